Background: an optimization exercise with open tools, aiming at small area and a short achievable clock period. Do not read the settings as production practice. In this exercise RTL edits were held to simulation tests only and were not proved equivalent to the original. Order is by start time. A run may have started before the one above it ended, and the first run may already hold edits. Not every run is shown, and edits may drop behaviour that the tests do not exercise.

## design/flow/config.mk

```make
export PLATFORM = sky130hd
export DESIGN_NAME = lng_unit
export DESIGN_NICKNAME = lng_unit
export VERILOG_FILES = /design/flow/design.v
export SDC_FILE = /design/flow/constraint.sdc
export NUM_CORES = 4
export LEC_CHECK = 0
export CAP_MARGIN = 20
export CORE_MARGIN = 2
export CORE_UTILIZATION = 40
export SLEW_MARGIN = 20
```

## design/flow/constraint.sdc

```tcl
create_clock -name core_clock -period 25.0 [get_ports {clk}]
set_input_delay 5.0000 -clock core_clock [delete_from_list [all_inputs] [get_ports {clk}]]
set_output_delay 5.0000 -clock core_clock [all_outputs]
set_load 0.01 [all_outputs]
```

## design/flow/design.v

```verilog
module lng_unit (
    input  wire        clk,
    input  wire        rst,         
    input  wire        issue,
    input  wire [5:0]  op,
    input  wire [14:0] m,
    input  wire [39:0] a,
    input  wire [39:0] b,
    input  wire [39:0] acc_lo,      
    input  wire [39:0] acc_hi,      
    input  wire        psn,         
    input  wire [2:0]  slot,
    input  wire [19:0] origin,      
    output wire        ready,
    output reg         done,
    output reg         trap,
    output reg         pair,
    output reg  [39:0] r0,
    output reg  [39:0] r1,
    output reg  [7:0]  cause,
    output reg  [17:0] info
);
    localparam [3:0] T_EMPTY = 4'd0, T_NAT = 4'd1, T_INT = 4'd2, T_BITS = 4'd3,
                     T_SHORT = 4'd5, T_POISON = 4'd14, T_WIDE = 4'd15;
    localparam [7:0] C_TAGV = 8'h01, C_DIVZ = 8'h0E, C_ILLOP = 8'h0F;
    localparam [5:0] OP_MUL = 6'd0, OP_MULH = 6'd1, OP_MULW = 6'd2, OP_MAC = 6'd3,
                     OP_DIV = 6'd4, OP_DIVU = 6'd5, OP_REM = 6'd6, OP_REMU = 6'd7,
                     OP_CRC = 6'd8, OP_CRCFIN = 6'd9, OP_SQRTU = 6'd10;
    reg [14:0] m_allowed;
    always @* begin
        case (op)
            OP_CRC:    m_allowed = 15'h007F;
            OP_CRCFIN: m_allowed = 15'h003F;
            default:   m_allowed = 15'h0000;
        endcase
    end
    wire illop_in = (op > OP_SQRTU)
                 || ((m & ~m_allowed) != 15'd0)
                 || ((op == OP_CRC || op == OP_CRCFIN) && m[3:0] > 4'd8)
                 || (op == OP_CRC && m[5:4] == 2'd3);
    reg [4:0] count_in;
    always @* begin
        case (op)
            OP_MUL, OP_MULH, OP_MULW, OP_MAC:  count_in = 5'd4;
            OP_DIV, OP_DIVU, OP_REM, OP_REMU:  count_in = 5'd18;
            OP_CRC, OP_CRCFIN:                 count_in = 5'd2;
            default:                           count_in = 5'd20;
        endcase
    end
    reg        busy;
    reg [4:0]  remain;      
    reg [4:0]  step;        
    reg [5:0]  op_q;
    reg [14:0] m_q;
    reg [39:0] a_q, b_q, lo_q, hi_q;
    reg        psn_q;
    reg [2:0]  slot_q;
    reg [19:0] origin_q;
    assign ready = !busy;
    wire start = issue && ready;
    wire [3:0]  ta = a_q[39:36];
    wire [3:0]  tb = b_q[39:36];
    wire [3:0]  tl = lo_q[39:36];
    wire [3:0]  th = hi_q[39:36];
    wire [35:0] pa = a_q[35:0];
    wire [35:0] pb = b_q[35:0];
    function [36:0] true_val(input [3:0] t, input [35:0] p);
        begin
            if (t == T_INT)
                true_val = {p[35], p};
            else if (t == T_SHORT)
                true_val = {{21{p[15]}}, p[15:0]};
            else
                true_val = {1'b0, p};
        end
    endfunction
    function is_nis(input [3:0] t);    
        is_nis = (t == T_NAT) || (t == T_INT) || (t == T_SHORT);
    endfunction
    function is_ni(input [3:0] t);     
        is_ni = (t == T_NAT) || (t == T_INT);
    endfunction
    function is_nbs(input [3:0] t);    
        is_nbs = (t == T_NAT) || (t == T_BITS) || (t == T_SHORT);
    endfunction
    reg        pois;
    reg [39:0] pois_w;
    always @* begin
        pois = 1'b0;
        pois_w = a_q;
        if (ta == T_POISON) begin
            pois = 1'b1; pois_w = a_q;
        end else if (op_q != OP_CRCFIN && op_q != OP_SQRTU && tb == T_POISON) begin
            pois = 1'b1; pois_w = b_q;
        end else if (op_q == OP_MAC && tl == T_POISON) begin
            pois = 1'b1; pois_w = lo_q;
        end else if (op_q == OP_MAC && th == T_POISON) begin
            pois = 1'b1; pois_w = hi_q;
        end
    end
    reg       tagv;
    reg [7:0] tv_sub;
    reg [3:0] tv_tag;
    reg [2:0] tv_role;
    always @* begin
        tagv = 1'b0;
        tv_sub = 8'h02;
        tv_tag = ta;
        tv_role = 3'd0;
        case (op_q)
            OP_MUL, OP_MULH, OP_DIV, OP_REM: begin
                if (!is_nis(ta)) begin
                    tagv = 1'b1; tv_tag = ta; tv_role = 3'd0;
                end else if (!is_nis(tb)) begin
                    tagv = 1'b1; tv_tag = tb; tv_role = 3'd1;
                end else if ((ta == T_SHORT) != (tb == T_SHORT)) begin
                    tagv = 1'b1; tv_tag = tb; tv_role = 3'd1;
                end
            end
            OP_MULW, OP_MAC: begin
                if (!is_ni(ta)) begin
                    tagv = 1'b1; tv_tag = ta; tv_role = 3'd0;
                end else if (!is_ni(tb)) begin
                    tagv = 1'b1; tv_tag = tb; tv_role = 3'd1;
                end else if (op_q == OP_MAC && !is_ni(tl)) begin
                    tagv = 1'b1; tv_tag = tl; tv_role = 3'd7;
                end else if (op_q == OP_MAC && th != T_WIDE) begin
                    tagv = 1'b1; tv_tag = th; tv_role = 3'd7;
                end
            end
            OP_DIVU, OP_REMU: begin
                if (ta != T_NAT) begin
                    tagv = 1'b1; tv_tag = ta; tv_role = 3'd0;
                end else if (tb != T_NAT) begin
                    tagv = 1'b1; tv_tag = tb; tv_role = 3'd1;
                end
            end
            OP_CRC: begin
                if (!is_nbs(ta)) begin
                    tagv = 1'b1; tv_tag = ta; tv_role = 3'd0;
                end else if (!is_nbs(tb)) begin
                    tagv = 1'b1; tv_tag = tb; tv_role = 3'd1;
                end
            end
            OP_CRCFIN: begin
                if (!is_nbs(ta)) begin
                    tagv = 1'b1; tv_tag = ta; tv_role = 3'd0;
                end
            end
            default: begin   
                if (ta != T_NAT) begin
                    tagv = 1'b1; tv_tag = ta; tv_role = 3'd0;
                end
            end
        endcase
        if (tv_tag == T_EMPTY)
            tv_sub = 8'h01;
    end
    wire        short_pair = (ta == T_SHORT);
    wire [3:0]  pair_tag = short_pair ? T_SHORT :
                           (ta == T_NAT && tb == T_NAT) ? T_NAT : T_INT;
    wire signed [36:0] mul_a = true_val(ta, pa);
    wire signed [36:0] mul_b = true_val(tb, pb);
    wire signed [73:0] mul_full = mul_a * mul_b;
    reg  [71:0] prod_q;
    always @(posedge clk)
        prod_q <= mul_full[71:0];
    wire [71:0] mac_sum = prod_q + {hi_q[35:0], lo_q[35:0]};
    wire [71:0] wide_res = (op_q == OP_MAC) ? mac_sum : prod_q;
    wire        wide_nat = (ta == T_NAT) && (tb == T_NAT) &&
                           (op_q != OP_MAC || tl == T_NAT);
    wire signed_div = (op_q == OP_DIV || op_q == OP_REM);
    wire [36:0] dv_a = signed_div ? true_val(ta, pa) : {1'b0, pa};
    wire [36:0] dv_b = signed_div ? true_val(tb, pb) : {1'b0, pb};
    wire        neg_a = dv_a[36];
    wire        neg_b = dv_b[36];
    wire [36:0] mag_a = neg_a ? -dv_a : dv_a;
    wire [36:0] mag_b = neg_b ? -dv_b : dv_b;
    wire        divz = (dv_b == 37'd0);
    reg  [35:0] div_d;      
    reg  [35:0] div_q;      
    reg  [35:0] div_r;      
    reg  [36:0] dr_t;
    reg  [35:0] dq_t;
    reg  [35:0] dr_n;
    integer k;
    always @* begin
        dr_n = div_r;
        dq_t = div_q;
        for (k = 0; k < 3; k = k + 1) begin
            dr_t = {dr_n, dq_t[35]};
            dq_t = {dq_t[34:0], 1'b0};
            if (dr_t >= {1'b0, div_d}) begin
                dr_t = dr_t - {1'b0, div_d};
                dq_t[0] = 1'b1;
            end
            dr_n = dr_t[35:0];
        end
    end
    always @(posedge clk) begin
        if (step == 5'd0) begin
            div_d <= mag_b[35:0];
            div_q <= mag_a[35:0];
            div_r <= 36'd0;
        end else if (step <= 5'd12) begin
            div_q <= dq_t;
            div_r <= dr_n;
        end
    end
    wire [35:0] quo = (neg_a ^ neg_b) ? -div_q : div_q;
    wire [35:0] rmd = neg_a ? -div_r : div_r;
    reg  [35:0] sq_x;
    reg  [19:0] sq_rem;
    reg  [17:0] sq_root;
    wire [21:0] sq_cat = {sq_rem, sq_x[35:34]};
    wire [21:0] sq_try = {2'b00, sq_root, 2'b01};
    wire        sq_ge  = (sq_cat >= sq_try);
    wire [21:0] sq_dif = sq_cat - sq_try;
    always @(posedge clk) begin
        if (start) begin
            sq_x    <= a[35:0];
            sq_rem  <= 20'd0;
            sq_root <= 18'd0;
        end else begin
            sq_x    <= {sq_x[33:0], 2'b00};
            sq_rem  <= sq_ge ? sq_dif[19:0] : sq_cat[19:0];
            sq_root <= {sq_root[16:0], sq_ge};
        end
    end
    reg [5:0]  crc_w;
    reg [31:0] crc_poly;
    always @* begin
        case (m_q[3:0])
            4'd0:    begin crc_w = 6'd8;  crc_poly = 32'h0000_0007; end
            4'd1:    begin crc_w = 6'd8;  crc_poly = 32'h0000_001D; end
            4'd2:    begin crc_w = 6'd15; crc_poly = 32'h0000_4599; end
            4'd3:    begin crc_w = 6'd16; crc_poly = 32'h0000_1021; end
            4'd4:    begin crc_w = 6'd16; crc_poly = 32'h0000_8005; end
            4'd5:    begin crc_w = 6'd17; crc_poly = 32'h0001_685B; end
            4'd6:    begin crc_w = 6'd21; crc_poly = 32'h0010_2899; end
            4'd7:    begin crc_w = 6'd32; crc_poly = 32'h04C1_1DB7; end
            default: begin crc_w = 6'd32; crc_poly = 32'h1EDC_6F41; end
        endcase
    end
    wire [5:0]  crc_sh = 6'd32 - crc_w;
    wire [31:0] crc_mask = 32'hFFFF_FFFF >> crc_sh;
    wire [31:0] crc_init = pa[31:0] & crc_mask;
    reg [5:0]  crc_dw;
    reg [31:0] crc_data;    
    reg [31:0] crc_reg;
    reg [31:0] crc_palign;
    reg [31:0] crc_out;
    reg [31:0] crc_rev;
    reg [31:0] crc_fin;
    integer i;
    always @* begin
        case (m_q[5:4])
            2'd0:    crc_dw = 6'd8;
            2'd1:    crc_dw = 6'd16;
            default: crc_dw = 6'd32;
        endcase
        crc_data = 32'd0;
        for (i = 0; i < 32; i = i + 1)
            if (i < crc_dw)
                crc_data[31 - i] = m_q[6] ? pb[i] : pb[crc_dw - 1 - i];
        crc_palign = crc_poly << crc_sh;
        crc_reg = crc_init << crc_sh;
        for (i = 0; i < 32; i = i + 1)
            if (i < crc_dw) begin
                if (crc_data[31 - i] ^ crc_reg[31])
                    crc_reg = (crc_reg << 1) ^ crc_palign;
                else
                    crc_reg = crc_reg << 1;
            end
        crc_out = crc_reg >> crc_sh;
        crc_rev = crc_init << crc_sh;
        for (i = 0; i < 32; i = i + 1)
            crc_fin[i] = crc_rev[31 - i];
        if (!m_q[4])
            crc_fin = crc_init;
        if (m_q[5])
            crc_fin = crc_fin ^ crc_mask;
    end
    reg        f_trap, f_pair;
    reg [39:0] f_r0, f_r1;
    reg [7:0]  f_cause;
    reg [17:0] f_info;
    reg [7:0]  f_sub;
    reg        f_fault;
    always @* begin
        f_trap = 1'b0;
        f_pair = (op_q == OP_MULW || op_q == OP_MAC);
        f_r0 = 40'd0;
        f_r1 = 40'd0;
        f_cause = 8'd0;
        f_info = 18'd0;
        f_sub = 8'd0;
        f_fault = 1'b0;
        if (pois) begin
            f_r0 = pois_w;
            f_r1 = pois_w;
        end else if (tagv) begin
            f_fault = 1'b1;
            f_cause = C_TAGV;
            f_sub = tv_sub;
            f_info = {tv_role, slot_q, tv_tag, tv_sub};
        end else if (op_q >= OP_DIV && op_q <= OP_REMU && divz) begin
            f_fault = 1'b1;
            f_cause = C_DIVZ;
            f_sub = 8'd0;
            f_info = {12'd0, op_q};
        end else begin
            case (op_q)
                OP_MUL:
                    f_r0 = short_pair ? {pair_tag, 20'd0, prod_q[15:0]}
                                      : {pair_tag, prod_q[35:0]};
                OP_MULH:
                    f_r0 = short_pair ? {pair_tag, 20'd0, prod_q[31:16]}
                                      : {pair_tag, prod_q[71:36]};
                OP_MULW, OP_MAC: begin
                    f_r0 = {wide_nat ? T_NAT : T_INT, wide_res[35:0]};
                    f_r1 = {T_WIDE, wide_res[71:36]};
                end
                OP_DIV:
                    f_r0 = short_pair ? {pair_tag, 20'd0, quo[15:0]} : {pair_tag, quo};
                OP_REM:
                    f_r0 = short_pair ? {pair_tag, 20'd0, rmd[15:0]} : {pair_tag, rmd};
                OP_DIVU:
                    f_r0 = {T_NAT, div_q};
                OP_REMU:
                    f_r0 = {T_NAT, div_r};
                OP_CRC:
                    f_r0 = {T_BITS, 4'd0, crc_out};
                OP_CRCFIN:
                    f_r0 = {T_BITS, 4'd0, crc_fin};
                default:
                    f_r0 = {T_NAT, 18'd0, sq_root};
            endcase
        end
        if (f_fault) begin
            if (psn_q) begin
                f_r0 = {T_POISON, origin_q, f_sub, f_cause};
                f_r1 = f_r0;
            end else begin
                f_trap = 1'b1;
            end
        end
    end
    always @(posedge clk) begin
        if (start) begin
            op_q     <= op;
            m_q      <= m;
            a_q      <= a;
            b_q      <= b;
            lo_q     <= acc_lo;
            hi_q     <= acc_hi;
            psn_q    <= psn;
            slot_q   <= slot;
            origin_q <= origin;
        end
    end
    always @(posedge clk) begin
        if (rst) begin
            busy   <= 1'b0;
            remain <= 5'd0;
            step   <= 5'd0;
            done   <= 1'b0;
            trap   <= 1'b0;
            pair   <= 1'b0;
            r0     <= 40'd0;
            r1     <= 40'd0;
            cause  <= 8'd0;
            info   <= 18'd0;
        end else if (start) begin
            step <= 5'd0;
            if (illop_in) begin
                busy  <= 1'b0;
                done  <= 1'b1;
                trap  <= 1'b1;
                pair  <= 1'b0;
                cause <= C_ILLOP;
                info  <= {3'd0, slot, 12'h001};
            end else begin
                busy   <= 1'b1;
                remain <= count_in - 5'd2;
                done   <= 1'b0;
            end
        end else if (busy) begin
            step <= step + 5'd1;
            if (remain == 5'd0) begin
                busy  <= 1'b0;
                done  <= 1'b1;
                trap  <= f_trap;
                pair  <= f_pair;
                r0    <= f_r0;
                r1    <= f_r1;
                cause <= f_cause;
                info  <= f_info;
            end else begin
                remain <= remain - 5'd1;
            end
        end else begin
            done <= 1'b0;
        end
    end
endmodule
```

## design/flow/run.sh

```bash
#!/bin/bash
# synth_recipe.tcl (not shown) runs the flow's synth.tcl, then flattens the netlist and writes it again
# the make line also repeats each setting of config.mk as NAME=value (left out here)
make -C /OpenROAD-flow-scripts/flow DESIGN_CONFIG=/design/flow/config.mk WORK_HOME=/design/flow/orfs CLKGATE_MAP_FILE= SYNTH_SCRIPT=/design/flow/synth_recipe.tcl finish
```

==> results of run 1 <==
per-layer routing:
metal,track usage [%],vias up,part of all wire (%)
li1,-,45000,-
met1,47.1,51600,39
met2,53.5,6476,42
met3,9.60,1538,11
met4,22.5,26,7.4
met5,0.225,-,0.049
state kept, by name (all words and copies together), names as in the netlist, 2 cells and up, named ones only:
| signal | count |
|---|---|
| prod_q | 72 |
| a_q | 40 |
| b_q | 40 |
| hi_q | 40 |
| lo_q | 40 |
| r0 | 40 |
| r1 | 40 |
| div_d | 36 |
| div_q | 36 |
| div_r | 36 |
| sq_x | 36 |
| origin_q | 20 |
| sq_rem | 20 |
| sq_root | 18 |
| info | 15 |
| m_q | 7 |
| op_q | 6 |
| remain | 5 |
| step | 5 |
| slot_q | 3 |
| cause | 2 |
worst max-delay path: cells and delay by family, from the launching register on:
| kind | cells | cell delay (ps) |
|---|---|---|
| adders and majority gates | 1 | 250 |
| AOI/OAI and AO/OA | 18 | 5960 |
| xor gates and xnor gates | 13 | 4490 |
| buffers and inverters | 6 | 1870 |
| and+or+nand+nor | 27 | 8570 |
| muxes | 6 | 1860 |
| DFF | 1 | 700 |
synth_stat cells (63+ instances only):
master    instances  area share (%)
or3_1            65            0.37
nor3_1          238             1.1
a31oi_1          91            0.52
a21o_1          102            0.69
dfxtp_1         313             5.7
a21oi_1         666             3.0
clkbuf_1        761             2.6
o21ai_0         494             2.2
o31ai_1          80            0.54
a221oi_1         64            0.51
buf_1           131            0.45
nand3_1         163            0.74
o22ai_1          63            0.36
ha_1            444             5.0
nand4_1          76            0.43
nand2_1        2046             7.0
a211oi_1        158             1.1
mux2_2           73            0.75
mux2i_1         241             2.2
xnor2_1        1081             8.6
edfxtp_1        269             7.3
fa_1           1437              26
xor2_1          214             1.7
nor2b_1         106            0.60
o211ai_1         71            0.48
o21bai_1         89            0.61
inv_1          1512             5.1
nand2b_1         74            0.42
nor2_1         1584             5.4
and2_1          144            0.82
final timing paths:
path	from	endpoint	slack [ps]	cells past startpoint
worst max-delay path	m_q[3]	r0[11]	1090	71
worst min-delay path	sq_x[19]	sq_x[21]	420	2
worst max register to register	m_q[3]	r0[11]	1090	71
worst min register to register	sq_x[19]	sq_x[21]	420	2
metrics by stage:
stage / worst slack [ps] / cells / TNS (ps) / area, um^2 / util [%]
final: 1090 / 17400 / 0 / 121000 / 44.1
after global routing: -4.77 / 17300 / -4.77 / 121000 / 44.1
after CTS: 976 / 17300 / 0 / 121000 / 44.0
after detailed placement: 1110 / 17200 / 0 / 118000 / 43.0
after global placement: 1510 / 17200 / 0 / 118000 / 43.0
after floorplan: 4000 / 13800 / 0 / 110000 / -
final cells by class:
class | count | area [um^2] | share of cell area, %
tap | 3589 | 4490 | 3.72
multi-input combinational | 10800 | 87200 | 72.1
sequential | 582 | 14300 | 11.9
timing repair buffer | 714 | 6150 | 5.09
inverter | 1520 | 5710 | 4.73
antenna | 58 | 145 | 0.120
clock inverter | 46 | 654 | 0.541
clock buffer | 100 | 2210 | 1.83
logic make-up (layout without fill, tap and decap cells):
kind of cell | after synthesis | in the layout | share of synthesized area (%)
flip-flops | 582 | 582 | 13.0
multiplexers | 324 | 324 | 3.10
AO/OA/AOI/OAI | 2482 | 2483 | 14.8
XOR/XNOR | 1321 | 1321 | 10.8
adder cells (fa/ha/maj) | 1881 | 1881 | 31.1
buffers and inverters | 2470 | 2380 | 8.50
AND/OR/NAND/NOR | 4764 | 4764 | 18.6
other | 1 | 64 | 0.00340
what timing repair did:
| action | 4_1_cts | 5_1_grt |
|---|---|---|
| endpoints found under the setup margin | 0 | 66 |
| setup buffers | 0 | 0 |
| resized for setup | 0 | 13 |
==> results.txt, run 1 <==
port bufs: 311
Initial Utilization: 40.3%
First-pass DRT Iterations: 10
GRT Util Overall: 36.3%
#FFs+latches synth: 582
Sink Count: 582
Slowest cell on crit path: nor4_1
Max-Cap Viols: 0
residual DRC count: 0
post-DR vias/cell: 6.02
Post-synth EDFFs: 269
WS Path Type: reg2reg
Mapped Area: 0.110 mm^2
most frequent cells in the layout: nand2_1, nor2_1, inv_1
area grow syn2layout: 9.60%
Max Freq: 0.0418 GHz
largest net degree at the start of global routing: 143
fill cell count: 27400
DP Wirelength: 395000 um
Hold WC Path Type: reg2reg
initial antenna violation count: 54
Clock Latency Late Sink: 780 ps
I/O pin count: 318
skew final: 90.6 ps
share of post-route cells with drive strength above 1: 6.19%
CTS Hold Buffers Added: 0
Num CTS Buffers: 78
status: finished clean
Die X: 529 um
die footprint: 0.280 mm^2
CP required: 25590 ps
clk root buf: clkbuf_16
hold slack: 416 ps
Tcrit/Tclk final: 95.6%
endpoints failing setup: 0
core area: 0.274 mm^2
sequential-to-total area share from yosys stat: 13.0%
first-pass GRT wire length: 737000 um
Mapped Avg Cell Area: 7.98 um^2
CTS tree: built
GRT overflow: 0
Clock Path Buffers: 3
Startpoint Class: register
DR WL/cell: 29.7 um
Critical Path Fanout Max: 30
CTS H-tree lvls: 3
minimum clock period: 23910 ps
Post-synth ARST share: 0%
post-synthesis cell type count: 133
Vias: 105000
die height: 529 um
DRT Wirelength: 516000 um
Final Hold Fails: 0
Final ANT Viol Nets: 0
Placer Congestion: 1.05
Slew headroom: 13.8%
CP Capture Type: register
Synth Instances: 13800
Worst EP arrival: 24500 ps
number of global-route vias before repair: 100000
clock-pin slew on the worst setup and hold paths: 70 ps
actual slew at the worst max-slew pin: 1290 ps
Post-layout nets: 15800
1st-iter DRT viols: 12800
commonest non-fill, non-tap cell in the layout: nand2_1
Yosys warning count: 2
Crit path largest cell delay: 880 ps
Final Max Slew Viols: 0
row count: 192
Primary FF master, synth: dfxtp_1
Power of run 1 is not shown: default switching activity piles up to over one toggle a cycle in this logic, so the estimate is an artifact.
==> run 2: changes to the inputs <==
==> design/flow/design.v (replaced) <==
module lng_unit (
    input  wire        clk,
    input  wire        rst,         
    input  wire        issue,
    input  wire [5:0]  op,
    input  wire [14:0] m,
    input  wire [39:0] a,
    input  wire [39:0] b,
    input  wire [39:0] acc_lo,      
    input  wire [39:0] acc_hi,      
    input  wire        psn,         
    input  wire [2:0]  slot,
    input  wire [19:0] origin,      
    output wire        ready,
    output wire        done,
    output wire        trap,
    output wire        pair,
    output wire [39:0] r0,
    output wire [39:0] r1,
    output wire [7:0]  cause,
    output wire [17:0] info
);
    localparam [3:0] T_EMPTY = 4'd0, T_NAT = 4'd1, T_INT = 4'd2, T_BITS = 4'd3,
                     T_SHORT = 4'd5, T_POISON = 4'd14, T_WIDE = 4'd15;
    localparam [7:0] C_TAGV = 8'h01, C_DIVZ = 8'h0E, C_ILLOP = 8'h0F;
    localparam [3:0] OP_MUL = 4'd0, OP_MULH = 4'd1, OP_MULW = 4'd2, OP_MAC = 4'd3,
                     OP_DIV = 4'd4, OP_DIVU = 4'd5, OP_REM = 4'd6, OP_REMU = 4'd7,
                     OP_CRC = 4'd8, OP_CRCFIN = 4'd9, OP_SQRTU = 4'd10;
    reg         busy, done_r, trap_r, pair_r;
    reg  [4:0]  cnt;         
    reg  [39:0] xa, xb, xl, xh;
    reg  [3:0]  opq;
    reg  [6:0]  mq;
    reg         psnq;
    reg  [2:0]  slotq;
    reg  [19:0] origq;
    reg         sgn_a;       
    assign ready = ~busy;
    assign done  = done_r;
    assign trap  = trap_r;
    assign pair  = pair_r;
    assign r0    = xl;
    assign r1    = xh;
    assign cause = xl[7:0];
    assign info  = xl[25:8];
    wire op_crc_in  = (op == 6'd8);
    wire op_crcx_in = (op == 6'd8) || (op == 6'd9);
    wire illop_in = (op > 6'd10)
                 || (m[14:7] != 8'd0)
                 || (!op_crc_in && m[6])
                 || (!op_crcx_in && (m[5:0] != 6'd0))
                 || (op_crcx_in && m[3] && (m[2:0] != 3'd0))
                 || (op_crc_in && m[5] && m[4]);
    wire start = issue && !busy && !rst;
    wire [3:0]  ta = xa[39:36];
    wire [3:0]  tb = xb[39:36];
    wire [3:0]  tl = xl[39:36];
    wire [3:0]  th = xh[39:36];
    function [36:0] true_val(input [3:0] t, input [35:0] p);
        begin
            if (t == T_INT)
                true_val = {p[35], p};
            else if (t == T_SHORT)
                true_val = {{21{p[15]}}, p[15:0]};
            else
                true_val = {1'b0, p};
        end
    endfunction
    function is_nis(input [3:0] t);
        is_nis = (t == T_NAT) || (t == T_INT) || (t == T_SHORT);
    endfunction
    function is_ni(input [3:0] t);
        is_ni = (t == T_NAT) || (t == T_INT);
    endfunction
    function is_nbs(input [3:0] t);
        is_nbs = (t == T_NAT) || (t == T_BITS) || (t == T_SHORT);
    endfunction
    wire is_mul  = (opq[3:2] == 2'b00);
    wire is_div  = (opq[3:2] == 2'b01);
    wire is_crc  = opq[3] && !opq[1];
    wire is_sqrt = opq[3] && opq[1];
    wire is_mac  = (opq == OP_MAC);
    wire is_mulh = (opq == OP_MULH);
    wire is_wide = is_mul && opq[1];           
    wire is_rem  = is_div && opq[1];           
    wire [4:0] last = is_mul ? 5'd3 : is_div ? 5'd17 : is_crc ? 5'd1 : 5'd19;
    wire fin = busy && (cnt == last);
    reg        pois;
    reg [39:0] pois_w;
    always @* begin
        pois = 1'b0;
        pois_w = xa;
        if (ta == T_POISON) begin
            pois = 1'b1; pois_w = xa;
        end else if (opq != OP_CRCFIN && opq != OP_SQRTU && tb == T_POISON) begin
            pois = 1'b1; pois_w = xb;
        end else if (is_mac && tl == T_POISON) begin
            pois = 1'b1; pois_w = xl;
        end else if (is_mac && th == T_POISON) begin
            pois = 1'b1; pois_w = xh;
        end
    end
    reg       tagv;
    reg [3:0] tv_tag;
    reg [2:0] tv_role;
    always @* begin
        tagv = 1'b0;
        tv_tag = ta;
        tv_role = 3'd0;
        case (opq)
            OP_MUL, OP_MULH, OP_DIV, OP_REM: begin
                if (!is_nis(ta)) begin
                    tagv = 1'b1; tv_tag = ta; tv_role = 3'd0;
                end else if (!is_nis(tb)) begin
                    tagv = 1'b1; tv_tag = tb; tv_role = 3'd1;
                end else if ((ta == T_SHORT) != (tb == T_SHORT)) begin
                    tagv = 1'b1; tv_tag = tb; tv_role = 3'd1;
                end
            end
            OP_MULW, OP_MAC: begin
                if (!is_ni(ta)) begin
                    tagv = 1'b1; tv_tag = ta; tv_role = 3'd0;
                end else if (!is_ni(tb)) begin
                    tagv = 1'b1; tv_tag = tb; tv_role = 3'd1;
                end else if (is_mac && !is_ni(tl)) begin
                    tagv = 1'b1; tv_tag = tl; tv_role = 3'd7;
                end else if (is_mac && th != T_WIDE) begin
                    tagv = 1'b1; tv_tag = th; tv_role = 3'd7;
                end
            end
            OP_DIVU, OP_REMU: begin
                if (ta != T_NAT) begin
                    tagv = 1'b1; tv_tag = ta; tv_role = 3'd0;
                end else if (tb != T_NAT) begin
                    tagv = 1'b1; tv_tag = tb; tv_role = 3'd1;
                end
            end
            OP_CRC: begin
                if (!is_nbs(ta)) begin
                    tagv = 1'b1; tv_tag = ta; tv_role = 3'd0;
                end else if (!is_nbs(tb)) begin
                    tagv = 1'b1; tv_tag = tb; tv_role = 3'd1;
                end
            end
            OP_CRCFIN: begin
                if (!is_nbs(ta)) begin
                    tagv = 1'b1; tv_tag = ta; tv_role = 3'd0;
                end
            end
            default: begin   
                if (ta != T_NAT) begin
                    tagv = 1'b1; tv_tag = ta; tv_role = 3'd0;
                end
            end
        endcase
    end
    wire [7:0] tv_sub = (tv_tag == T_EMPTY) ? 8'h01 : 8'h02;
    wire short_pair = (ta == T_SHORT);
    wire [3:0] pair_tag = short_pair ? T_SHORT :
                          (ta == T_NAT && tb == T_NAT) ? T_NAT : T_INT;
    wire wide_nat = (ta == T_NAT) && (tb == T_NAT) && (!is_mac || tl == T_NAT);
    wire [36:0] bv = true_val(tb, xb[35:0]);
    wire divz  = is_div && (bv == 37'd0);
    wire fault = tagv || divz;
    wire exc   = pois || fault;
    wire [7:0]  f_cause = tagv ? C_TAGV : C_DIVZ;
    wire [7:0]  f_sub   = tagv ? tv_sub : 8'h00;
    wire [9:0]  f_infoh = tagv ? {tv_role, slotq, tv_tag} : 10'd0;
    wire [7:0]  f_infol = tagv ? tv_sub : {4'd0, opq};
    wire [39:0] f_word  = psnq ? {T_POISON, origq, f_sub, f_cause}
                               : {T_POISON, origq[19:10], f_infoh, f_infol, f_cause};
    wire [36:0] av = true_val(ta, xa[35:0]);
    wire [36:0] mand = (is_mulh && short_pair) ? {xa[15], xa[15:0], 20'd0} : av;
    wire [38:0] mand39 = {{2{mand[36]}}, mand};
    wire [41:0] bx = {{5{bv[36]}}, bv};
    wire qneg = sgn_a ^ bv[36];
    reg  [14:0] chunk;       
    always @* begin
        if (is_div) begin
            if (cnt == 5'd1)
                chunk = av[36] ? 15'h7FFE : 15'h0002;           
            else if (!is_rem)
                chunk = qneg ? 15'h7FFE : 15'h0002;             
            else
                chunk = 15'h0000;
        end else begin
            case (cnt[1:0])
                2'd1:    chunk = {bx[13:0], 1'b0};
                2'd2:    chunk = bx[27:13];
                default: chunk = bx[41:27];
            endcase
        end
    end
    reg [503:0] rowe;
    reg [71:0] rowk;
    reg [38:0] u, rr;
    reg        bneg, bone, btwo;
    integer j, i;
    always @* begin
        rowk = 72'd0 - ({59'd0, 13'h1555} << 38);
        for (j = 0; j < 7; j = j + 1) begin
            bneg = chunk[2*j+2] & ~(chunk[2*j+1] & chunk[2*j]);
            bone = chunk[2*j+1] ^ chunk[2*j];
            btwo = (chunk[2*j+2] & ~chunk[2*j+1] & ~chunk[2*j]) |
                   (~chunk[2*j+2] & chunk[2*j+1] & chunk[2*j]);
            for (i = 0; i < 39; i = i + 1)
                u[i] = (bone & mand39[i]) | (btwo & ((i == 0) ? 1'b0 : mand39[i-1]));
            rr = u ^ {39{bneg}};
            rowe[72*j +: 72] = {33'd0, ~rr[38], rr[37:0]} << (2*j);
            rowk[2*j] = bneg;
        end
    end
    wire hz   = is_mul ? (cnt == 5'd1 && !is_mac) : !(is_rem && cnt == 5'd17);
    wire hinv = !is_mul && sgn_a;
    wire inc  = !is_mul && !hz && sgn_a;
    wire [71:0] hrow = hz ? 72'd0 : ({xh[35:0], xl[35:0]} ^ {72{hinv}});
    wire [71:0] rowk2 = {rowk[71:1], rowk[0] | inc};
    function [143:0] csa(input [71:0] x, input [71:0] y, input [71:0] z);
        csa = {((x & y) | (x & z) | (y & z)) << 1, x ^ y ^ z};
    endfunction
    wire [143:0] l1a = csa(hrow,    rowk2,   rowe[71:0]);
    wire [143:0] l1b = csa(rowe[143:72], rowe[215:144], rowe[287:216]);
    wire [143:0] l1c = csa(rowe[359:288], rowe[431:360], rowe[503:432]);
    wire [143:0] l2a = csa(l1a[71:0], l1a[143:72], l1b[71:0]);
    wire [143:0] l2b = csa(l1b[143:72], l1c[71:0], l1c[143:72]);
    wire [143:0] l3a = csa(l2a[71:0], l2a[143:72], l2b[71:0]);
    wire [143:0] l4a = csa(l3a[71:0], l3a[143:72], l2b[143:72]);
    wire [71:0] tsum = l4a[71:0] + l4a[143:72];
    wire [37:0] dn  = bv[36] ? {bv[36], bv} : ~{bv[36], bv};    
    wire        dci = ~bv[36];
    reg  [35:0] dq, dr;
    reg  [37:0] dx, dt;
    reg  [38:0] ds;
    reg         dok;
    integer s;
    always @* begin
        dq = xa[35:0];
        dr = xl[35:0];
        for (s = 0; s < 3; s = s + 1) begin
            dx = {1'b0, dr, dq[35]};
            ds = {dx, 1'b1} + {dn, dci};
            dt = ds[38:1];
            dok = ~dt[37];
            dr = dok ? dt[35:0] : dx[35:0];
            dq = {dq[34:0], dok};
        end
    end
    wire [21:0] sq_cat = {xh[19:0], xa[35:34]};
    wire [21:0] sq_try = {2'b00, xl[17:0], 2'b01};
    wire [22:0] sq_dif = {1'b0, sq_cat} - {1'b0, sq_try};
    wire        sq_ge  = ~sq_dif[22];
    wire [19:0] sq_rem = sq_ge ? sq_dif[19:0] : sq_cat[19:0];
    reg [31:0] c_p, c_t;     
    reg [31:0] c_r0;         
    reg [31:0] c_mask;       
    always @* begin
        case (mq[3:0])
            4'd0:    begin c_p = 32'h07000000; c_t = 32'hd0ad51c1; c_r0 = {xa[7:0],  24'd0}; c_mask = 32'h000000FF; end
            4'd1:    begin c_p = 32'h1d000000; c_t = 32'h9303a471; c_r0 = {xa[7:0],  24'd0}; c_mask = 32'h000000FF; end
            4'd2:    begin c_p = 32'h8b320000; c_t = 32'h283a5edf; c_r0 = {xa[14:0], 17'd0}; c_mask = 32'h00007FFF; end
            4'd3:    begin c_p = 32'h10210000; c_t = 32'h1c581911; c_r0 = {xa[15:0], 16'd0}; c_mask = 32'h0000FFFF; end
            4'd4:    begin c_p = 32'h80050000; c_t = 32'hcfffbfff; c_r0 = {xa[15:0], 16'd0}; c_mask = 32'h0000FFFF; end
            4'd5:    begin c_p = 32'hb42d8000; c_t = 32'h895e8c87; c_r0 = {xa[16:0], 15'd0}; c_mask = 32'h0001FFFF; end
            4'd6:    begin c_p = 32'h8144c800; c_t = 32'h8af7beff; c_r0 = {xa[20:0], 11'd0}; c_mask = 32'h001FFFFF; end
            4'd7:    begin c_p = 32'h04c11db7; c_t = 32'hf7011641; c_r0 = xa[31:0];          c_mask = 32'hFFFFFFFF; end
            default: begin c_p = 32'h1edc6f41; c_t = 32'hdea713f1; c_r0 = xa[31:0];          c_mask = 32'hFFFFFFFF; end
        endcase
    end
    reg [31:0] c_c, c_ulo, c_q, c_low, c_reg, c_out, c_rev, c_fin;
    reg        c_v;
    integer e, n;
    always @* begin
        for (e = 0; e < 32; e = e + 1) begin
            case (mq[5:4])
                2'd0:    c_c[e] = (e < 8)  ? (c_r0[24+(e%8)]  ^ (mq[6] ? xb[7-(e%8)]   : xb[e%8]))  : 1'b0;
                2'd1:    c_c[e] = (e < 16) ? (c_r0[16+(e%16)] ^ (mq[6] ? xb[15-(e%16)] : xb[e%16])) : 1'b0;
                default: c_c[e] = c_r0[e] ^ (mq[6] ? xb[31-e] : xb[e]);
            endcase
        end
        case (mq[5:4])
            2'd0:    c_ulo = {c_r0[23:0], 8'd0};
            2'd1:    c_ulo = {c_r0[15:0], 16'd0};
            default: c_ulo = 32'd0;
        endcase
        for (e = 0; e < 32; e = e + 1) begin
            c_v = 1'b0;
            for (n = 0; n < 32 - e; n = n + 1)
                c_v = c_v ^ (c_t[n] & c_c[e+n]);
            c_q[e] = c_v;
        end
        for (e = 0; e < 32; e = e + 1) begin
            c_v = 1'b0;
            for (n = 0; n <= e; n = n + 1)
                c_v = c_v ^ (c_q[n] & c_p[e-n]);
            c_low[e] = c_v;
        end
        c_reg = c_ulo ^ c_low;
        case (mq[3:0])
            4'd0, 4'd1: c_out = {24'd0, c_reg[31:24]};
            4'd2:       c_out = {17'd0, c_reg[31:17]};
            4'd3, 4'd4: c_out = {16'd0, c_reg[31:16]};
            4'd5:       c_out = {15'd0, c_reg[31:15]};
            4'd6:       c_out = {11'd0, c_reg[31:11]};
            default:    c_out = c_reg;
        endcase
        for (e = 0; e < 32; e = e + 1)
            c_rev[e] = c_r0[31-e];
        c_fin = (mq[4] ? c_rev : (xa[31:0] & c_mask)) ^ (mq[5] ? c_mask : 32'd0);
    end
    wire [31:0] crc_res = opq[0] ? c_fin : c_out;
    wire [35:0] mul_lo  = {tsum[7:0], xh[35:8]};
    wire [35:0] mul_hi  = tsum[43:8];
    reg  [39:0] res;         
    always @* begin
        case (1'b1)
            is_mul: begin
                if (is_wide)
                    res = {wide_nat ? T_NAT : T_INT, mul_lo};
                else if (is_mulh)
                    res = {pair_tag, short_pair ? {20'd0, mul_hi[15:0]} : mul_hi};
                else
                    res = {pair_tag, short_pair ? {20'd0, mul_lo[15:0]} : mul_lo};
            end
            is_div:  res = {pair_tag, short_pair ? {20'd0, tsum[15:0]} : tsum[35:0]};
            is_crc:  res = {T_BITS, 4'd0, crc_res};
            default: res = {T_NAT, xl[34:0], sq_ge};
        endcase
    end
    always @(posedge clk) begin
        if (!busy) begin
            xa    <= a;
            xb    <= b;
            xh    <= acc_hi;
            xl    <= illop_in ? {14'd0, 3'd0, slot, 4'd0, 8'h01, C_ILLOP} : acc_lo;
            opq   <= op[3:0];
            mq    <= m[6:0];
            psnq  <= psn;
            slotq <= slot;
            origq <= origin;
        end else if (fin) begin
            if (pois) begin
                xl <= pois_w;
                xh <= pois_w;
            end else if (fault) begin
                xl <= f_word;
                xh <= f_word;
            end else begin
                xl <= res;
                xh <= {T_WIDE, mul_hi};
            end
        end else if (!exc) begin
            if (is_mul) begin
                xl[35:0] <= tsum[49:14];
                if (cnt == 5'd1)
                    xh[35:0] <= {tsum[13:0], tsum[71:50]};
                else
                    xh[35:0] <= {tsum[13:0], xh[35:22], tsum[57:50]};
            end else if (is_div) begin
                if (cnt == 5'd1) begin
                    xa[35:0] <= tsum[35:0];
                    xl[35:0] <= 36'd0;
                end else if (cnt <= 5'd13) begin
                    xa[35:0] <= dq;
                    xl[35:0] <= dr;
                end
            end else if (is_sqrt) begin
                if (cnt == 5'd1) begin
                    xl[35:0] <= 36'd0;
                    xh[19:0] <= 20'd0;
                end else begin
                    xa[35:0] <= {xa[33:0], 2'b00};
                    xl[35:0] <= {xl[34:0], sq_ge};
                    xh[19:0] <= sq_rem;
                end
            end
        end
    end
    always @(posedge clk)
        if (busy && cnt == 5'd1)
            sgn_a <= av[36];
    always @(posedge clk) begin
        if (rst) begin
            busy   <= 1'b0;
            done_r <= 1'b0;
        end else if (start) begin
            cnt <= 5'd1;
            if (illop_in) begin
                busy   <= 1'b0;
                done_r <= 1'b1;
                trap_r <= 1'b1;
                pair_r <= 1'b0;
            end else begin
                busy   <= 1'b1;
                done_r <= 1'b0;
            end
        end else if (busy) begin
            cnt <= cnt + 5'd1;
            if (fin) begin
                busy   <= 1'b0;
                done_r <= 1'b1;
                trap_r <= !pois && fault && !psnq;
                pair_r <= is_wide && !(!pois && fault && !psnq);
            end
        end else begin
            done_r <= 1'b0;
        end
    end
endmodule
==> run 2 against run 1 <==
Against the previous run: first-iteration DRC count decreased by 19%; hold slack better by 260 ps; die area fell by 47%; synthesized cell count decreased by 45%; sequential cell count decreased by 377; largest cell class unchanged; highest routed layer unchanged.
==> results.txt, run 2 <==
Sink Count: 205 (-65%)
Post-layout nets: 8425 (-47%)
Post-synth EDFFs: 203 (-25%)
#FFs+latches synth: 205 (-65%)
routed wire length on met2: 145000 um (-34%)
DR WL/cell: 36.2 um (+22%)
1st-iter DRT viols: 10400 (-19%)
CP required: 25440 ps (-150 ps)
Final ANT Viol Nets: 0 (unchanged)
Fin Setup TNS: 0 ps (unchanged)
Initial Utilization: 40.2% (-0.059 points)
unrepaired setup endpoints after global routing: no
Tcrit/Tclk final: 56.1% (-40 points)
Final Max Slew Viols: 0 (unchanged)
Top Metal Used: met5
fill cell count: 14700 (-46%)
endpoints failing setup: 0 (unchanged)
most frequent cells in the layout: xnor2_1, nor2_1, nand2_1
Synth area leader: xnor2_1
Synth Instances: 7630 (-45%)
clock-pin slew on the worst setup and hold paths: 70 ps (about the same)
Slowest cell on crit path: a21oi_4
Clock Path Buffers: 3 (unchanged)
DP Wirelength: 261000 um (-34%)
die height: 386 um (-27%)
I/O pin count: 318 (unchanged)
first-pass GRT wire length: 478000 um (-35%)
Num CTS Buffers: 29 (-63%)
First-pass DRT Iterations: 9 (-1)
area grow syn2layout: 11.2%
share of the synthesized area in the top cell type: 12.1% (-14 points)
setup bufs post-CTS: 0 (unchanged)
Hold WC Path Type: reg2reg
share of post-route cells with drive strength above 1: 7.52% (+1.3 points)
Vias: 65200 (-38%)
Crit path largest cell delay: 650 ps (-230 ps)
number of global-route vias before repair: 60000 (-40%)
Placer Congestion: 1.11 (+5.6%)
post-synthesis cell type count: 122 (-8.3%)
M1 wire length: 126000 um (-38%)
Worst EP arrival: 14470 ps (-10030 ps)
minimum clock period: 14030 ps (-9890 ps)
actual slew at the worst max-slew pin: 1370 ps (+73.6 ps)
CTS tree: built
commonest non-fill, non-tap cell in the layout: xnor2_1
clk root buf: clkbuf_16
critical path's top delay family: compound AO/OA/AOI/OAI gates
multi-input logic area: 0.0479 mm^2 (-45%)
commonest cells in the netlist: xnor2_1, nor2_1, nand2_1
Primary FF master, synth: edfxtp_1
residual DRC count: 0 (unchanged)
cell with the most instances after synthesis: xnor2_1
port bufs: 317 (+1.9%)
Post-synth ARST share: 0% (unchanged)
Slew headroom: 8.36% (-5.5 points)
initial antenna violation count: 30 (-44%)
Mapped Avg Cell Area: 7.65 um^2 (-4.1%)
GRT overflow: 0 (unchanged)
CP Capture Type: register
Mapped Area: 0.0584 mm^2 (-47%)
Yosys warning count: 1 (-1)
post_cts resized: 0 (unchanged)
core area: 0.145 mm^2 (-47%)
FF+latch area: 0.00614 mm^2 (-57%)
Final Hold Fails: 0 (unchanged)
CTS H-tree lvls: 1 (-2)
Critical Path Fanout Max: 54 (+80%)
CTS Hold Buffers Added: 0 (unchanged)
WP buf/inv: 4 (-2)
row count: 140 (-27%)
status: finished clean
Max Freq: 0.0713 GHz (+70%)
WS Path Type: reg2reg
Clock Latency Late Sink: 700 ps (-80 ps)
die footprint: 0.149 mm^2 (-47%)
skew final: 39.6 ps (-51.1 ps)
DRT Wirelength: 348000 um (-33%)
Max-Cap Viols: 0 (unchanged)
GRT Util Overall: 45.1% (+8.9 points)
Startpoint Class: register
Die X: 386 um (-27%)
largest net degree at the start of global routing: 126 (-12%)
ranking of synthesized cells by area: xnor2_1, edfxtp_1, fa_1
sequential-to-total area share from yosys stat: 10.5% (-2.5 points)
routed wl met3: 45100 um (-20%)
post-DR vias/cell: 6.78 (+13%)
run 2: cell count changes after synthesis, moves of 113 or more:
cell	before	now
nand2_1	2046	671
fa_1	1437	237
inv_1	1512	503
nor2_1	1584	739
clkbuf_1	761	398
dfxtp_1	313	2
xnor2_1	1081	806
a22oi_1	39	302
nor3_1	238	107
ha_1	444	327
mux2i_1	241	124
and2_1	144	31
run 2: logic make-up (layout without fill, tap and decap cells):
kind of cell    Yosys count  in the layout  synth area share [%]
other cells               0             23                     0
xor+xnor               1239           1239                  21.9
flops                   205            205                  10.5
fa+ha+maj               564            564                  15.1
compound gates         2261           2261                  25.6
simple gates           2041           2041                  15.6
buf+inv                1146           1190                  8.15
mux                     174            174                  3.11
run 2: final timing paths:
check             slack (ps)   start    end  depth (start not counted)
setup / recovery       10970  xb[38]  xl[3]                         45
hold / removal           680   xa[0]  xa[2]                          2
setup reg to reg       10970  xb[38]  xl[3]                         45
hold reg to reg          680   xa[0]  xa[2]                          2
run 2: stage by stage:
stage	cells	utilization, %	hold slack [ps]	worst slack (ps)	area, um^2
finish	9614	44.7	679	10970	64900
global route	9591	44.7	712	10120	64900
CTS	9589	44.6	678	10690	64800
detailed placement	9537	43.9	664	10740	63800
global placement	9536	43.9	642	10980	63800
floorplan	7630	-	539	13610	58400
run 2: layer usage:
| metal | vias to the layer above | GRT usage [%] |
|---|---|---|
| li1 | 26900 | - |
| met1 | 31500 | 55.0 |
| met2 | 5286 | 66.2 |
| met3 | 1446 | 15.0 |
| met4 | 26 | 32.8 |
| met5 | - | 0.520 |
run 2: cell type report:
class	instances	share of cell area [%]
timing repair buffer	630	8.54
clock buffer	29	1.12
clock inverter	23	0.407
antenna	23	0.0887
sequential	205	9.45
tap	1917	3.69
multi-input combinational	6279	73.8
inverter	508	2.95
run 2: worst register-to-register path, delay by kind of cell, from the launching register on:
| family | cells | cell delay, ps |
|---|---|---|
| and+or+nand+nor | 12 | 2680 |
| buffers and inverters | 4 | 1850 |
| muxes | 1 | 500 |
| DFF | 1 | 580 |
| xor gates and xnor gates | 1 | 290 |
| adders and majority gates | 3 | 1130 |
| AOI/OAI and AO/OA | 24 | 6770 |
Power of run 2 is left out for the same reason.
==> run 3: changes to the inputs <==
==> design/flow/design.v (replaced) <==
module lng_unit (
    input  wire        clk,
    input  wire        rst,         
    input  wire        issue,
    input  wire [5:0]  op,
    input  wire [14:0] m,
    input  wire [39:0] a,
    input  wire [39:0] b,
    input  wire [39:0] acc_lo,      
    input  wire [39:0] acc_hi,      
    input  wire        psn,         
    input  wire [2:0]  slot,
    input  wire [19:0] origin,      
    output wire        ready,
    output wire        done,
    output wire        trap,
    output wire        pair,
    output wire [39:0] r0,
    output wire [39:0] r1,
    output wire [7:0]  cause,
    output wire [17:0] info
);
    localparam [3:0] T_EMPTY = 4'd0, T_NAT = 4'd1, T_INT = 4'd2, T_BITS = 4'd3,
                     T_SHORT = 4'd5, T_POISON = 4'd14, T_WIDE = 4'd15;
    localparam [7:0] C_TAGV = 8'h01, C_DIVZ = 8'h0E, C_ILLOP = 8'h0F;
    localparam [3:0] OP_MUL = 4'd0, OP_MULH = 4'd1, OP_MULW = 4'd2, OP_MAC = 4'd3,
                     OP_DIV = 4'd4, OP_DIVU = 4'd5, OP_REM = 4'd6, OP_REMU = 4'd7,
                     OP_CRC = 4'd8, OP_CRCFIN = 4'd9, OP_SQRTU = 4'd10;
    reg         busy, rdy, done_r, trap_r, pair_r;
    reg  [4:0]  cnt;         
    reg  [39:0] xa, xb, xl, xh;
    reg  [3:0]  opq;
    reg  [6:0]  mq;
    reg         psnq;
    reg  [2:0]  slotq;
    reg  [19:0] origq;
    reg         sgn_a;       
    reg  [20:0] bctl;        
    reg         hz, hinv;    
    reg         msel_b;      
    reg         bsign;       
    reg         divz_r;      
    reg         k_c0, k_c1;          
    reg  [2:0]  k_i0;                
    reg  [3:0]  k_tag;               
    reg  [2:0]  k_slot;              
    reg         k_r0, k_r7;          
    assign ready = rdy;
    assign done  = done_r;
    assign trap  = trap_r;
    assign pair  = pair_r;
    assign r0    = xl;
    assign r1    = xh;
    assign cause = {4'd0, k_c1, k_c1, k_c1, k_c0};
    assign info  = {k_r7, k_r7, k_r0, k_slot, k_tag, 5'd0, k_i0};
    wire op_crc_in  = (op == 6'd8);
    wire op_crcx_in = (op == 6'd8) || (op == 6'd9);
    wire illop_in = (op > 6'd10)
                 || (m[14:7] != 8'd0)
                 || (!op_crc_in && m[6])
                 || (!op_crcx_in && (m[5:0] != 6'd0))
                 || (op_crcx_in && m[3] && (m[2:0] != 3'd0))
                 || (op_crc_in && m[5] && m[4]);
    wire [3:0]  ta = xa[39:36];
    wire [3:0]  tb = xb[39:36];
    wire [3:0]  tl = xl[39:36];
    wire [3:0]  th = xh[39:36];
    function [36:0] true_val(input [3:0] t, input [35:0] p);
        begin
            if (t == T_INT)
                true_val = {p[35], p};
            else if (t == T_SHORT)
                true_val = {{21{p[15]}}, p[15:0]};
            else
                true_val = {1'b0, p};
        end
    endfunction
    function is_nis(input [3:0] t);
        is_nis = (t == T_NAT) || (t == T_INT) || (t == T_SHORT);
    endfunction
    function is_ni(input [3:0] t);
        is_ni = (t == T_NAT) || (t == T_INT);
    endfunction
    function is_nbs(input [3:0] t);
        is_nbs = (t == T_NAT) || (t == T_BITS) || (t == T_SHORT);
    endfunction
    function [20:0] booth(input [14:0] w);
        integer j;
        begin
            for (j = 0; j < 7; j = j + 1) begin
                booth[3*j+2] = w[2*j+2] & ~(w[2*j+1] & w[2*j]);
                booth[3*j+1] = (w[2*j+2] & ~w[2*j+1] & ~w[2*j]) | (~w[2*j+2] & w[2*j+1] & w[2*j]);
                booth[3*j]   = w[2*j+1] ^ w[2*j];
            end
        end
    endfunction
    wire is_mul  = (opq[3:2] == 2'b00);
    wire is_div  = (opq[3:2] == 2'b01);
    wire is_crc  = opq[3] && !opq[1];
    wire is_mac  = (opq == OP_MAC);
    wire is_mulh = (opq == OP_MULH);
    wire is_wide = is_mul && opq[1];           
    wire is_rem  = is_div && opq[1];           
    wire [4:0] last = is_mul ? 5'd3 : is_div ? 5'd17 : is_crc ? 5'd1 : 5'd19;
    wire fin = (cnt == last);                  
    reg        pois;
    reg [39:0] pois_w;
    always @* begin
        pois = 1'b0;
        pois_w = xa;
        if (ta == T_POISON) begin
            pois = 1'b1; pois_w = xa;
        end else if (opq != OP_CRCFIN && opq != OP_SQRTU && tb == T_POISON) begin
            pois = 1'b1; pois_w = xb;
        end else if (is_mac && tl == T_POISON) begin
            pois = 1'b1; pois_w = xl;
        end else if (is_mac && th == T_POISON) begin
            pois = 1'b1; pois_w = xh;
        end
    end
    reg       tagv;
    reg [3:0] tv_tag;
    reg [2:0] tv_role;
    always @* begin
        tagv = 1'b0;
        tv_tag = ta;
        tv_role = 3'd0;
        case (opq)
            OP_MUL, OP_MULH, OP_DIV, OP_REM: begin
                if (!is_nis(ta)) begin
                    tagv = 1'b1; tv_tag = ta; tv_role = 3'd0;
                end else if (!is_nis(tb)) begin
                    tagv = 1'b1; tv_tag = tb; tv_role = 3'd1;
                end else if ((ta == T_SHORT) != (tb == T_SHORT)) begin
                    tagv = 1'b1; tv_tag = tb; tv_role = 3'd1;
                end
            end
            OP_MULW, OP_MAC: begin
                if (!is_ni(ta)) begin
                    tagv = 1'b1; tv_tag = ta; tv_role = 3'd0;
                end else if (!is_ni(tb)) begin
                    tagv = 1'b1; tv_tag = tb; tv_role = 3'd1;
                end else if (is_mac && !is_ni(tl)) begin
                    tagv = 1'b1; tv_tag = tl; tv_role = 3'd7;
                end else if (is_mac && th != T_WIDE) begin
                    tagv = 1'b1; tv_tag = th; tv_role = 3'd7;
                end
            end
            OP_DIVU, OP_REMU: begin
                if (ta != T_NAT) begin
                    tagv = 1'b1; tv_tag = ta; tv_role = 3'd0;
                end else if (tb != T_NAT) begin
                    tagv = 1'b1; tv_tag = tb; tv_role = 3'd1;
                end
            end
            OP_CRC: begin
                if (!is_nbs(ta)) begin
                    tagv = 1'b1; tv_tag = ta; tv_role = 3'd0;
                end else if (!is_nbs(tb)) begin
                    tagv = 1'b1; tv_tag = tb; tv_role = 3'd1;
                end
            end
            OP_CRCFIN: begin
                if (!is_nbs(ta)) begin
                    tagv = 1'b1; tv_tag = ta; tv_role = 3'd0;
                end
            end
            default: begin   
                if (ta != T_NAT) begin
                    tagv = 1'b1; tv_tag = ta; tv_role = 3'd0;
                end
            end
        endcase
    end
    wire tv_empty = (tv_tag == T_EMPTY);
    wire short_pair = (ta == T_SHORT);
    wire [3:0] pair_tag = short_pair ? T_SHORT :
                          (ta == T_NAT && tb == T_NAT) ? T_NAT : T_INT;
    wire wide_nat = (ta == T_NAT) && (tb == T_NAT) && (!is_mac || tl == T_NAT);
    wire [36:0] bv = true_val(tb, xb[35:0]);
    wire divz  = is_div && divz_r;           
    wire fault = tagv || divz;
    wire exc   = pois || fault;
    wire ftrap = !pois && fault && !psnq;
    wire [39:0] p_word = {T_POISON, origq, 6'd0, tagv && !tv_empty, tagv && tv_empty,
                          tagv ? C_TAGV : C_DIVZ};
    wire [36:0] av = true_val(ta, xa[35:0]);
    wire [36:0] mand = msel_b ? bv :
                       (is_mulh && short_pair) ? {xa[15], xa[15:0], 20'd0} : av;
    wire [38:0] mand39 = {{2{mand[36]}}, mand};
    wire [41:0] bx = {{5{bv[36]}}, bv};
    reg [272:0] rowe;
    reg [6:0]   rneg;
    reg [38:0]  u;
    integer j, i;
    always @* begin
        for (j = 0; j < 7; j = j + 1) begin
            for (i = 0; i < 39; i = i + 1)
                u[i] = (bctl[3*j] & mand39[i]) | (bctl[3*j+1] & ((i == 0) ? 1'b0 : mand39[i-1]));
            u = u ^ {39{bctl[3*j+2]}};
            rowe[39*j +: 39] = {~u[38], u[37:0]};
            rneg[j] = bctl[3*j+2];
        end
    end
    wire        inc  = !hz && hinv;
    wire [71:0] hrow = hz ? 72'd0 : ({xh[35:0], xl[35:0]} ^ {72{hinv}});
    wire [53:0] tx, ty;
    lng_mtree u_tree (.e(rowe), .h(hrow[51:0]), .ng({rneg[6:1], rneg[0] | inc}), .x(tx), .y(ty));
    wire [53:0] tlow;
    lng_add #(54) u_mcpa (.x(tx), .y(ty), .ci(1'b0), .s(tlow), .co());
    wire [19:0] hup = hrow[71:52];
    wire [19:0] hup_m = hup - 20'd1;
    wire [19:0] hup_p = hup + 20'd1;
    wire [19:0] tup = tlow[53] ? hup_p : tlow[52] ? hup : hup_m;
    wire [71:0] tsum = {tup, tlow[51:0]};
    wire        dci  = ~bsign;
    wire [38:0] dn39 = {3'b111, xb[35:0]};
    wire [38:0] dx   = {1'b0, xl[35:0], xa[35:34]};
    wire [38:0] dt1, dt2, dt3;
    lng_add #(39) u_d1 (.x(dx), .y(dn39),              .ci(dci),  .s(dt1), .co());
    lng_add #(39) u_d2 (.x(dx), .y({dn39[37:0], dci}), .ci(dci),  .s(dt2), .co());
    lng_add #(39) u_d3 (.x(dx), .y(xh[38:0]),          .ci(1'b0), .s(dt3), .co());
    wire [1:0]  dqa = !dt3[38] ? 2'd3 : !dt2[38] ? 2'd2 : !dt1[38] ? 2'd1 : 2'd0;
    wire [35:0] dra = !dt3[38] ? dt3[35:0] : !dt2[38] ? dt2[35:0] :
                      !dt1[38] ? dt1[35:0] : dx[35:0];
    wire [37:0] dy   = {1'b0, dra, xa[33]};
    wire [37:0] dtb;
    lng_add #(38) u_db (.x(dy), .y(dn39[37:0]), .ci(dci), .s(dtb), .co());
    wire [35:0] dr = dtb[37] ? dy[35:0] : dtb[35:0];
    wire [35:0] dq = {xa[32:0], dqa, ~dtb[37]};
    wire [21:0] sq_cat = {xh[19:0], xa[35:34]};
    wire [22:0] sq_dif;
    lng_add #(23) u_sq (.x({1'b0, sq_cat}), .y(~{3'b000, xl[17:0], 2'b01}), .ci(1'b1), .s(sq_dif), .co());
    wire        sq_ge  = ~sq_dif[22];
    wire [19:0] sq_rem = sq_ge ? sq_dif[19:0] : sq_cat[19:0];
    reg [31:0] c_pr, c_t;    
    reg [31:0] c_r0;         
    reg [31:0] c_mask;       
    always @* begin
        case (mq[3:0])
            4'd0:    begin c_pr = 32'h00000007; c_t = 32'hd0ad51c1; c_r0 = {xa[7:0],  24'd0}; c_mask = 32'h000000FF; end
            4'd1:    begin c_pr = 32'h0000001d; c_t = 32'h9303a471; c_r0 = {xa[7:0],  24'd0}; c_mask = 32'h000000FF; end
            4'd2:    begin c_pr = 32'h00004599; c_t = 32'h283a5edf; c_r0 = {xa[14:0], 17'd0}; c_mask = 32'h00007FFF; end
            4'd3:    begin c_pr = 32'h00001021; c_t = 32'h1c581911; c_r0 = {xa[15:0], 16'd0}; c_mask = 32'h0000FFFF; end
            4'd4:    begin c_pr = 32'h00008005; c_t = 32'hcfffbfff; c_r0 = {xa[15:0], 16'd0}; c_mask = 32'h0000FFFF; end
            4'd5:    begin c_pr = 32'h0001685b; c_t = 32'h895e8c87; c_r0 = {xa[16:0], 15'd0}; c_mask = 32'h0001FFFF; end
            4'd6:    begin c_pr = 32'h00102899; c_t = 32'h8af7beff; c_r0 = {xa[20:0], 11'd0}; c_mask = 32'h001FFFFF; end
            4'd7:    begin c_pr = 32'h04c11db7; c_t = 32'hf7011641; c_r0 = xa[31:0];          c_mask = 32'hFFFFFFFF; end
            default: begin c_pr = 32'h1edc6f41; c_t = 32'hdea713f1; c_r0 = xa[31:0];          c_mask = 32'hFFFFFFFF; end
        endcase
    end
    reg [31:0] c_c, c_ulo, c_q, c_low, c_out, c_rev, c_fin;
    reg        c_v;
    integer e, n;
    always @* begin
        for (e = 0; e < 32; e = e + 1) begin
            case (mq[5:4])
                2'd0:    c_c[e] = (e < 8)  ? (c_r0[24+(e%8)]  ^ (mq[6] ? xb[7-(e%8)]   : xb[e%8]))  : 1'b0;
                2'd1:    c_c[e] = (e < 16) ? (c_r0[16+(e%16)] ^ (mq[6] ? xb[15-(e%16)] : xb[e%16])) : 1'b0;
                default: c_c[e] = c_r0[e] ^ (mq[6] ? xb[31-e] : xb[e]);
            endcase
        end
        case (mq[5:4])
            2'd0:    c_ulo = {xa[23:0], 8'd0};
            2'd1:    c_ulo = {xa[15:0], 16'd0};
            default: c_ulo = 32'd0;
        endcase
        for (e = 0; e < 32; e = e + 1) begin
            c_v = 1'b0;
            for (n = 0; n < 32 - e; n = n + 1)
                c_v = c_v ^ (c_t[n] & c_c[e+n]);
            c_q[e] = c_v;
        end
        for (e = 0; e < 32; e = e + 1) begin
            c_v = 1'b0;
            for (n = 0; n <= e; n = n + 1)
                c_v = c_v ^ (c_q[n] & c_pr[e-n]);
            c_low[e] = c_v;
        end
        c_out = (c_ulo ^ c_low) & c_mask;
        for (e = 0; e < 32; e = e + 1)
            c_rev[e] = c_r0[31-e];
        c_fin = (mq[4] ? c_rev : (xa[31:0] & c_mask)) ^ (mq[5] ? c_mask : 32'd0);
    end
    wire [31:0] crc_res = opq[0] ? c_fin : c_out;
    wire [35:0] mul_lo  = {tsum[7:0], xh[35:8]};
    wire [35:0] mul_hi  = tsum[43:8];
    reg  [39:0] res;         
    always @* begin
        case (1'b1)
            is_mul: begin
                if (is_wide)
                    res = {wide_nat ? T_NAT : T_INT, mul_lo};
                else if (is_mulh)
                    res = {pair_tag, short_pair ? {20'd0, mul_hi[15:0]} : mul_hi};
                else
                    res = {pair_tag, short_pair ? {20'd0, mul_lo[15:0]} : mul_lo};
            end
            is_div:  res = {pair_tag, short_pair ? {20'd0, tsum[15:0]} : tsum[35:0]};
            is_crc:  res = {T_BITS, 4'd0, crc_res};
            default: res = {T_NAT, xl[34:0], sq_ge};
        endcase
    end
    wire [20:0] dpat = (cnt == 5'd1) ? {15'd0, ~bv[36], 2'b01, bv[36], 2'b01} :    
                       (cnt == 5'd2) ? {18'd0, sgn_a, 2'b01} :                       
                       is_rem        ? 21'd0 :                                       
                                       {18'd0, sgn_a ^ bsign, 2'b01};                
    always @(posedge clk) begin
        if (!busy) begin
            xa     <= a;
            xb     <= b;
            xl     <= acc_lo;
            xh     <= acc_hi;
            opq    <= op[3:0];
            mq     <= m[6:0];
            psnq   <= psn;
            slotq  <= slot;
            origq  <= origin;
            bctl   <= booth({b[13:0], 1'b0});
            hz     <= (op != 6'd3);
            hinv   <= 1'b0;
            msel_b <= 1'b0;
        end else begin
            bctl   <= is_div ? dpat : booth(cnt[0] ? bx[27:13] : bx[41:27]);
            hz     <= is_div && !(cnt == 5'd16 && is_rem);
            hinv   <= is_div && sgn_a;
            msel_b <= is_div && (cnt == 5'd1);
            if (fin) begin
                if (pois) begin
                    xl <= pois_w;
                    xh <= pois_w;
                end else if (fault) begin
                    xl <= p_word;
                    xh <= p_word;
                end else begin
                    xl <= res;
                    xh <= {T_WIDE, mul_hi};
                end
            end else if (!exc) begin
                if (is_mul) begin
                    xl[35:0] <= tsum[49:14];
                    if (cnt[0])
                        xh[35:0] <= {tsum[13:0], tsum[71:50]};
                    else
                        xh[35:0] <= {tsum[13:0], xh[35:22], tsum[57:50]};
                end else if (is_div) begin
                    if (cnt == 5'd2) begin
                        xh[38:0] <= tsum[38:0];
                        xb[35:0] <= bsign ? bv[35:0] : ~bv[35:0];
                    end else if (cnt == 5'd3) begin
                        xa[35:0] <= tsum[35:0];
                        xl[35:0] <= 36'd0;
                    end else if (cnt >= 5'd4 && cnt <= 5'd15) begin
                        xa[35:0] <= dq;
                        xl[35:0] <= dr;
                    end
                end else begin       
                    if (cnt == 5'd1) begin
                        xl[35:0] <= 36'd0;
                        xh[19:0] <= 20'd0;
                    end else begin
                        xa[35:0] <= {xa[33:0], 2'b00};
                        xl[35:0] <= {xl[34:0], sq_ge};
                        xh[19:0] <= sq_rem;
                    end
                end
            end
        end
    end
    always @(posedge clk) begin
        if (!busy) begin
            k_c0   <= 1'b1;
            k_c1   <= 1'b1;
            k_i0   <= 3'b001;
            k_tag  <= 4'd0;
            k_slot <= slot;
            k_r0   <= 1'b0;
            k_r7   <= 1'b0;
        end else if (fin) begin
            k_c0   <= tagv;
            k_c1   <= !tagv;
            k_i0   <= tagv ? {1'b0, !tv_empty, tv_empty} : opq[2:0];
            k_tag  <= tagv ? tv_tag : 4'd0;
            k_slot <= tagv ? slotq : 3'd0;
            k_r0   <= tagv && (tv_role != 3'd0);
            k_r7   <= tagv && (tv_role == 3'd7);
        end
    end
    always @(posedge clk)
        if (cnt == 5'd1) begin
            sgn_a  <= av[36];
            bsign  <= bv[36];
            divz_r <= (bv == 37'd0);
        end
    always @(posedge clk) begin
        if (!busy)
            cnt <= 5'd1;
        else
            cnt <= cnt + 5'd1;
    end
    always @(posedge clk) begin
        if (rst) begin
            busy   <= 1'b0;
            rdy    <= 1'b1;
            done_r <= 1'b0;
        end else if (!busy) begin
            trap_r <= 1'b1;
            done_r <= issue && illop_in;
            busy   <= issue && !illop_in;
            rdy    <= !(issue && !illop_in);
        end else if (fin) begin
            busy   <= 1'b0;
            rdy    <= 1'b1;
            done_r <= 1'b1;
            trap_r <= ftrap;
            pair_r <= is_wide && !ftrap;
        end
    end
endmodule
module lng_add #(parameter W = 8) (
    input  wire [W-1:0] x,
    input  wire [W-1:0] y,
    input  wire         ci,
    output wire [W-1:0] s,
    output wire         co
);
    reg [W-1:0] g, p, gg, pp;
    integer d, i;
    always @* begin
        g = x & y;
        p = x ^ y;
        gg = g;
        pp = p;
        gg[0] = g[0] | (p[0] & ci);
        for (d = 1; d < W; d = d * 2)
            for (i = 0; i < W; i = i + 1)
                if ((i & d) != 0) begin
                    gg[i] = gg[i] | (pp[i] & gg[(i & ~(2*d - 1)) + d - 1]);
                    pp[i] = pp[i] & pp[(i & ~(2*d - 1)) + d - 1];
                end
    end
    assign s  = p ^ {gg[W-2:0], ci};
    assign co = gg[W-1];
endmodule
module lng_mtree (
    input  wire [272:0] e,
    input  wire [51:0]  h,
    input  wire [6:0]   ng,
    output wire [53:0]  x,
    output wire [53:0]  y
);
    wire t1 = h[8] ^ ng[4];
    wire t2 = h[8] & ng[4];
    wire t3 = h[9] ^ e[9];
    wire t4 = h[9] & e[9];
    wire t5 = h[10] ^ ng[5] ^ e[10];
    wire t6 = (h[10] & ng[5]) | (h[10] & e[10]) | (ng[5] & e[10]);
    wire t7 = e[47] ^ e[84];
    wire t8 = e[47] & e[84];
    wire t9 = h[11] ^ e[11] ^ e[48];
    wire t10 = (h[11] & e[11]) | (h[11] & e[48]) | (e[11] & e[48]);
    wire t11 = e[85] ^ e[122];
    wire t12 = e[85] & e[122];
    wire t13 = h[12] ^ ng[6] ^ e[12];
    wire t14 = (h[12] & ng[6]) | (h[12] & e[12]) | (ng[6] & e[12]);
    wire t15 = e[49] ^ e[86] ^ e[123];
    wire t16 = (e[49] & e[86]) | (e[49] & e[123]) | (e[86] & e[123]);
    wire t17 = e[160] ^ e[197];
    wire t18 = e[160] & e[197];
    wire t19 = h[13] ^ e[13] ^ e[50];
    wire t20 = (h[13] & e[13]) | (h[13] & e[50]) | (e[13] & e[50]);
    wire t21 = e[87] ^ e[124] ^ e[161];
    wire t22 = (e[87] & e[124]) | (e[87] & e[161]) | (e[124] & e[161]);
    wire t23 = e[198] ^ e[235];
    wire t24 = e[198] & e[235];
    wire t25 = h[14] ^ e[14] ^ e[51];
    wire t26 = (h[14] & e[14]) | (h[14] & e[51]) | (e[14] & e[51]);
    wire t27 = e[88] ^ e[125] ^ e[162];
    wire t28 = (e[88] & e[125]) | (e[88] & e[162]) | (e[125] & e[162]);
    wire t29 = e[199] ^ e[236];
    wire t30 = e[199] & e[236];
    wire t31 = h[15] ^ e[15] ^ e[52];
    wire t32 = (h[15] & e[15]) | (h[15] & e[52]) | (e[15] & e[52]);
    wire t33 = e[89] ^ e[126] ^ e[163];
    wire t34 = (e[89] & e[126]) | (e[89] & e[163]) | (e[126] & e[163]);
    wire t35 = e[200] ^ e[237];
    wire t36 = e[200] & e[237];
    wire t37 = h[16] ^ e[16] ^ e[53];
    wire t38 = (h[16] & e[16]) | (h[16] & e[53]) | (e[16] & e[53]);
    wire t39 = e[90] ^ e[127] ^ e[164];
    wire t40 = (e[90] & e[127]) | (e[90] & e[164]) | (e[127] & e[164]);
    wire t41 = e[201] ^ e[238];
    wire t42 = e[201] & e[238];
    wire t43 = h[17] ^ e[17] ^ e[54];
    wire t44 = (h[17] & e[17]) | (h[17] & e[54]) | (e[17] & e[54]);
    wire t45 = e[91] ^ e[128] ^ e[165];
    wire t46 = (e[91] & e[128]) | (e[91] & e[165]) | (e[128] & e[165]);
    wire t47 = e[202] ^ e[239];
    wire t48 = e[202] & e[239];
    wire t49 = h[18] ^ e[18] ^ e[55];
    wire t50 = (h[18] & e[18]) | (h[18] & e[55]) | (e[18] & e[55]);
    wire t51 = e[92] ^ e[129] ^ e[166];
    wire t52 = (e[92] & e[129]) | (e[92] & e[166]) | (e[129] & e[166]);
    wire t53 = e[203] ^ e[240];
    wire t54 = e[203] & e[240];
    wire t55 = h[19] ^ e[19] ^ e[56];
    wire t56 = (h[19] & e[19]) | (h[19] & e[56]) | (e[19] & e[56]);
    wire t57 = e[93] ^ e[130] ^ e[167];
    wire t58 = (e[93] & e[130]) | (e[93] & e[167]) | (e[130] & e[167]);
    wire t59 = e[204] ^ e[241];
    wire t60 = e[204] & e[241];
    wire t61 = h[20] ^ e[20] ^ e[57];
    wire t62 = (h[20] & e[20]) | (h[20] & e[57]) | (e[20] & e[57]);
    wire t63 = e[94] ^ e[131] ^ e[168];
    wire t64 = (e[94] & e[131]) | (e[94] & e[168]) | (e[131] & e[168]);
    wire t65 = e[205] ^ e[242];
    wire t66 = e[205] & e[242];
    wire t67 = h[21] ^ e[21] ^ e[58];
    wire t68 = (h[21] & e[21]) | (h[21] & e[58]) | (e[21] & e[58]);
    wire t69 = e[95] ^ e[132] ^ e[169];
    wire t70 = (e[95] & e[132]) | (e[95] & e[169]) | (e[132] & e[169]);
    wire t71 = e[206] ^ e[243];
    wire t72 = e[206] & e[243];
    wire t73 = h[22] ^ e[22] ^ e[59];
    wire t74 = (h[22] & e[22]) | (h[22] & e[59]) | (e[22] & e[59]);
    wire t75 = e[96] ^ e[133] ^ e[170];
    wire t76 = (e[96] & e[133]) | (e[96] & e[170]) | (e[133] & e[170]);
    wire t77 = e[207] ^ e[244];
    wire t78 = e[207] & e[244];
    wire t79 = h[23] ^ e[23] ^ e[60];
    wire t80 = (h[23] & e[23]) | (h[23] & e[60]) | (e[23] & e[60]);
    wire t81 = e[97] ^ e[134] ^ e[171];
    wire t82 = (e[97] & e[134]) | (e[97] & e[171]) | (e[134] & e[171]);
    wire t83 = e[208] ^ e[245];
    wire t84 = e[208] & e[245];
    wire t85 = h[24] ^ e[24] ^ e[61];
    wire t86 = (h[24] & e[24]) | (h[24] & e[61]) | (e[24] & e[61]);
    wire t87 = e[98] ^ e[135] ^ e[172];
    wire t88 = (e[98] & e[135]) | (e[98] & e[172]) | (e[135] & e[172]);
    wire t89 = e[209] ^ e[246];
    wire t90 = e[209] & e[246];
    wire t91 = h[25] ^ e[25] ^ e[62];
    wire t92 = (h[25] & e[25]) | (h[25] & e[62]) | (e[25] & e[62]);
    wire t93 = e[99] ^ e[136] ^ e[173];
    wire t94 = (e[99] & e[136]) | (e[99] & e[173]) | (e[136] & e[173]);
    wire t95 = e[210] ^ e[247];
    wire t96 = e[210] & e[247];
    wire t97 = h[26] ^ e[26] ^ e[63];
    wire t98 = (h[26] & e[26]) | (h[26] & e[63]) | (e[26] & e[63]);
    wire t99 = e[100] ^ e[137] ^ e[174];
    wire t100 = (e[100] & e[137]) | (e[100] & e[174]) | (e[137] & e[174]);
    wire t101 = e[211] ^ e[248];
    wire t102 = e[211] & e[248];
    wire t103 = h[27] ^ e[27] ^ e[64];
    wire t104 = (h[27] & e[27]) | (h[27] & e[64]) | (e[27] & e[64]);
    wire t105 = e[101] ^ e[138] ^ e[175];
    wire t106 = (e[101] & e[138]) | (e[101] & e[175]) | (e[138] & e[175]);
    wire t107 = e[212] ^ e[249];
    wire t108 = e[212] & e[249];
    wire t109 = h[28] ^ e[28] ^ e[65];
    wire t110 = (h[28] & e[28]) | (h[28] & e[65]) | (e[28] & e[65]);
    wire t111 = e[102] ^ e[139] ^ e[176];
    wire t112 = (e[102] & e[139]) | (e[102] & e[176]) | (e[139] & e[176]);
    wire t113 = e[213] ^ e[250];
    wire t114 = e[213] & e[250];
    wire t115 = h[29] ^ e[29] ^ e[66];
    wire t116 = (h[29] & e[29]) | (h[29] & e[66]) | (e[29] & e[66]);
    wire t117 = e[103] ^ e[140] ^ e[177];
    wire t118 = (e[103] & e[140]) | (e[103] & e[177]) | (e[140] & e[177]);
    wire t119 = e[214] ^ e[251];
    wire t120 = e[214] & e[251];
    wire t121 = h[30] ^ e[30] ^ e[67];
    wire t122 = (h[30] & e[30]) | (h[30] & e[67]) | (e[30] & e[67]);
    wire t123 = e[104] ^ e[141] ^ e[178];
    wire t124 = (e[104] & e[141]) | (e[104] & e[178]) | (e[141] & e[178]);
    wire t125 = e[215] ^ e[252];
    wire t126 = e[215] & e[252];
    wire t127 = h[31] ^ e[31] ^ e[68];
    wire t128 = (h[31] & e[31]) | (h[31] & e[68]) | (e[31] & e[68]);
    wire t129 = e[105] ^ e[142] ^ e[179];
    wire t130 = (e[105] & e[142]) | (e[105] & e[179]) | (e[142] & e[179]);
    wire t131 = e[216] ^ e[253];
    wire t132 = e[216] & e[253];
    wire t133 = h[32] ^ e[32] ^ e[69];
    wire t134 = (h[32] & e[32]) | (h[32] & e[69]) | (e[32] & e[69]);
    wire t135 = e[106] ^ e[143] ^ e[180];
    wire t136 = (e[106] & e[143]) | (e[106] & e[180]) | (e[143] & e[180]);
    wire t137 = e[217] ^ e[254];
    wire t138 = e[217] & e[254];
    wire t139 = h[33] ^ e[33] ^ e[70];
    wire t140 = (h[33] & e[33]) | (h[33] & e[70]) | (e[33] & e[70]);
    wire t141 = e[107] ^ e[144] ^ e[181];
    wire t142 = (e[107] & e[144]) | (e[107] & e[181]) | (e[144] & e[181]);
    wire t143 = e[218] ^ e[255];
    wire t144 = e[218] & e[255];
    wire t145 = h[34] ^ e[34] ^ e[71];
    wire t146 = (h[34] & e[34]) | (h[34] & e[71]) | (e[34] & e[71]);
    wire t147 = e[108] ^ e[145] ^ e[182];
    wire t148 = (e[108] & e[145]) | (e[108] & e[182]) | (e[145] & e[182]);
    wire t149 = e[219] ^ e[256];
    wire t150 = e[219] & e[256];
    wire t151 = h[35] ^ e[35] ^ e[72];
    wire t152 = (h[35] & e[35]) | (h[35] & e[72]) | (e[35] & e[72]);
    wire t153 = e[109] ^ e[146] ^ e[183];
    wire t154 = (e[109] & e[146]) | (e[109] & e[183]) | (e[146] & e[183]);
    wire t155 = e[220] ^ e[257];
    wire t156 = e[220] & e[257];
    wire t157 = h[36] ^ e[36] ^ e[73];
    wire t158 = (h[36] & e[36]) | (h[36] & e[73]) | (e[36] & e[73]);
    wire t159 = e[110] ^ e[147] ^ e[184];
    wire t160 = (e[110] & e[147]) | (e[110] & e[184]) | (e[147] & e[184]);
    wire t161 = e[221] ^ e[258];
    wire t162 = e[221] & e[258];
    wire t163 = h[37] ^ e[37] ^ e[74];
    wire t164 = (h[37] & e[37]) | (h[37] & e[74]) | (e[37] & e[74]);
    wire t165 = e[111] ^ e[148] ^ e[185];
    wire t166 = (e[111] & e[148]) | (e[111] & e[185]) | (e[148] & e[185]);
    wire t167 = e[222] ^ e[259];
    wire t168 = e[222] & e[259];
    wire t169 = 1'b1 ^ h[38] ^ e[38];
    wire t170 = (1'b1 & h[38]) | (1'b1 & e[38]) | (h[38] & e[38]);
    wire t171 = e[75] ^ e[112] ^ e[149];
    wire t172 = (e[75] & e[112]) | (e[75] & e[149]) | (e[112] & e[149]);
    wire t173 = e[186] ^ e[223] ^ e[260];
    wire t174 = (e[186] & e[223]) | (e[186] & e[260]) | (e[223] & e[260]);
    wire t175 = 1'b1 ^ h[39] ^ e[76];
    wire t176 = (1'b1 & h[39]) | (1'b1 & e[76]) | (h[39] & e[76]);
    wire t177 = e[113] ^ e[150] ^ e[187];
    wire t178 = (e[113] & e[150]) | (e[113] & e[187]) | (e[150] & e[187]);
    wire t179 = e[224] ^ e[261];
    wire t180 = e[224] & e[261];
    wire t181 = h[40] ^ e[77] ^ e[114];
    wire t182 = (h[40] & e[77]) | (h[40] & e[114]) | (e[77] & e[114]);
    wire t183 = e[151] ^ e[188] ^ e[225];
    wire t184 = (e[151] & e[188]) | (e[151] & e[225]) | (e[188] & e[225]);
    wire t185 = 1'b1 ^ h[41] ^ e[115];
    wire t186 = (1'b1 & h[41]) | (1'b1 & e[115]) | (h[41] & e[115]);
    wire t187 = e[152] ^ e[189];
    wire t188 = e[152] & e[189];
    wire t189 = h[42] ^ e[116] ^ e[153];
    wire t190 = (h[42] & e[116]) | (h[42] & e[153]) | (e[116] & e[153]);
    wire t191 = 1'b1 ^ h[43];
    wire t192 = 1'b1 & h[43];
    wire t193 = h[4] ^ ng[2];
    wire t194 = h[4] & ng[2];
    wire t195 = h[5] ^ e[5];
    wire t196 = h[5] & e[5];
    wire t197 = h[6] ^ ng[3] ^ e[6];
    wire t198 = (h[6] & ng[3]) | (h[6] & e[6]) | (ng[3] & e[6]);
    wire t199 = e[43] ^ e[80];
    wire t200 = e[43] & e[80];
    wire t201 = h[7] ^ e[7] ^ e[44];
    wire t202 = (h[7] & e[7]) | (h[7] & e[44]) | (e[7] & e[44]);
    wire t203 = e[81] ^ e[118];
    wire t204 = e[81] & e[118];
    wire t205 = t1 ^ e[8] ^ e[45];
    wire t206 = (t1 & e[8]) | (t1 & e[45]) | (e[8] & e[45]);
    wire t207 = e[82] ^ e[119] ^ e[156];
    wire t208 = (e[82] & e[119]) | (e[82] & e[156]) | (e[119] & e[156]);
    wire t209 = t2 ^ t3 ^ e[46];
    wire t210 = (t2 & t3) | (t2 & e[46]) | (t3 & e[46]);
    wire t211 = e[83] ^ e[120] ^ e[157];
    wire t212 = (e[83] & e[120]) | (e[83] & e[157]) | (e[120] & e[157]);
    wire t213 = t4 ^ t5 ^ t7;
    wire t214 = (t4 & t5) | (t4 & t7) | (t5 & t7);
    wire t215 = e[121] ^ e[158] ^ e[195];
    wire t216 = (e[121] & e[158]) | (e[121] & e[195]) | (e[158] & e[195]);
    wire t217 = t6 ^ t8 ^ t9;
    wire t218 = (t6 & t8) | (t6 & t9) | (t8 & t9);
    wire t219 = t11 ^ e[159] ^ e[196];
    wire t220 = (t11 & e[159]) | (t11 & e[196]) | (e[159] & e[196]);
    wire t221 = t10 ^ t12 ^ t13;
    wire t222 = (t10 & t12) | (t10 & t13) | (t12 & t13);
    wire t223 = t15 ^ t17 ^ e[234];
    wire t224 = (t15 & t17) | (t15 & e[234]) | (t17 & e[234]);
    wire t225 = t14 ^ t16 ^ t18;
    wire t226 = (t14 & t16) | (t14 & t18) | (t16 & t18);
    wire t227 = t19 ^ t21 ^ t23;
    wire t228 = (t19 & t21) | (t19 & t23) | (t21 & t23);
    wire t229 = t20 ^ t22 ^ t24;
    wire t230 = (t20 & t22) | (t20 & t24) | (t22 & t24);
    wire t231 = t25 ^ t27 ^ t29;
    wire t232 = (t25 & t27) | (t25 & t29) | (t27 & t29);
    wire t233 = t26 ^ t28 ^ t30;
    wire t234 = (t26 & t28) | (t26 & t30) | (t28 & t30);
    wire t235 = t31 ^ t33 ^ t35;
    wire t236 = (t31 & t33) | (t31 & t35) | (t33 & t35);
    wire t237 = t32 ^ t34 ^ t36;
    wire t238 = (t32 & t34) | (t32 & t36) | (t34 & t36);
    wire t239 = t37 ^ t39 ^ t41;
    wire t240 = (t37 & t39) | (t37 & t41) | (t39 & t41);
    wire t241 = t38 ^ t40 ^ t42;
    wire t242 = (t38 & t40) | (t38 & t42) | (t40 & t42);
    wire t243 = t43 ^ t45 ^ t47;
    wire t244 = (t43 & t45) | (t43 & t47) | (t45 & t47);
    wire t245 = t44 ^ t46 ^ t48;
    wire t246 = (t44 & t46) | (t44 & t48) | (t46 & t48);
    wire t247 = t49 ^ t51 ^ t53;
    wire t248 = (t49 & t51) | (t49 & t53) | (t51 & t53);
    wire t249 = t50 ^ t52 ^ t54;
    wire t250 = (t50 & t52) | (t50 & t54) | (t52 & t54);
    wire t251 = t55 ^ t57 ^ t59;
    wire t252 = (t55 & t57) | (t55 & t59) | (t57 & t59);
    wire t253 = t56 ^ t58 ^ t60;
    wire t254 = (t56 & t58) | (t56 & t60) | (t58 & t60);
    wire t255 = t61 ^ t63 ^ t65;
    wire t256 = (t61 & t63) | (t61 & t65) | (t63 & t65);
    wire t257 = t62 ^ t64 ^ t66;
    wire t258 = (t62 & t64) | (t62 & t66) | (t64 & t66);
    wire t259 = t67 ^ t69 ^ t71;
    wire t260 = (t67 & t69) | (t67 & t71) | (t69 & t71);
    wire t261 = t68 ^ t70 ^ t72;
    wire t262 = (t68 & t70) | (t68 & t72) | (t70 & t72);
    wire t263 = t73 ^ t75 ^ t77;
    wire t264 = (t73 & t75) | (t73 & t77) | (t75 & t77);
    wire t265 = t74 ^ t76 ^ t78;
    wire t266 = (t74 & t76) | (t74 & t78) | (t76 & t78);
    wire t267 = t79 ^ t81 ^ t83;
    wire t268 = (t79 & t81) | (t79 & t83) | (t81 & t83);
    wire t269 = t80 ^ t82 ^ t84;
    wire t270 = (t80 & t82) | (t80 & t84) | (t82 & t84);
    wire t271 = t85 ^ t87 ^ t89;
    wire t272 = (t85 & t87) | (t85 & t89) | (t87 & t89);
    wire t273 = t86 ^ t88 ^ t90;
    wire t274 = (t86 & t88) | (t86 & t90) | (t88 & t90);
    wire t275 = t91 ^ t93 ^ t95;
    wire t276 = (t91 & t93) | (t91 & t95) | (t93 & t95);
    wire t277 = t92 ^ t94 ^ t96;
    wire t278 = (t92 & t94) | (t92 & t96) | (t94 & t96);
    wire t279 = t97 ^ t99 ^ t101;
    wire t280 = (t97 & t99) | (t97 & t101) | (t99 & t101);
    wire t281 = t98 ^ t100 ^ t102;
    wire t282 = (t98 & t100) | (t98 & t102) | (t100 & t102);
    wire t283 = t103 ^ t105 ^ t107;
    wire t284 = (t103 & t105) | (t103 & t107) | (t105 & t107);
    wire t285 = t104 ^ t106 ^ t108;
    wire t286 = (t104 & t106) | (t104 & t108) | (t106 & t108);
    wire t287 = t109 ^ t111 ^ t113;
    wire t288 = (t109 & t111) | (t109 & t113) | (t111 & t113);
    wire t289 = t110 ^ t112 ^ t114;
    wire t290 = (t110 & t112) | (t110 & t114) | (t112 & t114);
    wire t291 = t115 ^ t117 ^ t119;
    wire t292 = (t115 & t117) | (t115 & t119) | (t117 & t119);
    wire t293 = t116 ^ t118 ^ t120;
    wire t294 = (t116 & t118) | (t116 & t120) | (t118 & t120);
    wire t295 = t121 ^ t123 ^ t125;
    wire t296 = (t121 & t123) | (t121 & t125) | (t123 & t125);
    wire t297 = t122 ^ t124 ^ t126;
    wire t298 = (t122 & t124) | (t122 & t126) | (t124 & t126);
    wire t299 = t127 ^ t129 ^ t131;
    wire t300 = (t127 & t129) | (t127 & t131) | (t129 & t131);
    wire t301 = t128 ^ t130 ^ t132;
    wire t302 = (t128 & t130) | (t128 & t132) | (t130 & t132);
    wire t303 = t133 ^ t135 ^ t137;
    wire t304 = (t133 & t135) | (t133 & t137) | (t135 & t137);
    wire t305 = t134 ^ t136 ^ t138;
    wire t306 = (t134 & t136) | (t134 & t138) | (t136 & t138);
    wire t307 = t139 ^ t141 ^ t143;
    wire t308 = (t139 & t141) | (t139 & t143) | (t141 & t143);
    wire t309 = t140 ^ t142 ^ t144;
    wire t310 = (t140 & t142) | (t140 & t144) | (t142 & t144);
    wire t311 = t145 ^ t147 ^ t149;
    wire t312 = (t145 & t147) | (t145 & t149) | (t147 & t149);
    wire t313 = t146 ^ t148 ^ t150;
    wire t314 = (t146 & t148) | (t146 & t150) | (t148 & t150);
    wire t315 = t151 ^ t153 ^ t155;
    wire t316 = (t151 & t153) | (t151 & t155) | (t153 & t155);
    wire t317 = t152 ^ t154 ^ t156;
    wire t318 = (t152 & t154) | (t152 & t156) | (t154 & t156);
    wire t319 = t157 ^ t159 ^ t161;
    wire t320 = (t157 & t159) | (t157 & t161) | (t159 & t161);
    wire t321 = t158 ^ t160 ^ t162;
    wire t322 = (t158 & t160) | (t158 & t162) | (t160 & t162);
    wire t323 = t163 ^ t165 ^ t167;
    wire t324 = (t163 & t165) | (t163 & t167) | (t165 & t167);
    wire t325 = t164 ^ t166 ^ t168;
    wire t326 = (t164 & t166) | (t164 & t168) | (t166 & t168);
    wire t327 = t169 ^ t171 ^ t173;
    wire t328 = (t169 & t171) | (t169 & t173) | (t171 & t173);
    wire t329 = t170 ^ t172 ^ t174;
    wire t330 = (t170 & t172) | (t170 & t174) | (t172 & t174);
    wire t331 = t175 ^ t177 ^ t179;
    wire t332 = (t175 & t177) | (t175 & t179) | (t177 & t179);
    wire t333 = t176 ^ t178 ^ t180;
    wire t334 = (t176 & t178) | (t176 & t180) | (t178 & t180);
    wire t335 = t181 ^ t183 ^ e[262];
    wire t336 = (t181 & t183) | (t181 & e[262]) | (t183 & e[262]);
    wire t337 = t182 ^ t184 ^ t185;
    wire t338 = (t182 & t184) | (t182 & t185) | (t184 & t185);
    wire t339 = t187 ^ e[226] ^ e[263];
    wire t340 = (t187 & e[226]) | (t187 & e[263]) | (e[226] & e[263]);
    wire t341 = t186 ^ t188 ^ t189;
    wire t342 = (t186 & t188) | (t186 & t189) | (t188 & t189);
    wire t343 = e[190] ^ e[227] ^ e[264];
    wire t344 = (e[190] & e[227]) | (e[190] & e[264]) | (e[227] & e[264]);
    wire t345 = t190 ^ t191 ^ e[154];
    wire t346 = (t190 & t191) | (t190 & e[154]) | (t191 & e[154]);
    wire t347 = e[191] ^ e[228] ^ e[265];
    wire t348 = (e[191] & e[228]) | (e[191] & e[265]) | (e[228] & e[265]);
    wire t349 = t192 ^ h[44] ^ e[155];
    wire t350 = (t192 & h[44]) | (t192 & e[155]) | (h[44] & e[155]);
    wire t351 = e[192] ^ e[229] ^ e[266];
    wire t352 = (e[192] & e[229]) | (e[192] & e[266]) | (e[229] & e[266]);
    wire t353 = 1'b1 ^ h[45] ^ e[193];
    wire t354 = (1'b1 & h[45]) | (1'b1 & e[193]) | (h[45] & e[193]);
    wire t355 = e[230] ^ e[267];
    wire t356 = e[230] & e[267];
    wire t357 = h[46] ^ e[194] ^ e[231];
    wire t358 = (h[46] & e[194]) | (h[46] & e[231]) | (e[194] & e[231]);
    wire t359 = 1'b1 ^ h[47];
    wire t360 = 1'b1 & h[47];
    wire t361 = h[2] ^ ng[1];
    wire t362 = h[2] & ng[1];
    wire t363 = h[3] ^ e[3];
    wire t364 = h[3] & e[3];
    wire t365 = t193 ^ e[4] ^ e[41];
    wire t366 = (t193 & e[4]) | (t193 & e[41]) | (e[4] & e[41]);
    wire t367 = t194 ^ t195 ^ e[42];
    wire t368 = (t194 & t195) | (t194 & e[42]) | (t195 & e[42]);
    wire t369 = t196 ^ t197 ^ t199;
    wire t370 = (t196 & t197) | (t196 & t199) | (t197 & t199);
    wire t371 = t198 ^ t200 ^ t201;
    wire t372 = (t198 & t200) | (t198 & t201) | (t200 & t201);
    wire t373 = t202 ^ t204 ^ t205;
    wire t374 = (t202 & t204) | (t202 & t205) | (t204 & t205);
    wire t375 = t206 ^ t208 ^ t209;
    wire t376 = (t206 & t208) | (t206 & t209) | (t208 & t209);
    wire t377 = t210 ^ t212 ^ t213;
    wire t378 = (t210 & t212) | (t210 & t213) | (t212 & t213);
    wire t379 = t214 ^ t216 ^ t217;
    wire t380 = (t214 & t216) | (t214 & t217) | (t216 & t217);
    wire t381 = t218 ^ t220 ^ t221;
    wire t382 = (t218 & t220) | (t218 & t221) | (t220 & t221);
    wire t383 = t222 ^ t224 ^ t225;
    wire t384 = (t222 & t224) | (t222 & t225) | (t224 & t225);
    wire t385 = t226 ^ t228 ^ t229;
    wire t386 = (t226 & t228) | (t226 & t229) | (t228 & t229);
    wire t387 = t230 ^ t232 ^ t233;
    wire t388 = (t230 & t232) | (t230 & t233) | (t232 & t233);
    wire t389 = t234 ^ t236 ^ t237;
    wire t390 = (t234 & t236) | (t234 & t237) | (t236 & t237);
    wire t391 = t238 ^ t240 ^ t241;
    wire t392 = (t238 & t240) | (t238 & t241) | (t240 & t241);
    wire t393 = t242 ^ t244 ^ t245;
    wire t394 = (t242 & t244) | (t242 & t245) | (t244 & t245);
    wire t395 = t246 ^ t248 ^ t249;
    wire t396 = (t246 & t248) | (t246 & t249) | (t248 & t249);
    wire t397 = t250 ^ t252 ^ t253;
    wire t398 = (t250 & t252) | (t250 & t253) | (t252 & t253);
    wire t399 = t254 ^ t256 ^ t257;
    wire t400 = (t254 & t256) | (t254 & t257) | (t256 & t257);
    wire t401 = t258 ^ t260 ^ t261;
    wire t402 = (t258 & t260) | (t258 & t261) | (t260 & t261);
    wire t403 = t262 ^ t264 ^ t265;
    wire t404 = (t262 & t264) | (t262 & t265) | (t264 & t265);
    wire t405 = t266 ^ t268 ^ t269;
    wire t406 = (t266 & t268) | (t266 & t269) | (t268 & t269);
    wire t407 = t270 ^ t272 ^ t273;
    wire t408 = (t270 & t272) | (t270 & t273) | (t272 & t273);
    wire t409 = t274 ^ t276 ^ t277;
    wire t410 = (t274 & t276) | (t274 & t277) | (t276 & t277);
    wire t411 = t278 ^ t280 ^ t281;
    wire t412 = (t278 & t280) | (t278 & t281) | (t280 & t281);
    wire t413 = t282 ^ t284 ^ t285;
    wire t414 = (t282 & t284) | (t282 & t285) | (t284 & t285);
    wire t415 = t286 ^ t288 ^ t289;
    wire t416 = (t286 & t288) | (t286 & t289) | (t288 & t289);
    wire t417 = t290 ^ t292 ^ t293;
    wire t418 = (t290 & t292) | (t290 & t293) | (t292 & t293);
    wire t419 = t294 ^ t296 ^ t297;
    wire t420 = (t294 & t296) | (t294 & t297) | (t296 & t297);
    wire t421 = t298 ^ t300 ^ t301;
    wire t422 = (t298 & t300) | (t298 & t301) | (t300 & t301);
    wire t423 = t302 ^ t304 ^ t305;
    wire t424 = (t302 & t304) | (t302 & t305) | (t304 & t305);
    wire t425 = t306 ^ t308 ^ t309;
    wire t426 = (t306 & t308) | (t306 & t309) | (t308 & t309);
    wire t427 = t310 ^ t312 ^ t313;
    wire t428 = (t310 & t312) | (t310 & t313) | (t312 & t313);
    wire t429 = t314 ^ t316 ^ t317;
    wire t430 = (t314 & t316) | (t314 & t317) | (t316 & t317);
    wire t431 = t318 ^ t320 ^ t321;
    wire t432 = (t318 & t320) | (t318 & t321) | (t320 & t321);
    wire t433 = t322 ^ t324 ^ t325;
    wire t434 = (t322 & t324) | (t322 & t325) | (t324 & t325);
    wire t435 = t326 ^ t328 ^ t329;
    wire t436 = (t326 & t328) | (t326 & t329) | (t328 & t329);
    wire t437 = t330 ^ t332 ^ t333;
    wire t438 = (t330 & t332) | (t330 & t333) | (t332 & t333);
    wire t439 = t334 ^ t336 ^ t337;
    wire t440 = (t334 & t336) | (t334 & t337) | (t336 & t337);
    wire t441 = t338 ^ t340 ^ t341;
    wire t442 = (t338 & t340) | (t338 & t341) | (t340 & t341);
    wire t443 = t342 ^ t344 ^ t345;
    wire t444 = (t342 & t344) | (t342 & t345) | (t344 & t345);
    wire t445 = t346 ^ t348 ^ t349;
    wire t446 = (t346 & t348) | (t346 & t349) | (t348 & t349);
    wire t447 = t350 ^ t352 ^ t353;
    wire t448 = (t350 & t352) | (t350 & t353) | (t352 & t353);
    wire t449 = t354 ^ t356 ^ t357;
    wire t450 = (t354 & t356) | (t354 & t357) | (t356 & t357);
    wire t451 = t358 ^ t359 ^ e[232];
    wire t452 = (t358 & t359) | (t358 & e[232]) | (t359 & e[232]);
    wire t453 = t360 ^ h[48] ^ e[233];
    wire t454 = (t360 & h[48]) | (t360 & e[233]) | (h[48] & e[233]);
    wire t455 = 1'b1 ^ h[49];
    wire t456 = 1'b1 & h[49];
    wire t457 = h[0] ^ ng[0];
    wire t458 = h[0] & ng[0];
    wire t459 = h[1] ^ e[1];
    wire t460 = h[1] & e[1];
    wire t461 = t361 ^ e[2] ^ e[39];
    wire t462 = (t361 & e[2]) | (t361 & e[39]) | (e[2] & e[39]);
    wire t463 = t362 ^ t363 ^ e[40];
    wire t464 = (t362 & t363) | (t362 & e[40]) | (t363 & e[40]);
    wire t465 = t364 ^ t365 ^ e[78];
    wire t466 = (t364 & t365) | (t364 & e[78]) | (t365 & e[78]);
    wire t467 = t366 ^ t367 ^ e[79];
    wire t468 = (t366 & t367) | (t366 & e[79]) | (t367 & e[79]);
    wire t469 = t368 ^ t369 ^ e[117];
    wire t470 = (t368 & t369) | (t368 & e[117]) | (t369 & e[117]);
    wire t471 = t370 ^ t371 ^ t203;
    wire t472 = (t370 & t371) | (t370 & t203) | (t371 & t203);
    wire t473 = t372 ^ t373 ^ t207;
    wire t474 = (t372 & t373) | (t372 & t207) | (t373 & t207);
    wire t475 = t374 ^ t375 ^ t211;
    wire t476 = (t374 & t375) | (t374 & t211) | (t375 & t211);
    wire t477 = t376 ^ t377 ^ t215;
    wire t478 = (t376 & t377) | (t376 & t215) | (t377 & t215);
    wire t479 = t378 ^ t379 ^ t219;
    wire t480 = (t378 & t379) | (t378 & t219) | (t379 & t219);
    wire t481 = t380 ^ t381 ^ t223;
    wire t482 = (t380 & t381) | (t380 & t223) | (t381 & t223);
    wire t483 = t382 ^ t383 ^ t227;
    wire t484 = (t382 & t383) | (t382 & t227) | (t383 & t227);
    wire t485 = t384 ^ t385 ^ t231;
    wire t486 = (t384 & t385) | (t384 & t231) | (t385 & t231);
    wire t487 = t386 ^ t387 ^ t235;
    wire t488 = (t386 & t387) | (t386 & t235) | (t387 & t235);
    wire t489 = t388 ^ t389 ^ t239;
    wire t490 = (t388 & t389) | (t388 & t239) | (t389 & t239);
    wire t491 = t390 ^ t391 ^ t243;
    wire t492 = (t390 & t391) | (t390 & t243) | (t391 & t243);
    wire t493 = t392 ^ t393 ^ t247;
    wire t494 = (t392 & t393) | (t392 & t247) | (t393 & t247);
    wire t495 = t394 ^ t395 ^ t251;
    wire t496 = (t394 & t395) | (t394 & t251) | (t395 & t251);
    wire t497 = t396 ^ t397 ^ t255;
    wire t498 = (t396 & t397) | (t396 & t255) | (t397 & t255);
    wire t499 = t398 ^ t399 ^ t259;
    wire t500 = (t398 & t399) | (t398 & t259) | (t399 & t259);
    wire t501 = t400 ^ t401 ^ t263;
    wire t502 = (t400 & t401) | (t400 & t263) | (t401 & t263);
    wire t503 = t402 ^ t403 ^ t267;
    wire t504 = (t402 & t403) | (t402 & t267) | (t403 & t267);
    wire t505 = t404 ^ t405 ^ t271;
    wire t506 = (t404 & t405) | (t404 & t271) | (t405 & t271);
    wire t507 = t406 ^ t407 ^ t275;
    wire t508 = (t406 & t407) | (t406 & t275) | (t407 & t275);
    wire t509 = t408 ^ t409 ^ t279;
    wire t510 = (t408 & t409) | (t408 & t279) | (t409 & t279);
    wire t511 = t410 ^ t411 ^ t283;
    wire t512 = (t410 & t411) | (t410 & t283) | (t411 & t283);
    wire t513 = t412 ^ t413 ^ t287;
    wire t514 = (t412 & t413) | (t412 & t287) | (t413 & t287);
    wire t515 = t414 ^ t415 ^ t291;
    wire t516 = (t414 & t415) | (t414 & t291) | (t415 & t291);
    wire t517 = t416 ^ t417 ^ t295;
    wire t518 = (t416 & t417) | (t416 & t295) | (t417 & t295);
    wire t519 = t418 ^ t419 ^ t299;
    wire t520 = (t418 & t419) | (t418 & t299) | (t419 & t299);
    wire t521 = t420 ^ t421 ^ t303;
    wire t522 = (t420 & t421) | (t420 & t303) | (t421 & t303);
    wire t523 = t422 ^ t423 ^ t307;
    wire t524 = (t422 & t423) | (t422 & t307) | (t423 & t307);
    wire t525 = t424 ^ t425 ^ t311;
    wire t526 = (t424 & t425) | (t424 & t311) | (t425 & t311);
    wire t527 = t426 ^ t427 ^ t315;
    wire t528 = (t426 & t427) | (t426 & t315) | (t427 & t315);
    wire t529 = t428 ^ t429 ^ t319;
    wire t530 = (t428 & t429) | (t428 & t319) | (t429 & t319);
    wire t531 = t430 ^ t431 ^ t323;
    wire t532 = (t430 & t431) | (t430 & t323) | (t431 & t323);
    wire t533 = t432 ^ t433 ^ t327;
    wire t534 = (t432 & t433) | (t432 & t327) | (t433 & t327);
    wire t535 = t434 ^ t435 ^ t331;
    wire t536 = (t434 & t435) | (t434 & t331) | (t435 & t331);
    wire t537 = t436 ^ t437 ^ t335;
    wire t538 = (t436 & t437) | (t436 & t335) | (t437 & t335);
    wire t539 = t438 ^ t439 ^ t339;
    wire t540 = (t438 & t439) | (t438 & t339) | (t439 & t339);
    wire t541 = t440 ^ t441 ^ t343;
    wire t542 = (t440 & t441) | (t440 & t343) | (t441 & t343);
    wire t543 = t442 ^ t443 ^ t347;
    wire t544 = (t442 & t443) | (t442 & t347) | (t443 & t347);
    wire t545 = t444 ^ t445 ^ t351;
    wire t546 = (t444 & t445) | (t444 & t351) | (t445 & t351);
    wire t547 = t446 ^ t447 ^ t355;
    wire t548 = (t446 & t447) | (t446 & t355) | (t447 & t355);
    wire t549 = t448 ^ t449 ^ e[268];
    wire t550 = (t448 & t449) | (t448 & e[268]) | (t449 & e[268]);
    wire t551 = t450 ^ t451 ^ e[269];
    wire t552 = (t450 & t451) | (t450 & e[269]) | (t451 & e[269]);
    wire t553 = t452 ^ t453 ^ e[270];
    wire t554 = (t452 & t453) | (t452 & e[270]) | (t453 & e[270]);
    wire t555 = t454 ^ t455 ^ e[271];
    wire t556 = (t454 & t455) | (t454 & e[271]) | (t455 & e[271]);
    wire t557 = t456 ^ h[50] ^ e[272];
    wire t558 = (t456 & h[50]) | (t456 & e[272]) | (h[50] & e[272]);
    wire t559 = 1'b1 ^ h[51];
    wire t560 = 1'b1 & h[51];
    assign x = {1'b0, t560, t558, t556, t554, t552, t550, t548, t546, t544, t542, t540, t538, t536, t534, t532, t530, t528, t526, t524, t522, t520, t518, t516, t514, t512, t510, t508, t506, t504, t502, t500, t498, t496, t494, t492, t490, t488, t486, t484, t482, t480, t478, t476, t474, t472, t470, t468, t466, t464, t462, t460, t458, t457};
    assign y = {1'b0, 1'b0, t559, t557, t555, t553, t551, t549, t547, t545, t543, t541, t539, t537, t535, t533, t531, t529, t527, t525, t523, t521, t519, t517, t515, t513, t511, t509, t507, t505, t503, t501, t499, t497, t495, t493, t491, t489, t487, t485, t483, t481, t479, t477, t475, t473, t471, t469, t467, t465, t463, t461, t459, e[0]};
endmodule
==> run 3 against run 2 <==
Against the previous run: clock skew fell by 6.9 ps; final cell count rose by 0.67%; non-clock buffer count rose by 81; critical endpoint is now xl[25]; cell area rose by 1.5%; global-route usage rose by 5.4 points; utilization rose by 0.66 points; still clean; largest cell class unchanged; die area barely moved; sequential share of layout area rose by 1.1 points; wire length rose by 12%; maximum frequency rose by 19%; highest routed layer unchanged; sequential cell count rose by 41.
==> results.txt, run 3 <==
first-pass GRT wire length: 524000 um (+9.6%)
#FFs+latches synth: 246 (+20%)
CP Capture Type: register
skew final: 32.6 ps (-6.93 ps)
share of the synthesized area in the top cell type: 11.5% (-0.60 points)
Mapped Avg Cell Area: 7.68 um^2 (+0.39%)
1st-iter DRT viols: 11900 (+14%)
post-DR vias/cell: 7.01 (+3.3%)
CTS Hold Buffers Added: 0 (unchanged)
CTS tree: built
actual slew at the worst max-slew pin: 1320 ps (-48.5 ps)
Hold WC Path Type: reg2reg
post_cts resized: 0 (unchanged)
critical path's top delay family: compound AO/OA/AOI/OAI gates
Post-synth EDFFs: 203 (unchanged)
commonest cells in the netlist: xnor2_1, nor2_1, nand2_1
area grow syn2layout: 12.8%
sequential-to-total area share from yosys stat: 11.9% (+1.4 points)
Slowest cell on crit path: a2111oi_2
Yosys warning count: 5 (+4)
initial antenna violation count: 68 (+130%)
Vias: 67800 (+4.0%)
DP Wirelength: 288000 um (+10%)
Initial Utilization: 40.2% (about the same)
GRT Util Overall: 50.5% (+5.4 points)
hold slack: 459 ps (-221 ps)
First-pass DRT Iterations: 12 (+3)
hold path start: rdy
Max-Cap Viols: 0 (unchanged)
WP buf/inv: 3 (-1)
die height: 386 um (about the same)
final cell count without fillers: 9678 (+0.67%)
unrepaired setup endpoints after global routing: no
core area: 0.145 mm^2 (unchanged)
most frequent cells in the layout: xnor2_1, nor2_1, nand2_1
Clock Latency Late Sink: 640 ps (-60 ps)
Final Hold Fails: 0 (unchanged)
post-synthesis cell type count: 123 (+0.82%)
cell area after layout: 0.0659 mm^2 (+1.5%)
Startpoint Class: register
Post-layout nets: 8433 (+0.095%)
Tcrit/Tclk final: 47.1% (-9.0 points)
Num CTS Buffers: 36 (+24%)
Crit Reg-Reg Startpoint: xh[0]
ranking of synthesized cells by area: xnor2_1, edfxtp_1, fa_1
Primary FF master, synth: edfxtp_1
Placer Congestion: 1.10 (-0.58%)
WS Path Type: reg2reg
Cells after DPL: 9559 (+0.23%)
minimum clock period: 11780 ps (-2250 ps)
row count: 140 (unchanged)
clock-pin slew on the worst setup and hold paths: 60 ps (about the same)
hold path cells: 2 (unchanged)
largest net degree at the start of global routing: 102 (-19%)
residual DRC count: 0 (unchanged)
CP required: 25510 ps (+70 ps)
Clock Path Buffers: 3 (unchanged)
Critical Path Fanout Max: 47 (-13%)
Slew headroom: 11.8% (+3.5 points)
hold path endpoint: rdy
Fin Setup TNS: 0 ps (unchanged)
commonest non-fill, non-tap cell in the layout: xnor2_1
Max Freq: 0.0849 GHz (+19%)
status: finished clean
DR WL/cell: 40.3 um (+11%)
Post-DP Area: 0.0645 mm^2 (+1.0%)
R2R Setup Slk: 13220 ps (+2250 ps)
Post-synth ARST share: 0% (unchanged)
CTS H-tree lvls: 2 (+1)
Die X: 386 um (about the same)
die footprint: 0.149 mm^2 (about the same)
Crit path largest cell delay: 920 ps (+270 ps)
Synth Instances: 7602 (-0.37%)
setup bufs post-CTS: 0 (unchanged)
Worst R2R End: xl[25]
Final Max Slew Viols: 0 (unchanged)
I/O pin count: 318 (unchanged)
endpoints failing setup: 0 (unchanged)
Worst EP arrival: 12290 ps (-2180 ps)
Mapped Area: 0.0584 mm^2 (about the same)
share of post-route cells with drive strength above 1: 9.04% (+1.5 points)
cells on worst reg2reg path: 34 (-24%)
clk root buf: clkbuf_16
Final ANT Viol Nets: 0 (unchanged)
DRT Wirelength: 390000 um (+12%)
GRT overflow: 0 (unchanged)
cell with the most instances after synthesis: xnor2_1
number of global-route vias before repair: 62000 (+3.3%)
Sink Count: 246 (+20%)
Synth area leader: xnor2_1
port bufs: 308 (-2.8%)
## run 3: cell count changes after synthesis, sizes merged, moves of 31 or more
cell    previous run  this run
inv              507       400
xor2             291       364
nand2b            90        35
ha               327       277
clkbuf           399       446
xnor2            818       773
a21oi            573       615
dfxtp              2        43
xnor3            121        90
## run 3: area by class of cell
class / count / area (um^2)
Timing Repair Buffer: 711 / 6120
Clock buffer: 46 / 1030
Multi-Input combinational cell: 6282 / 47500
Tap cell: 1917 / 2400
Sequential cell: 246 / 6980
Inverter: 404 / 1520
Clock inverter: 20 / 215
Fill cell: 14700 / 79300
Antenna cell: 52 / 130
## run 3: how the worst max path moves through the flow
stage	start	end	slack (ps)	cells past startpoint
floorplan	xh[0]	xl[17]	16380	33
global placement	xa[34]	xl[25]	13110	35
detailed placement	opq[0]	xh[18]	13670	37
CTS	opq[0]	xh[18]	13590	37
global route	opq[0]	xh[18]	12880	34
finish	xh[0]	xl[25]	13220	34
## run 3: through the flow
step                utilization (%)  setup slack [ps]
finish                         45.4             13220
global placement               44.4             13110
global route                   45.3             12880
CTS                            45.3             13590
floorplan                         -             16380
detailed placement             44.4             13670
## run 3: cells by family (layout without fill, tap and decap cells)
| group | after synthesis | in the layout | synth area share (%) |
|---|---|---|---|
| adders and majority gates | 544 | 544 | 15.1 |
| xor gates and xnor gates | 1230 | 1230 | 20.8 |
| muxes | 152 | 152 | 2.88 |
| AOI/OAI and AO/OA | 2263 | 2263 | 25.6 |
| buffers and inverters | 1082 | 1181 | 7.69 |
| DFF | 246 | 246 | 11.9 |
| other | 1 | 61 | 0.00642 |
| and+or+nand+nor | 2084 | 2084 | 16.0 |
## run 3: worst min-delay path, cell delays in order, from the launching register on
cell and delay (ps):
dfxtp_1 310, nand2_1 50, nand2_1 50
## run 3: routing by layer
layer  vias up  global-route usage [%]  part of all wire (%)  routed length [um]
met5         -                       0                  0.15                 572
met4        50                    34.0                   8.3               32300
met1     33100                    63.3                    37              144000
li1      27100                       -                     -                   -
met2      6021                    70.6                    40              156000
met3      1525                    20.3                    15               57500
Power of run 3 is left out for the same reason.
==> run 4: changes to the inputs <==
--- a/design/flow/design.v
+++ b/design/flow/design.v
@@ -37,9 +37,10 @@
     reg         sgn_a;       
     reg  [20:0] bctl;        
     reg         hz, hinv;    
-    reg         msel_b;      
     reg         bsign;       
     reg         divz_r;      
+    reg         sa_int, sa_short, sb_int, sb_short;    
+    reg  [36:0] mand;        
     reg         k_c0, k_c1;          
     reg  [2:0]  k_i0;                
     reg  [3:0]  k_tag;               
@@ -97,6 +98,7 @@
     wire is_mul  = (opq[3:2] == 2'b00);
     wire is_div  = (opq[3:2] == 2'b01);
     wire is_crc  = opq[3] && !opq[1];
+    wire is_sqrt = opq[3] && opq[1];
     wire is_mac  = (opq == OP_MAC);
     wire is_mulh = (opq == OP_MULH);
     wire is_wide = is_mul && opq[1];           
@@ -173,20 +175,19 @@
         endcase
     end
     wire tv_empty = (tv_tag == T_EMPTY);
-    wire short_pair = (ta == T_SHORT);
+    wire short_pair = sa_short;
     wire [3:0] pair_tag = short_pair ? T_SHORT :
                           (ta == T_NAT && tb == T_NAT) ? T_NAT : T_INT;
     wire wide_nat = (ta == T_NAT) && (tb == T_NAT) && (!is_mac || tl == T_NAT);
-    wire [36:0] bv = true_val(tb, xb[35:0]);
+    wire [36:0] bv = {sb_int ? xb[35] : sb_short & xb[15], sb_short ? {20{xb[15]}} : xb[35:16], xb[15:0]};
     wire divz  = is_div && divz_r;           
     wire fault = tagv || divz;
     wire exc   = pois || fault;
     wire ftrap = !pois && fault && !psnq;
     wire [39:0] p_word = {T_POISON, origq, 6'd0, tagv && !tv_empty, tagv && tv_empty,
                           tagv ? C_TAGV : C_DIVZ};
-    wire [36:0] av = true_val(ta, xa[35:0]);
-    wire [36:0] mand = msel_b ? bv :
-                       (is_mulh && short_pair) ? {xa[15], xa[15:0], 20'd0} : av;
+    wire [36:0] av = {sa_int ? xa[35] : sa_short & xa[15], sa_short ? {20{xa[15]}} : xa[35:16], xa[15:0]};
+    wire [36:0] mand_n = (is_div && cnt == 5'd1) ? bv : av;
     wire [38:0] mand39 = {{2{mand[36]}}, mand};
     wire [41:0] bx = {{5{bv[36]}}, bv};
     reg [272:0] rowe;
@@ -204,28 +205,25 @@
     end
     wire        inc  = !hz && hinv;
     wire [71:0] hrow = hz ? 72'd0 : ({xh[35:0], xl[35:0]} ^ {72{hinv}});
-    wire [53:0] tx, ty;
-    lng_mtree u_tree (.e(rowe), .h(hrow[51:0]), .ng({rneg[6:1], rneg[0] | inc}), .x(tx), .y(ty));
-    wire [53:0] tlow;
-    lng_add #(54) u_mcpa (.x(tx), .y(ty), .ci(1'b0), .s(tlow), .co());
-    wire [19:0] hup = hrow[71:52];
-    wire [19:0] hup_m = hup - 20'd1;
-    wire [19:0] hup_p = hup + 20'd1;
-    wire [19:0] tup = tlow[53] ? hup_p : tlow[52] ? hup : hup_m;
-    wire [71:0] tsum = {tup, tlow[51:0]};
+    wire [71:0] tx, ty, tsum;
+    lng_mtree u_tree (.e(rowe), .h(hrow), .ng({rneg[6:1], rneg[0] | inc}), .x(tx), .y(ty));
+    lng_add #(72) u_mcpa (.x(tx), .y(ty), .ci(1'b0), .s(tsum), .co());
     wire        dci  = ~bsign;
     wire [38:0] dn39 = {3'b111, xb[35:0]};
     wire [38:0] dx   = {1'b0, xl[35:0], xa[35:34]};
     wire [38:0] dt1, dt2, dt3;
-    lng_add #(39) u_d1 (.x(dx), .y(dn39),              .ci(dci),  .s(dt1), .co());
-    lng_add #(39) u_d2 (.x(dx), .y({dn39[37:0], dci}), .ci(dci),  .s(dt2), .co());
-    lng_add #(39) u_d3 (.x(dx), .y(xh[38:0]),          .ci(1'b0), .s(dt3), .co());
+    wire [39:0] dt1w = {dx, 1'b1} + {dn39, dci};
+    assign dt1 = dt1w[39:1];
+    wire [39:0] dt2w = {dx, 1'b1} + {dn39[37:0], dci, dci};
+    assign dt2 = dt2w[39:1];
+    assign dt3 = dx + xh[38:0];
     wire [1:0]  dqa = !dt3[38] ? 2'd3 : !dt2[38] ? 2'd2 : !dt1[38] ? 2'd1 : 2'd0;
     wire [35:0] dra = !dt3[38] ? dt3[35:0] : !dt2[38] ? dt2[35:0] :
                       !dt1[38] ? dt1[35:0] : dx[35:0];
     wire [37:0] dy   = {1'b0, dra, xa[33]};
     wire [37:0] dtb;
-    lng_add #(38) u_db (.x(dy), .y(dn39[37:0]), .ci(dci), .s(dtb), .co());
+    wire [38:0] dtbw = {dy, 1'b1} + {dn39[37:0], dci};
+    assign dtb = dtbw[38:1];
     wire [35:0] dr = dtb[37] ? dy[35:0] : dtb[35:0];
     wire [35:0] dq = {xa[32:0], dqa, ~dtb[37]};
     wire [21:0] sq_cat = {xh[19:0], xa[35:34]};
@@ -233,138 +231,160 @@
     lng_add #(23) u_sq (.x({1'b0, sq_cat}), .y(~{3'b000, xl[17:0], 2'b01}), .ci(1'b1), .s(sq_dif), .co());
     wire        sq_ge  = ~sq_dif[22];
     wire [19:0] sq_rem = sq_ge ? sq_dif[19:0] : sq_cat[19:0];
-    reg [31:0] c_pr, c_t;    
+    reg [31:0] ci_r0;        
+    reg [31:0] ci_t;         
+    reg [31:0] ci_c;         
+    integer e, n;
+    always @* begin
+        case (m[3:0])
+            4'd0:    begin ci_t = 32'hd0ad51c1; ci_r0 = {a[7:0],  24'd0}; end
+            4'd1:    begin ci_t = 32'h9303a471; ci_r0 = {a[7:0],  24'd0}; end
+            4'd2:    begin ci_t = 32'h283a5edf; ci_r0 = {a[14:0], 17'd0}; end
+            4'd3:    begin ci_t = 32'h1c581911; ci_r0 = {a[15:0], 16'd0}; end
+            4'd4:    begin ci_t = 32'hcfffbfff; ci_r0 = {a[15:0], 16'd0}; end
+            4'd5:    begin ci_t = 32'h895e8c87; ci_r0 = {a[16:0], 15'd0}; end
+            4'd6:    begin ci_t = 32'h8af7beff; ci_r0 = {a[20:0], 11'd0}; end
+            4'd7:    begin ci_t = 32'hf7011641; ci_r0 = a[31:0];          end
+            default: begin ci_t = 32'hdea713f1; ci_r0 = a[31:0];          end
+        endcase
+        for (e = 0; e < 32; e = e + 1) begin
+            case (m[5:4])
+                2'd0:    ci_c[e] = (e < 8)  ? (ci_r0[24+(e%8)]  ^ (m[6] ? b[7-(e%8)]   : b[e%8]))  : 1'b0;
+                2'd1:    ci_c[e] = (e < 16) ? (ci_r0[16+(e%16)] ^ (m[6] ? b[15-(e%16)] : b[e%16])) : 1'b0;
+                default: ci_c[e] = ci_r0[e] ^ (m[6] ? b[31-e] : b[e]);
+            endcase
+        end
+    end
+    reg [31:0] c_pr;         
     reg [31:0] c_r0;         
     reg [31:0] c_mask;       
     always @* begin
         case (mq[3:0])
-            4'd0:    begin c_pr = 32'h00000007; c_t = 32'hd0ad51c1; c_r0 = {xa[7:0],  24'd0}; c_mask = 32'h000000FF; end
-            4'd1:    begin c_pr = 32'h0000001d; c_t = 32'h9303a471; c_r0 = {xa[7:0],  24'd0}; c_mask = 32'h000000FF; end
-            4'd2:    begin c_pr = 32'h00004599; c_t = 32'h283a5edf; c_r0 = {xa[14:0], 17'd0}; c_mask = 32'h00007FFF; end
-            4'd3:    begin c_pr = 32'h00001021; c_t = 32'h1c581911; c_r0 = {xa[15:0], 16'd0}; c_mask = 32'h0000FFFF; end
-            4'd4:    begin c_pr = 32'h00008005; c_t = 32'hcfffbfff; c_r0 = {xa[15:0], 16'd0}; c_mask = 32'h0000FFFF; end
-            4'd5:    begin c_pr = 32'h0001685b; c_t = 32'h895e8c87; c_r0 = {xa[16:0], 15'd0}; c_mask = 32'h0001FFFF; end
-            4'd6:    begin c_pr = 32'h00102899; c_t = 32'h8af7beff; c_r0 = {xa[20:0], 11'd0}; c_mask = 32'h001FFFFF; end
-            4'd7:    begin c_pr = 32'h04c11db7; c_t = 32'hf7011641; c_r0 = xa[31:0];          c_mask = 32'hFFFFFFFF; end
-            default: begin c_pr = 32'h1edc6f41; c_t = 32'hdea713f1; c_r0 = xa[31:0];          c_mask = 32'hFFFFFFFF; end
+            4'd0:    begin c_pr = 32'h00000007; c_r0 = {xa[7:0],  24'd0}; c_mask = 32'h000000FF; end
+            4'd1:    begin c_pr = 32'h0000001d; c_r0 = {xa[7:0],  24'd0}; c_mask = 32'h000000FF; end
+            4'd2:    begin c_pr = 32'h00004599; c_r0 = {xa[14:0], 17'd0}; c_mask = 32'h00007FFF; end
+            4'd3:    begin c_pr = 32'h00001021; c_r0 = {xa[15:0], 16'd0}; c_mask = 32'h0000FFFF; end
+            4'd4:    begin c_pr = 32'h00008005; c_r0 = {xa[15:0], 16'd0}; c_mask = 32'h0000FFFF; end
+            4'd5:    begin c_pr = 32'h0001685b; c_r0 = {xa[16:0], 15'd0}; c_mask = 32'h0001FFFF; end
+            4'd6:    begin c_pr = 32'h00102899; c_r0 = {xa[20:0], 11'd0}; c_mask = 32'h001FFFFF; end
+            4'd7:    begin c_pr = 32'h04c11db7; c_r0 = xa[31:0];          c_mask = 32'hFFFFFFFF; end
+            default: begin c_pr = 32'h1edc6f41; c_r0 = xa[31:0];          c_mask = 32'hFFFFFFFF; end
         endcase
     end
-    reg [31:0] c_c, c_ulo, c_q, c_low, c_out, c_rev, c_fin;
-    reg        c_v;
-    integer e, n;
+    reg [31:0] tp_x, tp_f, tp_y;
+    reg        tp_v;
     always @* begin
+        for (e = 0; e < 32; e = e + 1)
+            tp_x[e] = busy ? xl[31-e] : ci_c[31-e];
+        tp_f = busy ? c_pr : ci_t;
         for (e = 0; e < 32; e = e + 1) begin
-            case (mq[5:4])
-                2'd0:    c_c[e] = (e < 8)  ? (c_r0[24+(e%8)]  ^ (mq[6] ? xb[7-(e%8)]   : xb[e%8]))  : 1'b0;
-                2'd1:    c_c[e] = (e < 16) ? (c_r0[16+(e%16)] ^ (mq[6] ? xb[15-(e%16)] : xb[e%16])) : 1'b0;
-                default: c_c[e] = c_r0[e] ^ (mq[6] ? xb[31-e] : xb[e]);
-            endcase
+            tp_v = 1'b0;
+            for (n = 0; n <= e; n = n + 1)
+                tp_v = tp_v ^ (tp_x[n] & tp_f[e-n]);
+            tp_y[e] = tp_v;
         end
+    end
+    reg [31:0] c_ulo, c_out, c_rev, c_fin;
+    always @* begin
         case (mq[5:4])
             2'd0:    c_ulo = {xa[23:0], 8'd0};
             2'd1:    c_ulo = {xa[15:0], 16'd0};
             default: c_ulo = 32'd0;
         endcase
-        for (e = 0; e < 32; e = e + 1) begin
-            c_v = 1'b0;
-            for (n = 0; n < 32 - e; n = n + 1)
-                c_v = c_v ^ (c_t[n] & c_c[e+n]);
-            c_q[e] = c_v;
-        end
-        for (e = 0; e < 32; e = e + 1) begin
-            c_v = 1'b0;
-            for (n = 0; n <= e; n = n + 1)
-                c_v = c_v ^ (c_q[n] & c_pr[e-n]);
-            c_low[e] = c_v;
-        end
-        c_out = (c_ulo ^ c_low) & c_mask;
+        c_out = (c_ulo ^ tp_y) & c_mask;
         for (e = 0; e < 32; e = e + 1)
             c_rev[e] = c_r0[31-e];
         c_fin = (mq[4] ? c_rev : (xa[31:0] & c_mask)) ^ (mq[5] ? c_mask : 32'd0);
     end
     wire [31:0] crc_res = opq[0] ? c_fin : c_out;
+    wire        ok     = !exc;
+    wire        w_pois = fin && pois;
+    wire        w_flt  = fin && !pois && fault;
+    wire        w_mlo  = fin && ok && is_mul && !is_mulh;        
+    wire        w_mhi  = fin && ok && is_mulh && !short_pair;
+    wire        w_mhs  = fin && ok && is_mulh && short_pair;        
+    wire        w_dres = fin && ok && is_div;
+    wire        w_crc  = fin && ok && is_crc;
+    wire        w_sq   = ok && is_sqrt && (cnt != 5'd1);           
+    wire        w_msh  = !fin && ok && is_mul;                     
+    wire        w_dr   = !fin && ok && is_div && (cnt >= 5'd4) && (cnt <= 5'd15);
+    wire        w_clr  = !fin && ok && ((is_div && cnt == 5'd3) || (is_sqrt && cnt == 5'd1));
+    wire        w_hold = !(w_pois || w_flt || w_mlo || w_mhi || w_mhs || w_dres || w_crc || w_sq ||
+                           w_msh || w_dr || w_clr);
+    wire        mask_hi = short_pair && !is_wide;                  
+    wire [3:0]  res_tag = is_wide ? (wide_nat ? T_NAT : T_INT) :
+                          is_crc  ? T_BITS :
+                          is_sqrt ? T_NAT : pair_tag;
     wire [35:0] mul_lo  = {tsum[7:0], xh[35:8]};
     wire [35:0] mul_hi  = tsum[43:8];
-    reg  [39:0] res;         
-    always @* begin
-        case (1'b1)
-            is_mul: begin
-                if (is_wide)
-                    res = {wide_nat ? T_NAT : T_INT, mul_lo};
-                else if (is_mulh)
-                    res = {pair_tag, short_pair ? {20'd0, mul_hi[15:0]} : mul_hi};
-                else
-                    res = {pair_tag, short_pair ? {20'd0, mul_lo[15:0]} : mul_lo};
-            end
-            is_div:  res = {pair_tag, short_pair ? {20'd0, tsum[15:0]} : tsum[35:0]};
-            is_crc:  res = {T_BITS, 4'd0, crc_res};
-            default: res = {T_NAT, xl[34:0], sq_ge};
-        endcase
-    end
+    wire [35:0] hi_keep = {{20{!mask_hi}}, 16'hFFFF};
+    wire [35:0] xl_p = ({36{w_mlo}}  & mul_lo & hi_keep)
+                     | ({36{w_mhi}}  & mul_hi)
+                     | ({36{w_mhs}}  & {20'd0, tsum[3:0], xh[35:24]})
+                     | ({36{w_dres}} & tsum[35:0] & hi_keep)
+                     | ({36{w_crc}}  & {4'd0, crc_res})
+                     | ({36{w_sq}}   & {xl[34:0], sq_ge})
+                     | ({36{w_msh}}  & tsum[49:14])
+                     | ({36{w_dr}}   & dr)
+                     | ({36{w_pois}} & pois_w[35:0])
+                     | ({36{w_flt}}  & p_word[35:0])
+                     | ({36{w_hold}} & xl[35:0]);
+    wire [3:0]  xl_t = w_pois ? pois_w[39:36] : w_flt ? T_POISON : fin ? res_tag : tl;
+    wire        x_mp1  = !fin && ok && is_mul && cnt[0];           
+    wire        x_mp2  = !fin && ok && is_mul && !cnt[0];          
+    wire        x_m3   = !fin && ok && is_div && (cnt == 5'd2);    
+    wire        x_fin  = fin && ok;
+    wire        x_sq   = ok && is_sqrt;
+    wire        x_hold = !(w_pois || w_flt || x_fin || x_mp1 || x_mp2 || x_m3 || x_sq);
+    wire [35:0] xh_p = ({36{x_mp1}}  & {tsum[13:0], tsum[71:50]})
+                     | ({36{x_mp2}}  & {tsum[13:0], xh[35:22], tsum[57:50]})
+                     | ({36{x_m3}}   & tsum[35:0])
+                     | ({36{x_fin}}  & mul_hi)
+                     | ({36{x_sq}}   & {xh[35:20], (cnt == 5'd1) ? 20'd0 : sq_rem})
+                     | ({36{w_pois}} & pois_w[35:0])
+                     | ({36{w_flt}}  & p_word[35:0])
+                     | ({36{x_hold}} & xh[35:0]);
+    wire [3:0]  xh_t = w_pois ? pois_w[39:36] : w_flt ? T_POISON : x_m3 ? {th[3], tsum[38:36]} :
+                       x_fin ? T_WIDE : th;
     wire [20:0] dpat = (cnt == 5'd1) ? {15'd0, ~bv[36], 2'b01, bv[36], 2'b01} :    
                        (cnt == 5'd2) ? {18'd0, sgn_a, 2'b01} :                       
                        is_rem        ? 21'd0 :                                       
                                        {18'd0, sgn_a ^ bsign, 2'b01};                
     always @(posedge clk) begin
         if (!busy) begin
-            xa     <= a;
-            xb     <= b;
-            xl     <= acc_lo;
-            xh     <= acc_hi;
-            opq    <= op[3:0];
-            mq     <= m[6:0];
-            psnq   <= psn;
-            slotq  <= slot;
-            origq  <= origin;
-            bctl   <= booth({b[13:0], 1'b0});
-            hz     <= (op != 6'd3);
-            hinv   <= 1'b0;
-            msel_b <= 1'b0;
+            xa       <= a;
+            xb       <= b;
+            xl       <= (op == 6'd8) ? {acc_lo[39:32], tp_y} : acc_lo;    
+            xh       <= acc_hi;
+            opq      <= op[3:0];
+            mq       <= m[6:0];
+            psnq     <= psn;
+            slotq    <= slot;
+            origq    <= origin;
+            sa_int   <= (a[39:36] == T_INT);
+            sa_short <= (a[39:36] == T_SHORT);
+            sb_int   <= (b[39:36] == T_INT);
+            sb_short <= (b[39:36] == T_SHORT);
+            mand     <= {(a[39:36] == T_INT) ? a[35] : (a[39:36] == T_SHORT) & a[15],
+                         (a[39:36] == T_SHORT) ? {20{a[15]}} : a[35:16], a[15:0]};
+            bctl     <= booth({b[13:0], 1'b0});
+            hz       <= (op != 6'd3);
+            hinv     <= 1'b0;
         end else begin
             bctl   <= is_div ? dpat : booth(cnt[0] ? bx[27:13] : bx[41:27]);
             hz     <= is_div && !(cnt == 5'd16 && is_rem);
             hinv   <= is_div && sgn_a;
-            msel_b <= is_div && (cnt == 5'd1);
-            if (fin) begin
-                if (pois) begin
-                    xl <= pois_w;
-                    xh <= pois_w;
-                end else if (fault) begin
-                    xl <= p_word;
-                    xh <= p_word;
-                end else begin
-                    xl <= res;
-                    xh <= {T_WIDE, mul_hi};
-                end
-            end else if (!exc) begin
-                if (is_mul) begin
-                    xl[35:0] <= tsum[49:14];
-                    if (cnt[0])
-                        xh[35:0] <= {tsum[13:0], tsum[71:50]};
-                    else
-                        xh[35:0] <= {tsum[13:0], xh[35:22], tsum[57:50]};
-                end else if (is_div) begin
-                    if (cnt == 5'd2) begin
-                        xh[38:0] <= tsum[38:0];
-                        xb[35:0] <= bsign ? bv[35:0] : ~bv[35:0];
-                    end else if (cnt == 5'd3) begin
-                        xa[35:0] <= tsum[35:0];
-                        xl[35:0] <= 36'd0;
-                    end else if (cnt >= 5'd4 && cnt <= 5'd15) begin
-                        xa[35:0] <= dq;
-                        xl[35:0] <= dr;
-                    end
-                end else begin       
-                    if (cnt == 5'd1) begin
-                        xl[35:0] <= 36'd0;
-                        xh[19:0] <= 20'd0;
-                    end else begin
-                        xa[35:0] <= {xa[33:0], 2'b00};
-                        xl[35:0] <= {xl[34:0], sq_ge};
-                        xh[19:0] <= sq_rem;
-                    end
-                end
-            end
+            mand   <= mand_n;
+            xl     <= {xl_t, xl_p};
+            xh     <= {xh_t, xh_p};
+            if (ok && is_div && cnt == 5'd2)
+                xb[35:0] <= bsign ? bv[35:0] : ~bv[35:0];
+            if (ok && is_div && cnt == 5'd3)
+                xa[35:0] <= tsum[35:0];
+            else if (w_dr)
+                xa[35:0] <= dq;
+            else if (ok && is_sqrt && cnt != 5'd1)
+                xa[35:0] <= {xa[33:0], 2'b00};
         end
     end
     always @(posedge clk) begin
@@ -444,10 +464,10 @@
 endmodule
 module lng_mtree (
     input  wire [272:0] e,
-    input  wire [51:0]  h,
+    input  wire [71:0]  h,
     input  wire [6:0]   ng,
-    output wire [53:0]  x,
-    output wire [53:0]  y
+    output wire [71:0]  x,
+    output wire [71:0]  y
 );
     wire t1 = h[8] ^ ng[4];
     wire t2 = h[8] & ng[4];
@@ -1009,6 +1029,46 @@
     wire t558 = (t456 & h[50]) | (t456 & e[272]) | (h[50] & e[272]);
     wire t559 = 1'b1 ^ h[51];
     wire t560 = 1'b1 & h[51];
-    assign x = {1'b0, t560, t558, t556, t554, t552, t550, t548, t546, t544, t542, t540, t538, t536, t534, t532, t530, t528, t526, t524, t522, t520, t518, t516, t514, t512, t510, t508, t506, t504, t502, t500, t498, t496, t494, t492, t490, t488, t486, t484, t482, t480, t478, t476, t474, t472, t470, t468, t466, t464, t462, t460, t458, t457};
-    assign y = {1'b0, 1'b0, t559, t557, t555, t553, t551, t549, t547, t545, t543, t541, t539, t537, t535, t533, t531, t529, t527, t525, t523, t521, t519, t517, t515, t513, t511, t509, t507, t505, t503, t501, t499, t497, t495, t493, t491, t489, t487, t485, t483, t481, t479, t477, t475, t473, t471, t469, t467, t465, t463, t461, t459, e[0]};
+    wire t561 = 1'b1 ^ h[52];
+    wire t562 = 1'b1 & h[52];
+    wire t563 = 1'b1 ^ h[53];
+    wire t564 = 1'b1 & h[53];
+    wire t565 = 1'b1 ^ h[54];
+    wire t566 = 1'b1 & h[54];
+    wire t567 = 1'b1 ^ h[55];
+    wire t568 = 1'b1 & h[55];
+    wire t569 = 1'b1 ^ h[56];
+    wire t570 = 1'b1 & h[56];
+    wire t571 = 1'b1 ^ h[57];
+    wire t572 = 1'b1 & h[57];
+    wire t573 = 1'b1 ^ h[58];
+    wire t574 = 1'b1 & h[58];
+    wire t575 = 1'b1 ^ h[59];
+    wire t576 = 1'b1 & h[59];
+    wire t577 = 1'b1 ^ h[60];
+    wire t578 = 1'b1 & h[60];
+    wire t579 = 1'b1 ^ h[61];
+    wire t580 = 1'b1 & h[61];
+    wire t581 = 1'b1 ^ h[62];
+    wire t582 = 1'b1 & h[62];
+    wire t583 = 1'b1 ^ h[63];
+    wire t584 = 1'b1 & h[63];
+    wire t585 = 1'b1 ^ h[64];
+    wire t586 = 1'b1 & h[64];
+    wire t587 = 1'b1 ^ h[65];
+    wire t588 = 1'b1 & h[65];
+    wire t589 = 1'b1 ^ h[66];
+    wire t590 = 1'b1 & h[66];
+    wire t591 = 1'b1 ^ h[67];
+    wire t592 = 1'b1 & h[67];
+    wire t593 = 1'b1 ^ h[68];
+    wire t594 = 1'b1 & h[68];
+    wire t595 = 1'b1 ^ h[69];
+    wire t596 = 1'b1 & h[69];
+    wire t597 = 1'b1 ^ h[70];
+    wire t598 = 1'b1 & h[70];
+    wire t599 = 1'b1 ^ h[71];
+    wire t600 = 1'b1 & h[71];
+    assign x = {t598, t596, t594, t592, t590, t588, t586, t584, t582, t580, t578, t576, t574, t572, t570, t568, t566, t564, t562, t560, t558, t556, t554, t552, t550, t548, t546, t544, t542, t540, t538, t536, t534, t532, t530, t528, t526, t524, t522, t520, t518, t516, t514, t512, t510, t508, t506, t504, t502, t500, t498, t496, t494, t492, t490, t488, t486, t484, t482, t480, t478, t476, t474, t472, t470, t468, t466, t464, t462, t460, t458, t457};
+    assign y = {t599, t597, t595, t593, t591, t589, t587, t585, t583, t581, t579, t577, t575, t573, t571, t569, t567, t565, t563, t561, t559, t557, t555, t553, t551, t549, t547, t545, t543, t541, t539, t537, t535, t533, t531, t529, t527, t525, t523, t521, t519, t517, t515, t513, t511, t509, t507, t505, t503, t501, t499, t497, t495, t493, t491, t489, t487, t485, t483, t481, t479, t477, t475, t473, t471, t469, t467, t465, t463, t461, t459, e[0]};
 endmodule
--- a/design/flow/config.mk
+++ b/design/flow/config.mk
@@ -5,6 +5,7 @@
 export SDC_FILE = /design/flow/constraint.sdc
 export NUM_CORES = 4
 export LEC_CHECK = 0
+export ABC_AREA = 1
 export CAP_MARGIN = 20
 export CORE_MARGIN = 2
 export CORE_UTILIZATION = 40
==> run 4 against run 3 <==
Against the previous run: still clean on timing, DRC and antenna; utilization fell by 0.56 points; clock skew up 15 ps; count of clock-buffer cells in the layout increased by 3; die area shrank 2.9%; cell area decreased by 4.1%; final cell count up 12%; synthesized cell count grew 16%; via count grew 5.0%; global-route usage rose by 1.5 points.
==> results.txt, run 4 <==
Startpoint Class: register
row count: 138 (-1.4%)
clock-pin slew on the worst setup and hold paths: 80 ps (+20 ps)
R2R Setup Slk: 15150 ps (+1930 ps)
ranking of synthesized cells by area: nand2_1, xor2_1, fa_1
endpoints failing setup: 0 (unchanged)
Synth Instances: 8801 (+16%)
setup bufs post-CTS: 0 (unchanged)
minimum clock period: 9850 ps (-1930 ps)
Worst R2R End: xl[28]
share of the synthesized area in the top cell type: 12.5% (+1.0 points)
FF+latch area: 0.00706 mm^2 (+1.2%)
commonest cells in the netlist: nand2_1, inv_1, o21ai_0
clk root buf: clkbuf_16
port bufs: 308 (unchanged)
skew final: 47.3 ps (+14.7 ps)
I/O pin count: 318 (unchanged)
number of global-route vias before repair: 63800 (+2.9%)
Sink Count: 285 (+16%)
DRT Wirelength: 392000 um (+0.56%)
CTS H-tree lvls: 2 (unchanged)
CP required: 25560 ps (+50 ps)
Die X: 380 um (-1.5%)
initial antenna violation count: 74 (+8.8%)
1st-iter DRT viols: 12200 (+2.3%)
Num CTS Buffers: 39 (+8.3%)
status: finished clean
critical path depth: 36 (+5.9%)
commonest non-fill, non-tap cell in the layout: nand2_1
Synth area leader: nand2_1
Post-synth ARST share: 0% (unchanged)
Tcrit/Tclk final: 39.4% (-7.7 points)
DP Wirelength: 300000 um (+4.4%)
unrepaired setup endpoints after global routing: no
Vias: 71200 (+5.0%)
share of post-route cells with drive strength above 1: 6.23% (-2.8 points)
Clock Path Buffers: 3 (unchanged)
Mapped Avg Cell Area: 6.44 um^2 (-16%)
Final Core Density: 44.8% (-0.56 points)
largest net degree at the start of global routing: 99 (-2.9%)
cells on worst reg2reg path: 36 (+5.9%)
GRT Util Overall: 52.0% (+1.5 points)
Slew headroom: 9.63% (-2.2 points)
CTS tree: built
Crit Reg-Reg Startpoint: xh[0]
Worst EP arrival: 10410 ps (-1880 ps)
#FFs+latches synth: 285 (+16%)
WP buf/inv: 3 (unchanged)
Yosys warning count: 3 (-2)
Clock Latency Late Sink: 680 ps (+40 ps)
Fin Setup TNS: 0 ps (unchanged)
CP Capture Type: register
most frequent cells in the layout: nand2_1, inv_1, o21ai_0
Final Max Slew Viols: 0 (unchanged)
Post-layout nets: 9651 (+14%)
Slowest cell on crit path: clkinv_1
CP most frequent cell: nand2_1
Final ANT Viol Nets: 0 (unchanged)
GRT overflow: 0 (unchanged)
cell with the most instances after synthesis: nand2_1
First-pass DRT Iterations: 10 (-2)
Post-synth EDFFs: 134 (-34%)
sequential-to-total area share from yosys stat: 12.4% (+0.52 points)
CTS Hold Buffers Added: 0 (unchanged)
Placer Congestion: 1.17 (+6.2%)
Mapped Area: 0.0567 mm^2 (-3.0%)
post-synthesis cell type count: 83 (-33%)
die footprint: 0.145 mm^2 (-2.9%)
Hold WC Path Type: reg2reg
area grow syn2layout: 11.5%
first-pass GRT wire length: 528000 um (+0.74%)
Primary FF master, synth: dfxtp_1
multi-input logic area: 0.0430 mm^2 (-9.3%)
Crit path largest cell delay: 900 ps (-20 ps)
DR WL/cell: 36.0 um (-11%)
critical path's top delay family: simple AND/OR/NAND/NOR gates
crit path to: xl[28]
residual DRC count: 0 (unchanged)
crit path from: xh[0]
Max-Cap Viols: 0 (unchanged)
core area: 0.141 mm^2 (-2.9%)
Critical Path Fanout Max: 58 (+23%)
hold path cells: 1 (-1)
Max Freq: 0.102 GHz (+20%)
Initial Utilization: 40.2% (about the same)
hold slack: 398 ps (-61.3 ps)
post-DR vias/cell: 6.54 (-6.6%)
post_cts resized: 0 (unchanged)
actual slew at the worst max-slew pin: 1340 ps (+20.7 ps)
WS Path Type: reg2reg
fill cell count: 15100 (+2.4%)
Final Hold Fails: 0 (unchanged)
die height: 380 um (-1.5%)
run 4: cell count changes after synthesis, moves of 162 or more:
cell,previous run,this run
clkbuf_1,444,282
xnor2_1,766,167
inv_1,396,1096
nand3_1,145,433
xor2_1,360,599
o21ai_0,368,655
o22ai_1,92,334
nand2_1,696,1886
a22oi_1,309,22
run 4: cell type report:
type	instances	area share [%]
Multi-Input combinational cell	6860	68.1
Sequential cell	285	11.2
Timing Repair Buffer	538	7.63
Inverter	1174	6.98
Tap cell	1890	3.74
Clock buffer	49	1.72
Clock inverter	22	0.376
Antenna cell	67	0.265
run 4: worst min-delay path by stage:
stage	startpoint	end	slack, ps
after CTS	cnt[0]	cnt[0]	400
after global placement	cnt[0]	cnt[0]	370
final	cnt[0]	cnt[0]	400
after global routing	cnt[0]	cnt[0]	440
after floorplan	k_r0	k_r0	430
after detailed placement	cnt[0]	cnt[0]	380
run 4: logic make-up (layout without fill, tap and decap cells):
family	Yosys count	in the layout	synth area share [%]
XOR/XNOR	773	773	12.0
other	1	76	0.00662
buffers and inverters	1664	1783	11.9
adder cells (fa/ha/maj)	545	545	15.3
flip-flops	285	285	12.4
AND/OR/NAND/NOR	3357	3357	25.3
AO/OA/AOI/OAI	2176	2176	23.0
run 4: layer usage:
| layer | routed length (um) | global-route usage, % | part of all wire, % |
|---|---|---|---|
| met1 | 142000 | 62.7 | 36 |
| met2 | 153000 | 71.3 | 39 |
| met3 | 58000 | 22.4 | 15 |
| met4 | 38800 | 41.5 | 9.9 |
| met5 | 264 | 0 | 0.067 |
run 4: through the flow:
step / area (um^2) / setup WS, ps / instances
6_report: 63200 / 15150 / 10900
5_1_grt: 63100 / 15030 / 10800
4_1_cts: 63000 / 15680 / 10800
3_5_place_dp: 61700 / 15060 / 10700
3_3_place_gp: 61700 / 15130 / 10700
2_1_floorplan: 56700 / 17270 / 8809
run 4: worst register-to-register path: cells and delay by family, from the launching register on:
kind / cells / cell delay [ps]
buf+inv: 3 / 2000
flops: 1 / 670
simple gates: 22 / 3860
compound gates: 8 / 1870
fa+ha+maj: 3 / 1360
Power of run 4 is not shown: the default activity estimate is doubtful for this run.
==> run 5: changes to the inputs <==
--- a/design/flow/design.v
+++ b/design/flow/design.v
@@ -40,7 +40,7 @@
     reg         bsign;       
     reg         divz_r;      
     reg         sa_int, sa_short, sb_int, sb_short;    
-    reg  [36:0] mand;        
+    reg         msel_b;      
     reg         k_c0, k_c1;          
     reg  [2:0]  k_i0;                
     reg  [3:0]  k_tag;               
@@ -187,7 +187,7 @@
     wire [39:0] p_word = {T_POISON, origq, 6'd0, tagv && !tv_empty, tagv && tv_empty,
                           tagv ? C_TAGV : C_DIVZ};
     wire [36:0] av = {sa_int ? xa[35] : sa_short & xa[15], sa_short ? {20{xa[15]}} : xa[35:16], xa[15:0]};
-    wire [36:0] mand_n = (is_div && cnt == 5'd1) ? bv : av;
+    wire [36:0] mand = msel_b ? bv : av;
     wire [38:0] mand39 = {{2{mand[36]}}, mand};
     wire [41:0] bx = {{5{bv[36]}}, bv};
     reg [272:0] rowe;
@@ -212,18 +212,15 @@
     wire [38:0] dn39 = {3'b111, xb[35:0]};
     wire [38:0] dx   = {1'b0, xl[35:0], xa[35:34]};
     wire [38:0] dt1, dt2, dt3;
-    wire [39:0] dt1w = {dx, 1'b1} + {dn39, dci};
-    assign dt1 = dt1w[39:1];
-    wire [39:0] dt2w = {dx, 1'b1} + {dn39[37:0], dci, dci};
-    assign dt2 = dt2w[39:1];
-    assign dt3 = dx + xh[38:0];
+    lng_add #(39) u_d1 (.x(dx), .y(dn39),              .ci(dci),  .s(dt1), .co());
+    lng_add #(39) u_d2 (.x(dx), .y({dn39[37:0], dci}), .ci(dci),  .s(dt2), .co());
+    lng_add #(39) u_d3 (.x(dx), .y(xh[38:0]),          .ci(1'b0), .s(dt3), .co());
     wire [1:0]  dqa = !dt3[38] ? 2'd3 : !dt2[38] ? 2'd2 : !dt1[38] ? 2'd1 : 2'd0;
     wire [35:0] dra = !dt3[38] ? dt3[35:0] : !dt2[38] ? dt2[35:0] :
                       !dt1[38] ? dt1[35:0] : dx[35:0];
     wire [37:0] dy   = {1'b0, dra, xa[33]};
     wire [37:0] dtb;
-    wire [38:0] dtbw = {dy, 1'b1} + {dn39[37:0], dci};
-    assign dtb = dtbw[38:1];
+    lng_add #(38) u_db (.x(dy), .y(dn39[37:0]), .ci(dci), .s(dtb), .co());
     wire [35:0] dr = dtb[37] ? dy[35:0] : dtb[35:0];
     wire [35:0] dq = {xa[32:0], dqa, ~dtb[37]};
     wire [21:0] sq_cat = {xh[19:0], xa[35:34]};
@@ -365,8 +362,7 @@
             sa_short <= (a[39:36] == T_SHORT);
             sb_int   <= (b[39:36] == T_INT);
             sb_short <= (b[39:36] == T_SHORT);
-            mand     <= {(a[39:36] == T_INT) ? a[35] : (a[39:36] == T_SHORT) & a[15],
-                         (a[39:36] == T_SHORT) ? {20{a[15]}} : a[35:16], a[15:0]};
+            msel_b   <= 1'b0;
             bctl     <= booth({b[13:0], 1'b0});
             hz       <= (op != 6'd3);
             hinv     <= 1'b0;
@@ -374,7 +370,7 @@
             bctl   <= is_div ? dpat : booth(cnt[0] ? bx[27:13] : bx[41:27]);
             hz     <= is_div && !(cnt == 5'd16 && is_rem);
             hinv   <= is_div && sgn_a;
-            mand   <= mand_n;
+            msel_b <= is_div && (cnt == 5'd1);
             xl     <= {xl_t, xl_p};
             xh     <= {xh_t, xh_p};
             if (ok && is_div && cnt == 5'd2)
--- a/design/flow/config.mk
+++ b/design/flow/config.mk
@@ -6,7 +6,7 @@
 export NUM_CORES = 4
 export LEC_CHECK = 0
 export ABC_AREA = 1
-export CAP_MARGIN = 20
+export CAP_MARGIN = 50
 export CORE_MARGIN = 2
-export CORE_UTILIZATION = 40
-export SLEW_MARGIN = 20
+export CORE_UTILIZATION = 50
+export SLEW_MARGIN = 60
==> run 5 against run 4 <==
Against the previous run: now fails the layout checks on antenna rules; sequential share of layout area down 0.67 points; register-to-register slack better by 510 ps; utilization up 12 points; cell area down 4.2%; non-clock buffer count up 33; die area down 24%; wire length down 14%; hold slack better by 33 ps; critical path depth down 4; worst setup slack worse by 77 ps; synthesized area down 5.2%; clock skew up 5.7 ps.
==> results.txt, run 5 <==
CP required: 25550 ps (about the same)
clk root buf: clkbuf_16
Final Hold Fails: 0 (unchanged)
share of post-route cells with drive strength above 1: 7.98% (+1.8 points)
Post-layout nets: 9196 (-4.7%)
Max-Cap Viols: 0 (unchanged)
Vias: 68500 (-3.8%)
port bufs: 308 (unchanged)
Initial Utilization: 50.3% (+10 points)
DP Wirelength: 248000 um (-17%)
share of the synthesized area in the top cell type: 12.8% (+0.33 points)
largest net degree at the start of global routing: 74 (-25%)
1st-iter DRT viols: 12400 (+2.3%)
CP most frequent cell: nand2_1
crit path to: xl[30]
die height: 332 um (-13%)
post-synthesis cell type count: 82 (-1.2%)
GRT overflow: 0 (unchanged)
Synth Instances: 8293 (-5.8%)
actual slew at the worst max-slew pin: 748 ps (-591 ps)
cells on worst reg2reg path: 51 (+42%)
Yosys warning count: 5 (+2)
Crit Reg-Reg Startpoint: xa[34]
Hold WC Path Type: reg2reg
SO Viols: antenna rules
Clock Path Buffers: 3 (unchanged)
Mapped Avg Cell Area: 6.48 um^2 (+0.59%)
Tcrit/Tclk final: 39.7% (+0.31 points)
Mapped Area: 0.0537 mm^2 (-5.2%)
first-pass GRT wire length: 463000 um (-12%)
most frequent cells in the layout: nand2_1, inv_1, nor2_1
Worst EP arrival: 10480 ps (+70 ps)
routed wl met3: 57100 um (-1.5%)
Post-synth ARST share: 0% (unchanged)
Sink Count: 249 (-13%)
endpoints failing setup: 0 (unchanged)
Crit path largest cell delay: 680 ps (-220 ps)
Top Metal Used: met5
setup bufs post-CTS: 0 (unchanged)
M1 wire length: 110000 um (-23%)
crit path from: m[2]
routed wire length on met2: 128000 um (-16%)
Num CTS Buffers: 36 (-7.7%)
Primary FF master, synth: edfxtp_1
Placer Congestion: 1.23 (+5.0%)
cell with the most instances after synthesis: nand2_1
unrepaired setup endpoints after global routing: no
R2R Setup Slk: 15660 ps (+510 ps)
Die X: 332 um (-13%)
CP Capture Type: register
Final ANT Viol Nets: 1 (+1)
area grow syn2layout: 12.7%
Final Max Slew Viols: 0 (unchanged)
commonest cells in the netlist: nand2_1, inv_1, nor2_1
core area: 0.107 mm^2 (-24%)
die footprint: 0.110 mm^2 (-24%)
DRT Wirelength: 336000 um (-14%)
Slowest cell on crit path: clkdlybuf4s50_1
GRT Util Overall: 58.7% (+6.7 points)
Max Freq: 0.101 GHz (-0.78%)
I/O pin count: 318 (unchanged)
sequential-to-total area share from yosys stat: 11.8% (-0.66 points)
Worst R2R End: xl[25]
skew final: 53.0 ps (+5.72 ps)
WP buf/inv: 6 (+3)
clock-pin slew on the worst setup and hold paths: 80 ps (about the same)
residual DRC count: 0 (unchanged)
critical path's top delay family: simple AND/OR/NAND/NOR gates
fill cell count: 10500 (-30%)
Slew headroom: 50.1% (+40 points)
Fin Setup TNS: 0 ps (unchanged)
ranking of synthesized cells by area: nand2_1, fa_1, xor2_1
CTS Hold Buffers Added: 0 (unchanged)
post-DR vias/cell: 6.90 (+5.4%)
#FFs+latches synth: 249 (-13%)
Startpoint Class: input port
initial antenna violation count: 62 (-16%)
status: failed layout checks
Clock Latency Late Sink: 680 ps (about the same)
CTS H-tree lvls: 2 (unchanged)
CTS tree: built
minimum clock period: 9930 ps (+77.3 ps)
Synth area leader: nand2_1
critical path depth: 32 (-11%)
First-pass DRT Iterations: 14 (+4)
WS Path Type: in2reg
row count: 120 (-13%)
commonest non-fill, non-tap cell in the layout: nand2_1
Post-synth EDFFs: 134 (unchanged)
post_cts resized: 0 (unchanged)
Critical Path Fanout Max: 24 (-59%)
DR WL/cell: 33.8 um (-6.2%)
number of global-route vias before repair: 61200 (-4.0%)
-- run 5: worst min path at each step --
stage / from / to / slack (ps) / depth (start not counted)
after floorplan: k_r0 / k_r0 / 430 / 2
after global placement: cnt[0] / cnt[0] / 420 / 1
after detailed placement: cnt[0] / cnt[0] / 420 / 1
after CTS: cnt[0] / cnt[0] / 430 / 1
after global routing: cnt[0] / cnt[0] / 450 / 1
final: cnt[0] / cnt[0] / 430 / 1
-- run 5: final cells by class --
| type | count | area (um^2) | area share [%] |
|---|---|---|---|
| Tap cell | 1403 | 1760 | 2.90 |
| Clock inverter | 21 | 186 | 0.308 |
| Multi-Input combinational cell | 6414 | 41500 | 68.5 |
| Inverter | 1154 | 4370 | 7.22 |
| Timing Repair Buffer | 571 | 5210 | 8.60 |
| Clock buffer | 45 | 966 | 1.60 |
| Sequential cell | 249 | 6360 | 10.5 |
| Antenna cell | 78 | 195 | 0.322 |
-- run 5: stage by stage --
stage | util [%] | area (um^2) | setup slack, ps | instances | hold WS [ps]
after floorplan | - | 53700 | 17300 | 8301 | 430
after global placement | 54.4 | 58100 | 14810 | 9751 | 422
after detailed placement | 55.1 | 58800 | 15010 | 9771 | 415
after CTS | 56.1 | 59900 | 15660 | 9837 | 428
after global routing | 56.5 | 60400 | 15020 | 9868 | 451
final | 56.7 | 60500 | 15070 | 9935 | 431
-- run 5: metal layers --
layer,track usage [%],vias up
met5,2.34,-
met4,52.6,38
met3,31.6,2211
met2,79.9,6948
met1,65.2,31500
li1,-,27800
-- run 5: cell families (layout without fill, tap and decap cells) --
| logic type | count (synthesis) | count (layout) | synth area share [%] |
|---|---|---|---|
| AOI/OAI and AO/OA | 1855 | 1855 | 21.1 |
| xor gates and xnor gates | 771 | 771 | 12.7 |
| adders and majority gates | 562 | 562 | 16.8 |
| buffers and inverters | 1638 | 1791 | 12.4 |
| DFF | 249 | 249 | 11.8 |
| muxes | 1 | 1 | 0.0186 |
| other | 1 | 87 | 0.00698 |
| and+or+nand+nor | 3216 | 3216 | 25.2 |
-- run 5: worst register-to-register path: cells and delay by family (launching register included) --
| kind | cells | cell delay [ps] |
|---|---|---|
| adder cells (fa/ha/maj) | 3 | 1000 |
| AND/OR/NAND/NOR | 34 | 4610 |
| AO/OA/AOI/OAI | 9 | 1900 |
| flip-flops | 1 | 500 |
| buffers and inverters | 5 | 1240 |
Power of run 5 is not shown: the default activity estimate is doubtful for this run.
==> run 6: changes to the inputs <==
--- a/design/flow/config.mk
+++ b/design/flow/config.mk
@@ -6,7 +6,7 @@
 export NUM_CORES = 4
 export LEC_CHECK = 0
 export ABC_AREA = 1
-export CAP_MARGIN = 50
+export CAP_MARGIN = 20
 export CORE_MARGIN = 2
-export CORE_UTILIZATION = 50
-export SLEW_MARGIN = 60
+export CORE_UTILIZATION = 40
+export SLEW_MARGIN = 20
==> run 6 against run 5 <==
Against the previous run: the run now finishes clean; final cell count grew 3.0%; register-to-register slack got worse by 880 ps; via count down 3.7%; critical endpoint is now xl[28]; largest cell class unchanged.
==> results.txt, run 6 <==
actual slew at the worst max-slew pin: 1350 ps (+602 ps)
initial antenna violation count: 46 (-26%)
WS Path Type: in2reg
M1 GR Usage: 60.9% (-4.3 points)
final worst slack: 14690 ps (-380 ps)
commonest non-fill, non-tap cell in the layout: nand2_1
Crit Reg-Reg Startpoint: xb[15]
core area: 0.133 mm^2 (+25%)
CTS tree: built
Num CTS Buffers: 38 (+5.6%)
unrepaired setup endpoints after global routing: no
post-synthesis cell type count: 82 (unchanged)
Die X: 370 um (+12%)
Yosys warning count: 5 (unchanged)
area grow syn2layout: 11.9%
met2 usage: 69.9% (-10 points)
DRT Wirelength: 350000 um (+4.4%)
Synth Instances: 8293 (unchanged)
CP most frequent cell: nand2_1
met3 Track Usage GR: 17.5% (-14 points)
commonest cells in the netlist: nand2_1, inv_1, nor2_1
minimum clock period: 10310 ps (+380 ps)
ranking of synthesized cells by area: nand2_1, fa_1, xor2_1
DP Wirelength: 266000 um (+7.1%)
Vias: 66000 (-3.7%)
Post-synth ARST share: 0% (unchanged)
Tcrit/Tclk final: 41.2% (+1.5 points)
grt peak-use layer: met2
Final ANT Viol Nets: 0 (-1)
Crit path largest cell delay: 830 ps (+150 ps)
clk root buf: clkbuf_16
Placer Congestion: 1.17 (-5.0%)
1st-iter DRT viols: 10600 (-15%)
share of the synthesized area in the top cell type: 12.8% (unchanged)
DR WL/cell: 34.2 um (+1.4%)
GRT Util Overall: 49.3% (-9.4 points)
Worst EP arrival: 10900 ps (+420 ps)
Mapped Avg Cell Area: 6.48 um^2 (unchanged)
Clock Path Buffers: 3 (unchanged)
port bufs: 308 (unchanged)
row count: 134 (+12%)
Post-layout nets: 9172 (-0.26%)
Synth area leader: nand2_1
CP required: 25600 ps (+50 ps)
Primary FF master, synth: edfxtp_1
number of global-route vias before repair: 59400 (-2.9%)
most frequent cells in the layout: nand2_1, inv_1, nor2_1
crit path from: m[2]
skew final: 53.5 ps (+0.502 ps)
die height: 370 um (+12%)
I/O pin count: 318 (unchanged)
Clock Latency Late Sink: 680 ps (about the same)
sequential-to-total area share from yosys stat: 11.8% (unchanged)
#FFs+latches synth: 249 (unchanged)
Final Max Slew Viols: 0 (unchanged)
Fin Setup TNS: 0 ps (unchanged)
residual DRC count: 0 (unchanged)
largest net degree at the start of global routing: 68 (-8.1%)
share of post-route cells with drive strength above 1: 6.38% (-1.6 points)
clock-pin slew on the worst setup and hold paths: 70 ps (about the same)
die footprint: 0.137 mm^2 (+25%)
Final Hold Fails: 0 (unchanged)
hold path start: k_r0
Initial Utilization: 40.3% (-10 points)
Mapped Area: 0.0537 mm^2 (unchanged)
Hold WC Path Type: reg2reg
endpoints failing setup: 0 (unchanged)
post-DR vias/cell: 6.45 (-6.5%)
CTS Hold Buffers Added: 0 (unchanged)
status: finished clean
first-pass GRT wire length: 477000 um (+3.1%)
Max-Cap Viols: 0 (unchanged)
Startpoint Class: input port
CP Capture Type: register
Sink Count: 249 (unchanged)
Post-synth EDFFs: 134 (unchanged)
setup bufs post-CTS: 0 (unchanged)
First-pass DRT Iterations: 8 (-6)
pre-CTS WS: 14370 ps (-644 ps)
GRT overflow: 0 (unchanged)
CTS H-tree lvls: 2 (unchanged)
Slew headroom: 9.28% (-41 points)
Max Freq: 0.0970 GHz (-3.7%)
cell with the most instances after synthesis: nand2_1
post_cts resized: 0 (unchanged)
Slowest cell on crit path: nand2_2
Critical Path Fanout Max: 30 (+25%)
## run 6: kinds of logic after synthesis
family | synth area share, %
multiplexers | 0.0186
AND/OR/NAND/NOR | 25.2
flip-flops | 11.8
adder cells (fa/ha/maj) | 16.8
other | 0.00698
buffers and inverters | 12.4
XOR/XNOR | 12.7
AO/OA/AOI/OAI | 21.1
## run 6: critical path: cells and delay by family
family	cells	cell delay, ps
XOR/XNOR	2	480
buffers and inverters	3	1110
AND/OR/NAND/NOR	24	4270
## run 6: cell type report
| cell class | count | area [um^2] |
|---|---|---|
| fill | 14200 | 73300 |
| antenna | 35 | 87.6 |
| timing repair buffer | 545 | 4870 |
| clock buffer | 47 | 1040 |
| tap | 1768 | 2210 |
| sequential | 249 | 6340 |
| clock inverter | 22 | 274 |
| multi-input combinational | 6414 | 41000 |
| inverter | 1154 | 4340 |
## run 6: metal layers
metal,vias up,part of all wire [%]
li1,27700,-
met1,31300,37
met2,5523,40
met3,1454,14
met4,28,9.4
met5,-,0.052
## run 6: stage by stage
stage / hold slack (ps) / instances / util [%] / area (um^2)
2_1_floorplan: 430 / 8301 / - / 53700
3_3_place_gp: 442 / 10100 / 44.0 / 58700
3_5_place_dp: 456 / 10100 / 44.0 / 58700
4_1_cts: 471 / 10200 / 45.0 / 60000
5_1_grt: 497 / 10200 / 45.0 / 60000
6_report: 475 / 10200 / 45.0 / 60100
## run 6: final timing paths
path            end  slack, ps  cells past startpoint
max reg2reg  xl[18]      14780                     31
min reg2reg    k_r0        480                      2
max          xl[28]      14690                     29
min            k_r0        480                      2
Power of run 6 is not shown: the default activity estimate is doubtful for this run.
==> run 7: changes to the inputs <==
--- a/design/flow/config.mk
+++ b/design/flow/config.mk
@@ -6,7 +6,7 @@
 export NUM_CORES = 4
 export LEC_CHECK = 0
 export ABC_AREA = 1
-export CAP_MARGIN = 20
+export CAP_MARGIN = 50
 export CORE_MARGIN = 2
 export CORE_UTILIZATION = 40
-export SLEW_MARGIN = 20
+export SLEW_MARGIN = 50
==> run 7 against run 6 <==
Against the previous run: still clean; count of clock-buffer cells in the layout up 4; sequential share of layout area down 0.087 points; wire length about the same; global-route usage down 0.073 points; via count up 0.14%; utilization up 0.38 points; highest routed layer unchanged.
==> results.txt, run 7 <==
status: finished clean
die footprint: 0.137 mm^2 (unchanged)
CP most frequent cell: nand2_1
Post-layout nets: 9182 (+0.11%)
CP Capture Type: register
Die X: 370 um (unchanged)
Slew headroom: 40.9% (+32 points)
Crit Reg-Reg Startpoint: bsign
Mapped Area: 0.0537 mm^2 (unchanged)
endpoints failing setup: 0 (unchanged)
hold slack: 472 ps (-3.30 ps)
Placer Congestion: 1.17 (unchanged)
Final Core Density: 45.4% (+0.38 points)
number of global-route vias before repair: 59500 (+0.16%)
Post-synth EDFFs: 134 (unchanged)
First-pass DRT Iterations: 9 (+1)
clock-pin slew on the worst setup and hold paths: 60 ps (about the same)
minimum clock period: 10000 ps (-303 ps)
commonest non-fill, non-tap cell in the layout: nand2_1
commonest cells in the netlist: nand2_1, inv_1, nor2_1
#FFs+latches synth: 249 (unchanged)
Yosys warning count: 5 (unchanged)
Max Freq: 0.100 GHz (+3.0%)
Hold WC Path Type: reg2reg
DR WL/cell: 34.2 um (about the same)
setup bufs post-CTS: 0 (unchanged)
share of the synthesized area in the top cell type: 12.8% (unchanged)
post_cts resized: 0 (unchanged)
cells on worst reg2reg path: 51 (+65%)
first-pass GRT wire length: 476000 um (-0.11%)
Worst EP arrival: 10600 ps (-300 ps)
DP Wirelength: 266000 um (+0.17%)
Sink Count: 249 (unchanged)
Tcrit/Tclk final: 40.0% (-1.2 points)
DRT Wirelength: 351000 um (about the same)
Clock Path Buffers: 3 (unchanged)
Crit path largest cell delay: 710 ps (-120 ps)
post-DR vias/cell: 6.45 (about the same)
Synth Instances: 8293 (unchanged)
Final Hold Fails: 0 (unchanged)
Vias: 66100 (+0.14%)
unrepaired setup endpoints after global routing: no
WP buf/inv: 5 (+2)
GRT overflow: 0 (unchanged)
1st-iter DRT viols: 10800 (+1.6%)
share of post-route cells with drive strength above 1: 7.13% (+0.75 points)
Post-synth ARST share: 0% (unchanged)
largest net degree at the start of global routing: 68 (unchanged)
Final ANT Viol Nets: 0 (unchanged)
row count: 134 (unchanged)
Worst R2R End: xl[11]
actual slew at the worst max-slew pin: 880 ps (-470 ps)
Slowest cell on crit path: clkdlybuf4s50_1
WS Path Type: in2reg
I/O pin count: 318 (unchanged)
GRT Util Overall: 49.2% (-0.073 points)
sequential-to-total area share from yosys stat: 11.8% (unchanged)
pre-CTS WS: 14650 ps (+281 ps)
Final Max Slew Viols: 0 (unchanged)
R2R Setup Slk: 15510 ps (+730 ps)
cell with the most instances after synthesis: nand2_1
Initial Utilization: 40.3% (unchanged)
Startpoint Class: input port
post-synthesis cell type count: 82 (unchanged)
CTS tree: built
Max-Cap Viols: 0 (unchanged)
critical path's top delay family: simple AND/OR/NAND/NOR gates
Mapped Avg Cell Area: 6.48 um^2 (unchanged)
CTS Hold Buffers Added: 0 (unchanged)
Synth area leader: nand2_1
CTS H-tree lvls: 2 (unchanged)
initial antenna violation count: 41 (-11%)
skew final: 61.2 ps (+7.62 ps)
most frequent cells in the layout: nand2_1, inv_1, nor2_1
core area: 0.133 mm^2 (unchanged)
hold path endpoint: k_r0
hold path cells: 2 (unchanged)
clk root buf: clkbuf_16
final worst slack: 15000 ps (+303 ps)
residual DRC count: 0 (unchanged)
die height: 370 um (unchanged)
Fin Setup TNS: 0 ps (unchanged)
CP required: 25600 ps (about the same)
Primary FF master, synth: edfxtp_1
Num CTS Buffers: 39 (+2.6%)
area grow syn2layout: 12.9%
hold path start: k_r0
port bufs: 308 (unchanged)
Critical Path Fanout Max: 24 (-20%)
Clock Latency Late Sink: 680 ps (about the same)
ranking of synthesized cells by area: nand2_1, fa_1, xor2_1
## run 7: cell counts after synthesis
Identical to the previous run, type by type.
## run 7: worst register-to-register path, delay by kind of cell, from the launching register on
kind / cells / cell delay (ps)
compound gates: 9 / 2200
simple gates: 32 / 4090
flops: 1 / 490
fa+ha+maj: 3 / 1010
buf+inv: 7 / 1560
## run 7: metal layers
layer / GRT usage [%] / share of wire [%] / wire [um] / up-vias
li1: - / - / - / 27700
met1: 61.4 / 37 / 130000 / 31600
met2: 69.2 / 40 / 139000 / 5330
met3: 16.8 / 14 / 48300 / 1435
met4: 38.1 / 9.6 / 33600 / 32
met5: 0 / 0.061 / 215 / -
## run 7: metrics by stage
step,area (um^2),cells
after floorplan,53700,8301
after global placement,58700,10100
after detailed placement,59100,10100
after CTS,60400,10200
after global routing,60500,10200
final,60600,10200
## run 7: area by class of cell
| cell class | count | area (um^2) |
|---|---|---|
| Timing Repair Buffer | 554 | 4960 |
| Inverter | 1154 | 4360 |
| Antenna cell | 40 | 100 |
| Clock inverter | 19 | 236 |
| Tap cell | 1768 | 2210 |
| Sequential cell | 249 | 6350 |
| Multi-Input combinational cell | 6414 | 41300 |
| Fill cell | 14100 | 72800 |
| Clock buffer | 51 | 1100 |
## run 7: worst max-delay path by stage
stage,startpoint,endpoint,slack (ps),cells past startpoint
CTS,m[2],xl[25],15330,30
global route,m[2],xl[28],14690,31
finish,m[2],xl[25],15000,30
global placement,m[2],xl[28],14350,29
detailed placement,m[2],xl[28],14650,28
floorplan,m[0],xl[22],17300,29
## run 7: cells by family (layout without fill, tap and decap cells)
| logic type | after synthesis | count (layout) | share of synthesized area [%] |
|---|---|---|---|
| muxes | 1 | 1 | 0.0186 |
| DFF | 249 | 249 | 11.8 |
| xor gates and xnor gates | 771 | 771 | 12.7 |
| other | 1 | 49 | 0.00698 |
| AOI/OAI and AO/OA | 1855 | 1855 | 21.1 |
| adders and majority gates | 562 | 562 | 16.8 |
| buffers and inverters | 1638 | 1778 | 12.4 |
| and+or+nand+nor | 3216 | 3216 | 25.2 |
Power of run 7 is not shown: the default activity estimate is doubtful for this run.
==> run 8: changes to the inputs <==
--- a/design/flow/config.mk
+++ b/design/flow/config.mk
@@ -6,7 +6,7 @@
 export NUM_CORES = 4
 export LEC_CHECK = 0
 export ABC_AREA = 1
-export CAP_MARGIN = 50
+export CAP_MARGIN = 65
 export CORE_MARGIN = 2
 export CORE_UTILIZATION = 40
-export SLEW_MARGIN = 50
+export SLEW_MARGIN = 65
==> run 8 against run 7 <==
Against the previous run: still clean; worst setup slack improved by 300 ps; cell area increased by 2.2%; synthesized area is the same; sequential cell count unchanged; utilization up 1.0 points; die area is the same.
==> results.txt, run 8 <==
Synth area leader: nand2_1
Mapped Avg Cell Area: 6.48 um^2 (unchanged)
Crit Reg-Reg Startpoint: bsign
DP Wirelength: 269000 um (+0.88%)
largest net degree at the start of global routing: 68 (unchanged)
sequential-to-total area share from yosys stat: 11.8% (unchanged)
clock-pin slew on the worst setup and hold paths: 70 ps (about the same)
DR WL/cell: 34.1 um (-0.27%)
commonest cells in the netlist: nand2_1, inv_1, nor2_1
1st-iter DRT viols: 10600 (-2.0%)
Initial Utilization: 40.3% (unchanged)
endpoints failing setup: 0 (unchanged)
minimum clock period: 9700 ps (-299 ps)
GRT Util Overall: 49.5% (+0.25 points)
Final Max Slew Viols: 0 (unchanged)
Final ANT Viol Nets: 0 (unchanged)
pre-CTS WS: 14830 ps (+179 ps)
Critical Path Fanout Max: 29 (+21%)
Fin Setup TNS: 0 ps (unchanged)
Hold WC Path Type: reg2reg
commonest non-fill, non-tap cell in the layout: nand2_1
Worst EP arrival: 10320 ps (-280 ps)
GRT overflow: 0 (unchanged)
Startpoint Class: input port
First-pass DRT Iterations: 8 (-1)
CP required: 25610 ps (about the same)
unrepaired setup endpoints after global routing: no
clk root buf: clkbuf_16
CP Capture Type: register
Post-synth EDFFs: 134 (unchanged)
final worst slack: 15300 ps (+299 ps)
Final Hold Fails: 0 (unchanged)
share of post-route cells with drive strength above 1: 9.59% (+2.5 points)
port bufs: 308 (unchanged)
Primary FF master, synth: edfxtp_1
post_cts resized: 0 (unchanged)
die height: 370 um (unchanged)
cell area after layout: 0.0620 mm^2 (+2.2%)
Max Freq: 0.103 GHz (+3.1%)
setup bufs post-CTS: 0 (unchanged)
Clock Path Buffers: 3 (unchanged)
ranking of synthesized cells by area: nand2_1, fa_1, xor2_1
Post-layout nets: 9246 (+0.70%)
CTS tree: built
post-DR vias/cell: 6.41 (-0.62%)
CTS H-tree lvls: 2 (unchanged)
Clock Latency Late Sink: 690 ps (about the same)
Vias: 66000 (-0.088%)
Post-DP Area: 0.0602 mm^2 (+2.0%)
post-synthesis cell type count: 82 (unchanged)
#FFs+latches synth: 249 (unchanged)
most frequent cells in the layout: nand2_1, inv_1, nor2_1
Yosys warning count: 5 (unchanged)
Slew headroom: 59.4% (+19 points)
status: finished clean
CP most frequent cell: nand2_1
die footprint: 0.137 mm^2 (unchanged)
Crit path largest cell delay: 690 ps (-20 ps)
share of the synthesized area in the top cell type: 12.8% (unchanged)
Mapped Area: 0.0537 mm^2 (unchanged)
initial antenna violation count: 38 (-7.3%)
Post-synth ARST share: 0% (unchanged)
Placer Congestion: 1.17 (unchanged)
crit path from: m[2]
Die X: 370 um (unchanged)
Synth Instances: 8293 (unchanged)
CTS Hold Buffers Added: 0 (unchanged)
row count: 134 (unchanged)
hold path start: k_r0
residual DRC count: 0 (unchanged)
Num CTS Buffers: 39 (unchanged)
first-pass GRT wire length: 479000 um (+0.47%)
WS Path Type: in2reg
core area: 0.133 mm^2 (unchanged)
actual slew at the worst max-slew pin: 606 ps (-274 ps)
Sink Count: 249 (unchanged)
area grow syn2layout: 15.4%
DRT Wirelength: 352000 um (+0.26%)
skew final: 70.3 ps (+9.13 ps)
cell with the most instances after synthesis: nand2_1
I/O pin count: 318 (unchanged)
Max-Cap Viols: 0 (unchanged)
Tcrit/Tclk final: 38.8% (-1.2 points)
number of global-route vias before repair: 59800 (+0.51%)
Slowest cell on crit path: clkdlybuf4s50_1
## run 8: metrics by stage
stage | cells | utilization (%) | hold slack (ps)
after CTS | 10300 | 46.1 | 471
after global routing | 10300 | 46.4 | 499
after detailed placement | 10200 | 45.1 | 456
after global placement | 10100 | 44.0 | 442
after floorplan | 8301 | - | 430
final | 10300 | 46.4 | 468
## run 8: kinds of logic (layout without fill, tap and decap cells)
logic type                 after synthesis  after routing  share of synthesized area [%]
and+or+nand+nor                       3216           3216                           25.2
AOI/OAI and AO/OA                     1855           1855                           21.1
DFF                                    249            249                           11.8
other                                    1             39                        0.00698
muxes                                    1              1                         0.0186
buffers and inverters                 1638           1843                           12.4
adders and majority gates              562            562                           16.8
xor gates and xnor gates               771            771                           12.7
## run 8: cell type report
class / count / area [um^2]
sequential: 249 / 6370
fill: 13900 / 71500
tap: 1768 / 2210
clock buffer: 51 / 1060
antenna: 30 / 75.1
clock inverter: 20 / 254
timing repair buffer: 618 / 5630
inverter: 1154 / 4400
multi-input combinational: 6414 / 42000
## run 8: metal layers
layer	share of wire [%]	track usage, %	routed length, um	vias to the layer above
met3	14	17.6	49300	1425
met2	40	70.4	140000	5299
met1	37	61.1	129000	31400
li1	-	-	-	27900
met4	9.4	36.6	32900	40
met5	0.14	1.36	508	-
## run 8: worst paths after layout
path / end / slack, ps / cells past startpoint
worst max-delay path: xl[28] / 15300 / 29
worst min-delay path: k_r0 / 470 / 2
worst max register to register: xl[11] / 15680 / 51
worst min register to register: k_r0 / 470 / 2
## run 8: critical path: cells and delay by family
| family | cells | cell delay, ps |
|---|---|---|
| xor gates and xnor gates | 2 | 300 |
| buffers and inverters | 4 | 1460 |
| and+or+nand+nor | 23 | 3470 |
Power of run 8 is not shown: the default activity estimate is doubtful for this run.
==> run 9: changes to the inputs <==
--- a/design/flow/design.v
+++ b/design/flow/design.v
@@ -207,7 +207,7 @@
     wire [71:0] hrow = hz ? 72'd0 : ({xh[35:0], xl[35:0]} ^ {72{hinv}});
     wire [71:0] tx, ty, tsum;
     lng_mtree u_tree (.e(rowe), .h(hrow), .ng({rneg[6:1], rneg[0] | inc}), .x(tx), .y(ty));
-    lng_add #(72) u_mcpa (.x(tx), .y(ty), .ci(1'b0), .s(tsum), .co());
+    lng_add #(72, 1) u_mcpa (.x(tx), .y(ty), .ci(1'b0), .s(tsum), .co());
     wire        dci  = ~bsign;
     wire [38:0] dn39 = {3'b111, xb[35:0]};
     wire [38:0] dx   = {1'b0, xl[35:0], xa[35:34]};
@@ -225,7 +225,7 @@
     wire [35:0] dq = {xa[32:0], dqa, ~dtb[37]};
     wire [21:0] sq_cat = {xh[19:0], xa[35:34]};
     wire [22:0] sq_dif;
-    lng_add #(23) u_sq (.x({1'b0, sq_cat}), .y(~{3'b000, xl[17:0], 2'b01}), .ci(1'b1), .s(sq_dif), .co());
+    lng_add #(23, 1) u_sq (.x({1'b0, sq_cat}), .y(~{3'b000, xl[17:0], 2'b01}), .ci(1'b1), .s(sq_dif), .co());
     wire        sq_ge  = ~sq_dif[22];
     wire [19:0] sq_rem = sq_ge ? sq_dif[19:0] : sq_cat[19:0];
     reg [31:0] ci_r0;        
@@ -433,7 +433,7 @@
         end
     end
 endmodule
-module lng_add #(parameter W = 8) (
+module lng_add #(parameter W = 8, parameter BK = 0) (
     input  wire [W-1:0] x,
     input  wire [W-1:0] y,
     input  wire         ci,
@@ -448,12 +448,25 @@
         gg = g;
         pp = p;
         gg[0] = g[0] | (p[0] & ci);
-        for (d = 1; d < W; d = d * 2)
-            for (i = 0; i < W; i = i + 1)
-                if ((i & d) != 0) begin
-                    gg[i] = gg[i] | (pp[i] & gg[(i & ~(2*d - 1)) + d - 1]);
-                    pp[i] = pp[i] & pp[(i & ~(2*d - 1)) + d - 1];
+        if (BK == 0) begin
+            for (d = 1; d < W; d = d * 2)
+                for (i = 0; i < W; i = i + 1)
+                    if ((i & d) != 0) begin
+                        gg[i] = gg[i] | (pp[i] & gg[(i & ~(2*d - 1)) + d - 1]);
+                        pp[i] = pp[i] & pp[(i & ~(2*d - 1)) + d - 1];
+                    end
+        end else begin
+            for (d = 1; d < W; d = d * 2)
+                for (i = 2*d - 1; i < W; i = i + 2*d) begin
+                    gg[i] = gg[i] | (pp[i] & gg[i-d]);
+                    pp[i] = pp[i] & pp[i-d];
+                end
+            for (d = 64; d >= 1; d = d / 2)
+                for (i = 3*d - 1; i < W; i = i + 2*d) begin
+                    gg[i] = gg[i] | (pp[i] & gg[i-d]);
+                    pp[i] = pp[i] & pp[i-d];
                 end
+        end
     end
     assign s  = p ^ {gg[W-2:0], ci};
     assign co = gg[W-1];
--- a/design/flow/config.mk
+++ b/design/flow/config.mk
@@ -6,7 +6,7 @@
 export NUM_CORES = 4
 export LEC_CHECK = 0
 export ABC_AREA = 1
-export CAP_MARGIN = 65
+export CAP_MARGIN = 50
 export CORE_MARGIN = 2
 export CORE_UTILIZATION = 40
-export SLEW_MARGIN = 65
+export SLEW_MARGIN = 50
==> run 9 against run 8 <==
Against the previous run: sequential share of layout area increased by 0.11 points; die area increased by 1.0%; count of clock-buffer cells in the layout decreased by 1; clock skew increased by 3.3 ps; synthesized area increased by 1.0%; synthesized cell count increased by 1.1%; sequential cell count unchanged; register-to-register slack got worse by 470 ps; largest cell class unchanged; still clean.
==> results.txt, run 9 <==
status: finished clean
fill cell count: 14300 (+2.3%)
Placer Congestion: 1.11 (-4.7%)
Sink Count: 249 (unchanged)
Post-synth EDFFs: 134 (unchanged)
number of global-route vias before repair: 59100 (-1.1%)
R2R Setup Slk: 15210 ps (-470 ps)
Post-synth ARST share: 0% (unchanged)
I/O pin count: 318 (unchanged)
skew final: 73.6 ps (+3.33 ps)
Clock Path Buffers: 3 (unchanged)
area grow syn2layout: 12.7%
row count: 135 (+0.75%)
Tcrit/Tclk final: 39.1% (+0.33 points)
post-synthesis cell type count: 82 (unchanged)
clk root buf: clkbuf_16
DR WL/cell: 33.6 um (-1.6%)
Startpoint Class: register
Yosys warning count: 5 (unchanged)
port bufs: 308 (unchanged)
Max Freq: 0.102 GHz (-0.84%)
post-DR vias/cell: 6.30 (-1.8%)
commonest cells in the netlist: nand2_1, inv_1, nor2_1
CP required: 25560 ps (-50 ps)
pre-CTS WS: 14960 ps (+133 ps)
Primary FF master, synth: edfxtp_1
First-pass DRT Iterations: 8 (unchanged)
cell with the most instances after synthesis: nand2_1
Final Max Slew Viols: 0 (unchanged)
Slew headroom: 41.0% (-18 points)
Die X: 372 um (+0.52%)
largest net degree at the start of global routing: 85 (+25%)
CP Capture Type: register
Final ANT Viol Nets: 0 (unchanged)
die footprint: 0.139 mm^2 (+1.0%)
actual slew at the worst max-slew pin: 879 ps (+273 ps)
hold path start: rdy
Critical Path Fanout Max: 16 (-45%)
Synth Instances: 8382 (+1.1%)
hold path cells: 2 (unchanged)
final worst slack: 15210 ps (-82.7 ps)
Initial Utilization: 40.2% (-0.082 points)
Num CTS Buffers: 38 (-2.6%)
clock-pin slew on the worst setup and hold paths: 60 ps (about the same)
setup bufs post-CTS: 0 (unchanged)
core area: 0.135 mm^2 (+1.3%)
Synth area leader: nand2_1
Post-layout nets: 9277 (+0.34%)
endpoints failing setup: 0 (unchanged)
Vias: 64900 (-1.7%)
Crit path largest cell delay: 1020 ps (+330 ps)
CTS H-tree lvls: 2 (unchanged)
unrepaired setup endpoints after global routing: no
share of the synthesized area in the top cell type: 13.3% (+0.48 points)
critical path's top delay family: adder cells
Mapped Area: 0.0543 mm^2 (+1.0%)
final cell count without fillers: 10300 (+0.058%)
Mapped Avg Cell Area: 6.48 um^2 (about the same)
DP Wirelength: 269000 um (about the same)
first-pass GRT wire length: 472000 um (-1.5%)
share of post-route cells with drive strength above 1: 7.03% (-2.6 points)
initial antenna violation count: 37 (-2.6%)
Clock Latency Late Sink: 670 ps (-20 ps)
Cells after DPL: 10200 (+0.18%)
WP buf/inv: 4 (unchanged)
Slowest cell on crit path: fa_1
GRT Util Overall: 48.5% (-1.0 points)
Final Hold Fails: 0 (unchanged)
Fin Setup TNS: 0 ps (unchanged)
Worst R2R End: xl[28]
most frequent cells in the layout: nand2_1, inv_1, nor2_1
WS Path Type: reg2reg
GRT overflow: 0 (unchanged)
Worst EP arrival: 10340 ps (+20 ps)
minimum clock period: 9790 ps (+82.7 ps)
sequential-to-total area share from yosys stat: 11.7% (-0.12 points)
hold slack: 454 ps (-13.9 ps)
die height: 372 um (+0.52%)
1st-iter DRT viols: 9735 (-7.9%)
DRT Wirelength: 346000 um (-1.6%)
CP most frequent cell: nand2_1
cells on worst reg2reg path: 28 (-45%)
hold path endpoint: rdy
commonest non-fill, non-tap cell in the layout: nand2_1
post_cts resized: 0 (unchanged)
residual DRC count: 0 (unchanged)
Hold WC Path Type: reg2reg
#FFs+latches synth: 249 (unchanged)
CTS Hold Buffers Added: 0 (unchanged)
Max-Cap Viols: 0 (unchanged)
ranking of synthesized cells by area: nand2_1, fa_1, xor2_1
Crit Reg-Reg Startpoint: sb_short
CTS tree: built
## run 9: per-stage QoR
step           util (%)  area, um^2
5_1_grt            45.2       61100
3_5_place_dp       44.1       59600
3_3_place_gp       43.7       59000
2_1_floorplan         -       54300
4_1_cts            45.1       61000
6_report           45.3       61200
## run 9: worst max path at each step
stage	startpoint	end	slack (ps)	depth (start not counted)
floorplan	m[0]	xl[9]	17360	27
global placement	m[3]	xl[19]	15070	24
detailed placement	m[3]	xl[19]	14960	24
CTS	m[3]	xl[19]	15640	24
global route	bsign	xl[25]	14840	49
finish	sb_short	xl[28]	15210	28
## run 9: cell families after synthesis
logic type / after synthesis / synth area share (%)
and+or+nand+nor: 3286 / 25.6
AOI/OAI and AO/OA: 1875 / 21.0
buffers and inverters: 1667 / 12.4
xor gates and xnor gates: 709 / 11.5
adders and majority gates: 595 / 17.9
DFF: 249 / 11.7
other: 1 / 0.00691
## run 9: area by class of cell
cell class	count	area [um^2]	share of cell area [%]
flip-flops and latches	249	6350	10.4
clock buffers	50	1100	1.80
repair buffers	539	4940	8.08
multi-input cells	6474	41700	68.2
clock inverters	20	315	0.516
diodes	25	62.6	0.102
inverters	1172	4440	7.25
well taps	1781	2230	3.64
## run 9: worst register-to-register path: cells and delay by family, from the launching register on
kind	cells	cell delay [ps]
and+or+nand+nor	9	1690
xor gates and xnor gates	1	200
buffers and inverters	4	1020
adders and majority gates	6	3430
DFF	1	680
AOI/OAI and AO/OA	8	2660
## run 9: metal layers
| layer | wire length (um) | share of wire [%] | vias to the layer above | GRT usage [%] |
|---|---|---|---|---|
| met3 | 41900 | 12 | 1276 | 13.6 |
| met4 | 34800 | 10 | 25 | 39.5 |
| met5 | 200 | 0.058 | - | 0.210 |
| met2 | 141000 | 41 | 4906 | 70.2 |
| met1 | 128000 | 37 | 30800 | 59.7 |
| li1 | - | - | 27900 | - |
Power of run 9 is not shown: the default activity estimate is doubtful for this run.
==> run 10: changes to the inputs <==
--- a/design/flow/design.v
+++ b/design/flow/design.v
@@ -207,7 +207,7 @@
     wire [71:0] hrow = hz ? 72'd0 : ({xh[35:0], xl[35:0]} ^ {72{hinv}});
     wire [71:0] tx, ty, tsum;
     lng_mtree u_tree (.e(rowe), .h(hrow), .ng({rneg[6:1], rneg[0] | inc}), .x(tx), .y(ty));
-    lng_add #(72, 1) u_mcpa (.x(tx), .y(ty), .ci(1'b0), .s(tsum), .co());
+    lng_add #(72) u_mcpa (.x(tx), .y(ty), .ci(1'b0), .s(tsum), .co());
     wire        dci  = ~bsign;
     wire [38:0] dn39 = {3'b111, xb[35:0]};
     wire [38:0] dx   = {1'b0, xl[35:0], xa[35:34]};
@@ -225,32 +225,43 @@
     wire [35:0] dq = {xa[32:0], dqa, ~dtb[37]};
     wire [21:0] sq_cat = {xh[19:0], xa[35:34]};
     wire [22:0] sq_dif;
-    lng_add #(23, 1) u_sq (.x({1'b0, sq_cat}), .y(~{3'b000, xl[17:0], 2'b01}), .ci(1'b1), .s(sq_dif), .co());
+    lng_add #(23) u_sq (.x({1'b0, sq_cat}), .y(~{3'b000, xl[17:0], 2'b01}), .ci(1'b1), .s(sq_dif), .co());
     wire        sq_ge  = ~sq_dif[22];
     wire [19:0] sq_rem = sq_ge ? sq_dif[19:0] : sq_cat[19:0];
-    reg [31:0] ci_r0;        
     reg [31:0] ci_t;         
-    reg [31:0] ci_c;         
+    reg [31:0] ci_ra;        
+    reg [31:0] ci_rd;        
+    reg [31:0] ci_x;
     integer e, n;
     always @* begin
-        case (m[3:0])
-            4'd0:    begin ci_t = 32'hd0ad51c1; ci_r0 = {a[7:0],  24'd0}; end
-            4'd1:    begin ci_t = 32'h9303a471; ci_r0 = {a[7:0],  24'd0}; end
-            4'd2:    begin ci_t = 32'h283a5edf; ci_r0 = {a[14:0], 17'd0}; end
-            4'd3:    begin ci_t = 32'h1c581911; ci_r0 = {a[15:0], 16'd0}; end
-            4'd4:    begin ci_t = 32'hcfffbfff; ci_r0 = {a[15:0], 16'd0}; end
-            4'd5:    begin ci_t = 32'h895e8c87; ci_r0 = {a[16:0], 15'd0}; end
-            4'd6:    begin ci_t = 32'h8af7beff; ci_r0 = {a[20:0], 11'd0}; end
-            4'd7:    begin ci_t = 32'hf7011641; ci_r0 = a[31:0];          end
-            default: begin ci_t = 32'hdea713f1; ci_r0 = a[31:0];          end
-        endcase
         for (e = 0; e < 32; e = e + 1) begin
+            case (m[3:0])
+                4'd0, 4'd1: ci_ra[e] = (e < 8)  ? a[7-(e%8)]   : 1'b0;
+                4'd2:       ci_ra[e] = (e < 15) ? a[14-(e%15)] : 1'b0;
+                4'd3, 4'd4: ci_ra[e] = (e < 16) ? a[15-(e%16)] : 1'b0;
+                4'd5:       ci_ra[e] = (e < 17) ? a[16-(e%17)] : 1'b0;
+                4'd6:       ci_ra[e] = (e < 21) ? a[20-(e%21)] : 1'b0;
+                default:    ci_ra[e] = a[31-e];
+            endcase
             case (m[5:4])
-                2'd0:    ci_c[e] = (e < 8)  ? (ci_r0[24+(e%8)]  ^ (m[6] ? b[7-(e%8)]   : b[e%8]))  : 1'b0;
-                2'd1:    ci_c[e] = (e < 16) ? (ci_r0[16+(e%16)] ^ (m[6] ? b[15-(e%16)] : b[e%16])) : 1'b0;
-                default: ci_c[e] = ci_r0[e] ^ (m[6] ? b[31-e] : b[e]);
+                2'd0:    ci_rd[e] = (e < 8)  ? (m[6] ? b[e%8]  : b[7-(e%8)])   : 1'b0;
+                2'd1:    ci_rd[e] = (e < 16) ? (m[6] ? b[e%16] : b[15-(e%16)]) : 1'b0;
+                default: ci_rd[e] = m[6] ? b[e] : b[31-e];
             endcase
+            ci_x[e] = (ci_ra[e] & ((m[5:4] == 2'd0) ? (e < 8) : (m[5:4] == 2'd1) ? (e < 16) : 1'b1))
+                      ^ ci_rd[e];
         end
+        case (m[3:0])
+            4'd0:    ci_t = 32'hd0ad51c1;
+            4'd1:    ci_t = 32'h9303a471;
+            4'd2:    ci_t = 32'h283a5edf;
+            4'd3:    ci_t = 32'h1c581911;
+            4'd4:    ci_t = 32'hcfffbfff;
+            4'd5:    ci_t = 32'h895e8c87;
+            4'd6:    ci_t = 32'h8af7beff;
+            4'd7:    ci_t = 32'hf7011641;
+            default: ci_t = 32'hdea713f1;
+        endcase
     end
     reg [31:0] c_pr;         
     reg [31:0] c_r0;         
@@ -267,12 +278,16 @@
             4'd7:    begin c_pr = 32'h04c11db7; c_r0 = xa[31:0];          c_mask = 32'hFFFFFFFF; end
             default: begin c_pr = 32'h1edc6f41; c_r0 = xa[31:0];          c_mask = 32'hFFFFFFFF; end
         endcase
+        if (!busy)
+            c_mask = 32'hFFFFFFFF;
     end
     reg [31:0] tp_x, tp_f, tp_y;
     reg        tp_v;
     always @* begin
         for (e = 0; e < 32; e = e + 1)
-            tp_x[e] = busy ? xl[31-e] : ci_c[31-e];
+            tp_x[e] = busy ? ((mq[5:4] == 2'd0) ? ((e < 8)  ? xl[7-(e%8)]   : 1'b0) :
+                              (mq[5:4] == 2'd1) ? ((e < 16) ? xl[15-(e%16)] : 1'b0) : xl[31-e])
+                           : ci_x[e];
         tp_f = busy ? c_pr : ci_t;
         for (e = 0; e < 32; e = e + 1) begin
             tp_v = 1'b0;
@@ -283,17 +298,17 @@
     end
     reg [31:0] c_ulo, c_out, c_rev, c_fin;
     always @* begin
-        case (mq[5:4])
-            2'd0:    c_ulo = {xa[23:0], 8'd0};
-            2'd1:    c_ulo = {xa[15:0], 16'd0};
+        case ({busy, mq[5:4]})
+            3'b100:  c_ulo = {xa[23:0], 8'd0};
+            3'b101:  c_ulo = {xa[15:0], 16'd0};
             default: c_ulo = 32'd0;
         endcase
-        c_out = (c_ulo ^ tp_y) & c_mask;
+        c_out = (c_ulo ^ tp_y) & c_mask;     
         for (e = 0; e < 32; e = e + 1)
             c_rev[e] = c_r0[31-e];
         c_fin = (mq[4] ? c_rev : (xa[31:0] & c_mask)) ^ (mq[5] ? c_mask : 32'd0);
     end
-    wire [31:0] crc_res = opq[0] ? c_fin : c_out;
+    wire        crc_sel = busy ? (fin && !exc && is_crc && !opq[0]) : (op == 6'd8);
     wire        ok     = !exc;
     wire        w_pois = fin && pois;
     wire        w_flt  = fin && !pois && fault;
@@ -301,7 +316,7 @@
     wire        w_mhi  = fin && ok && is_mulh && !short_pair;
     wire        w_mhs  = fin && ok && is_mulh && short_pair;        
     wire        w_dres = fin && ok && is_div;
-    wire        w_crc  = fin && ok && is_crc;
+    wire        w_crc  = fin && ok && is_crc && opq[0];            
     wire        w_sq   = ok && is_sqrt && (cnt != 5'd1);           
     wire        w_msh  = !fin && ok && is_mul;                     
     wire        w_dr   = !fin && ok && is_div && (cnt >= 5'd4) && (cnt <= 5'd15);
@@ -319,7 +334,7 @@
                      | ({36{w_mhi}}  & mul_hi)
                      | ({36{w_mhs}}  & {20'd0, tsum[3:0], xh[35:24]})
                      | ({36{w_dres}} & tsum[35:0] & hi_keep)
-                     | ({36{w_crc}}  & {4'd0, crc_res})
+                     | ({36{w_crc}}  & {4'd0, c_fin})
                      | ({36{w_sq}}   & {xl[34:0], sq_ge})
                      | ({36{w_msh}}  & tsum[49:14])
                      | ({36{w_dr}}   & dr)
@@ -351,7 +366,7 @@
         if (!busy) begin
             xa       <= a;
             xb       <= b;
-            xl       <= (op == 6'd8) ? {acc_lo[39:32], tp_y} : acc_lo;    
+            xl       <= crc_sel ? {T_BITS, 4'd0, c_out} : acc_lo;      
             xh       <= acc_hi;
             opq      <= op[3:0];
             mq       <= m[6:0];
@@ -371,7 +386,7 @@
             hz     <= is_div && !(cnt == 5'd16 && is_rem);
             hinv   <= is_div && sgn_a;
             msel_b <= is_div && (cnt == 5'd1);
-            xl     <= {xl_t, xl_p};
+            xl     <= crc_sel ? {T_BITS, 4'd0, c_out} : {xl_t, xl_p};
             xh     <= {xh_t, xh_p};
             if (ok && is_div && cnt == 5'd2)
                 xb[35:0] <= bsign ? bv[35:0] : ~bv[35:0];
@@ -433,7 +448,7 @@
         end
     end
 endmodule
-module lng_add #(parameter W = 8, parameter BK = 0) (
+module lng_add #(parameter W = 8) (
     input  wire [W-1:0] x,
     input  wire [W-1:0] y,
     input  wire         ci,
@@ -448,25 +463,12 @@
         gg = g;
         pp = p;
         gg[0] = g[0] | (p[0] & ci);
-        if (BK == 0) begin
-            for (d = 1; d < W; d = d * 2)
-                for (i = 0; i < W; i = i + 1)
-                    if ((i & d) != 0) begin
-                        gg[i] = gg[i] | (pp[i] & gg[(i & ~(2*d - 1)) + d - 1]);
-                        pp[i] = pp[i] & pp[(i & ~(2*d - 1)) + d - 1];
-                    end
-        end else begin
-            for (d = 1; d < W; d = d * 2)
-                for (i = 2*d - 1; i < W; i = i + 2*d) begin
-                    gg[i] = gg[i] | (pp[i] & gg[i-d]);
-                    pp[i] = pp[i] & pp[i-d];
+        for (d = 1; d < W; d = d * 2)
+            for (i = 0; i < W; i = i + 1)
+                if ((i & d) != 0) begin
+                    gg[i] = gg[i] | (pp[i] & gg[(i & ~(2*d - 1)) + d - 1]);
+                    pp[i] = pp[i] & pp[(i & ~(2*d - 1)) + d - 1];
                 end
-            for (d = 64; d >= 1; d = d / 2)
-                for (i = 3*d - 1; i < W; i = i + 2*d) begin
-                    gg[i] = gg[i] | (pp[i] & gg[i-d]);
-                    pp[i] = pp[i] & pp[i-d];
-                end
-        end
     end
     assign s  = p ^ {gg[W-2:0], ci};
     assign co = gg[W-1];
==> run 10 against run 9 <==
Against the previous run: still clean; synthesized cell count grew 4.7%; wire length grew 3.7%; maximum frequency shrank 3.7%; highest routed layer unchanged.
==> results.txt, run 10 <==
WS Path Type: reg2reg
Post-layout nets: 9671 (+4.2%)
Primary FF master, synth: edfxtp_1
#FFs+latches synth: 249 (unchanged)
number of global-route vias before repair: 61700 (+4.3%)
critical path's top delay family: simple AND/OR/NAND/NOR gates
CTS H-tree lvls: 2 (unchanged)
Vias: 68400 (+5.3%)
sequential-to-total area share from yosys stat: 11.5% (-0.17 points)
cell area after layout: 0.0622 mm^2 (+1.7%)
Mapped Area: 0.0551 mm^2 (+1.5%)
Post-synth ARST share: 0% (unchanged)
Final Hold Fails: 0 (unchanged)
Crit path largest cell delay: 630 ps (-390 ps)
Worst EP arrival: 10730 ps (+390 ps)
row count: 136 (+0.74%)
Post-synth EDFFs: 134 (unchanged)
Yosys warning count: 5 (unchanged)
commonest non-fill, non-tap cell in the layout: nand2_1
DRT Wirelength: 359000 um (+3.7%)
DR WL/cell: 33.4 um (-0.62%)
Slowest cell on crit path: inv_1
Final Max Slew Viols: 0 (unchanged)
skew final: 54.4 ps (-19.2 ps)
Synth area leader: nand2_1
initial antenna violation count: 37 (unchanged)
I/O pin count: 318 (unchanged)
residual DRC count: 0 (unchanged)
Num CTS Buffers: 38 (unchanged)
GRT overflow: 0 (unchanged)
CP most frequent cell: nand2_1
Critical Path Fanout Max: 48 (+32)
First-pass DRT Iterations: 7 (-1)
Placer Congestion: 1.11 (-0.21%)
CTS tree: built
Clock Latency Late Sink: 680 ps (about the same)
core area: 0.137 mm^2 (+1.5%)
Max Freq: 0.0984 GHz (-3.7%)
share of post-route cells with drive strength above 1: 6.71% (-0.32 points)
post_cts resized: 0 (unchanged)
first-pass GRT wire length: 491000 um (+4.0%)
Tcrit/Tclk final: 40.6% (+1.5 points)
commonest cells in the netlist: nand2_1, inv_1, nand3_1
Max-Cap Viols: 0 (unchanged)
hold path endpoint: rdy
largest net degree at the start of global routing: 83 (-2.4%)
setup bufs post-CTS: 0 (unchanged)
Mapped Avg Cell Area: 6.27 um^2 (-3.1%)
ranking of synthesized cells by area: nand2_1, fa_1, xor2_1
clk root buf: clkbuf_16
cells on worst reg2reg path: 41 (+46%)
Sink Count: 249 (unchanged)
multi-input logic area: 0.0425 mm^2 (+1.8%)
Worst R2R End: xl[31]
Slew headroom: 43.6% (+2.6 points)
fill cell count: 14600 (+2.1%)
Die X: 375 um (+0.73%)
die footprint: 0.141 mm^2 (+1.5%)
endpoints failing setup: 0 (unchanged)
R2R Setup Slk: 14840 ps (-370 ps)
Startpoint Class: register
minimum clock period: 10160 ps (+371 ps)
pre-CTS WS: 15210 ps (+251 ps)
area grow syn2layout: 12.9%
CP required: 25570 ps (about the same)
Synth Instances: 8779 (+4.7%)
share of the synthesized area in the top cell type: 15.0% (+1.7 points)
Hold WC Path Type: reg2reg
Initial Utilization: 40.2% (about the same)
port bufs: 308 (unchanged)
hold path cells: 2 (unchanged)
Final Core Density: 45.3% (+0.074 points)
post-synthesis cell type count: 77 (-6.1%)
Clock Path Buffers: 3 (unchanged)
DP Wirelength: 274000 um (+2.0%)
actual slew at the worst max-slew pin: 842 ps (-37.1 ps)
cell with the most instances after synthesis: nand2_1
status: finished clean
CP Capture Type: register
FF+latch area: 0.00634 mm^2 (-0.20%)
post-DR vias/cell: 6.36 (+0.94%)
final worst slack: 14840 ps (-371 ps)
1st-iter DRT viols: 10900 (+12%)
Final ANT Viol Nets: 0 (unchanged)
clock-pin slew on the worst setup and hold paths: 70 ps (about the same)
die height: 375 um (+0.73%)
GRT Util Overall: 49.2% (+0.77 points)
WP buf/inv: 5 (+1)
CTS Hold Buffers Added: 0 (unchanged)
Post-DP Area: 0.0605 mm^2 (+1.6%)
most frequent cells in the layout: nand2_1, inv_1, nand3_1
Fin Setup TNS: 0 ps (unchanged)
hold path start: rdy
Crit Reg-Reg Startpoint: xa[34]
unrepaired setup endpoints after global routing: no
run 10: routing by layer:
metal / track usage [%] / part of all wire, % / wire, um
met2: 69.7 / 40 / 143000
met3: 15.3 / 13 / 47800
met5: 0 / 0.087 / 311
met1: 62.8 / 38 / 136000
met4: 35.8 / 8.9 / 31800
run 10: final cells by class:
class	instances	share of cell area, %
inverters	1171	7.13
well taps	1794	3.61
diodes	42	0.169
repair buffers	572	8.35
multi-input cells	6862	68.3
clock inverters	25	0.517
clock buffers	45	1.70
flip-flops and latches	249	10.2
run 10: stage by stage:
stage	hold slack, ps	std cells
final	475	10800
after detailed placement	458	10600
after global routing	495	10700
after global placement	451	10600
after floorplan	441	8787
after CTS	473	10700
run 10: kinds of logic (layout without fill, tap and decap cells):
family	Yosys count	after routing	synth area share [%]
other	1	51	0.00681
buffers and inverters	1676	1813	12.4
flip-flops	249	249	11.5
adder cells (fa/ha/maj)	569	569	16.6
AND/OR/NAND/NOR	3831	3831	29.5
XOR/XNOR	714	714	11.4
AO/OA/AOI/OAI	1739	1739	18.6
run 10: how the worst max path moves through the flow:
stage | startpoint | endpoint | slack, ps | cells after the start
after floorplan | m[1] | xl[27] | 17470 | 22
after global placement | bsign | xl[31] | 14520 | 43
after detailed placement | m[1] | xl[28] | 15210 | 27
after CTS | xa[34] | xl[31] | 15460 | 44
after global routing | xa[34] | xl[31] | 14410 | 44
final | xa[34] | xl[31] | 14840 | 41
run 10: worst min-delay path: stages, from the launching register on:
cell and delay [ps]:
dfxtp_1 320, nand2_1 60, nand2_1 50
Power of run 10 is not shown: the default activity estimate is doubtful for this run.
==> run 11: changes to the inputs <==
==> design/flow/design.v: back to that of run 9 <==
--- a/design/flow/config.mk
+++ b/design/flow/config.mk
@@ -6,7 +6,7 @@
 export NUM_CORES = 4
 export LEC_CHECK = 0
 export ABC_AREA = 1
-export CAP_MARGIN = 50
+export CAP_MARGIN = 65
 export CORE_MARGIN = 2
 export CORE_UTILIZATION = 40
-export SLEW_MARGIN = 50
+export SLEW_MARGIN = 65
==> run 11 against run 10 <==
Against the previous run: largest cell class unchanged; via count fell by 4.8%; hold slack worse by 21 ps; critical path depth decreased by 8.
==> results.txt, run 11 <==
Tcrit/Tclk final: 37.1% (-3.5 points)
Worst R2R End: xl[16]
First-pass DRT Iterations: 7 (unchanged)
Cells after DPL: 10300 (-3.6%)
port bufs: 308 (unchanged)
Mapped Avg Cell Area: 6.48 um^2 (+3.2%)
Mapped Area: 0.0543 mm^2 (-1.5%)
Die X: 372 um (-0.73%)
CTS Hold Buffers Added: 0 (unchanged)
Slowest cell on crit path: clkdlybuf4s50_1
Post-DP Area: 0.0606 mm^2 (about the same)
CP most frequent cell: nand2_1
Primary FF master, synth: edfxtp_1
cell with the most instances after synthesis: nand2_1
Initial Utilization: 40.2% (about the same)
unrepaired setup endpoints after global routing: no
Worst EP arrival: 9810 ps (-920 ps)
post-DR vias/cell: 6.29 (-1.1%)
Post-layout nets: 9330 (-3.5%)
residual DRC count: 0 (unchanged)
CP required: 25540 ps (-30 ps)
hold slack: 454 ps (-20.5 ps)
GRT Util Overall: 48.4% (-0.81 points)
I/O pin count: 318 (unchanged)
WS Path Type: in2reg
CTS H-tree lvls: 2 (unchanged)
Post-synth ARST share: 0% (unchanged)
Crit path largest cell delay: 690 ps (+60 ps)
setup bufs post-CTS: 0 (unchanged)
die height: 372 um (-0.73%)
final cell count without fillers: 10400 (-3.8%)
core area: 0.135 mm^2 (-1.5%)
initial antenna violation count: 33 (-11%)
simple-gate share of the synthesized area: 25.6% (-3.9 points)
status: finished clean
Crit Reg-Reg Startpoint: sb_short
Final Max Slew Viols: 0 (unchanged)
Critical Path Fanout Max: 14 (-71%)
post-synthesis cell type count: 82 (+6.5%)
CTS tree: built
area grow syn2layout: 14.6%
Final Hold Fails: 0 (unchanged)
clk root buf: clkbuf_16
Max Freq: 0.108 GHz (+9.5%)
GRT overflow: 0 (unchanged)
main combinational cell family by area after synthesis: simple AND/OR/NAND/NOR gates
Max-Cap Viols: 0 (unchanged)
Hold WC Path Type: reg2reg
row count: 135 (-0.74%)
minimum clock period: 9270 ps (-885 ps)
Clock Path Buffers: 3 (unchanged)
Num CTS Buffers: 38 (unchanged)
share of the synthesized area in the top cell type: 13.3% (-1.7 points)
Slew headroom: 54.0% (+10 points)
first-pass GRT wire length: 471000 um (-3.9%)
CP Capture Type: register
sequential-to-total area share from yosys stat: 11.7% (+0.17 points)
Fin Setup TNS: 0 ps (unchanged)
Vias: 65100 (-4.8%)
number of global-route vias before repair: 59300 (-4.0%)
Synth area leader: nand2_1
Startpoint Class: input port
Clock Latency Late Sink: 650 ps (-30 ps)
Post-synth EDFFs: 134 (unchanged)
commonest non-fill, non-tap cell in the layout: nand2_1
ranking of synthesized cells by area: nand2_1, fa_1, xor2_1
Synth Instances: 8382 (-4.5%)
most frequent cells in the layout: nand2_1, inv_1, nor2_1
DR WL/cell: 33.5 um (+0.56%)
actual slew at the worst max-slew pin: 683 ps (-159 ps)
clock-pin slew on the worst setup and hold paths: 60 ps (about the same)
1st-iter DRT viols: 9421 (-14%)
crit path from: m[0]
post_cts resized: 0 (unchanged)
endpoints failing setup: 0 (unchanged)
skew final: 50.6 ps (-3.75 ps)
R2R Setup Slk: 15850 ps (+1010 ps)
#FFs+latches synth: 249 (unchanged)
die footprint: 0.139 mm^2 (-1.5%)
fill cell count: 14200 (-2.7%)
cells on worst reg2reg path: 32 (-22%)
crit path to: xl[28]
compound-gate portion of the synthesized area: 21.0% (+2.3 points)
XOR/XNOR Fraction of Synth Area: 11.5% (+0.062 points)
share of synthesized cell area in full adder, half adder and majority cells: 17.9% (+1.3 points)
cell area after layout: 0.0622 mm^2 (about the same)
Sink Count: 249 (unchanged)
Final ANT Viol Nets: 0 (unchanged)
Placer Congestion: 1.11 (+0.21%)
commonest cells in the netlist: nand2_1, inv_1, nor2_1
DRT Wirelength: 347000 um (-3.3%)
largest net degree at the start of global routing: 85 (+2.4%)
share of post-route cells with drive strength above 1: 9.26% (+2.5 points)
post-synthesis mux area share: 0% (unchanged)
DP Wirelength: 270000 um (-1.5%)
Yosys warning count: 5 (unchanged)
run 11: stage by stage:
step           utilization, %  worst slack [ps]
6_report                 46.1             15730
5_1_grt                  46.0             15380
4_1_cts                  45.8             15960
3_5_place_dp             44.8             15340
3_3_place_gp             43.7             15070
2_1_floorplan               -             17360
run 11: worst min-delay path by stage:
stage | startpoint | slack [ps] | end | depth (start not counted)
CTS | rdy | 450 | rdy | 2
finish | rdy | 450 | rdy | 2
global route | rdy | 470 | rdy | 2
floorplan | k_r0 | 430 | k_r0 | 2
detailed placement | rdy | 440 | rdy | 2
global placement | rdy | 440 | rdy | 2
run 11: layout make-up:
class | count | area, um^2 | share of cell area (%)
inverters | 1172 | 4480 | 7.20
clock inverters | 22 | 272 | 0.436
diodes | 12 | 30.0 | 0.0483
flip-flops and latches | 249 | 6380 | 10.3
multi-input cells | 6474 | 42300 | 68.0
repair buffers | 592 | 5490 | 8.83
well taps | 1781 | 2230 | 3.58
clock buffers | 48 | 1010 | 1.62
run 11: routing by layer:
layer / global-route usage [%] / share of wire [%] / up-vias
li1: - / - / 28000
met1: 59.7 / 37 / 30900
met2: 69.8 / 40 / 4846
met3: 13.8 / 12 / 1250
met4: 40.0 / 10 / 16
met5: 0 / 0.031 / -
run 11: worst max-delay path: cells and delay by family:
kind / cells / cell delay [ps]
buffers and inverters: 6 / 1500
AND/OR/NAND/NOR: 27 / 3260
run 11: cell families after synthesis:
| family | Yosys count |
|---|---|
| adder cells (fa/ha/maj) | 595 |
| XOR/XNOR | 709 |
| buffers and inverters | 1667 |
| flip-flops | 249 |
| AND/OR/NAND/NOR | 3286 |
| other | 1 |
| AO/OA/AOI/OAI | 1875 |
Power of run 11 is not shown: the default activity estimate is doubtful for this run.
==> run 12: changes to the inputs <==
==> design/flow/design.v: back to that of run 5 <==
--- a/design/flow/config.mk
+++ b/design/flow/config.mk
@@ -6,7 +6,7 @@
 export NUM_CORES = 4
 export LEC_CHECK = 0
 export ABC_AREA = 1
-export CAP_MARGIN = 65
+export CAP_MARGIN = 75
 export CORE_MARGIN = 2
 export CORE_UTILIZATION = 40
-export SLEW_MARGIN = 65
+export SLEW_MARGIN = 75
==> run 12 against run 11 <==
Against the previous run: hold slack better by 21 ps; sequential cell count unchanged; synthesized cell count is 1.1% lower; first-iteration DRC count increased by 9.1%; worst setup slack better by 380 ps; maximum frequency up 4.3%; register-to-register slack improved by 470 ps; final cell count increased by 0.80%; via count grew 2.7%.
==> results.txt, run 12 <==
CTS Hold Buffers Added: 0 (unchanged)
crit path from: m[2]
Num CTS Buffers: 39 (+2.6%)
DRT Wirelength: 351000 um (+1.1%)
Vias: 66800 (+2.7%)
residual DRC count: 0 (unchanged)
Critical Path Fanout Max: 29 (+15)
Post-layout nets: 9369 (+0.42%)
critical path's top delay family: simple AND/OR/NAND/NOR gates
Mapped Avg Cell Area: 6.48 um^2 (about the same)
Crit path largest cell delay: 320 ps (-370 ps)
minimum clock period: 8890 ps (-383 ps)
CTS H-tree lvls: 2 (unchanged)
cell with the most instances after synthesis: nand2_1
FF+latch area: 0.00639 mm^2 (+0.25%)
M1 wire length: 129000 um (+0.30%)
endpoints failing setup: 0 (unchanged)
ranking of synthesized cells by area: nand2_1, fa_1, xor2_1
Max-Cap Viols: 0 (unchanged)
first-pass GRT wire length: 478000 um (+1.5%)
Synth area leader: nand2_1
CTS tree: built
Post-synth EDFFs: 134 (unchanged)
setup bufs post-CTS: 0 (unchanged)
multi-input logic area: 0.0432 mm^2 (+2.1%)
Hold WC Path Type: reg2reg
fill cell count: 13800 (-2.9%)
GRT Util Overall: 49.3% (+0.89 points)
Sink Count: 249 (unchanged)
Slowest cell on crit path: buf_6
1st-iter DRT viols: 10300 (+9.1%)
Final Max Slew Viols: 0 (unchanged)
post_cts resized: 0 (unchanged)
Max Freq: 0.112 GHz (+4.3%)
Initial Utilization: 40.3% (+0.082 points)
status: finished clean
Placer Congestion: 1.17 (+4.9%)
core area: 0.133 mm^2 (-1.2%)
CP required: 25560 ps (+20 ps)
Startpoint Class: input port
commonest cells in the netlist: nand2_1, inv_1, nor2_1
Yosys warning count: 5 (unchanged)
hold path start: k_r0
commonest non-fill, non-tap cell in the layout: nand2_1
I/O pin count: 318 (unchanged)
DP Wirelength: 272000 um (+0.62%)
CP Capture Type: register
First-pass DRT Iterations: 7 (unchanged)
Tcrit/Tclk final: 35.6% (-1.5 points)
Final ANT Viol Nets: 0 (unchanged)
unrepaired setup endpoints after global routing: no
Top Metal Used: met5
Crit Reg-Reg Startpoint: bsign
R2R Setup Slk: 16320 ps (+470 ps)
routed wire length on met2: 140000 um (-0.21%)
Worst EP arrival: 9450 ps (-360 ps)
CP most frequent cell: nand2_1
Mapped Area: 0.0537 mm^2 (-1.0%)
post-DR vias/cell: 6.40 (+1.9%)
share of post-route cells with drive strength above 1: 12.8% (+3.6 points)
die footprint: 0.137 mm^2 (-1.0%)
WP buf/inv: 4 (-2)
port bufs: 308 (unchanged)
DR WL/cell: 33.6 um (+0.29%)
row count: 134 (-0.74%)
sequential-to-total area share from yosys stat: 11.8% (+0.12 points)
area grow syn2layout: 20.2%
post-synthesis cell type count: 82 (unchanged)
routed wl met3: 47600 um (+12%)
clk root buf: clkbuf_16
initial antenna violation count: 45 (+36%)
share of the synthesized area in the top cell type: 12.8% (-0.48 points)
Die X: 370 um (-0.51%)
die height: 370 um (-0.51%)
Clock Latency Late Sink: 680 ps (+30 ps)
clock-pin slew on the worst setup and hold paths: 70 ps (about the same)
GRT overflow: 0 (unchanged)
Synth Instances: 8293 (-1.1%)
WS Path Type: in2reg
Final Hold Fails: 0 (unchanged)
Primary FF master, synth: edfxtp_1
number of global-route vias before repair: 60500 (+2.1%)
Post-synth ARST share: 0% (unchanged)
#FFs+latches synth: 249 (unchanged)
skew final: 79.3 ps (+28.7 ps)
most frequent cells in the layout: nand2_1, inv_1, nor2_1
Clock Path Buffers: 3 (unchanged)
largest net degree at the start of global routing: 60 (-29%)
Fin Setup TNS: 0 ps (unchanged)
==> run 12: cell types whose count changed after synthesis, moves of 25 or more <==
cell	change
o211ai_1	-30
fa_1	-34
o221ai_1	+30
nor2_1	+43
nand2_1	-88
nand3_1	-38
xor2_1	+66
a21oi_1	+25
==> run 12: worst paths after layout <==
kind,to,cells past startpoint
max,xl[26],28
min,k_r0,2
max reg2reg,xl[11],52
min reg2reg,k_r0,2
==> run 12: cells by family after synthesis <==
family	Yosys count	share of synthesized area, %
simple gates	3216	25.2
compound gates	1855	21.1
buf+inv	1638	12.4
xor+xnor	771	12.7
fa+ha+maj	562	16.8
flops	249	11.8
other cells	1	0.00698
mux	1	0.0186
==> run 12: tightest hold or removal path, stage by stage, from the launching register on <==
cell and delay (ps):
dfxtp_1 340, nand2_1 60, o31ai_1 50
==> run 12: layer usage <==
layer | GRT usage [%] | up-vias
met4 | 37.5 | 26
li1 | - | 28100
met5 | 0.455 | -
met2 | 69.9 | 5393
met1 | 61.2 | 31900
met3 | 16.8 | 1391
==> run 12: per-stage QoR <==
stage                     area [um^2]  setup slack, ps  cells  hold WS (ps)  util, %
after floorplan                 53700            17300   8301           430        -
after global placement          58700            14350  10100           442     44.0
after detailed placement        62600            15060  10300           455     46.9
after CTS                       63900            15750  10400           471     47.8
after global routing            64500            15910  10400           509     48.3
final                           64600            16110  10400           475     48.4
==> run 12: cell type report <==
type | instances | share of cell area [%]
clock buffers | 53 | 1.64
well taps | 1768 | 3.43
multi-input cells | 6414 | 67.0
repair buffers | 741 | 10.6
diodes | 35 | 0.136
clock inverters | 19 | 0.376
inverters | 1154 | 6.97
flip-flops and latches | 249 | 9.91
Power of run 12 is not shown: the default activity estimate is doubtful for this run.
==> run 13: changes to the inputs <==
==> design/flow/design.v: back to that of run 9 <==
--- a/design/flow/config.mk
+++ b/design/flow/config.mk
@@ -6,7 +6,7 @@
 export NUM_CORES = 4
 export LEC_CHECK = 0
 export ABC_AREA = 1
-export CAP_MARGIN = 75
+export CAP_MARGIN = 80
 export CORE_MARGIN = 2
 export CORE_UTILIZATION = 40
-export SLEW_MARGIN = 75
+export SLEW_MARGIN = 80
==> run 13 against run 12 <==
Against the previous run: largest cell class unchanged; still clean on timing, DRC and antenna; register-to-register slack lost 1900 ps; via count hardly changed; critical path depth rose by 14; critical path type is now reg2reg; clock skew increased by 0.79 ps; first-iteration DRC count down 8.3%; non-clock buffer count is 190 higher; synthesized area increased by 1.0%; highest routed layer unchanged; worst setup slack worse by 1700 ps; synthesized cell count is 1.1% higher; wire length hardly changed.
==> results.txt, run 13 <==
Hold WC Path Type: reg2reg
endpoints failing setup: 0 (unchanged)
main combinational cell family by area after synthesis: simple AND/OR/NAND/NOR gates
commonest cells in the netlist: nand2_1, inv_1, nor2_1
CTS tree: built
Post-synth EDFFs: 134 (unchanged)
WS Path Type: reg2reg
clock-pin slew on the worst setup and hold paths: 60 ps (about the same)
area grow syn2layout: 27.8%
die footprint: 0.139 mm^2 (+1.0%)
Synth Instances: 8382 (+1.1%)
Critical Path Fanout Max: 14 (-52%)
simple-gate share of the synthesized area: 25.6% (+0.41 points)
setup bufs post-CTS: 0 (unchanged)
Worst EP arrival: 11070 ps (+1620 ps)
DRT Wirelength: 351000 um (about the same)
Num CTS Buffers: 38 (-2.6%)
share of the synthesized area in the top cell type: 13.3% (+0.48 points)
unrepaired setup endpoints after global routing: no
number of global-route vias before repair: 61200 (+1.2%)
Clock Latency Late Sink: 670 ps (about the same)
first-pass GRT wire length: 479000 um (+0.18%)
row count: 135 (+0.75%)
#FFs+latches synth: 249 (unchanged)
First-pass DRT Iterations: 6 (-1)
share of post-route cells with drive strength above 1: 17.6% (+4.8 points)
Yosys warning count: 5 (unchanged)
Max Freq: 0.0944 GHz (-16%)
Crit path largest cell delay: 550 ps (+230 ps)
post_cts resized: 0 (unchanged)
post-synthesis cell type count: 82 (unchanged)
sequential-to-total area share from yosys stat: 11.7% (-0.12 points)
residual DRC count: 0 (unchanged)
Post-layout nets: 9669 (+3.2%)
Slowest cell on crit path: fa_1
CTS Hold Buffers Added: 0 (unchanged)
1st-iter DRT viols: 9424 (-8.3%)
status: finished clean
XOR/XNOR Fraction of Synth Area: 11.5% (-1.2 points)
die height: 372 um (+0.52%)
WP buf/inv: 14 (+10)
Final Hold Fails: 0 (unchanged)
Mapped Area: 0.0543 mm^2 (+1.0%)
port bufs: 308 (unchanged)
largest net degree at the start of global routing: 43 (-28%)
critical path's top delay family: buffers and inverters
Fin Setup TNS: 0 ps (unchanged)
Clock Path Buffers: 3 (unchanged)
Primary FF master, synth: edfxtp_1
CTS H-tree lvls: 2 (unchanged)
DP Wirelength: 278000 um (+2.4%)
post-synthesis mux area share: 0% (-0.019 points)
Sink Count: 249 (unchanged)
clk root buf: clkbuf_16
ranking of synthesized cells by area: nand2_1, fa_1, xor2_1
Final ANT Viol Nets: 0 (unchanged)
Synth area leader: nand2_1
Vias: 66800 (+0.019%)
Startpoint Class: register
post-DR vias/cell: 6.25 (-2.4%)
CP required: 25480 ps (-80 ps)
share of synthesized cell area in full adder, half adder and majority cells: 17.9% (+1.1 points)
Mapped Avg Cell Area: 6.48 um^2 (about the same)
DR WL/cell: 32.8 um (-2.5%)
Initial Utilization: 40.2% (-0.082 points)
minimum clock period: 10590 ps (+1700 ps)
initial antenna violation count: 27 (-40%)
most frequent cells in the layout: nand2_1, inv_1, nor2_1
cell with the most instances after synthesis: nand2_1
Placer Congestion: 1.11 (-4.7%)
Final Max Slew Viols: 0 (unchanged)
Die X: 372 um (+0.52%)
CP most frequent cell: nand2_1
CP Capture Type: register
commonest non-fill, non-tap cell in the layout: nand2_1
core area: 0.135 mm^2 (+1.3%)
fill cell count: 13400 (-2.8%)
GRT overflow: 0 (unchanged)
GRT Util Overall: 49.1% (-0.27 points)
compound-gate portion of the synthesized area: 21.0% (-0.13 points)
Max-Cap Viols: 0 (unchanged)
skew final: 80.1 ps (+0.787 ps)
Tcrit/Tclk final: 42.4% (+6.8 points)
Post-synth ARST share: 0% (unchanged)
I/O pin count: 318 (unchanged)
[run 13: changes by cell type after synthesis, moves of 30 or more]
| cell | change |
|---|---|
| nand3_1 | +38 |
| nand2_1 | +88 |
| nor2_1 | -43 |
| fa_1 | +34 |
| o221ai_1 | -30 |
| xor2_1 | -66 |
| o211ai_1 | +30 |
[run 13: tightest hold or removal path, delay by kind of cell (launching register included)]
| family | cells | cell delay (ps) |
|---|---|---|
| and+or+nand+nor | 2 | 100 |
| DFF | 1 | 310 |
[run 13: worst paths after layout]
path	startpoint	end	slack (ps)	depth (start not counted)
setup reg to reg	sb_short	xh[21]	14410	42
hold reg to reg	rdy	rdy	460	2
hold / removal	rdy	rdy	460	2
setup / recovery	sb_short	xh[21]	14410	42
[run 13: kinds of logic after synthesis]
| logic type | Yosys count |
|---|---|
| DFF | 249 |
| xor gates and xnor gates | 709 |
| other | 1 |
| adders and majority gates | 595 |
| and+or+nand+nor | 3286 |
| AOI/OAI and AO/OA | 1875 |
| buffers and inverters | 1667 |
[run 13: metal layers]
metal  GRT usage (%)  vias to the layer above  part of all wire (%)
met1            59.6                    31600                    36
met5           0.594                        -                 0.069
li1                -                    28800                     -
met4            39.1                       20                    10
met2            71.5                     5055                    41
met3            15.0                     1359                    13
[run 13: through the flow]
stage	worst slack, ps	area, um^2	cells	utilization, %	hold WS (ps)
after global placement	15070	59000	10200	43.7	439
after CTS	14560	68000	10600	50.4	456
after floorplan	17360	54300	8390	-	430
after global routing	14200	69300	10700	51.3	482
final	14410	69400	10700	51.3	455
after detailed placement	14690	66700	10600	49.4	445
[run 13: final cells by class]
class / instances / area (um^2) / share of cell area (%)
Multi-Input combinational cell: 6474 / 45600 / 65.8
Timing Repair Buffer: 931 / 8900 / 12.8
Clock buffer: 49 / 1090 / 1.57
Tap cell: 1781 / 2230 / 3.21
Clock inverter: 21 / 250 / 0.361
Antenna cell: 12 / 30.0 / 0.0433
Sequential cell: 249 / 6460 / 9.31
Inverter: 1172 / 4790 / 6.91
Power of run 13 is not shown: the default activity estimate is doubtful for this run.
==> run 14: changes to the inputs <==
==> design/flow/design.v: back to that of run 5 <==
--- a/design/flow/config.mk
+++ b/design/flow/config.mk
@@ -6,7 +6,7 @@
 export NUM_CORES = 4
 export LEC_CHECK = 0
 export ABC_AREA = 1
-export CAP_MARGIN = 80
+export CAP_MARGIN = 90
 export CORE_MARGIN = 2
 export CORE_UTILIZATION = 40
-export SLEW_MARGIN = 80
+export SLEW_MARGIN = 90
==> run 14 against run 13 <==
Against the previous run: the run now fails in detailed placement; synthesized cell count decreased by 1.1%; synthesized area decreased by 1.0%.
==> results.txt, run 14 <==
row count: 134 (-0.74%)
Synth Instances: 8293 (-1.1%)
die height: 370 um (-0.51%)
Stop stage: detailed placement
Primary FF master, synth: edfxtp_1
Post-synth EDFFs: 134 (unchanged)
Post-synth ARST share: 0% (unchanged)
sequential-to-total area share from yosys stat: 11.8% (+0.12 points)
Placer Congestion: 1.17 (+4.9%)
#FFs+latches synth: 249 (unchanged)
status: stopped before the end
post-synthesis cell type count: 82 (unchanged)
cell with the most instances after synthesis: nand2_1
commonest cells in the netlist: nand2_1, inv_1, nor2_1
DP Wirelength: 502000 um (+81%)
I/O pin count: 318 (unchanged)
Mapped Area: 0.0537 mm^2 (-1.0%)
Synth area leader: nand2_1
Tool Error: [ERROR DPL-0033] detailed placement checks failed during check placement.
Die X: 370 um (-0.51%)
port bufs: 308 (unchanged)
Initial Utilization: 40.3% (+0.082 points)
ranking of synthesized cells by area: nand2_1, fa_1, xor2_1
Mapped Avg Cell Area: 6.48 um^2 (about the same)
share of the synthesized area in the top cell type: 12.8% (-0.48 points)
Yosys warning count: 5 (unchanged)
-- run 14: worst max path at each step --
stage	startpoint	end	slack, ps	depth (start not counted)
3_3_place_gp	m[2]	xl[28]	14350	29
2_1_floorplan	m[0]	xl[22]	17300	29
-- run 14: cell families after synthesis --
| family | Yosys count | share of synthesized area, % |
|---|---|---|
| other cells | 1 | 0.00698 |
| fa+ha+maj | 562 | 16.8 |
| xor+xnor | 771 | 12.7 |
| buf+inv | 1638 | 12.4 |
| simple gates | 3216 | 25.2 |
| mux | 1 | 0.0186 |
| compound gates | 1855 | 21.1 |
| flops | 249 | 11.8 |
-- run 14: metrics by stage --
step / area, um^2 / hold WS, ps / instances
floorplan: 53700 / 430 / 8301
global placement: 58700 / 442 / 10100
==> run 15: changes to the inputs <==
==> design/flow/design.v: back to that of run 9 <==
--- a/design/flow/config.mk
+++ b/design/flow/config.mk
@@ -6,7 +6,7 @@
 export NUM_CORES = 4
 export LEC_CHECK = 0
 export ABC_AREA = 1
-export CAP_MARGIN = 90
+export CAP_MARGIN = 75
 export CORE_MARGIN = 2
 export CORE_UTILIZATION = 40
-export SLEW_MARGIN = 90
+export SLEW_MARGIN = 75
==> run 15 against run 14 <==
Against the previous run: now clean on timing, DRC and antenna; synthesized area grew 1.0%; synthesized cell count up 1.1%.
==> results.txt, run 15 <==
status: finished clean
FF+latch area: 0.00642 mm^2
residual DRC count: 0
CP Capture Type: register
multi-input logic area: 0.0437 mm^2
clk root buf: clkbuf_16
port bufs: 308 (unchanged)
share of the synthesized area in the top cell type: 13.3% (+0.48 points)
Startpoint Class: register
share of post-route cells with drive strength above 1: 13.1%
area grow syn2layout: 19.7%
Final Hold Fails: 0
skew final: 59.4 ps
DP Wirelength: 273000 um (-46%)
first-pass GRT wire length: 476000 um
number of global-route vias before repair: 60500
die footprint: 0.139 mm^2
Sink Count: 249
core area: 0.135 mm^2
Placer Congestion: 1.11 (-4.7%)
pre-CTS WS: 15650 ps
Synth Instances: 8382 (+1.1%)
minimum clock period: 9400 ps
Critical Path Fanout Max: 14
R2R Setup Slk: 15600 ps
First-pass DRT Iterations: 8
DR WL/cell: 33.2 um
Final Max Slew Viols: 0
largest net degree at the start of global routing: 54
ranking of synthesized cells by area: nand2_1, fa_1, xor2_1
Mapped Area: 0.0543 mm^2 (+1.0%)
endpoints failing setup: 0
sequential-to-total area share from yosys stat: 11.7% (-0.12 points)
Max-Cap Viols: 0
post_cts resized: 0
post-DR vias/cell: 6.30
Die X: 372 um (+0.52%)
CTS H-tree lvls: 2
Clock Latency Late Sink: 670 ps
Primary FF master, synth: edfxtp_1
post-synthesis cell type count: 82 (unchanged)
CP most frequent cell: nand2_1
I/O pin count: 318 (unchanged)
Max Freq: 0.106 GHz
GRT Util Overall: 48.8%
final worst slack: 15600 ps
Final Core Density: 48.1%
#FFs+latches synth: 249 (unchanged)
CTS tree: built
WS Path Type: reg2reg
fill cell count: 13900
Tcrit/Tclk final: 37.6%
Post-layout nets: 9451
Yosys warning count: 5 (unchanged)
Synth area leader: nand2_1
Post-synth ARST share: 0% (unchanged)
Slowest cell on crit path: clkdlybuf4s50_1
clock-pin slew on the worst setup and hold paths: 60 ps
commonest cells in the netlist: nand2_1, inv_1, nor2_1
Clock Path Buffers: 3
Worst EP arrival: 9890 ps
initial antenna violation count: 37
Num CTS Buffers: 39
Hold WC Path Type: reg2reg
Final ANT Viol Nets: 0
cell with the most instances after synthesis: nand2_1
GRT overflow: 0
Post-synth EDFFs: 134 (unchanged)
Mapped Avg Cell Area: 6.48 um^2 (about the same)
DRT Wirelength: 348000 um
commonest non-fill, non-tap cell in the layout: nand2_1
unrepaired setup endpoints after global routing: no
Fin Setup TNS: 0 ps
Crit path largest cell delay: 590 ps
1st-iter DRT viols: 8975
Vias: 65900
die height: 372 um (+0.52%)
Initial Utilization: 40.2% (-0.082 points)
row count: 135 (+0.75%)
setup bufs post-CTS: 0
CP required: 25490 ps
most frequent cells in the layout: nand2_1, inv_1, nor2_1
CTS Hold Buffers Added: 0
[run 15: cell type report]
type	count	area share, %
clock inverters	28	0.489
multi-input cells	6474	67.2
well taps	1781	3.43
flip-flops and latches	249	9.88
repair buffers	712	10.2
inverters	1172	7.12
diodes	15	0.0578
clock buffers	44	1.59
[run 15: final timing paths]
check,from,end,cells after the start
setup / recovery,sb_short,xh[21],37
hold / removal,rdy,rdy,2
setup reg to reg,sb_short,xh[21],37
hold reg to reg,rdy,rdy,2
[run 15: layer usage]
layer / up-vias / global-route usage, % / routed length (um)
li1: 28300 / - / -
met1: 31300 / 59.2 / 127000
met2: 4976 / 71.3 / 142000
met3: 1407 / 14.7 / 43200
met4: 30 / 39.0 / 35700
met5: - / 0.559 / 285
[run 15: per-stage QoR]
step / cell area (um^2) / hold WS [ps] / cells
2_1_floorplan: 54300 / 430 / 8390
3_5_place_dp: 63100 / 443 / 10400
5_1_grt: 64900 / 464 / 10500
3_3_place_gp: 59000 / 439 / 10200
6_report: 65000 / 454 / 10500
4_1_cts: 64400 / 456 / 10400
[run 15: critical path: cells and delay by family, from the launching register on]
kind | cells | cell delay [ps]
fa+ha+maj | 6 | 2740
flops | 1 | 510
compound gates | 11 | 2210
buf+inv | 9 | 2310
simple gates | 9 | 1050
xor+xnor | 2 | 380
[run 15: kinds of logic after synthesis]
kind of cell             share of synthesized area [%]
AO/OA/AOI/OAI                                     21.0
flip-flops                                        11.7
XOR/XNOR                                          11.5
AND/OR/NAND/NOR                                   25.6
buffers and inverters                             12.4
other                                          0.00691
adder cells (fa/ha/maj)                           17.9
Power of run 15 is not shown: the default activity estimate is doubtful for this run.

-- afterwards: timing with drivers on the ports --
The flow's constraints put no driver on any port. The routed layouts listed below were extracted and timed again, unchanged, in two steps.
Step 1 sets driving cells, clkbuf_16 on the clock port and buf_2 on the other inputs (assumed; they add their load-dependent delay and slew).
Step 2, shift: input delay + t, output delay - t, t = (earliest + latest rising clock arrival at the registers) / 2. This alone moves slack from input paths to output paths.
Slacks: ideal / step 1 / step 2; pairs: ideal / step 1.
run	t (ns)	setup WS [ns]	latest minus earliest clock arrival (ns)	cell pins on the clock port's net
run 1	0.813	1.089 / 1.089 / 1.089	0.094 / 0.094	1
run 2	0.758	10.974 / 10.974 / 10.974	0.040 / 0.039	1
run 3	0.704	13.220 / 13.220 / 13.220	0.033 / 0.033	1
run 4	0.728	15.151 / 15.151 / 14.795	0.047 / 0.047	1
run 5	0.728	15.074 / 15.118 / 14.389	0.053 / 0.053	1
run 6	0.736	14.694 / 14.739 / 14.003	0.054 / 0.054	1
run 7	0.718	14.997 / 15.037 / 14.319	0.061 / 0.062	1
run 8	0.734	15.296 / 15.347 / 14.613	0.071 / 0.070	1
run 9	0.714	15.213 / 15.213 / 15.004	0.073 / 0.073	1
run 10	0.732	14.842 / 14.842 / 14.842	0.054 / 0.054	1
run 11	0.703	15.727 / 15.757 / 15.054	0.056 / 0.056	1
run 12	0.717	16.110 / 16.154 / 15.438	0.079 / 0.079	1
run 13	0.727	14.409 / 14.409 / 14.409	0.080 / 0.080	1
run 15	0.724	15.598 / 15.598 / 15.598	0.059 / 0.059	1
The setup slack of run 6, which loses most, moves by +0.045 ns with the drivers and by -0.691 ns with both steps.
